This design comes from an exercise in tuning for small area on the open sky130 flow, not from production work. Only simulation tests tie the RTL to the original design; equivalence was not proved. Runs are listed by start time; runs that overlapped did not see each other's results, and the first one shown may already differ from the original design. The series may have gaps, and a smaller design here may also do less where the tests do not look. The clock cells of runs 6 to 19 come from the design's own scripts or RTL, not from TritonCTS. The clock port is modelled as an ideal driver, which makes a skipped or thinned clock tree look cheaper than it is; a real chip needs a root buffer or a tree.

==> run.sh <==
#!/bin/bash
# synth_recipe.tcl (not shown) runs the flow's synth.tcl, then flattens the netlist and writes it again
# the make line also repeats each setting of config.mk as NAME=value (left out here)
make -C /OpenROAD-flow-scripts/flow DESIGN_CONFIG=/design/flow/config.mk WORK_HOME=/design/flow/orfs CLKGATE_MAP_FILE= SYNTH_SCRIPT=/design/flow/synth_recipe.tcl finish
==> config.mk <==
export PLATFORM = sky130hd
export DESIGN_NAME = vgx_rxcheck
export DESIGN_NICKNAME = vgx_rxcheck
export VERILOG_FILES = /design/flow/design.v
export SDC_FILE = /design/flow/constraint.sdc
export NUM_CORES = 4
export LEC_CHECK = 0
export CAP_MARGIN = 20
export CORE_MARGIN = 2
export CORE_UTILIZATION = 40
export SLEW_MARGIN = 20
==> constraint.sdc <==
create_clock -name core_clock -period 5.0 [get_ports {clk}]
set_input_delay 1.0000 -clock core_clock [delete_from_list [all_inputs] [get_ports {clk}]]
set_output_delay 1.0000 -clock core_clock [all_outputs]
set_load 0.01 [all_outputs]
==> design.v <==
module vgx_rxcheck (
    input             clk,
    input             rst,           
    input             rx_valid,      
    input      [2:0]  rx_kind,       
    input      [7:0]  rx_data,       
    output reg        v_valid,       
    output reg [2:0]  v_code,        
    output reg [7:0]  v_type,
    output reg        v_src,
    output reg        v_pos,
    output reg [7:0]  v_prod,
    output reg [7:0]  v_dst,
    output reg [4:0]  v_ring,
    output reg [9:0]  v_slot,
    output reg [15:0] v_epoch,
    output reg [31:0] v_seq,
    output reg [15:0] v_len,
    output reg        v_loop,
    output reg [6:0]  v_hops,
    output reg [31:0] v_crc          
);
    localparam [2:0] K_DATA = 3'd0, K_START = 3'd1, K_TERM = 3'd2, K_EBAD = 3'd3, K_IDLE = 3'd4;
    localparam [2:0] V_GOOD = 3'd0, V_RBERR = 3'd1, V_TYPE = 3'd2, V_CRC = 3'd3, V_EFRAME = 3'd4;
    reg        in_frame;
    reg [16:0] n;                
    reg [7:0]  hdr [0:15];
    reg [31:0] crc;              
    reg [31:0] fcs;              
    wire [7:0]  h_type  = hdr[0];
    wire [7:0]  h_b1    = hdr[1];
    wire [7:0]  h_prod  = hdr[2];
    wire [7:0]  h_dst   = hdr[3];
    wire [15:0] h_rs    = {hdr[5], hdr[4]};
    wire [15:0] h_epoch = {hdr[7], hdr[6]};
    wire [31:0] h_seq   = {hdr[11], hdr[10], hdr[9], hdr[8]};
    wire [15:0] h_len   = {hdr[13], hdr[12]};
    wire [7:0]  h_b14   = hdr[14];
    wire [7:0]  h_rbc   = hdr[15];
    function [31:0] crc_byte(input [31:0] c, input [7:0] d);
        integer i;
        reg [31:0] x;
        begin
            x = c ^ {24'd0, d};
            for (i = 0; i < 8; i = i + 1)
                x = x[0] ? ((x >> 1) ^ 32'hEDB8_8320) : (x >> 1);
            crc_byte = x;
        end
    endfunction
    reg        type_ok;
    reg [16:0] len_min, len_max;
    always @(*) begin
        type_ok = 1'b1;
        len_min = 17'd0;
        len_max = 17'd0;
        case (h_type)
            8'h01, 8'h02: begin len_min = 17'd1;  len_max = 17'd512;   end
            8'h03:        begin len_min = 17'd8;  len_max = 17'd512;   end
            8'h04:        begin len_min = 17'd32; len_max = 17'd32;    end
            8'h05:        begin len_min = 17'd16; len_max = 17'd16;    end
            8'h06:        begin len_min = 17'd8;  len_max = 17'd32768; end
            8'h07:        begin len_min = 17'd16; len_max = 17'd16;    end
            default:      type_ok = 1'b0;
        endcase
    end
    reg [2:0] term_code;
    reg       hdr_bad;
    always @(*) begin
        hdr_bad = !type_ok
               || h_dst > 8'h42
               || h_b1[7:2] != 6'd0
               || h_rs[10]
               || {1'b0, h_len} < len_min || {1'b0, h_len} > len_max
               || n != {1'b0, h_len} + 17'd20
               || (h_b1[1] && h_b1[0])                  
               || (!h_b1[1] && h_prod != 8'd0)          
               || (h_type != 8'h01 && h_type != 8'h02 && h_rs[9:0] != 10'd0);
        if (n < 17'd16)
            term_code = V_TYPE;
        else if (h_rbc != ~h_b14)
            term_code = V_RBERR;
        else if (hdr_bad)
            term_code = V_TYPE;
        else if (crc != ~fcs)
            term_code = V_CRC;
        else
            term_code = V_GOOD;
    end
    wire is_data  = rx_valid && rx_kind == K_DATA;
    wire is_start = rx_valid && rx_kind == K_START;
    wire is_term  = rx_valid && rx_kind == K_TERM;
    wire ends_bad = rx_valid && (rx_kind == K_EBAD || rx_kind == K_IDLE || rx_kind >= 3'd5);
    wire [16:0] crc_pos = {1'b0, h_len} + 17'd16;
    always @(posedge clk) begin
        if (rst) begin
            in_frame <= 1'b0;
            v_valid  <= 1'b0;
        end else begin
            v_valid <= 1'b0;
            if (in_frame) begin
                if (is_data) begin
                    if (n < 17'd16)
                        hdr[n[3:0]] <= rx_data;
                    if (n < 17'd14 || (n >= 17'd16 && n < crc_pos))
                        crc <= crc_byte(crc, rx_data);
                    if (n >= 17'd16 && n >= crc_pos && n < crc_pos + 17'd4)
                        case (n - crc_pos)
                            17'd0:   fcs[7:0]   <= rx_data;
                            17'd1:   fcs[15:8]  <= rx_data;
                            17'd2:   fcs[23:16] <= rx_data;
                            default: fcs[31:24] <= rx_data;
                        endcase
                    if (n != 17'h1FFFF)
                        n <= n + 17'd1;
                end else if (is_term) begin
                    in_frame <= 1'b0;
                    v_valid  <= 1'b1;
                    v_code   <= term_code;
                end else if (is_start || ends_bad) begin
                    in_frame <= 1'b0;
                    v_valid  <= 1'b1;
                    v_code   <= V_EFRAME;
                end
                v_type  <= h_type;
                v_src   <= h_b1[1];
                v_pos   <= h_b1[0];
                v_prod  <= h_prod;
                v_dst   <= h_dst;
                v_ring  <= h_rs[15:11];
                v_slot  <= h_rs[9:0];
                v_epoch <= h_epoch;
                v_seq   <= h_seq;
                v_len   <= h_len;
                v_loop  <= h_b14[7];
                v_hops  <= h_b14[6:0];
                v_crc   <= fcs;
            end
            if (is_start) begin
                in_frame <= 1'b1;
                n        <= 17'd0;
                crc      <= 32'hFFFF_FFFF;
            end
        end
    end
endmodule
==> run_results.csv, run 1 <==
group,metric,value,unit
timing,worst_slew_pin_slew,1.223,ns
synth,ys_ff_latch,359,
die,num_rows,71,
route,wl_per_cell,21.07,um
synth,yosys.area.top_type_share,70.43,%
die,die_area,39630,um^2
place,dp_hpwl,25.23,mm
global_route,grt_max_degree,148,
global_route,met3_usage,2.717,%
synth,ys_warn_count,1,
global_route,use_met2,30.00,%
synth,async_reset_ff_share,0,%
global_route,top_usage_layer,"met2",
global_route,grtUsageMet1,26.89,%
setup_path,cp-start-kind,"register",
cts,clk-insertion-delay-late,0.54,ns
global_route,antenna_found_initial,0,
global_route,grt_usage,18.76,%
hold_path,min_delay_worst_endpoint,"v_epoch[10]",
setup_path,r2r-end,"fcs[14]",
route,drt_iter0_drc,583,
cts,cts_max_path_buffers,3,
setup_path,critPathRequiredTime,5.24,ns
job,maxCapViolations,0,
setup_path,end_kind,"register",
place,portBuffers,162,
cts,cts_tree,"done",
synth,synth_edf_count,357,
synth,syn_area_per_cell,15.13,um^2
cts,cts_buffers,39,
global_route,grt_remaining_overflow,0,
timing,rsz0062_at_grt,"no",
status,outcome,"no timing/DRC/antenna violations",
die,core_region_area,37580,um^2
timing,slew_violations,0,
hold_path,worstHoldPathCells,0,
hold_path,holdCritPathClass,"register to register",
timing,max_freq,0.2209,GHz
cts,clockRootBuffer,"clkbuf_16",
synth,yosysSeqAreaShare,70.69,%
cts,cts_hold_buf,0,
synth,syn_area,15220,um^2
cts,htreeDepth,2,
synth,synth_cells,1006,
cts,clkTransAtPathRegs,0.06,ns
route,drc,0,
timing,relSlewSlack,17.82,%
setup_path,crit_type,"register to register",
route,wl,36.87,mm
global_route,grt_pass1_wl,54.49,mm
die,initial_core_util,40.51,%
timing,setup_violations,0,
synth,synth_cell_types,59,
route,firstDrtPassIters,5,
cts,clock_sinks,359,
cts,post_cts_buffers,0,
route,vias,8903,
cells_and_area,finalNetCount,1275,
place,gp_congestion,0.8315,
place,dp_slack,0.4211,ns
global_route,grt_pass1_vias,8722,
setup_path,worstRegToRegCells,19,
cells_and_area,n_antenna_cell,0,
die,chipHeight,199.1,um
setup_path,reg2reg_slack,0.47,ns
timing,finalHoldViolations,0,
die,io_pins,163,
die,die_x,199.1,um
cells_and_area,layout-drive-gt1-share,7.829,%
route,drtAntennaViolNets,0,
synth,netlist_top_cells_area,"edfxtp_1, xor2_1, xnor2_1",
hold_path,hp-start,"hdr[7][2]",
setup_path,reg2reg_from,"hdr[12][4]",
synth,ys.flop_type,"edfxtp_1",
route,viasPerCell,5.087,
timing,period_share,90.54,%
timing,period_minus_slack,4.527,ns
synth,yosysTopAreaCell,"edfxtp_1",
timing,setup_slack,0.4729,ns
cells_and_area,synthToLayoutAreaGrowth,23.81,%
setup_path,worstPathMaxFanout,8,
timing,skew,0.02251,ns
setup_path,cp.arrival,4.77,ns
Yosys cell counts, drive strengths merged, types with 9 or more instances:
master	count
o21ai	18
a21oi	39
inv	17
ha	48
clkbuf	23
and2	19
nand4	24
nand2	77
nor4	14
edfxtp	357
xor2	91
nor3	21
xnor2	85
a21o	12
nand3	20
nor2	49
nor3b	9
worst max-delay path, stage by stage, from the launching register on:
cell      delay (ns)
edfxtp_1        0.46
ha_1            0.30
and3_1          0.25
xnor2_1         0.16
buf_4           0.17
nor3b_2         0.23
nand2_1         0.12
nor3_1          0.26
xor2_1          0.19
ha_1            0.27
a21o_1          0.16
a21o_1          0.17
a32oi_1         0.15
nand4_1         0.11
nor3_1          0.22
o41ai_1         0.16
nor4b_1         0.34
buf_4           0.18
nor3b_2         0.14
buf_4           0.19
layout by cell type, fill, tap and decap left out, types with 5 or more instances in the layout:
cell	instances
nor2_1	48
clkinv_2	5
a21oi_1	39
clkinv_1	7
and3_1	7
nand2_1	76
ha_1	48
clkbuf_16	39
edfxtp_1	357
xor2_1	91
or4_1	5
nor3_1	17
buf_4	26
a31oi_1	5
a211oi_1	5
and4_1	7
nand4_1	24
nor4_1	13
a21o_1	12
xnor2_1	85
clkdlybuf4s50_1	162
and2_1	19
clkbuf_1	8
nor3b_1	6
inv_1	17
o21ai_0	15
nand3_1	20
what timing repair did:
action,CTS,global route
endpoints found under the setup margin,0,16
hold endpoints to repair,0,0
gates resized for setup,0,2
sequential cells by signal, summed over array words and instances, names as in the netlist, 8 cells and up:
name     count
v_type       8
v_len       16
v_crc       32
v_dst        8
v_seq       32
v_prod       8
n           17
v_epoch     16
crc         32
fcs         32
hdr        128
v_slot      10
how the worst max path moves through the flow:
stage | from | depth (start not counted) | to
6_report | hdr[12][4] | 19 | fcs[14]
5_1_grt | hdr[12][4] | 20 | fcs[6]
4_1_cts | hdr[12][4] | 19 | fcs[14]
3_5_place_dp | hdr[12][4] | 19 | fcs[8]
3_3_place_gp | hdr[12][4] | 19 | fcs[8]
2_1_floorplan | rst | 7 | fcs[0]
routing by layer:
layer / vias up / part of all wire (%)
met4: 0 / 1.8
met3: 44 / 5.5
li1: 4180 / -
met1: 4407 / 46
met2: 272 / 47
met5: - / 0
logic make-up after synthesis:
family          Yosys count  share of synthesized area [%]
simple gates            275                          9.610
fa+ha+maj                49                          4.077
compound gates          103                          4.267
mux                       3                         0.2055
buf+inv                  41                          1.019
xor+xnor                176                          10.13
flops                   359                          70.69
final cells by class:
cell class              count  area, um^2
multi-input cells         606        4355
well taps                 511       639.4
clock inverters            21       182.7
flip-flops and latches    359       10760
repair buffers            189        1837
fillers                  3191       18730
inverters                  17       63.81
clock buffers              47        1006
per-stage QoR:
stage	hold slack, ns	setup TNS (ns)	cells	utilization, %	instance area (um^2)
after floorplan	0.4003	-0.8335	1006	-	15240
after global placement	0.4005	0	1682	46.96	17650
after detailed placement	0.4045	0	1682	46.96	17650
after CTS	0.4028	0	1750	50.12	18830
after global routing	0.4066	0	1750	50.15	18840
final	0.4057	0	1750	50.15	18840
Power of run 1 is not shown: the default activity estimate is doubtful for this run.
==> run 2: changes to the inputs <==
==> design.v (replaced) <==
module vgx_rxcheck (
    input             clk,
    input             rst,           
    input             rx_valid,      
    input      [2:0]  rx_kind,       
    input      [7:0]  rx_data,       
    output reg        v_valid,       
    output     [2:0]  v_code,        
    output     [7:0]  v_type,
    output            v_src,
    output            v_pos,
    output     [7:0]  v_prod,
    output     [7:0]  v_dst,
    output     [4:0]  v_ring,
    output     [9:0]  v_slot,
    output     [15:0] v_epoch,
    output     [31:0] v_seq,
    output     [15:0] v_len,
    output            v_loop,
    output     [6:0]  v_hops,
    output     [31:0] v_crc          
);
    localparam [2:0] V_GOOD = 3'd0, V_RBERR = 3'd1, V_TYPE = 3'd2, V_CRC = 3'd3, V_EFRAME = 3'd4;
    reg        in_frame;
    reg        v_ef;             
    reg [2:0]  s;                
    reg [15:0] c;                
    reg [31:0] crc;              
    reg        rberr;            
    reg        hbad;             
    reg        crcbad;           
    reg [2:0]  h_type;
    reg [1:0]  h_b1;
    reg [7:0]  h_prod;
    reg [6:0]  h_dst;
    reg [7:0]  h_b4;
    reg [4:0]  h_ring;
    reg [1:0]  h_slot_hi;
    reg [15:0] h_epoch;
    reg [31:0] h_seq;
    reg [15:0] h_len;
    reg [7:0]  h_b14;
    function [31:0] crc_tab(input [7:0] d);
        integer i;
        reg [31:0] x;
        begin
            x = {24'd0, d};
            for (i = 0; i < 8; i = i + 1)
                x = x[0] ? ((x >> 1) ^ 32'hEDB8_8320) : (x >> 1);
            crc_tab = x;
        end
    endfunction
    wire is_data  = rx_valid && rx_kind == 3'd0;
    wire is_start = rx_valid && rx_kind == 3'd1;
    wire is_end   = rx_valid && rx_kind != 3'd0;
    wire hdr  = s == 3'd0;
    wire pay  = s == 3'd1;
    wire eq   = c == h_len;
    wire fcsb = (pay && eq) || s == 3'd2 || s == 3'd3 || s == 3'd4;
    wire s_inc = (hdr && c[3:0] == 4'd15) || (pay && eq) || (s >= 3'd2 && s <= 3'd5);
    wire [7:0]  x   = crc[7:0] ^ rx_data;
    wire [31:0] tg  = crc_tab(fcsb ? 8'd0 : x);
    wire [31:0] crc_next = {fcsb ? rx_data : tg[31:24], crc[31:8] ^ tg[23:0]};
    wire [7:0] d = rx_data;
    wire bad0 = d[7:3] != 5'd0 || d[2:0] == 3'd0;
    wire bad1 = d[7:2] != 6'd0;
    wire bad3 = d[7] || (d[6] && (d[5:2] != 4'd0 || d[1:0] == 2'd3));
    wire bad5 = d[2];
    wire [3:0]  c_lo_inc = c[3:0] + 4'd1;
    wire        c_cy     = c[3:0] == 4'd15 && !hdr;
    wire [11:0] c_hi_inc = c[15:4] + {11'd0, c_cy};
    always @(posedge clk) begin
        if (rst) begin
            in_frame <= 1'b0;
            v_valid  <= 1'b0;
        end else begin
            v_valid  <= in_frame && is_end;
            if (is_start)
                in_frame <= 1'b1;
            else if (is_end)
                in_frame <= 1'b0;
        end
        v_ef <= rx_kind != 3'd2;
        if (is_start) begin
            s   <= 3'd0;
            c   <= 16'd0;
            crc <= 32'hFFFF_FFFF;
        end else if (is_data) begin
            if (s_inc)
                s <= s + 3'd1;
            c <= {c_hi_inc, c_lo_inc};
            if (!(hdr && c[3:1] == 3'b111))
                crc <= crc_next;
            if (fcsb)
                crcbad <= (crcbad && !pay) || x != 8'hFF;
            if (hdr)
                case (c[3:0])
                    4'd0:  begin h_type <= d[2:0]; hbad <= bad0; end
                    4'd1:  begin h_b1 <= d[1:0]; hbad <= hbad || bad1; end
                    4'd2:  h_prod <= d;
                    4'd3:  begin h_dst <= d[6:0]; hbad <= hbad || bad3; end
                    4'd4:  h_b4 <= d;
                    4'd5:  begin h_ring <= d[7:3]; h_slot_hi <= d[1:0]; hbad <= hbad || bad5; end
                    4'd6:  h_epoch[7:0]  <= d;
                    4'd7:  h_epoch[15:8] <= d;
                    4'd8:  h_seq[7:0]    <= d;
                    4'd9:  h_seq[15:8]   <= d;
                    4'd10: h_seq[23:16]  <= d;
                    4'd11: h_seq[31:24]  <= d;
                    4'd12: h_len[7:0]    <= d;
                    4'd13: h_len[15:8]   <= d;
                    4'd14: h_b14 <= d;
                    default: rberr <= d != ~h_b14;
                endcase
        end
    end
    wire [9:0] h_slot = {h_slot_hi, h_b4};
    reg len_ok;
    always @(*) begin
        case (h_type)
            3'd1, 3'd2: len_ok = h_len != 16'd0 && (h_len[15:9] == 7'd0 || h_len == 16'd512);
            3'd3:       len_ok = h_len[15:3] != 13'd0 && (h_len[15:9] == 7'd0 || h_len == 16'd512);
            3'd4:       len_ok = h_len == 16'd32;
            3'd5, 3'd7: len_ok = h_len == 16'd16;
            3'd6:       len_ok = h_len[15:3] != 13'd0 && (!h_len[15] || h_len[14:0] == 15'd0);
            default:    len_ok = 1'b0;
        endcase
    end
    wire end_bad = !len_ok
                || (h_b1[1] && h_b1[0])
                || (!h_b1[1] && h_prod != 8'd0)
                || (h_type != 3'd1 && h_type != 3'd2 && h_slot != 10'd0);
    assign v_code = v_ef                          ? V_EFRAME :
                    hdr                           ? V_TYPE :
                    rberr                         ? V_RBERR :
                    (hbad || end_bad || s != 3'd5) ? V_TYPE :
                    crcbad                        ? V_CRC : V_GOOD;
    assign v_type  = {5'd0, h_type};
    assign v_src   = h_b1[1];
    assign v_pos   = h_b1[0];
    assign v_prod  = h_prod;
    assign v_dst   = {1'b0, h_dst};
    assign v_ring  = h_ring;
    assign v_slot  = h_slot;
    assign v_epoch = h_epoch;
    assign v_seq   = h_seq;
    assign v_len   = h_len;
    assign v_loop  = h_b14[7];
    assign v_hops  = h_b14[6:0];
    assign v_crc   = crc;
endmodule
==> run 2 against run 1 <==
Global-route usage is 1.6 points higher. Core utilization is 3.6 points higher. Via count is 42% lower. Design area is 49% lower. Clock skew is 0.0087 ns lower. Sequential share of layout area is 12 points lower. Non-clock buffer count is 22 lower. Area after synthesis is 52% lower. Critical path depth is 12 lower. Flip-flop and latch count is 195 lower. Cell count is 42% lower. Synthesized cell count is 40% lower.
==> run_results.csv, run 2 <==
group,metric,value,unit
die,die_area,19260,um^2
place,gp_congestion,0.8871,
synth,synth_cell_types,50,
place,portBuffers,156,
cts,cts_buffers,17,
synth,yosysMostFrequentCell,"edfxtp_1",
setup_path,critPathRequiredTime,4.00,ns
cells_and_area,final_common_cell,"clkdlybuf4s50_1",
cells_and_area,fin_area,9620,um^2
route,wl_per_cell,19.26,um
cts,clkTransAtPathRegs,0.07,ns
cts,clk-insertion-delay-late,0.43,ns
route,drc,0,
setup_path,crit_type,"register to primary output",
route,drt_iter0_drc,365,
timing,skew,0.01383,ns
global_route,grt_remaining_overflow,0,
synth,synth_commonest_cells,"edfxtp_1, nor2_1, dfxtp_1",
die,chipHeight,138.8,um
place,dp_hpwl,13.55,mm
global_route,grt_usage,20.39,%
die,initial_core_util,40.59,%
synth,yosysTopAreaCell,"edfxtp_1",
cells_and_area,finalNetCount,790,
job,maxCapViolations,0,
timing,max_freq,0.2503,GHz
timing,period_share,79.90,%
setup_path,critical-path-max-stage-delay,0.55,ns
die,die_x,138.8,um
global_route,grt_pass1_vias,5171,
cells_and_area,fillers,1532,
synth,synth_edf_count,110,
setup_path,cp-start-kind,"register",
synth,ys_ff_latch,164,
status,outcome,"no timing/DRC/antenna violations",
setup_path,crit_chain,"nor3_1, nand3_1, or4_1, nand3_1, a21oi_1, o41a_1, clkdlybuf4s50_1",
setup_path,end_kind,"primary output",
synth,netlist_top_cells_area,"edfxtp_1, dfxtp_1, xnor2_1",
timing,slew_violations,0,
setup_path,crit_top_cell,"nand3_1",
die,num_rows,49,
place,placed_area,9057,um^2
cells_and_area,layout-drive-gt1-share,7.969,%
global_route,grt_pass1_wl,30.12,mm
synth,syn_area_per_cell,12.01,um^2
timing,timing.setup.tns,0,ns
setup_path,critPathSlowestCell,"or4_1",
setup_path,worstPathMaxFanout,3,
cts,clock_sinks,164,
route,vias,5179,
cells_and_area,n_antenna_cell,0,
timing,period_minus_slack,3.995,ns
cts,cts_resized,0,
cts,clockRootBuffer,"clkbuf_16",
route,firstDrtPassIters,5,
timing,setup_slack,1.005,ns
hold_path,holdCritPathClass,"register to register",
cells_and_area,synthToLayoutAreaGrowth,32.41,%
timing,relSlewSlack,32.08,%
cts,cts_max_path_buffers,2,
setup_path,crit_buf_inv,1,
synth,ys_warn_count,1,
route,wl,19.39,mm
synth,yosysSeqAreaShare,60.34,%
route,viasPerCell,5.143,
timing,setup_violations,0,
synth,ys.flop_type,"edfxtp_1",
setup_path,cp.arrival,3.00,ns
cells_and_area,layout.cells.non_filler,1007,
setup_path,crit_family,"simple AND/OR/NAND/NOR gates",
cts,htreeDepth,4,
timing,finalHoldViolations,0,
cts,cts_tree,"done",
synth,synth_cells,605,
synth,syn_area,7266,um^2
cts,cts_hold_buf,0,
timing,rsz0062_at_grt,"no",
cells_and_area,reg_top3,"crc x32, h_seq x32",
place,place_inst,975,
route,drtAntennaViolNets,0,
global_route,antenna_found_initial,0,
timing,worst_slew_pin_slew,1.011,ns
synth,yosys.area.top_type_share,45.46,%
global_route,grt_max_degree,65,
synth,async_reset_ff_share,0,%
die,io_pins,163,
cells_and_area,mostFrequentLayoutCells,"clkdlybuf4s50_1, edfxtp_1, nor2_1",
cts,post_cts_buffers,0,
die,core_region_area,17900,um^2
place,dp_slack,1.281,ns
run 2: cell types whose count changed in the layout (fill, tap and decap cells not counted), sizes merged, moves of 9 or more:
cell / previous run / this run
xor2: 91 / 34
o21ai: 18 / 29
nand4: 24 / 8
ha: 48 / 11
dfxtp: 2 / 54
a21o: 12 / 0
nor3b: 9 / 0
buf: 27 / 11
clkinv: 15 / 3
xnor2: 85 / 60
nand2: 77 / 33
clkbuf: 47 / 17
edfxtp: 357 / 110
and2: 19 / 4
run 2: routing by layer:
metal  global-route usage, %  part of all wire, %  up-vias
met2                   34.02                   50      149
met5                       0                    0        -
li1                        -                    -     2483
met3                   4.351                  4.1       14
met1                   27.12                   45     2533
met4                   5.635                 0.98        0
run 2: cells by family after synthesis:
| family | Yosys count | synth area share, % |
|---|---|---|
| adders and majority gates | 11 | 1.894 |
| other | 1 | 0.05161 |
| DFF | 164 | 60.34 |
| muxes | 5 | 0.6889 |
| buffers and inverters | 40 | 2.635 |
| xor gates and xnor gates | 95 | 13.62 |
| and+or+nand+nor | 195 | 13.33 |
| AOI/OAI and AO/OA | 94 | 7.439 |
run 2: layout make-up:
cell class / count / area (um^2) / share of cell area [%]
tap: 229 / 286.5 / 2.978
clock inverter: 15 / 137.6 / 1.431
inverter: 9 / 33.78 / 0.3512
sequential: 164 / 4384 / 45.57
clock buffer: 17 / 425.4 / 4.422
timing repair buffer: 167 / 1644 / 17.09
multi-input combinational: 406 / 2709 / 28.16
run 2: worst reg2reg max path, delay by kind of cell, from the launching register on:
| family | cells | cell delay [ns] |
|---|---|---|
| flip-flops | 1 | 0.70 |
| buffers and inverters | 1 | 0.35 |
| XOR/XNOR | 1 | 0.15 |
| AND/OR/NAND/NOR | 4 | 0.80 |
| AO/OA/AOI/OAI | 2 | 0.53 |
run 2: final timing paths:
path / to / from / cells past startpoint / slack [ns]
hold reg to reg: v_valid / in_frame / 2 / 0.44
setup / recovery: v_code[1] / h_len[6] / 7 / 1.00
hold / removal: v_valid / in_frame / 2 / 0.44
setup reg to reg: crc[3] / c[3] / 8 / 2.35
run 2: metrics by stage:
step	hold WS [ns]	utilization, %
4_1_cts	0.4459	53.74
3_3_place_gp	0.4230	50.59
6_report	0.4409	53.74
2_1_floorplan	0.4139	-
3_5_place_dp	0.4367	50.59
5_1_grt	0.4714	53.74
Power of run 2 is not shown: the default activity estimate is doubtful for this run.
==> run 3: changes to the inputs <==
==> flow/run.sh (new file) <==
#!/bin/bash
# Standard layout, with the port buffers made from the smallest buffer cell
# and a clock tree of smaller buffers without dummy loads.
export BUFFER_PORTS_ARGS="-buffer_cell sky130_fd_sc_hd__buf_1"
export CTS_ARGS="-sink_clustering_enable -repair_clock_nets -dont_use_dummy_load -buf_list sky130_fd_sc_hd__clkbuf_8 -sink_clustering_size 20 -sink_clustering_max_diameter 100"
bash standard.sh > standard.log 2>&1
==> standard.sh (new file) <==
#!/bin/bash
# synth_recipe.tcl (not shown) runs the flow's synth.tcl, then flattens the netlist and writes it again
# the make line also repeats each setting of config.mk as NAME=value (left out here)
make -C /OpenROAD-flow-scripts/flow DESIGN_CONFIG=/design/flow/config.mk WORK_HOME=/design/flow/orfs CLKGATE_MAP_FILE= SYNTH_SCRIPT=/design/flow/synth_recipe.tcl "${@:-finish}"
--- a/config.mk
+++ b/config.mk
@@ -7,5 +7,5 @@
 export LEC_CHECK = 0
 export CAP_MARGIN = 20
 export CORE_MARGIN = 2
-export CORE_UTILIZATION = 40
+export CORE_UTILIZATION = 60
 export SLEW_MARGIN = 20
removed: run.sh
==> run 3 against run 2 <==
Sequential share of layout area up 7.8 points. Critical path type unchanged. Wire length decreased by 11%. Worst hold slack improved by 0.010 ns. Still clean. Critical path depth unchanged.
==> run_results.csv, run 3 <==
group,metric,value,unit
synth,ys_warn_count,1,
synth,yosysMostFrequentCell,"edfxtp_1",
cells_and_area,n_antenna_cell,0,
cells_and_area,mostFrequentLayoutCells,"buf_1, edfxtp_1, nor2_1",
die,io_pins,163,
setup_path,worstPathMaxFanout,3,
synth,muxShareOfSynthArea,0.6888,%
die,die_x,114.0,um
setup_path,end_kind,"primary output",
die,die_area,13010,um^2
global_route,use_met2,42.22,%
synth,syn_area,7266,um^2
cts,cts_buffers,17,
synth,yosysTopAreaCell,"edfxtp_1",
setup_path,cp.arrival,2.63,ns
place,dp_hpwl,12.05,mm
cells_and_area,finalNetCount,790,
die,core_region_area,11910,um^2
status,outcome,"no timing/DRC/antenna violations",
synth,ys.flop_type,"edfxtp_1",
job,maxCapViolations,0,
timing,timing.setup.tns,0,ns
global_route,antenna_found_initial,0,
route,vias,5199,
synth,synth-adder-area-share,1.894,%
synth,synth_compound_area_share,7.439,%
synth,synth_cells,605,
die,num_rows,40,
cts,cts_tree,"done",
setup_path,critPathRequiredTime,4.00,ns
route,wl_per_cell,18.91,um
global_route,top_usage_layer,"met2",
cts,post_cts_buffers,0,
cts,cts_max_path_buffers,2,
timing,rsz0062_at_grt,"no",
route,drc,0,
setup_path,cp-start-kind,"register",
cells_and_area,layout-drive-gt1-share,6.291,%
die,initial_core_util,61.00,%
synth,synth_xor_area_share,13.62,%
global_route,grt_usage,26.81,%
cts,cts_hold_buf,0,
timing,worst_slew_pin_slew,0.8720,ns
global_route,grtUsageMet1,35.94,%
route,viasPerCell,5.713,
hold_path,holdCritPathClass,"register to register",
timing,finalHoldViolations,0,
global_route,grt_pass1_wl,26.19,mm
route,drtAntennaViolNets,0,
synth,synth_comb_area_leader,"XOR/XNOR gates",
cts,clockRootBuffer,"clkbuf_8",
timing,relSlewSlack,41.42,%
route,drt_iter0_drc,400,
cells_and_area,synthToLayoutAreaGrowth,13.10,%
synth,synth_commonest_cells,"edfxtp_1, nor2_1, dfxtp_1",
timing,period_minus_slack,3.627,ns
cts,clock_sinks,164,
timing,slew_violations,0,
global_route,grt_remaining_overflow,0,
setup_path,crit_chain,"nor3_1, nand3_1, or4_1, nand3_1, a21oi_1, o41a_1, buf_1",
timing,setup_violations,0,
cts,cts_resized,0,
timing,max_freq,0.2757,GHz
synth,yosysSeqAreaShare,60.34,%
cells_and_area,reg_top3,"crc x32, h_seq x32",
setup_path,critical-path-max-stage-delay,0.55,ns
synth,synthSimpleGateAreaFrac,13.33,%
place,gp_congestion,0.9491,
setup_path,crit_top_cell,"nand3_1",
die,chipHeight,114.0,um
cts,clkTransAtPathRegs,0.07,ns
setup_path,critPathSlowestCell,"or4_1",
synth,ys_ff_latch,164,
synth,netlist_top_cells_area,"edfxtp_1, dfxtp_1, xnor2_1",
route,wl,17.21,mm
global_route,grt_pass1_vias,4891,
route,firstDrtPassIters,4,
global_route,met3_usage,6.482,%
cts,clk-insertion-delay-late,0.46,ns
synth,synth_edf_count,110,
timing,skew,0.02801,ns
cts,htreeDepth,4,
cells_and_area,final_common_cell,"buf_1",
place,portBuffers,156,
timing,period_share,72.54,%
cells_and_area,fillers,934,
synth,yosys.area.top_type_share,45.46,%
setup_path,crit_type,"register to primary output",
synth,async_reset_ff_share,0,%
synth,synth_cell_types,50,
global_route,grt_max_degree,65,
synth,syn_area_per_cell,12.01,um^2
-- run 3: metrics by stage --
| stage | cells | worst slack, ns | utilization (%) | hold WS, ns | cell area [um^2] |
|---|---|---|---|---|---|
| 6_report | 910 | 1.373 | 68.99 | 0.4513 | 8218 |
| 5_1_grt | 910 | 1.151 | 68.99 | 0.4890 | 8218 |
| 4_1_cts | 910 | 1.384 | 68.95 | 0.4529 | 8213 |
| 3_5_place_dp | 893 | 1.627 | 66.99 | 0.4369 | 7979 |
| 3_3_place_gp | 893 | 1.873 | 66.99 | 0.4270 | 7979 |
| 2_1_floorplan | 610 | 2.057 | - | 0.4139 | 7284 |
-- run 3: kinds of logic (layout without fill, tap and decap cells) --
family / after synthesis / count (layout)
flops: 164 / 164
buf+inv: 40 / 193
fa+ha+maj: 11 / 11
mux: 5 / 5
simple gates: 195 / 195
other cells: 1 / 6
compound gates: 94 / 94
xor+xnor: 95 / 95
-- run 3: layout make-up --
class | instances | area, um^2 | share of cell area (%)
inverter | 9 | 33.78 | 0.4111
multi-input combinational | 406 | 2714 | 33.02
tap | 147 | 183.9 | 2.238
clock buffer | 17 | 234.0 | 2.847
timing repair buffer | 167 | 668.1 | 8.130
sequential | 164 | 4384 | 53.35
-- run 3: final timing paths --
| check | start | endpoint | slack, ns | depth (start not counted) |
|---|---|---|---|---|
| hold reg to reg | in_frame | v_valid | 0.45 | 2 |
| setup / recovery | h_len[6] | v_code[1] | 1.37 | 7 |
| setup reg to reg | c[2] | crc[4] | 2.06 | 8 |
| hold / removal | in_frame | v_valid | 0.45 | 2 |
-- run 3: critical path: cells and delay by family (launching register included) --
family,cells,cell delay (ns)
buffers and inverters,1,0.13
flip-flops,1,0.43
AND/OR/NAND/NOR,4,1.18
AO/OA/AOI/OAI,2,0.46
-- run 3: metal layers --
metal	wire length, um	up-vias
met5	0	-
met4	335	0
met3	1123	28
met2	8349	183
met1	7400	2513
li1	-	2475
Power of run 3 is not shown: the default activity estimate is doubtful for this run.
==> run 4: changes to the inputs <==
==> flow/run.sh (replaced) <==
#!/bin/bash
# Standard layout, with the port buffers made from the smallest buffer cell
# and a clock tree of smaller buffers without dummy loads.
export BUFFER_PORTS_ARGS="-buffer_cell sky130_fd_sc_hd__buf_1"
export CTS_ARGS="-sink_clustering_enable -repair_clock_nets -dont_use_dummy_load -buf_list {sky130_fd_sc_hd__clkbuf_4 sky130_fd_sc_hd__clkbuf_8} -sink_clustering_size 12 -sink_clustering_max_diameter 60"
bash standard.sh > standard.log 2>&1
==> run 4 against run 3 <==
Still clean on timing, DRC and antenna. Fmax stayed put. Via count stayed put. Worst hold slack stayed put. Synthesized cell count stayed put.
==> run_results.csv, run 4 <==
group,metric,value,unit
route,vias,5199,
status,outcome,"no timing/DRC/antenna violations",
route,viasPerCell,5.713,
global_route,grtUsageMet1,35.94,%
synth,async_reset_ff_share,0,%
route,drt_iter0_drc,400,
setup_path,reg2reg_from,"c[2]",
timing,rsz0062_at_grt,"no",
die,die_x,114.0,um
global_route,met3_usage,6.482,%
cts,cts_hold_buf,0,
synth,yosysMostFrequentCell,"edfxtp_1",
route,wl_per_cell,18.91,um
global_route,grt_usage,26.81,%
setup_path,worstRegToRegCells,8,
setup_path,crit_top_cell,"nand3_1",
timing,worst_slew_pin_slew,0.8720,ns
job,maxCapViolations,0,
setup_path,end_kind,"primary output",
cts,post_cts_buffers,0,
timing,timing.setup.tns,0,ns
synth,synth_edf_count,110,
global_route,grt_max_degree,65,
cells_and_area,finalNetCount,790,
cts,cts_resized,0,
timing,finalHoldViolations,0,
global_route,grt_pass1_wl,26.19,mm
cells_and_area,mostFrequentLayoutCells,"buf_1, edfxtp_1, nor2_1",
hold_path,holdCritPathClass,"register to register",
place,gp_congestion,0.9491,
setup_path,crit_family,"simple AND/OR/NAND/NOR gates",
synth,yosys.area.top_type_share,45.46,%
setup_path,critPathRequiredTime,4.00,ns
die,chipHeight,114.0,um
cells_and_area,n_antenna_cell,0,
cts,clk-insertion-delay-late,0.46,ns
die,io_pins,163,
global_route,use_met2,42.22,%
cts,clockRootBuffer,"clkbuf_8",
global_route,grt_remaining_overflow,0,
synth,synth_commonest_cells,"edfxtp_1, nor2_1, dfxtp_1",
timing,max_freq,0.2757,GHz
global_route,grt_pass1_vias,4891,
hold_path,worstHoldPathCells,2,
timing,relSlewSlack,41.42,%
synth,synth_cell_types,50,
cells_and_area,layout-drive-gt1-share,6.291,%
synth,yosysSeqAreaShare,60.34,%
route,drc,0,
cts,cts_buffers,17,
cts,clkTransAtPathRegs,0.07,ns
timing,skew,0.02801,ns
timing,setup_violations,0,
setup_path,crit_type,"register to primary output",
setup_path,reg2reg_slack,2.06,ns
cts,cts_max_path_buffers,2,
setup_path,critical-path-max-stage-delay,0.55,ns
place,portBuffers,156,
synth,ys_warn_count,1,
setup_path,crit_chain,"nor3_1, nand3_1, or4_1, nand3_1, a21oi_1, o41a_1, buf_1",
synth,syn_area,7266,um^2
cells_and_area,fillers,934,
setup_path,crit_path_start,"h_len[6]",
die,initial_core_util,61.00,%
synth,syn_area_per_cell,12.01,um^2
setup_path,crit_buf_inv,1,
timing,period_minus_slack,3.627,ns
cells_and_area,synthToLayoutAreaGrowth,13.10,%
setup_path,cp-start-kind,"register",
setup_path,worstPathMaxFanout,3,
die,core_region_area,11910,um^2
hold_path,hp-start,"in_frame",
place,dp_hpwl,12.05,mm
timing,period_share,72.54,%
route,drtAntennaViolNets,0,
timing,slew_violations,0,
synth,synth_cells,605,
setup_path,r2r-end,"crc[4]",
cells_and_area,reg_top3,"crc x32, h_seq x32",
route,firstDrtPassIters,4,
setup_path,critPathSlowestCell,"or4_1",
global_route,antenna_found_initial,0,
synth,yosysTopAreaCell,"edfxtp_1",
cts,htreeDepth,4,
cts,cts_tree,"done",
synth,ys_ff_latch,164,
synth,ys.flop_type,"edfxtp_1",
cells_and_area,final_common_cell,"buf_1",
die,die_area,13010,um^2
hold_path,min_delay_worst_endpoint,"v_valid",
setup_path,cp.arrival,2.63,ns
route,wl,17.21,mm
cts,clock_sinks,164,
die,num_rows,40,
global_route,top_usage_layer,"met2",
synth,netlist_top_cells_area,"edfxtp_1, dfxtp_1, xnor2_1",
## run 4: final cells by class
type	instances	area, um^2	area share (%)
timing repair buffer	167	668.1	8.130
tap	147	183.9	2.238
sequential	164	4384	53.35
multi-input combinational	406	2714	33.02
clock buffer	17	234.0	2.847
inverter	9	33.78	0.4111
## run 4: worst min-delay path, delay by kind of cell, from the launching register on
| kind | cells | cell delay [ns] |
|---|---|---|
| flip-flops | 1 | 0.32 |
| AND/OR/NAND/NOR | 2 | 0.09 |
## run 4: logic make-up (layout without fill, tap and decap cells)
| family | Yosys count | after routing | share of synthesized area, % |
|---|---|---|---|
| simple gates | 195 | 195 | 13.33 |
| flops | 164 | 164 | 60.34 |
| xor+xnor | 95 | 95 | 13.62 |
| compound gates | 94 | 94 | 7.439 |
| buf+inv | 40 | 193 | 2.635 |
| fa+ha+maj | 11 | 11 | 1.894 |
| mux | 5 | 5 | 0.6889 |
| other cells | 1 | 6 | 0.05161 |
## run 4: layer usage
layer,up-vias,wire (um)
met5,-,0
met4,0,335
met3,28,1123
met2,183,8349
met1,2513,7400
li1,2475,-
## run 4: worst max path at each step
stage	endpoint	slack, ns	depth (start not counted)
after global placement	h_prod[5]	1.87	6
after detailed placement	h_prod[4]	1.63	6
final	v_code[1]	1.37	7
after global routing	v_code[1]	1.15	7
after floorplan	v_code[1]	2.06	6
after CTS	v_code[1]	1.38	7
## run 4: metrics by stage
stage	worst slack [ns]	hold slack [ns]	std cells	utilization, %	instance area (um^2)
after floorplan	2.057	0.4139	610	-	7284
after global placement	1.873	0.4270	893	66.99	7979
after detailed placement	1.627	0.4369	893	66.99	7979
after CTS	1.384	0.4529	910	68.95	8213
after global routing	1.151	0.4890	910	68.99	8218
final	1.373	0.4513	910	68.99	8218
Power of run 4 is not shown: the default activity estimate is doubtful for this run.
==> run 5: changes to the inputs <==
==> flow/run.sh (replaced) <==
#!/bin/bash
# The standard layout (standard.sh) with three changes:
#  - synthesis maps the logic with an area-oriented ABC script (flow/area.abc)
#    instead of ORFS's speed script; everything else in the synthesis,
#    including the flip-flop mapping, is the standard flow's own synth_recipe.tcl;
#  - every port gets a buffer as usual, but of the smallest buffer cell;
#  - the clock tree uses clkbuf_8 and no dummy loads.
# Each tool's output goes to the ORFS logs under orfs/logs; make's to standard.log.
set -euo pipefail
here=$(pwd)
{
  cat <<TCL
# Area-oriented mapping: swap the script of ORFS's combinational ABC call.
proc abc {args} {
  set i [lsearch -exact \$args -script]
  if {\$i >= 0 && [string match *abc_speed.script [lindex \$args [expr {\$i+1}]]]} {
    lset args [expr {\$i+1}] $here/flow/area.abc
  }
  yosys abc {*}\$args
}
TCL
  cat synth_recipe.tcl
} > my_synth.tcl
sed "s#SYNTH_SCRIPT=[^ ]*#SYNTH_SCRIPT=$here/my_synth.tcl#" standard.sh > my_standard.sh
export BUFFER_PORTS_ARGS="-buffer_cell sky130_fd_sc_hd__buf_1"
export CTS_ARGS="-sink_clustering_enable -repair_clock_nets -dont_use_dummy_load -buf_list sky130_fd_sc_hd__clkbuf_8"
bash my_standard.sh > standard.log 2>&1
==> flow/area.abc (new file) <==
&get -n
&st
&dch -f
&nf -a
&put
==> run 5 against run 4 <==
Still clean on timing, DRC and antenna. Critical path depth up 4. Flip-flop and latch count unchanged. Die area down 4.5%. Core utilization up 1.6 points. Synthesized cell count down 6.6%. Count of clock-buffer cells in the layout unchanged. Design area down 2.8%. Wire length down 5.8%. First-iteration DRC count down 2.8%. Via count down 1.9%. Global-route usage down 0.21 points. Critical endpoint is now v_code[0].
==> run_results.csv, run 5 <==
group,metric,value,unit
synth,syn_area_per_cell,12.26,um^2
hold_path,holdCritPathClass,"register to register",
cells_and_area,mostFrequentLayoutCells,"buf_1, edfxtp_1, xnor2_1",
synth,ys_ff_latch,164,
cts,clockRootBuffer,"clkbuf_8",
timing,finalHoldViolations,0,
timing,relSlewSlack,47.53,%
global_route,grt_pass1_wl,25.47,mm
global_route,grt_remaining_overflow,0,
synth,synth_cells,565,
synth,synth_commonest_cells,"edfxtp_1, xnor2_1, a21oi_1",
synth,syn_area,6928,um^2
cells_and_area,n_antenna_cell,0,
cells_and_area,synthToLayoutAreaGrowth,15.35,%
setup_path,critPathRequiredTime,4.00,ns
cells_and_area,layout-drive-gt1-share,4.139,%
hold_path,hp-start,"in_frame",
timing,period_minus_slack,4.143,ns
hold_path,worstHoldPathCells,2,
global_route,grt_max_degree,62,
die,initial_core_util,61.20,%
route,vias,5102,
place,gp_congestion,0.8836,
synth,ys_warn_count,1,
synth,yosysTopAreaCell,"edfxtp_1",
synth,ys.flop_type,"edfxtp_1",
setup_path,worstPathMaxFanout,4,
setup_path,cp-start-kind,"register",
cts,cts_resized,0,
status,outcome,"no timing/DRC/antenna violations",
cells_and_area,fillers,846,
place,portBuffers,156,
timing,rsz0062_at_grt,"no",
cts,cts_hold_buf,0,
cts,cts_buffers,17,
cts,clk-insertion-delay-late,0.45,ns
die,chipHeight,111.5,um
timing,setup_violations,0,
global_route,grt_pass1_vias,4792,
global_route,grt_usage,26.61,%
cts,htreeDepth,4,
setup_path,end_kind,"primary output",
place,dp_hpwl,11.34,mm
route,wl,16.21,mm
setup_path,reg2reg_slack,1.35,ns
setup_path,reg2reg_from,"h_len[9]",
cells_and_area,final_common_cell,"buf_1",
synth,yosysSeqAreaShare,63.28,%
route,drc,0,
cts,cts_max_path_buffers,2,
cells_and_area,reg_top3,"crc x32, h_seq x32",
synth,yosysMostFrequentCell,"edfxtp_1",
synth,async_reset_ff_share,0,%
timing,slew_violations,0,
cts,clock_sinks,164,
synth,yosys.area.top_type_share,47.68,%
die,io_pins,163,
synth,netlist_top_cells_area,"edfxtp_1, dfxtp_1, xnor2_1",
synth,synth_cell_types,42,
global_route,antenna_found_initial,0,
timing,skew,0.01955,ns
cts,cts_tree,"done",
cts,post_cts_buffers,0,
die,die_area,12420,um^2
timing,max_freq,0.2414,GHz
route,wl_per_cell,18.18,um
timing,period_share,82.87,%
job,maxCapViolations,0,
cells_and_area,finalNetCount,776,
route,firstDrtPassIters,5,
setup_path,worstRegToRegCells,11,
route,viasPerCell,5.720,
setup_path,cp.arrival,3.14,ns
synth,synth_edf_count,110,
die,die_x,111.5,um
die,num_rows,39,
timing,timing.setup.tns,0,ns
cts,clkTransAtPathRegs,0.07,ns
route,drt_iter0_drc,389,
die,core_region_area,11320,um^2
setup_path,r2r-end,"crc[22]",
timing,worst_slew_pin_slew,0.7842,ns
hold_path,min_delay_worst_endpoint,"in_frame",
setup_path,crit_type,"register to primary output",
route,drtAntennaViolNets,0,
run 5: changes by cell type after synthesis, sizes merged, moves of 6 or more:
| cell | previous run | this run |
|---|---|---|
| a21oi | 45 | 60 |
| clkbuf | 15 | 0 |
| nor2 | 56 | 43 |
| clkinv | 0 | 12 |
| nand3 | 25 | 14 |
| buf | 16 | 7 |
| inv | 9 | 0 |
| o21ai | 29 | 37 |
| or4 | 7 | 0 |
| nand2b | 8 | 2 |
| nor3 | 17 | 11 |
| or3 | 6 | 0 |
run 5: area by class of cell:
class                   instances  area (um^2)  area share [%]
flip-flops and latches        164         4384           54.86
multi-input cells             387         2466           30.86
repair buffers                169        683.2           8.549
well taps                     143        178.9           2.239
inverters                      12        45.04          0.5636
clock buffers                  17        234.0           2.928
run 5: worst max-delay path by stage:
stage                         from        end  depth (start not counted)
after floorplan               s[0]    crc[20]                         10
after global placement    h_len[3]  v_code[0]                         11
after detailed placement  h_len[5]  v_code[0]                         11
after CTS                 h_len[5]  v_code[0]                         11
final                     h_len[3]  v_code[0]                         11
after global routing      h_len[3]  v_code[0]                         11
run 5: stage by stage:
step	setup WS [ns]	instance area, um^2	utilization, %	hold slack [ns]	cells
floorplan	1.530	6947	-	0.4255	570
global placement	1.500	7756	68.51	0.4361	875
detailed placement	1.349	7756	68.51	0.4496	875
CTS	0.8545	7990	70.58	0.4602	892
global route	0.6230	7991	70.59	0.4818	892
finish	0.8567	7991	70.59	0.4538	892
run 5: layer usage:
metal	share of wire, %	track usage, %	vias to the layer above
li1	-	-	2427
met1	42	36.08	2442
met2	48	41.59	205
met3	7.7	7.349	28
met4	2.0	9.877	0
met5	0	0	-
run 5: cells by family (layout without fill, tap and decap cells):
group / count (synthesis) / count (layout) / share of synthesized area (%)
flip-flops: 164 / 164 / 63.28
AO/OA/AOI/OAI: 122 / 122 / 9.879
XOR/XNOR: 97 / 97 / 12.46
buffers and inverters: 19 / 198 / 1.409
adder cells (fa/ha/maj): 11 / 11 / 1.987
AND/OR/NAND/NOR: 151 / 151 / 10.93
other: 1 / 6 / 0.05413
run 5: critical path: stages (launching register included):
cell,delay [ns]
edfxtp_1,0.48
nor4_1,0.51
a31oi_1,0.16
nor2b_1,0.20
a21oi_1,0.06
nor3_1,0.20
a21oi_1,0.07
o31a_1,0.33
nor3_1,0.15
a21oi_1,0.09
nor3_1,0.27
buf_1,0.19
Power of run 5 is not shown: the default activity estimate is doubtful for this run.
==> run 6: changes to the inputs <==
--- a/flow/run.sh
+++ b/flow/run.sh
@@ -1,10 +1,12 @@
 #!/bin/bash
-# The standard layout (standard.sh) with three changes:
+# The standard layout (standard.sh) with these changes:
 #  - synthesis maps the logic with an area-oriented ABC script (flow/area.abc)
 #    instead of ORFS's speed script; everything else in the synthesis,
 #    including the flip-flop mapping, is the standard flow's own synth_recipe.tcl;
 #  - every port gets a buffer as usual, but of the smallest buffer cell;
-#  - the clock tree uses clkbuf_8 and no dummy loads.
+#  - the clock tree is built by flow/manual_cts.tcl: the clock port drives
+#    one root buffer, which drives a few large leaf buffers, each at the
+#    centre of an equal share of the flip-flops.
 # Each tool's output goes to the ORFS logs under orfs/logs; make's to standard.log.
 set -euo pipefail
 here=$(pwd)
@@ -23,5 +25,8 @@
 } > my_synth.tcl
 sed "s#SYNTH_SCRIPT=[^ ]*#SYNTH_SCRIPT=$here/my_synth.tcl#" standard.sh > my_standard.sh
 export BUFFER_PORTS_ARGS="-buffer_cell sky130_fd_sc_hd__buf_1"
-export CTS_ARGS="-sink_clustering_enable -repair_clock_nets -dont_use_dummy_load -buf_list sky130_fd_sc_hd__clkbuf_8"
+export PRE_CTS_TCL=$here/flow/manual_cts.tcl
+export MCTS_NLEAF=${MCTS_NLEAF:-5}
+export MCTS_LEAF=sky130_fd_sc_hd__clkbuf_16
+export MCTS_ROOT=sky130_fd_sc_hd__clkbuf_4
 bash my_standard.sh > standard.log 2>&1
==> flow/area.abc (replaced) <==
&get -n
&st
&dch -f
&nf -a -p -R 1000
&put
==> flow/manual_cts.tcl (new file) <==
proc mcts_split {items n} {
  # items: list of {x y iterm}; returns n groups of about equal size
  if {$n <= 1} { return [list $items] }
  set xs [lmap it $items {lindex $it 0}]
  set ys [lmap it $items {lindex $it 1}]
  set dx [expr {[tcl::mathfunc::max {*}$xs] - [tcl::mathfunc::min {*}$xs]}]
  set dy [expr {[tcl::mathfunc::max {*}$ys] - [tcl::mathfunc::min {*}$ys]}]
  set k [expr {$dx >= $dy ? 0 : 1}]
  set sorted [lsort -integer -index $k $items]
  set n1 [expr {$n / 2}]
  set cut [expr {int(round(double([llength $items]) * $n1 / $n))}]
  return [concat [mcts_split [lrange $sorted 0 [expr {$cut-1}]] $n1] \
                 [mcts_split [lrange $sorted $cut end] [expr {$n - $n1}]]]
}

proc manual_clock_tree {nleaf leafcell {rootcell {}}} {
  set db [ord::get_db]
  set block [ord::get_db_block]
  set clknet [[$block findBTerm clk] getNet]
  $clknet setSigType CLOCK
  set items {}
  foreach it [$clknet getITerms] {
    set inst [$it getInst]
    set bb [$inst getBBox]
    lappend items [list [expr {([$bb xMin]+[$bb xMax])/2}] [expr {([$bb yMin]+[$bb yMax])/2}] $it]
  }
  set master [$db findMaster $leafcell]
  set drv $clknet
  if {$rootcell ne {}} {
    set rm [$db findMaster $rootcell]
    set sx 0; set sy 0
    foreach g $items { incr sx [lindex $g 0]; incr sy [lindex $g 1] }
    set root [odb::dbInst_create $block $rm "clkbuf_root"]
    set drv [odb::dbNet_create $block "clknet_root"]
    $drv setSigType CLOCK
    [$root findITerm A] connect $clknet
    [$root findITerm X] connect $drv
    $root setLocation [expr {$sx / [llength $items] - [$rm getWidth]/2}] [expr {$sy / [llength $items]}]
    $root setPlacementStatus PLACED
  }
  set i 0
  foreach grp [mcts_split $items $nleaf] {
    set sx 0; set sy 0
    foreach g $grp { incr sx [lindex $g 0]; incr sy [lindex $g 1] }
    set cx [expr {$sx / [llength $grp]}]; set cy [expr {$sy / [llength $grp]}]
    set buf [odb::dbInst_create $block $master "clkbuf_leaf_$i"]
    set net [odb::dbNet_create $block "clknet_leaf_$i"]
    $net setSigType CLOCK
    foreach g $grp { set it [lindex $g 2]; $it disconnect; $it connect $net }
    [$buf findITerm A] connect $drv
    [$buf findITerm X] connect $net
    $buf setLocation [expr {$cx - [$master getWidth]/2}] $cy
    $buf setPlacementStatus PLACED
    puts "manual_clock_tree: $leafcell clkbuf_leaf_$i drives [llength $grp] flip-flops at ($cx, $cy)"
    incr i
  }
  set_propagated_clock [all_clocks]
}

# ORFS's cts.tcl calls clock_tree_synthesis; build the tree above instead.
proc clock_tree_synthesis {args} {
  manual_clock_tree $::env(MCTS_NLEAF) $::env(MCTS_LEAF) $::env(MCTS_ROOT)
}
==> run 6 against run 5 <==
Still clean on timing, DRC and antenna. Area after synthesis decreased by 0.85%. Register-to-register slack got worse by 0.24 ns. Critical path depth decreased by 1. Design area decreased by 2.1%. Cell count decreased by 1.8%. Worst setup slack got worse by 0.30 ns. Fmax decreased by 6.8%. Worst hold slack improved by 0.033 ns. Via count decreased by 0.98%.
==> run_results.csv, run 6 <==
group,metric,value,unit
status,outcome,"no timing/DRC/antenna violations",
timing,timing.setup.tns,0,ns
route,firstDrtPassIters,5,
job,maxCapViolations,0,
cells_and_area,multi_input_area,2399,um^2
setup_path,cp-start-kind,"register",
setup_path,cp.arrival,3.44,ns
timing,finalHoldViolations,0,
synth,yosysSeqAreaShare,63.83,%
synth,synth_cells,560,
setup_path,critPathRequiredTime,4.00,ns
cells_and_area,fillers,903,
global_route,top_usage_layer,"met2",
route,vias,5052,
global_route,grt_remaining_overflow,0,
global_route,met3_usage,3.882,%
route,drt_iter0_drc,341,
hold_path,hp-start,"in_frame",
timing,worst_slew_pin_slew,0.7643,ns
setup_path,crit_type,"register to primary output",
cells_and_area,finalNetCount,759,
global_route,grt_pass1_vias,4708,
timing,max_freq,0.2250,GHz
die,core_region_area,11270,um^2
synth,yosysTopAreaCell,"edfxtp_1",
cells_and_area,synthToLayoutAreaGrowth,13.92,%
die,die_area,12320,um^2
setup_path,worstRegToRegCells,13,
cells_and_area,mostFrequentLayoutCells,"buf_1, edfxtp_1, a21oi_1",
synth,syn_area,6869,um^2
route,drtAntennaViolNets,0,
synth,synth_commonest_cells,"edfxtp_1, a21oi_1, dfxtp_1",
synth,syn_area_per_cell,12.27,um^2
cts,post_cts_buffers,0,
global_route,antenna_found_initial,0,
cells_and_area,layout.cells.non_filler,876,
cts,clk-insertion-delay-late,0.50,ns
cells_and_area,seqCellArea,4384,um^2
setup_path,r2r-end,"crc[23]",
route,wl,15.87,mm
synth,yosys.area.top_type_share,48.09,%
synth,async_reset_ff_share,0,%
global_route,grtUsageMet1,34.59,%
synth,synth_edf_count,110,
hold_path,worstHoldPathCells,1,
cts,cts_hold_buf,0,
die,io_pins,163,
die,die_x,111.0,um
cells_and_area,reg_top3,"crc x32, h_seq x32",
timing,slew_violations,0,
timing,relSlewSlack,48.86,%
synth,synth_cell_types,40,
timing,rsz0062_at_grt,"no",
die,initial_core_util,60.94,%
global_route,grt_max_degree,65,
setup_path,reg2reg_slack,1.11,ns
die,chipHeight,111.0,um
synth,netlist_top_cells_area,"edfxtp_1, dfxtp_1, xnor2_1",
timing,skew,0.01173,ns
route,wl_per_cell,18.12,um
cells_and_area,final_common_cell,"buf_1",
cts,clkTransAtPathRegs,0.12,ns
global_route,use_met2,41.19,%
place,gp_congestion,0.9022,
route,drc,0,
timing,setup_violations,0,
global_route,grt_usage,24.62,%
hold_path,min_delay_worst_endpoint,"v_valid",
place,place_inst,869,
synth,ys_ff_latch,164,
timing,period_share,88.88,%
cells_and_area,layout-drive-gt1-share,2.459,%
place,dp_hpwl,11.17,mm
cts,cts_resized,0,
hold_path,holdCritPathClass,"register to register",
setup_path,end_kind,"primary output",
die,num_rows,39,
setup_path,worstPathMaxFanout,5,
global_route,grt_pass1_wl,24.68,mm
route,viasPerCell,5.767,
place,portBuffers,156,
synth,yosysMostFrequentCell,"edfxtp_1",
timing,period_minus_slack,4.444,ns
setup_path,reg2reg_from,"c[3]",
synth,ys_warn_count,1,
synth,ys.flop_type,"edfxtp_1",
==> run 6: cell types whose count changed in the layout (fill, tap and decap cells not counted), moves of 5 or more <==
cell / delta
xnor2_1: -18
clkbuf_8: -17
xor2_1: +11
nand2b_1: +7
nand3_1: -6
clkbuf_16: +5
==> run 6: worst max path at each step <==
stage,start,endpoint,slack [ns]
finish,h_len[13],v_code[0],0.56
global route,h_len[13],v_code[0],0.21
CTS,h_len[13],v_code[0],0.55
detailed placement,h_len[13],v_code[0],1.12
global placement,h_len[12],v_code[0],1.30
floorplan,h_len[12],v_code[0],1.56
==> run 6: cell type report <==
type                    count  area share (%)
inverters                  14          0.6716
multi-input cells         380           30.65
flip-flops and latches    164           56.03
plain buffers               6           1.695
diodes                      1         0.03198
well taps                 143           2.287
repair buffers            168           8.634
==> run 6: cells by family (layout without fill, tap and decap cells) <==
group	after synthesis	after routing	share of synthesized area (%)
AO/OA/AOI/OAI	133	133	11.06
adder cells (fa/ha/maj)	11	11	2.004
flip-flops	164	164	63.83
other	1	7	0.05459
XOR/XNOR	89	89	11.35
buffers and inverters	21	188	1.530
AND/OR/NAND/NOR	141	141	10.18
==> run 6: critical path, stage by stage, from the launching register on <==
cell and delay [ns]:
edfxtp_1 0.49, or4_1 0.60, nor2_1 0.13, nand4_1 0.10, a2111oi_0 0.45, a31oi_1 0.11, o31a_1 0.31, nor3_1 0.31
a21oi_1 0.12, nor3_1 0.14, buf_1 0.19
==> run 6: per-layer routing <==
layer	vias up	routed length (um)
li1	2395	-
met3	23	1077
met5	-	0
met4	0	364
met2	194	7505
met1	2440	6923
==> run 6: through the flow <==
step           hold slack (ns)  utilization [%]  instance area, um^2  setup WS [ns]
6_report                0.4869            69.42                 7825         0.5561
5_1_grt                 0.4946            69.40                 7823         0.2082
4_1_cts                 0.4871            69.40                 7823         0.5518
3_5_place_dp            0.4741            68.22                 7690          1.118
3_3_place_gp            0.4595            68.22                 7690          1.296
2_1_floorplan           0.4484                -                 6888          1.557
Power of run 6 is not shown: the default activity estimate is doubtful for this run.
==> run 7: changes to the inputs <==
--- a/flow/run.sh
+++ b/flow/run.sh
@@ -26,7 +26,7 @@
 sed "s#SYNTH_SCRIPT=[^ ]*#SYNTH_SCRIPT=$here/my_synth.tcl#" standard.sh > my_standard.sh
 export BUFFER_PORTS_ARGS="-buffer_cell sky130_fd_sc_hd__buf_1"
 export PRE_CTS_TCL=$here/flow/manual_cts.tcl
-export MCTS_NLEAF=${MCTS_NLEAF:-5}
+export MCTS_NLEAF=${MCTS_NLEAF:-6}
 export MCTS_LEAF=sky130_fd_sc_hd__clkbuf_16
 export MCTS_ROOT=sky130_fd_sc_hd__clkbuf_4
 bash my_standard.sh > standard.log 2>&1
==> run 7 against run 6 <==
Still clean on timing, DRC and antenna. Design area up 0.32%. Fmax up 0.30%. Synthesized cell count stayed put. Worst hold slack lost 0.0039 ns. Via count shrank 0.38%. Cell count increased by 0.11%. Largest cell class unchanged. Highest routed layer unchanged.
==> run_results.csv, run 7 <==
group,metric,value,unit
cells_and_area,layout.cells.non_filler,877,
route,viasPerCell,5.739,
synth,ys_warn_count,1,
cts,cts_hold_buf,0,
status,outcome,"no timing/DRC/antenna violations",
cells_and_area,seqCellArea,4384,um^2
synth,synth_commonest_cells,"edfxtp_1, a21oi_1, dfxtp_1",
global_route,grt_max_degree,65,
global_route,grt_remaining_overflow,0,
timing,slew_violations,0,
setup_path,crit_type,"register to primary output",
global_route,antenna_found_initial,0,
die,die_x,111.0,um
cells_and_area,mostFrequentLayoutCells,"buf_1, edfxtp_1, a21oi_1",
synth,syn_area,6869,um^2
setup_path,end_kind,"primary output",
global_route,grt_usage,24.83,%
hold_path,holdCritPathClass,"register to register",
setup_path,critPathRequiredTime,4.00,ns
timing,relSlewSlack,49.17,%
cells_and_area,synthToLayoutAreaGrowth,14.28,%
die,initial_core_util,60.94,%
route,drt_iter0_drc,361,
cells_and_area,fillers,896,
cts,clkTransAtPathRegs,0.11,ns
cts,clk-insertion-delay-late,0.52,ns
synth,yosysSeqAreaShare,63.83,%
global_route,grt_pass1_vias,4784,
die,io_pins,163,
place,place_inst,869,
route,drtAntennaViolNets,0,
route,firstDrtPassIters,5,
synth,ys.flop_type,"edfxtp_1",
cts,post_cts_buffers,0,
synth,yosysMostFrequentCell,"edfxtp_1",
timing,period_share,88.62,%
timing,rsz0062_at_grt,"no",
synth,ys_ff_latch,164,
die,core_region_area,11270,um^2
cells_and_area,reg_top3,"crc x32, h_seq x32",
timing,worst_slew_pin_slew,0.7596,ns
synth,yosys.area.top_type_share,48.09,%
route,wl,15.98,mm
route,wl_per_cell,18.22,um
die,num_rows,39,
setup_path,reg2reg_slack,1.11,ns
place,gp_congestion,0.9022,
synth,synth_edf_count,110,
synth,syn_area_per_cell,12.27,um^2
timing,period_minus_slack,4.431,ns
synth,yosysTopAreaCell,"edfxtp_1",
timing,setup_violations,0,
die,die_area,12320,um^2
timing,max_freq,0.2257,GHz
synth,synth_cell_types,40,
cells_and_area,layout-drive-gt1-share,2.592,%
global_route,grt_pass1_wl,24.98,mm
route,drc,0,
setup_path,worstPathMaxFanout,5,
job,maxCapViolations,0,
timing,finalHoldViolations,0,
cells_and_area,finalNetCount,760,
timing,holdWs,0.4830,ns
route,vias,5033,
synth,async_reset_ff_share,0,%
die,chipHeight,111.0,um
timing,skew,0.01625,ns
cells_and_area,multi_input_area,2399,um^2
synth,netlist_top_cells_area,"edfxtp_1, dfxtp_1, xnor2_1",
cells_and_area,final_common_cell,"buf_1",
place,dp_hpwl,11.17,mm
setup_path,cp-start-kind,"register",
synth,synth_cells,560,
setup_path,cp.arrival,3.43,ns
cts,cts_resized,0,
timing,timing.setup.tns,0,ns
place,portBuffers,156,
-- run 7: cell types whose count changed in the layout (fill, tap and decap cells not counted), sizes merged --
cell,delta
clkbuf,+1
-- run 7: final timing paths --
path,start,to,cells after the start
worst max register to register,c[3],crc[23],13
worst max-delay path,h_len[13],v_code[0],10
worst min register to register,in_frame,v_valid,1
worst min-delay path,in_frame,v_valid,1
-- run 7: layout make-up --
class | count | share of cell area (%)
buffer | 7 | 2.008
antenna | 1 | 0.03188
timing repair buffer | 168 | 8.607
sequential | 164 | 55.85
tap | 143 | 2.279
multi-input combinational | 380 | 30.55
inverter | 14 | 0.6694
-- run 7: cells by family after synthesis --
| logic type | Yosys count | share of synthesized area (%) |
|---|---|---|
| fa+ha+maj | 11 | 2.004 |
| other cells | 1 | 0.05459 |
| flops | 164 | 63.83 |
| simple gates | 141 | 10.18 |
| compound gates | 133 | 11.06 |
| buf+inv | 21 | 1.530 |
| xor+xnor | 89 | 11.35 |
-- run 7: stage by stage --
stage	instance area, um^2	setup WS [ns]	util, %
final	7850	0.5692	69.64
after global routing	7848	0.1607	69.62
after CTS	7848	0.5127	69.62
after detailed placement	7690	1.118	68.22
after global placement	7690	1.296	68.22
after floorplan	6888	1.557	-
-- run 7: critical path, stage by stage (launching register included) --
cell and delay, ns:
edfxtp_1 0.49, or4_1 0.60, nor2_1 0.13, nand4_1 0.10
a2111oi_0 0.43, a31oi_1 0.11, o31a_1 0.31, nor3_1 0.31
a21oi_1 0.12, nor3_1 0.14, buf_1 0.18
-- run 7: per-layer routing --
layer,vias up,track usage (%),share of wire (%)
met2,186,42.17,49
met3,22,4.811,6.8
li1,2392,-,-
met1,2433,33.91,42
met5,-,0,0
met4,0,4.750,2.0
Power of run 7 is not shown: the default activity estimate is doubtful for this run.
==> run 8: changes to the inputs <==
--- a/config.mk
+++ b/config.mk
@@ -8,4 +8,5 @@
 export CAP_MARGIN = 20
 export CORE_MARGIN = 2
 export CORE_UTILIZATION = 60
+export GPL_TIMING_DRIVEN = 0
 export SLEW_MARGIN = 20
==> run 8 against run 7 <==
Still clean on timing, DRC and antenna. Clock skew is 0.00060 ns higher. Core utilization is 0.33 points higher. Synthesized cell count stayed put. Register-to-register slack worse by 0.17 ns. Flip-flop and latch count stayed put. Critical path depth stayed put. Sequential share of layout area is 0.27 points lower. Worst setup slack worse by 0.080 ns. Critical path type unchanged. Largest cell class unchanged.
==> run_results.csv, run 8 <==
group,metric,value,unit
place,dp_hpwl,11.05,mm
setup_path,cp_num_cells,10,
setup_path,crit_buf_inv,1,
route,firstDrtPassIters,5,
synth,synth_commonest_cells,"edfxtp_1, a21oi_1, dfxtp_1",
synth,async_reset_ff_share,0,%
setup_path,critPathSlowestCell,"or4_1",
synth,netlist_top_cells_area,"edfxtp_1, dfxtp_1, xnor2_1",
job,maxCapViolations,0,
global_route,grt_max_degree,37,
synth,ys_warn_count,1,
hold_path,holdCritPathClass,"register to register",
synth,ys_ff_latch,164,
route,drt_iter0_drc,279,
route,drc,0,
setup_path,worstRegToRegCells,13,
die,initial_core_util,60.94,%
die,die_x,111.0,um
route,viasPerCell,5.680,
global_route,grt_usage,24.60,%
route,wl_per_cell,17.77,um
setup_path,reg2reg_from,"c[3]",
synth,yosys.area.top_type_share,48.09,%
cells_and_area,mostFrequentLayoutCells,"buf_1, edfxtp_1, a21oi_1",
cells_and_area,final_util,69.97,%
cts,cts_hold_buf,0,
timing,relSlewSlack,26.98,%
setup_path,end_kind,"primary output",
timing,rsz0062_at_grt,"no",
timing,finalHoldViolations,0,
die,core_region_area,11270,um^2
cells_and_area,final_common_cell,"buf_1",
timing,period_minus_slack,4.511,ns
cells_and_area,layout-drive-gt1-share,2.873,%
global_route,antenna_found_initial,1,
synth,yosysTopAreaCell,"edfxtp_1",
setup_path,reg2reg_slack,0.94,ns
route,vias,4970,
setup_path,cp.arrival,3.51,ns
timing,setup_violations,0,
global_route,grt_pass1_vias,4812,
die,die_area,12320,um^2
setup_path,crit_type,"register to primary output",
place,placed_area,7726,um^2
synth,yosysMostFrequentCell,"edfxtp_1",
synth,synth_cell_types,40,
setup_path,r2r-end,"crc[20]",
global_route,grt_pass1_wl,24.65,mm
setup_path,worstPathMaxFanout,4,
synth,yosysSeqAreaShare,63.83,%
synth,synth_edf_count,110,
setup_path,crit_family,"simple AND/OR/NAND/NOR gates",
synth,ys.flop_type,"edfxtp_1",
cells_and_area,finalNetCount,758,
cells_and_area,layout.cells.non_filler,875,
route,wl,15.55,mm
timing,skew,0.01685,ns
place,place_inst,867,
die,num_rows,39,
setup_path,critPathRequiredTime,4.00,ns
setup_path,crit_top_cell,"nor3_1",
cts,clkTransAtPathRegs,0.11,ns
setup_path,cp-start-kind,"register",
timing,slew_violations,0,
setup_path,critical-path-max-stage-delay,0.62,ns
route,drtAntennaViolNets,0,
place,gp_congestion,0.9175,
cells_and_area,synthToLayoutAreaGrowth,14.83,%
cts,cts_resized,0,
hold_path,hp-start,"in_frame",
timing,timing.setup.tns,0,ns
global_route,grt_remaining_overflow,0,
cells_and_area,reg_top3,"crc x32, h_seq x32",
synth,syn_area_per_cell,12.27,um^2
timing,max_freq,0.2217,GHz
status,outcome,"no timing/DRC/antenna violations",
cts,post_cts_buffers,0,
setup_path,crit_chain,"or4_1, nor2_1, nand4_1, a2111oi_0, a31oi_1, o31a_1, nor3_1, a21oi_1, nor3_1, buf_1",
die,chipHeight,111.0,um
die,io_pins,163,
timing,period_share,90.21,%
place,portBuffers,156,
hold_path,worstHoldPathCells,1,
synth,synth_cells,560,
cts,clk-insertion-delay-late,0.51,ns
synth,syn_area,6869,um^2
cells_and_area,fin_area,7888,um^2
timing,worst_slew_pin_slew,1.095,ns
hold_path,min_delay_worst_endpoint,"v_valid",
-- run 8: final cells by class --
type / count / area [um^2]
Sequential cell: 164 / 4384
Fill cell: 887 / 3385
Multi-Input combinational cell: 380 / 2410
Timing Repair Buffer: 159 / 649.4
Buffer: 14 / 210.2
Tap cell: 143 / 178.9
Inverter: 14 / 52.55
Antenna cell: 1 / 2.502
-- run 8: logic make-up (layout without fill, tap and decap cells) --
kind of cell / after synthesis / after routing / synth area share (%)
buffers and inverters: 21 / 187 / 1.530
xor gates and xnor gates: 89 / 89 / 11.35
DFF: 164 / 164 / 63.83
AOI/OAI and AO/OA: 133 / 133 / 11.06
other: 1 / 7 / 0.05459
adders and majority gates: 11 / 11 / 2.004
and+or+nand+nor: 141 / 141 / 10.18
-- run 8: how the worst max path moves through the flow --
| stage | start | to | slack (ns) |
|---|---|---|---|
| global placement | rx_data[1] | crc[20] | 0.80 |
| CTS | h_len[12] | v_code[0] | 0.46 |
| finish | h_len[12] | v_code[0] | 0.49 |
| detailed placement | rx_data[0] | crc[20] | 0.86 |
| floorplan | h_len[12] | v_code[0] | 1.56 |
| global route | h_len[12] | v_code[0] | 0.29 |
-- run 8: stage by stage --
stage / setup WS (ns) / hold slack (ns)
finish: 0.4895 / 0.4861
detailed placement: 0.8602 / 0.4711
global route: 0.2876 / 0.4974
global placement: 0.7993 / 0.4587
CTS: 0.4612 / 0.4869
floorplan: 1.557 / 0.4484
-- run 8: worst reg2reg max path, cell delays in order, from the launching register on --
cell and delay (ns):
dfxtp_1 0.62, o22ai_1 0.16, a221oi_1 0.21, o211ai_1 0.12
nor3_1 0.20, nand4_1 0.21, and2_0 0.36, nand2b_1 0.33
xor2_1 0.45, xor2_1 0.39, xor2_1 0.34, xor2_1 0.31
xnor2_1 0.15, o21ai_0 0.09
-- run 8: per-layer routing --
layer | routed length, um | vias to the layer above | part of all wire, % | GRT usage [%]
li1 | - | 2395 | - | -
met1 | 6534 | 2396 | 42 | 33.23
met2 | 7763 | 169 | 50 | 43.31
met3 | 1098 | 10 | 7.1 | 4.265
met4 | 155 | 0 | 1.0 | 3.250
met5 | 0 | - | 0 | 0
Power of run 8 is not shown: the default activity estimate is doubtful for this run.
==> run 9: changes to the inputs <==
--- a/config.mk
+++ b/config.mk
@@ -7,6 +7,7 @@
 export LEC_CHECK = 0
 export CAP_MARGIN = 20
 export CORE_MARGIN = 2
-export CORE_UTILIZATION = 60
+export CORE_UTILIZATION = 70
 export GPL_TIMING_DRIVEN = 0
+export PLACE_DENSITY = 0.75
 export SLEW_MARGIN = 20
==> run 9 against run 8 <==
Cell count is 1.4% lower. Global-route usage grew 5.1 points. Worst hold slack better by 0.0034 ns. Worst setup slack got worse by 0.13 ns. Wire length up 4.3%. Core utilization increased by 11 points.
==> run_results.csv, run 9 <==
group,metric,value,unit
timing,relSlewSlack,24.19,%
timing,slew_violations,0,
setup_path,crit_chain,"or4_1, nor2_1, nand4_1, a2111oi_0, a31oi_1, o31a_1, nor3_1, a21oi_1, nor3_1, buf_1",
hold_path,min_delay_worst_endpoint,"v_valid",
setup_path,crit_family,"simple AND/OR/NAND/NOR gates",
cells_and_area,layout-drive-gt1-share,2.603,%
cells_and_area,synthToLayoutAreaGrowth,14.26,%
global_route,grt_remaining_overflow,0,
global_route,grt_max_degree,54,
route,drc,0,
global_route,antenna_found_initial,0,
setup_path,r2r-end,"crc[25]",
setup_path,cp-start-kind,"register",
cells_and_area,n_antenna_cell,0,
route,viasPerCell,5.919,
synth,yosys.area.top_type_share,48.09,%
global_route,met3_usage,5.559,%
synth,yosysMostFrequentCell,"edfxtp_1",
route,drt_iter0_drc,345,
timing,period_minus_slack,4.642,ns
synth,ys.flop_type,"edfxtp_1",
hold_path,holdCritPathClass,"register to register",
setup_path,crit_buf_inv,1,
global_route,top_usage_layer,"met2",
synth,synth_cell_types,40,
setup_path,end_kind,"primary output",
hold_path,worstHoldPathCells,1,
setup_path,critPathSlowestCell,"or4_1",
synth,async_reset_ff_share,0,%
route,firstDrtPassIters,4,
cells_and_area,multi_input_area,2410,um^2
synth,yosysTopAreaCell,"edfxtp_1",
hold_path,hp-start,"in_frame",
setup_path,crit_top_cell,"nor3_1",
synth,ys_ff_latch,164,
setup_path,critical-path-max-stage-delay,0.64,ns
timing,timing.setup.tns,0,ns
cells_and_area,fillers,586,
job,maxCapViolations,0,
cts,clkTransAtPathRegs,0.11,ns
global_route,grt_pass1_vias,4693,
timing,setup_violations,0,
synth,netlist_top_cells_area,"edfxtp_1, dfxtp_1, xnor2_1",
setup_path,cp.arrival,3.64,ns
place,portBuffers,156,
cells_and_area,mostFrequentLayoutCells,"buf_1, edfxtp_1, a21oi_1",
route,wl,16.22,mm
synth,synth_edf_count,110,
die,num_rows,36,
synth,synth_cells,560,
cells_and_area,fin_area,7849,um^2
status,outcome,"no timing/DRC/antenna violations",
timing,period_share,92.85,%
die,initial_core_util,71.26,%
route,drtAntennaViolNets,0,
die,die_area,10620,um^2
timing,worst_slew_pin_slew,1.137,ns
setup_path,reg2reg_from,"s[0]",
place,dp_hpwl,11.31,mm
timing,rsz0062_at_grt,"no",
cells_and_area,reg_top3,"crc x32, h_seq x32",
setup_path,reg2reg_slack,0.86,ns
route,vias,5108,
cts,post_cts_buffers,0,
die,core_region_area,9639,um^2
setup_path,worstRegToRegCells,11,
synth,synth_commonest_cells,"edfxtp_1, a21oi_1, dfxtp_1",
synth,ys_warn_count,1,
cts,cts_resized,0,
timing,skew,0.01240,ns
place,placed_area,7691,um^2
synth,yosysSeqAreaShare,63.83,%
timing,finalHoldViolations,0,
die,chipHeight,103.1,um
synth,syn_area_per_cell,12.27,um^2
cells_and_area,seqCellArea,4384,um^2
route,wl_per_cell,18.79,um
place,gp_congestion,0.9348,
global_route,use_met2,53.50,%
timing,holdWs,0.4895,ns
cts,cts_hold_buf,0,
global_route,grt_usage,29.74,%
global_route,grtUsageMet1,38.04,%
cells_and_area,finalNetCount,757,
synth,syn_area,6869,um^2
setup_path,critPathRequiredTime,4.00,ns
cells_and_area,final_common_cell,"buf_1",
die,io_pins,163,
setup_path,crit_type,"register to primary output",
die,die_x,103.1,um
cts,clk-insertion-delay-late,0.53,ns
global_route,grt_pass1_wl,24.21,mm
setup_path,worstPathMaxFanout,4,
timing,max_freq,0.2154,GHz
[run 9: how the worst max path moves through the flow]
stage | slack (ns) | end | startpoint | cells past startpoint
3_3_place_gp | 0.79 | crc[23] | rx_data[1] | 8
4_1_cts | 0.42 | v_code[0] | h_len[12] | 10
2_1_floorplan | 1.56 | v_code[0] | h_len[12] | 9
5_1_grt | 0.16 | v_code[0] | h_len[12] | 10
6_report | 0.36 | v_code[0] | h_len[12] | 10
3_5_place_dp | 0.94 | crc[20] | rx_data[1] | 9
[run 9: per-stage QoR]
stage                     utilization, %  instances  worst slack [ns]
after floorplan                        -        565             1.557
after global placement             79.26        854            0.7944
after detailed placement           79.79        856            0.9446
after CTS                          81.43        863            0.4166
after global routing               81.43        863            0.1609
final                              81.43        863            0.3577
[run 9: logic make-up after synthesis]
kind of cell               synth area share (%)
xor gates and xnor gates                  11.35
buffers and inverters                     1.530
and+or+nand+nor                           10.18
AOI/OAI and AO/OA                         11.06
adders and majority gates                 2.004
DFF                                       63.83
other                                   0.05459
[run 9: layout make-up]
type,count,share of cell area (%)
Timing Repair Buffer,158,7.971
Buffer,14,2.678
Multi-Input combinational cell,380,30.70
Tap cell,133,2.120
Inverter,14,0.6695
Sequential cell,164,55.86
[run 9: metal layers]
layer / up-vias / wire length [um]
li1: 2390 / -
met1: 2439 / 6280
met2: 255 / 8235
met3: 24 / 1372
met4: 0 / 329
met5: - / 0
Power of run 9 is not shown: the default activity estimate is doubtful for this run.
==> run 10: changes to the inputs <==
--- a/flow/run.sh
+++ b/flow/run.sh
@@ -27,6 +27,6 @@
 export BUFFER_PORTS_ARGS="-buffer_cell sky130_fd_sc_hd__buf_1"
 export PRE_CTS_TCL=$here/flow/manual_cts.tcl
 export MCTS_NLEAF=${MCTS_NLEAF:-6}
-export MCTS_LEAF=sky130_fd_sc_hd__clkbuf_16
-export MCTS_ROOT=sky130_fd_sc_hd__clkbuf_4
+export MCTS_LEAF=sky130_fd_sc_hd__buf_12
+export MCTS_ROOT=sky130_fd_sc_hd__clkbuf_2
 bash my_standard.sh > standard.log 2>&1
--- a/config.mk
+++ b/config.mk
@@ -5,9 +5,8 @@
 export SDC_FILE = /design/flow/constraint.sdc
 export NUM_CORES = 4
 export LEC_CHECK = 0
-export CAP_MARGIN = 20
+export CAP_MARGIN = 0
 export CORE_MARGIN = 2
 export CORE_UTILIZATION = 70
-export GPL_TIMING_DRIVEN = 0
 export PLACE_DENSITY = 0.75
-export SLEW_MARGIN = 20
+export SLEW_MARGIN = 0
==> run 10 against run 9 <==
Core utilization decreased by 0.48 points. Clock skew increased by 0.0040 ns. Die area did not move. Worst setup slack worse by 0.049 ns. Critical path type unchanged. Fmax is 1.0% lower. Flip-flop and latch count unchanged. Critical endpoint unchanged. Area after synthesis unchanged. Worst hold slack gained 0.0015 ns. Synthesized cell count unchanged. Still clean on timing, DRC and antenna.
==> run_results.csv, run 10 <==
group,metric,value,unit
cells_and_area,layout-drive-gt1-share,2.592,%
route,vias,5210,
route,viasPerCell,6.016,
route,drtAntennaViolNets,0,
synth,synthSimpleGateAreaFrac,10.18,%
cells_and_area,layout.cells.non_filler,866,
global_route,grt_pass1_vias,4756,
timing,rsz0062_at_grt,"no",
synth,muxShareOfSynthArea,0,%
timing,period_share,93.83,%
global_route,top_usage_layer,"met2",
cells_and_area,mostFrequentLayoutCells,"buf_1, edfxtp_1, a21oi_1",
timing,finalHoldViolations,0,
cells_and_area,finalNetCount,760,
global_route,grt_max_degree,65,
cts,cts_hold_buf,0,
route,drc,0,
timing,max_freq,0.2132,GHz
place,gp_congestion,0.9443,
cells_and_area,synthToLayoutAreaGrowth,13.59,%
route,wl_per_cell,19.22,um
synth,async_reset_ff_share,0,%
die,die_area,10620,um^2
cells_and_area,final_util,80.95,%
route,drt_iter0_drc,357,
synth,synth_compound_area_share,11.06,%
synth,synth_cell_types,40,
place,portBuffers,156,
synth,synth_edf_count,110,
hold_path,worstHoldPathCells,1,
die,core_region_area,9639,um^2
die,die_x,103.1,um
synth,ys.flop_type,"edfxtp_1",
synth,ys_warn_count,1,
global_route,grt_usage,30.56,%
cts,post_cts_buffers,0,
setup_path,worstRegToRegCells,13,
cells_and_area,reg_top3,"crc x32, h_seq x32",
global_route,grtUsageMet1,40.83,%
setup_path,critPathRequiredTime,4.00,ns
cells_and_area,final_common_cell,"buf_1",
timing,slew_violations,0,
cells_and_area,fillers,606,
synth,yosysMostFrequentCell,"edfxtp_1",
setup_path,crit_type,"register to primary output",
status,outcome,"no timing/DRC/antenna violations",
synth,synth_commonest_cells,"edfxtp_1, a21oi_1, dfxtp_1",
synth,syn_area_per_cell,12.27,um^2
synth,yosysSeqAreaShare,63.83,%
global_route,met3_usage,5.559,%
global_route,grt_remaining_overflow,0,
timing,skew,0.01637,ns
synth,synth-adder-area-share,2.004,%
timing,period_minus_slack,4.692,ns
place,dp_slack,1.134,ns
synth,synth_comb_area_leader,"XOR/XNOR gates",
die,initial_core_util,71.26,%
cts,clk-insertion-delay-late,0.64,ns
hold_path,holdCritPathClass,"register to register",
timing,relSlewSlack,48.51,%
synth,synth_xor_area_share,11.35,%
global_route,use_met2,53.60,%
synth,synth_cells,560,
setup_path,cp-start-kind,"register",
route,firstDrtPassIters,5,
global_route,antenna_found_initial,0,
setup_path,end_kind,"primary output",
timing,setup_slack,0.3085,ns
cts,cts_resized,0,
synth,netlist_top_cells_area,"edfxtp_1, dfxtp_1, xnor2_1",
timing,worst_slew_pin_slew,0.7695,ns
synth,ys_ff_latch,164,
die,num_rows,36,
die,chipHeight,103.1,um
place,place_inst,859,
place,dp_hpwl,11.73,mm
setup_path,worstPathMaxFanout,4,
synth,yosysTopAreaCell,"edfxtp_1",
global_route,grt_pass1_wl,24.87,mm
setup_path,cp.arrival,3.69,ns
timing,setup_violations,0,
synth,yosys.area.top_type_share,48.09,%
job,maxCapViolations,0,
synth,syn_area,6869,um^2
die,io_pins,163,
cells_and_area,n_antenna_cell,0,
cts,clkTransAtPathRegs,0.11,ns
timing,timing.setup.tns,0,ns
route,wl,16.65,mm
[run 10: cell counts after synthesis]
No cell type changed its count.
[run 10: layout make-up]
class	instances	area [um^2]	share of cell area, %
Buffer	7	125.1	1.604
Inverter	14	52.55	0.6735
Multi-Input combinational cell	380	2399	30.74
Sequential cell	164	4384	56.19
Tap cell	133	166.4	2.133
Timing Repair Buffer	168	675.6	8.659
[run 10: logic make-up (layout without fill, tap and decap cells)]
group	after synthesis	after routing
xor gates and xnor gates	89	89
and+or+nand+nor	141	141
DFF	164	164
AOI/OAI and AO/OA	133	133
adders and majority gates	11	11
other	1	6
buffers and inverters	21	189
[run 10: path summary, 6_finish.rpt]
path	startpoint	endpoint	slack, ns
setup / recovery	h_len[12]	v_code[0]	0.31
hold / removal	in_frame	v_valid	0.49
setup reg to reg	c[3]	crc[23]	1.04
hold reg to reg	in_frame	v_valid	0.49
[run 10: layer usage]
layer	vias to the layer above	part of all wire (%)
li1	2393	-
met1	2515	39
met2	265	51
met3	37	9.0
met5	-	0
met4	0	1.8
[run 10: worst max-delay path: stages, from the launching register on]
cell       delay [ns]
edfxtp_1         0.46
or4_1            0.62
nor2_1           0.15
nand4_1          0.12
a2111oi_0        0.47
a31oi_1          0.08
o31a_1           0.29
nor3_1           0.40
a21oi_1          0.13
nor3_1           0.15
buf_1            0.17
[run 10: per-stage QoR]
stage	instance area, um^2	hold WS (ns)
after floorplan	6888	0.4484
after global placement	7677	0.4593
after detailed placement	7677	0.4702
after CTS	7802	0.4946
after global routing	7802	0.5272
final	7802	0.4911
Power of run 10 is not shown: the default activity estimate is doubtful for this run.
==> run 11: changes to the inputs <==
--- a/config.mk
+++ b/config.mk
@@ -8,5 +8,6 @@
 export CAP_MARGIN = 0
 export CORE_MARGIN = 2
 export CORE_UTILIZATION = 70
+export GPL_TIMING_DRIVEN = 0
 export PLACE_DENSITY = 0.75
 export SLEW_MARGIN = 0
==> run 11 against run 10 <==
Worst hold slack lost 0.0034 ns. Global-route usage shrank 1.1 points. Critical endpoint unchanged. Flip-flop and latch count is the same. Area after synthesis did not move. Critical path type unchanged.
==> run_results.csv, run 11 <==
group,metric,value,unit
timing,finalHoldViolations,0,
global_route,antenna_found_initial,0,
synth,ys_ff_latch,164,
timing,relSlewSlack,18.25,%
synth,syn_area,6869,um^2
timing,rsz0062_at_grt,"no",
synth,yosys.area.top_type_share,48.09,%
cells_and_area,n_antenna_cell,0,
global_route,grt_pass1_vias,4706,
synth,muxShareOfSynthArea,0,%
global_route,grt_max_degree,65,
synth,synth_xor_area_share,11.35,%
setup_path,worstPathMaxFanout,4,
cells_and_area,reg_top3,"crc x32, h_seq x32",
route,wl,16.08,mm
timing,setup_slack,0.2736,ns
synth,synth_edf_count,110,
synth,synth_comb_area_leader,"XOR/XNOR gates",
cts,cts_resized,0,
synth,yosysMostFrequentCell,"edfxtp_1",
setup_path,crit_type,"register to primary output",
synth,synth-adder-area-share,2.004,%
route,viasPerCell,5.943,
synth,synthSimpleGateAreaFrac,10.18,%
synth,yosysSeqAreaShare,63.83,%
synth,synth_compound_area_share,11.06,%
global_route,grt_usage,29.44,%
die,chipHeight,103.1,um
die,io_pins,163,
timing,timing.setup.tns,0,ns
cells_and_area,layout.cells.non_filler,861,
route,wl_per_cell,18.67,um
synth,synth_cell_types,40,
route,drc,0,
cells_and_area,final_common_cell,"buf_1",
die,num_rows,36,
timing,max_freq,0.2116,GHz
place,dp_slack,0.7389,ns
cells_and_area,layout-drive-gt1-share,2.198,%
global_route,grt_remaining_overflow,0,
setup_path,cp.arrival,3.73,ns
place,place_inst,854,
route,drt_iter0_drc,333,
synth,synth_commonest_cells,"edfxtp_1, a21oi_1, dfxtp_1",
status,outcome,"no timing/DRC/antenna violations",
timing,worst_slew_pin_slew,1.222,ns
synth,ys.flop_type,"edfxtp_1",
die,die_area,10620,um^2
place,gp_congestion,0.9348,
cts,clk-insertion-delay-late,0.65,ns
cts,clkTransAtPathRegs,0.12,ns
place,dp_hpwl,11.20,mm
setup_path,critPathRequiredTime,4.00,ns
cts,cts_hold_buf,0,
route,firstDrtPassIters,5,
synth,netlist_top_cells_area,"edfxtp_1, dfxtp_1, xnor2_1",
cells_and_area,mostFrequentLayoutCells,"buf_1, edfxtp_1, a21oi_1",
cells_and_area,final_util,80.59,%
global_route,grt_pass1_wl,24.14,mm
synth,async_reset_ff_share,0,%
synth,yosysTopAreaCell,"edfxtp_1",
cts,post_cts_buffers,0,
timing,period_minus_slack,4.726,ns
timing,slew_violations,0,
setup_path,end_kind,"primary output",
timing,setup_violations,0,
cells_and_area,finalNetCount,755,
job,maxCapViolations,0,
route,drtAntennaViolNets,0,
synth,syn_area_per_cell,12.27,um^2
die,core_region_area,9639,um^2
die,die_x,103.1,um
timing,period_share,94.53,%
route,vias,5117,
hold_path,holdCritPathClass,"register to register",
place,portBuffers,156,
die,initial_core_util,71.26,%
setup_path,cp-start-kind,"register",
synth,ys_warn_count,1,
cells_and_area,synthToLayoutAreaGrowth,13.10,%
timing,skew,0.01417,ns
synth,synth_cells,560,
[run 11: cell count changes in the layout (fill, tap and decap cells not counted)]
cell	change
buf_4	-5
and3_1	-1
nand2_2	+1
nand2_1	-1
and3_2	+1
[run 11: layer usage]
metal	up-vias	share of wire (%)	global-route usage (%)
li1	2390	-	-
met1	2459	38	39.17
met2	244	52	52.00
met3	24	8.8	5.220
met4	0	1.7	4.960
met5	-	0	0
[run 11: logic make-up after synthesis]
family                   after synthesis
AND/OR/NAND/NOR                      141
AO/OA/AOI/OAI                        133
adder cells (fa/ha/maj)               11
XOR/XNOR                              89
other                                  1
buffers and inverters                 21
flip-flops                           164
[run 11: cell type report]
type                    count  area [um^2]
repair buffers            156        585.6
flip-flops and latches    164         4384
inverters                  14        52.55
fillers                   621         1871
multi-input cells         380         2402
plain buffers              14        177.7
well taps                 133        166.4
[run 11: worst paths after layout]
check                           startpoint   endpoint  slack [ns]  cells after the start
worst min register to register    in_frame    v_valid        0.49                      1
worst min-delay path              in_frame    v_valid        0.49                      1
worst max register to register        s[0]    crc[23]        0.76                     11
worst max-delay path             h_len[12]  v_code[0]        0.27                     10
[run 11: worst max-delay path, stage by stage, from the launching register on]
cell and delay [ns]:
edfxtp_1 0.48, or4_1 0.65, nor2_1 0.14, nand4_1 0.10, a2111oi_0 0.41, a31oi_1 0.10, o31a_1 0.30, nor3_1 0.43
a21oi_1 0.14, nor3_1 0.14, buf_1 0.18
[run 11: metrics by stage]
step / area, um^2 / hold WS (ns)
2_1_floorplan: 6888 / 0.4484
3_3_place_gp: 7640 / 0.4591
3_5_place_dp: 7644 / 0.4726
4_1_cts: 7769 / 0.4892
5_1_grt: 7769 / 0.5006
6_report: 7769 / 0.4877
Power of run 11 is not shown: the default activity estimate is doubtful for this run.
==> run 12: changes to the inputs <==
--- a/flow/run.sh
+++ b/flow/run.sh
@@ -24,6 +24,7 @@
   cat synth_recipe.tcl
 } > my_synth.tcl
 sed "s#SYNTH_SCRIPT=[^ ]*#SYNTH_SCRIPT=$here/my_synth.tcl#" standard.sh > my_standard.sh
+export REMOVE_ABC_BUFFERS=1
 export BUFFER_PORTS_ARGS="-buffer_cell sky130_fd_sc_hd__buf_1"
 export PRE_CTS_TCL=$here/flow/manual_cts.tcl
 export MCTS_NLEAF=${MCTS_NLEAF:-6}
==> run 12 against run 11 <==
Still clean. Design area shrank 0.68%. Flip-flop and latch count unchanged. First-iteration DRC count rose by 3.6%. Worst setup slack better by 0.15 ns. Cell count decreased by 0.81%. Clock skew is 0.0027 ns higher. Critical path depth is the same. Die area stayed put. Global-route usage down 1.3 points.
==> run_results.csv, run 12 <==
group,metric,value,unit
status,outcome,"no timing/DRC/antenna violations",
timing,slew_violations,0,
timing,skew,0.01689,ns
global_route,met3_usage,4.949,%
global_route,grt_pass1_wl,23.03,mm
synth,async_reset_ff_share,0,%
setup_path,worstPathMaxFanout,4,
die,die_area,10620,um^2
timing,max_freq,0.2186,GHz
route,drt_iter0_drc,345,
global_route,grt_remaining_overflow,0,
timing,timing.setup.tns,0,ns
synth,yosys.area.top_type_share,48.09,%
die,chipHeight,103.1,um
setup_path,cp.arrival,3.57,ns
cells_and_area,finalNetCount,748,
cts,clkTransAtPathRegs,0.12,ns
die,num_rows,36,
timing,setup_violations,0,
route,vias,5091,
cts,cts_hold_buf,0,
setup_path,crit_type,"register to primary output",
setup_path,cp-start-kind,"register",
route,drtAntennaViolNets,0,
hold_path,hp-start,"in_frame",
timing,period_share,91.48,%
synth,yosysSeqAreaShare,63.83,%
timing,setup_slack,0.4259,ns
global_route,antenna_found_initial,0,
hold_path,holdCritPathClass,"register to register",
route,drc,0,
timing,worst_slew_pin_slew,1.252,ns
place,gp_congestion,0.9019,
synth,synth_commonest_cells,"edfxtp_1, a21oi_1, dfxtp_1",
global_route,grtUsageMet1,38.20,%
place,dp_hpwl,10.74,mm
job,maxCapViolations,0,
setup_path,crit_path_start,"h_len[12]",
setup_path,reg2reg_from,"c[3]",
synth,netlist_top_cells_area,"edfxtp_1, dfxtp_1, xnor2_1",
place,portBuffers,156,
synth,ys.flop_type,"edfxtp_1",
route,wl,15.52,mm
synth,yosysMostFrequentCell,"edfxtp_1",
global_route,grt_pass1_vias,4560,
timing,finalHoldViolations,0,
synth,synth_edf_count,110,
cells_and_area,mostFrequentLayoutCells,"buf_1, edfxtp_1, a21oi_1",
cells_and_area,n_antenna_cell,0,
cells_and_area,synthToLayoutAreaGrowth,12.33,%
place,dp_slack,0.6991,ns
global_route,grt_max_degree,65,
setup_path,end_kind,"primary output",
timing,rsz0062_at_grt,"no",
die,core_region_area,9639,um^2
timing,period_minus_slack,4.574,ns
synth,yosysTopAreaCell,"edfxtp_1",
cts,post_cts_buffers,0,
global_route,grt_usage,28.15,%
synth,synth_cell_types,40,
route,wl_per_cell,18.17,um
synth,syn_area,6869,um^2
cts,clk-insertion-delay-late,0.63,ns
die,initial_core_util,71.26,%
route,firstDrtPassIters,5,
global_route,use_met2,49.25,%
setup_path,critPathRequiredTime,4.00,ns
cells_and_area,final_common_cell,"buf_1",
synth,ys_ff_latch,164,
synth,synth_cells,560,
global_route,top_usage_layer,"met2",
cells_and_area,layout-drive-gt1-share,1.248,%
cts,cts_resized,0,
route,viasPerCell,5.961,
cells_and_area,reg_top3,"crc x32, h_seq x32",
synth,ys_warn_count,1,
die,die_x,103.1,um
die,io_pins,163,
synth,syn_area_per_cell,12.27,um^2
timing,relSlewSlack,16.27,%
[run 12: metal layers]
layer  wire, um  vias to the layer above
met4        201                        0
met2       7791                      253
li1           -                     2390
met5          0                        -
met3       1531                       17
met1       5993                     2431
[run 12: worst paths after layout]
check	endpoint	slack [ns]	cells after the start
worst max register to register	crc[23]	0.57	12
worst min register to register	v_valid	0.47	1
worst min-delay path	v_valid	0.47	1
worst max-delay path	v_code[0]	0.43	10
[run 12: worst max-delay path, cell delays in order, from the launching register on]
cell and delay (ns):
edfxtp_1 0.46, or4_1 0.62, nor2_1 0.14, nand4_1 0.10, a2111oi_0 0.43, a31oi_1 0.10
o31a_1 0.31, nor3_1 0.33, a21oi_1 0.13, nor3_1 0.13, buf_1 0.19
[run 12: cell families (layout without fill, tap and decap cells)]
kind of cell | after synthesis | after routing | synth area share (%)
xor gates and xnor gates | 89 | 89 | 11.35
buffers and inverters | 21 | 177 | 1.530
AOI/OAI and AO/OA | 133 | 133 | 11.06
and+or+nand+nor | 141 | 141 | 10.18
other | 1 | 6 | 0.05459
DFF | 164 | 164 | 63.83
adders and majority gates | 11 | 11 | 2.004
[run 12: per-stage QoR]
stage	hold WS, ns	instances	area [um^2]	utilization (%)
floorplan	0.4484	558	6835	-
global placement	0.4588	847	7587	78.71
detailed placement	0.4669	847	7591	78.75
CTS	0.4760	854	7716	80.05
global route	0.4880	854	7716	80.05
finish	0.4743	854	7716	80.05
[run 12: area by class of cell]
| type | count | area (um^2) |
|---|---|---|
| tap | 133 | 166.4 |
| multi-input combinational | 380 | 2402 |
| buffer | 7 | 125.1 |
| inverter | 14 | 52.55 |
| fill | 635 | 1923 |
| sequential | 164 | 4384 |
| timing repair buffer | 156 | 585.6 |
Power of run 12 is not shown: the default activity estimate is doubtful for this run.
==> run 13: changes to the inputs <==
--- a/flow/run.sh
+++ b/flow/run.sh
@@ -27,7 +27,7 @@
 export REMOVE_ABC_BUFFERS=1
 export BUFFER_PORTS_ARGS="-buffer_cell sky130_fd_sc_hd__buf_1"
 export PRE_CTS_TCL=$here/flow/manual_cts.tcl
-export MCTS_NLEAF=${MCTS_NLEAF:-6}
+export MCTS_NLEAF=${MCTS_NLEAF:-7}
 export MCTS_LEAF=sky130_fd_sc_hd__buf_12
 export MCTS_ROOT=sky130_fd_sc_hd__clkbuf_2
 bash my_standard.sh > standard.log 2>&1
==> flow/area.abc (replaced) <==
&get -n
&st
&dc2
&put
&get -n
&st
&dch -f
&nf -a -p -R 1000
&put
mfs3 -ae
&get -n
&st
&dch -f
&nf -a -p -R 1000
&put
mfs3 -ae
&get -n
&st
&dch -f
&nf -a -p -R 1000
&put
mfs3 -ae
==> run 13 against run 12 <==
First-iteration DRC count is 1.4% higher. Synthesized cell count shrank 2.0%. Register-to-register slack lost 0.06 ns. Via count down 0.24%. Flip-flop and latch count is the same. Area after synthesis fell by 1.8%. Critical endpoint unchanged. Highest routed layer is now met5.
==> run_results.csv, run 13 <==
group,metric,value,unit
die,die_area,10440,um^2
synth,ys_warn_count,1,
global_route,grt_max_degree,25,
route,drtAntennaViolNets,0,
synth,yosysSeqAreaShare,64.99,%
setup_path,end_kind,"primary output",
cells_and_area,layout.cells.non_filler,847,
route,wl_per_cell,18.21,um
cells_and_area,finalNetCount,745,
die,num_rows,35,
place,dp_hpwl,10.71,mm
global_route,grt_pass1_vias,4667,
global_route,grtUsageMet1,40.05,%
die,io_pins,163,
global_route,grt_remaining_overflow,0,
timing,relSlewSlack,19.54,%
timing,finalHoldViolations,0,
synth,synth_cell_types,40,
synth,ys_ff_latch,164,
cts,cts_hold_buf,0,
place,portBuffers,156,
global_route,use_met2,49.24,%
route,viasPerCell,5.996,
synth,async_reset_ff_share,0,%
die,core_region_area,9284,um^2
status,outcome,"no timing/DRC/antenna violations",
synth,netlist_top_cells_area,"edfxtp_1, dfxtp_1, xnor2_1",
setup_path,worstPathMaxFanout,4,
die,initial_core_util,72.67,%
cts,post_cts_buffers,0,
synth,syn_area,6746,um^2
global_route,top_usage_layer,"met2",
global_route,antenna_found_initial,1,
cts,clk-insertion-delay-late,0.69,ns
setup_path,cp.arrival,3.74,ns
route,vias,5079,
route,drc,0,
synth,synth_commonest_cells,"edfxtp_1, a21oi_1, dfxtp_1",
setup_path,crit_chain,"or4_1, or3_1, a21oi_1, nand3_1, a21oi_1, a31oi_1, o32a_1, nor3_1, a21oi_1, nor3_1, buf_1",
setup_path,critPathRequiredTime,4.00,ns
cts,clkTransAtPathRegs,0.11,ns
route,firstDrtPassIters,5,
timing,max_freq,0.2108,GHz
timing,period_minus_slack,4.744,ns
cells_and_area,reg_top3,"crc x32, h_seq x32",
setup_path,crit_top_cell,"a21oi_1",
setup_path,crit_type,"register to primary output",
setup_path,critical-path-max-stage-delay,0.62,ns
synth,yosysTopAreaCell,"edfxtp_1",
synth,synth_cells,549,
route,wl,15.42,mm
route,drt_iter0_drc,350,
cells_and_area,layout-drive-gt1-share,2.368,%
synth,yosys.area.top_type_share,48.96,%
global_route,met3_usage,3.557,%
timing,rsz0062_at_grt,"no",
timing,timing.setup.tns,0,ns
synth,synth_edf_count,110,
timing,setup_violations,0,
timing,holdWs,0.4969,ns
timing,skew,0.01879,ns
timing,worst_slew_pin_slew,1.207,ns
cells_and_area,final_util,82.86,%
timing,slew_violations,0,
synth,yosysMostFrequentCell,"edfxtp_1",
timing,period_share,94.89,%
place,gp_congestion,0.9422,
global_route,grt_usage,29.08,%
synth,ys.flop_type,"edfxtp_1",
cells_and_area,synthToLayoutAreaGrowth,14.02,%
place,place_inst,839,
cts,cts_resized,0,
cells_and_area,n_antenna_cell,0,
die,chipHeight,102.2,um
setup_path,critPathSlowestCell,"or4_1",
hold_path,holdCritPathClass,"primary input to register",
synth,syn_area_per_cell,12.29,um^2
global_route,grt_pass1_wl,23.83,mm
setup_path,cp-start-kind,"register",
die,die_x,102.2,um
cells_and_area,final_common_cell,"buf_1",
job,maxCapViolations,0,
cells_and_area,mostFrequentLayoutCells,"buf_1, edfxtp_1, a21oi_1",
-- run 13: layer usage --
metal / part of all wire (%) / vias up
met5: 0.084 / -
met4: 2.4 / 2
met3: 8.2 / 36
met2: 50 / 300
met1: 40 / 2394
li1: - / 2347
-- run 13: kinds of logic (layout without fill, tap and decap cells) --
kind of cell             after synthesis  in the layout  synth area share [%]
AO/OA/AOI/OAI                        134            134                 11.41
adder cells (fa/ha/maj)               11             11                 2.040
flip-flops                           164            164                 64.99
multiplexers                           4              4                0.5935
AND/OR/NAND/NOR                      136            136                 9.533
other                                  1              6               0.05558
buffers and inverters                 25            189                 1.780
XOR/XNOR                              74             74                 9.607
-- run 13: cell type report --
cell class,instances,area (um^2)
Buffer,8,145.1
Fill cell,553,1592
Inverter,18,67.56
Multi-Input combinational cell,365,2273
Sequential cell,164,4384
Tap cell,129,161.4
Timing Repair Buffer,163,660.6
-- run 13: worst paths after layout --
kind | endpoint | depth (start not counted) | slack (ns) | from
worst max-delay path | v_code[0] | 11 | 0.26 | h_len[4]
worst min-delay path | v_ef | 2 | 0.50 | rx_kind[1]
worst max register to register | crc[23] | 13 | 0.51 | c[3]
worst min register to register | c[4] | 2 | 0.50 | c[4]
-- run 13: critical path: cells and delay by family (launching register included) --
family,cells,cell delay (ns)
flops,1,0.47
buf+inv,1,0.22
simple gates,5,1.53
compound gates,5,0.83
-- run 13: metrics by stage --
stage	instance area (um^2)	setup slack [ns]
2_1_floorplan	6713	-0.6814
3_3_place_gp	7460	-2.572
3_5_place_dp	7547	0.6633
4_1_cts	7692	0.2460
5_1_grt	7692	0.01282
6_report	7692	0.2557
Power of run 13 is not shown: the default activity estimate is doubtful for this run.
==> run 14: changes to the inputs <==
--- a/flow/run.sh
+++ b/flow/run.sh
@@ -27,7 +27,7 @@
 export REMOVE_ABC_BUFFERS=1
 export BUFFER_PORTS_ARGS="-buffer_cell sky130_fd_sc_hd__buf_1"
 export PRE_CTS_TCL=$here/flow/manual_cts.tcl
-export MCTS_NLEAF=${MCTS_NLEAF:-7}
+export MCTS_NLEAF=${MCTS_NLEAF:-6}
 export MCTS_LEAF=sky130_fd_sc_hd__buf_12
 export MCTS_ROOT=sky130_fd_sc_hd__clkbuf_2
 bash my_standard.sh > standard.log 2>&1
==> run 14 against run 13 <==
Flip-flop and latch count unchanged. Wire length down 1.6%. Core utilization down 0.22 points.
==> run_results.csv, run 14 <==
group,metric,value,unit
status,outcome,"no timing/DRC/antenna violations",
cells_and_area,finalNetCount,744,
cells_and_area,layout.cells.non_filler,846,
hold_path,hp-start,"in_frame",
synth,yosysMostFrequentCell,"edfxtp_1",
place,gp_congestion,0.9422,
setup_path,critical-path-max-stage-delay,0.62,ns
setup_path,reg2reg_slack,0.57,ns
route,drc,0,
route,viasPerCell,5.966,
setup_path,worstPathMaxFanout,4,
cells_and_area,final_common_cell,"buf_1",
setup_path,crit_family,"simple AND/OR/NAND/NOR gates",
cells_and_area,layout-drive-gt1-share,2.232,%
cells_and_area,n_antenna_cell,0,
die,die_area,10440,um^2
synth,syn_area_per_cell,12.29,um^2
route,vias,5047,
die,chipHeight,102.2,um
route,drtAntennaViolNets,0,
hold_path,worstHoldPathCells,1,
die,initial_core_util,72.67,%
timing,setup_slack,0.3178,ns
setup_path,critPathRequiredTime,4.00,ns
timing,skew,0.01859,ns
timing,slew_violations,0,
synth,syn_area,6746,um^2
global_route,grt_pass1_vias,4566,
global_route,antenna_found_initial,1,
cts,cts_hold_buf,0,
synth,ys.flop_type,"edfxtp_1",
synth,yosysTopAreaCell,"edfxtp_1",
cells_and_area,reg_top3,"crc x32, h_seq x32",
setup_path,cp-start-kind,"register",
timing,timing.setup.tns,0,ns
setup_path,crit_path_start,"h_len[4]",
die,io_pins,163,
place,dp_hpwl,10.71,mm
timing,setup_violations,0,
setup_path,crit_buf_inv,1,
timing,max_freq,0.2136,GHz
setup_path,worstRegToRegCells,12,
setup_path,reg2reg_from,"c[3]",
route,firstDrtPassIters,6,
timing,period_minus_slack,4.682,ns
setup_path,end_kind,"primary output",
synth,synth_cell_types,40,
die,die_x,102.2,um
synth,synth_commonest_cells,"edfxtp_1, a21oi_1, dfxtp_1",
timing,finalHoldViolations,0,
setup_path,crit_chain,"or4_1, or3_1, a21oi_1, nand3_1, a21oi_1, a31oi_1, o32a_1, nor3_1, a21oi_1, nor3_1, buf_1",
timing,worst_slew_pin_slew,1.202,ns
die,num_rows,35,
setup_path,crit_top_cell,"a21oi_1",
cts,clk-insertion-delay-late,0.63,ns
route,drt_iter0_drc,383,
timing,rsz0062_at_grt,"no",
timing,relSlewSlack,19.86,%
synth,netlist_top_cells_area,"edfxtp_1, dfxtp_1, xnor2_1",
route,wl,15.18,mm
synth,ys_warn_count,1,
global_route,grt_pass1_wl,23.47,mm
place,dp_slack,0.6633,ns
global_route,grt_remaining_overflow,0,
global_route,grt_max_degree,29,
synth,yosysSeqAreaShare,64.99,%
timing,holdWs,0.5002,ns
setup_path,crit_type,"register to primary output",
place,place_inst,839,
synth,async_reset_ff_share,0,%
cts,clkTransAtPathRegs,0.10,ns
cts,post_cts_buffers,0,
setup_path,r2r-end,"crc[19]",
synth,ys_ff_latch,164,
job,maxCapViolations,0,
die,core_region_area,9284,um^2
cells_and_area,mostFrequentLayoutCells,"buf_1, edfxtp_1, a21oi_1",
route,wl_per_cell,17.94,um
synth,synth_edf_count,110,
cts,cts_resized,0,
cells_and_area,synthToLayoutAreaGrowth,13.72,%
hold_path,min_delay_worst_endpoint,"v_valid",
timing,period_share,93.64,%
setup_path,critPathSlowestCell,"or4_1",
global_route,grt_usage,28.61,%
place,portBuffers,156,
synth,yosys.area.top_type_share,48.96,%
hold_path,holdCritPathClass,"register to register",
synth,synth_cells,549,
setup_path,cp.arrival,3.68,ns
## run 14: stage by stage
stage                     utilization (%)  cell area [um^2]
after floorplan                         -              6713
after global placement              80.35              7460
after detailed placement            81.29              7547
after CTS                           82.64              7672
after global routing                82.64              7672
final                               82.64              7672
## run 14: cells by family after synthesis
group,share of synthesized area [%]
flops,64.99
simple gates,9.533
compound gates,11.41
xor+xnor,9.607
buf+inv,1.780
fa+ha+maj,2.040
mux,0.5935
other cells,0.05558
## run 14: area by class of cell
| cell class | instances | area (um^2) |
|---|---|---|
| inverter | 18 | 67.56 |
| timing repair buffer | 163 | 660.6 |
| tap | 129 | 161.4 |
| fill | 562 | 1612 |
| multi-input combinational | 365 | 2273 |
| buffer | 7 | 125.1 |
| sequential | 164 | 4384 |
## run 14: per-layer routing
layer / global-route usage, % / routed length, um
met1: 40.26 / 6110
met2: 48.23 / 7447
met3: 3.215 / 1252
met4: 7.590 / 351
met5: 0 / 13
## run 14: how the worst max path moves through the flow
stage                 to  slack, ns  cells past startpoint
4_1_cts        v_code[0]       0.31                     11
2_1_floorplan     crc[0]      -0.68                      3
3_3_place_gp     crc[18]      -2.57                      3
6_report       v_code[0]       0.32                     11
3_5_place_dp     crc[23]       0.66                      9
5_1_grt        v_code[0]       0.08                     11
Power of run 14 is not shown: the default activity estimate is doubtful for this run.
==> run 15: changes to the inputs <==
--- a/flow/run.sh
+++ b/flow/run.sh
@@ -25,6 +25,7 @@
 } > my_synth.tcl
 sed "s#SYNTH_SCRIPT=[^ ]*#SYNTH_SCRIPT=$here/my_synth.tcl#" standard.sh > my_standard.sh
 export REMOVE_ABC_BUFFERS=1
+export SKIP_REPAIR_TIE_FANOUT=1
 export BUFFER_PORTS_ARGS="-buffer_cell sky130_fd_sc_hd__buf_1"
 export PRE_CTS_TCL=$here/flow/manual_cts.tcl
 export MCTS_NLEAF=${MCTS_NLEAF:-6}
==> run 15 against run 14 <==
Still clean. Via count is 0.28% lower. Design area is 0.20% lower. Worst setup slack hardly changed. Worst hold slack worse by 0.015 ns. Critical endpoint is now crc[23]. Largest cell class unchanged.
==> run_results.csv, run 15 <==
group,metric,value,unit
status,outcome,"no timing/DRC/antenna violations",
timing,max_freq,0.2136,GHz
cells_and_area,fillers,550,
cells_and_area,n_antenna_cell,0,
cells_and_area,reg_top3,"crc x32, h_seq x32",
route,vias,5033,
timing,holdWs,0.4855,ns
hold_path,hp-start,"in_frame",
synth,synth_edf_count,110,
synth,ys_ff_latch,164,
synth,netlist_top_cells_area,"edfxtp_1, dfxtp_1, xnor2_1",
cts,cts_resized,0,
timing,finalHoldViolations,0,
die,chipHeight,102.2,um
place,dp_hpwl,10.85,mm
global_route,grt_pass1_wl,23.43,mm
cells_and_area,final_util,82.48,%
setup_path,reg2reg_slack,0.32,ns
cts,cts_hold_buf,0,
timing,period_minus_slack,4.682,ns
place,gp_congestion,0.9498,
cells_and_area,layout-drive-gt1-share,2.384,%
cts,clkTransAtPathRegs,0.11,ns
global_route,antenna_found_initial,0,
job,maxCapViolations,0,
synth,synth_cells,549,
synth,yosys.area.top_type_share,48.96,%
timing,period_share,93.65,%
cells_and_area,final_common_cell,"buf_1",
synth,syn_area_per_cell,12.29,um^2
synth,yosysMostFrequentCell,"edfxtp_1",
global_route,grt_remaining_overflow,0,
route,drc,0,
timing,rsz0062_at_grt,"no",
synth,async_reset_ff_share,0,%
setup_path,crit_buf_inv,1,
cts,clk-insertion-delay-late,0.63,ns
setup_path,worstPathMaxFanout,16,
setup_path,reg2reg_from,"c[3]",
setup_path,critPathRequiredTime,5.52,ns
setup_path,crit_top_cell,"nand3_1",
setup_path,critical-path-max-stage-delay,0.71,ns
cells_and_area,fin_area,7657,um^2
setup_path,crit_path_start,"c[3]",
hold_path,holdCritPathClass,"register to register",
route,wl,15.27,mm
route,viasPerCell,5.977,
timing,setup_violations,0,
place,portBuffers,156,
die,io_pins,163,
timing,slew_violations,0,
setup_path,crit_family,"simple AND/OR/NAND/NOR gates",
cells_and_area,mostFrequentLayoutCells,"buf_1, edfxtp_1, a21oi_1",
synth,yosysSeqAreaShare,64.99,%
synth,synth_cell_types,40,
global_route,grt_usage,28.83,%
route,firstDrtPassIters,7,
die,die_x,102.2,um
synth,syn_area,6746,um^2
die,initial_core_util,72.67,%
cts,post_cts_buffers,0,
die,die_area,10440,um^2
global_route,grt_pass1_vias,4634,
route,drt_iter0_drc,311,
timing,worst_slew_pin_slew,1.144,ns
setup_path,cp-start-kind,"register",
synth,ys_warn_count,1,
setup_path,end_kind,"register",
setup_path,critPathSlowestCell,"a22oi_1",
synth,ys.flop_type,"edfxtp_1",
setup_path,cp.arrival,5.20,ns
synth,yosysTopAreaCell,"edfxtp_1",
synth,synth_commonest_cells,"edfxtp_1, a21oi_1, dfxtp_1",
cells_and_area,synthToLayoutAreaGrowth,13.50,%
setup_path,crit_chain,"clkinv_1, a2111oi_0, nand3_1, nor4_1, nand3_1, nand3_1, nor2_1, a22oi_1, xor2_1, xor2_1, xnor2_1, o21ai_0",
cells_and_area,finalNetCount,740,
die,num_rows,35,
place,dp_slack,0.5163,ns
timing,relSlewSlack,23.72,%
global_route,grt_max_degree,29,
timing,setup_slack,0.3177,ns
route,drtAntennaViolNets,0,
timing,skew,0.01389,ns
die,core_region_area,9284,um^2
route,wl_per_cell,18.13,um
place,placed_area,7532,um^2
setup_path,crit_type,"register to register",
-- run 15: final cells by class --
class	count	area [um^2]	area share (%)
flip-flops and latches	164	4384	57.25
well taps	129	161.4	2.108
multi-input cells	360	2255	29.44
plain buffers	7	125.1	1.634
inverters	18	67.56	0.8824
repair buffers	164	664.4	8.676
-- run 15: cell families (layout without fill, tap and decap cells) --
logic type	after synthesis	after routing	synth area share (%)
AO/OA/AOI/OAI	134	134	11.41
flip-flops	164	164	64.99
XOR/XNOR	74	74	9.607
multiplexers	4	4	0.5935
adder cells (fa/ha/maj)	11	11	2.040
other	1	1	0.05558
AND/OR/NAND/NOR	136	136	9.533
buffers and inverters	25	189	1.780
-- run 15: final timing paths --
| kind | endpoint | cells after the start |
|---|---|---|
| worst max-delay path | crc[23] | 12 |
| worst min-delay path | v_valid | 1 |
| worst max register to register | crc[23] | 12 |
| worst min register to register | v_valid | 1 |
-- run 15: metal layers --
| metal | global-route usage, % | part of all wire [%] | vias up | wire length, um |
|---|---|---|---|---|
| met4 | 6.359 | 2.2 | 0 | 335 |
| met1 | 38.43 | 38 | 2352 | 5768 |
| met2 | 50.10 | 50 | 288 | 7671 |
| met5 | 0 | 0 | - | 0 |
| met3 | 5.267 | 9.8 | 36 | 1492 |
| li1 | - | - | 2357 | - |
-- run 15: per-stage QoR --
step / TNS, ns / std cells
after floorplan: -21.14 / 542
after detailed placement: 0 / 835
final: 0 / 842
after global routing: 0 / 842
after global placement: -96.01 / 827
after CTS: 0 / 842
-- run 15: worst register-to-register path: cells and delay by family (launching register included) --
family,cells,cell delay [ns]
xor gates and xnor gates,3,1.01
buffers and inverters,1,0.28
and+or+nand+nor,5,1.44
DFF,1,0.53
AOI/OAI and AO/OA,3,1.31
Power of run 15 is not shown: the default activity estimate is doubtful for this run.
==> run 16: changes to the inputs <==
--- a/flow/run.sh
+++ b/flow/run.sh
@@ -27,6 +27,9 @@
 export REMOVE_ABC_BUFFERS=1
 export SKIP_REPAIR_TIE_FANOUT=1
 export BUFFER_PORTS_ARGS="-buffer_cell sky130_fd_sc_hd__buf_1"
+export PRE_RESIZE_TCL=$here/flow/fanout.tcl
+export FANOUT_LIMIT=30
+export FANOUT_BUF=sky130_fd_sc_hd__buf_6
 export PRE_CTS_TCL=$here/flow/manual_cts.tcl
 export MCTS_NLEAF=${MCTS_NLEAF:-6}
 export MCTS_LEAF=sky130_fd_sc_hd__buf_12
==> flow/fanout.tcl (new file) <==
# Before ORFS's repair_design: give each signal net with many loads one
# buffer, instead of the tree of buffers repair_design would build for it.
foreach net [[ord::get_db_block] getNets] {
  if {[$net getSigType] ne "SIGNAL"} { continue }
  set loads 0
  set drvr 0
  foreach it [$net getITerms] {
    if {[[$it getMTerm] getSigType] eq "CLOCK"} { set drvr -1; break }
    if {[$it isInputSignal]} { incr loads } elseif {[$it isOutputSignal]} { incr drvr }
  }
  if {$drvr == 1 && $loads > $::env(FANOUT_LIMIT)} {
    puts "fanout.tcl: [$net getName] has $loads loads; one $::env(FANOUT_BUF)"
    insert_buffer -buffer_cell $::env(FANOUT_BUF) -net [$net getName]
  }
}
==> run 16 against run 15 <==
Register-to-register slack is essentially flat. Fmax up 0.32%. Core utilization is 0.74 points lower. Die area did not move. Area after synthesis is the same. Global-route usage fell by 0.42 points. Largest cell class unchanged.
==> run_results.csv, run 16 <==
group,metric,value,unit
synth,synth_commonest_cells,"edfxtp_1, a21oi_1, dfxtp_1",
place,dp_hpwl,10.42,mm
die,chipHeight,102.2,um
die,io_pins,163,
global_route,antenna_found_initial,0,
cells_and_area,finalNetCount,734,
synth,ys.flop_type,"edfxtp_1",
synth,ys_ff_latch,164,
setup_path,worstPathMaxFanout,16,
route,met3_length,1.380,mm
timing,timing.setup.tns,0,ns
cells_and_area,layout-drive-gt1-share,1.273,%
synth,async_reset_ff_share,0,%
die,die_area,10440,um^2
synth,yosysMostFrequentCell,"edfxtp_1",
setup_path,cp-start-kind,"register",
route,drc,0,
cells_and_area,n_antenna_cell,0,
timing,worst_slew_pin_slew,1.193,ns
route,wl_per_cell,18.22,um
cts,cts_hold_buf,0,
setup_path,reg2reg_from,"c[3]",
synth,syn_area,6746,um^2
synth,yosys.area.top_type_share,48.96,%
route,routed.top_layer,"met4",
route,viasPerCell,5.932,
route,drt_iter0_drc,286,
synth,yosysSeqAreaShare,64.99,%
synth,synth_cell_types,40,
job,maxCapViolations,0,
cts,clkTransAtPathRegs,0.11,ns
global_route,grt_pass1_wl,23.07,mm
cells_and_area,synthToLayoutAreaGrowth,12.48,%
synth,synth_edf_count,110,
cts,clk-insertion-delay-late,0.63,ns
route,drtAntennaViolNets,0,
die,num_rows,35,
setup_path,reg2reg_slack,0.33,ns
cts,cts_resized,0,
cts,post_cts_buffers,0,
die,die_x,102.2,um
route,firstDrtPassIters,4,
timing,setup_violations,0,
synth,netlist_top_cells_area,"edfxtp_1, dfxtp_1, xnor2_1",
place,gp_congestion,0.9498,
route,vias,4959,
timing,finalHoldViolations,0,
synth,synth_cells,549,
global_route,grt_usage,28.41,%
route,wl_met1,5.841,mm
timing,relSlewSlack,20.46,%
timing,max_freq,0.2143,GHz
timing,period_minus_slack,4.667,ns
timing,rsz0062_at_grt,"no",
route,met2WireLength,7.715,mm
timing,period_share,93.35,%
setup_path,critPathRequiredTime,5.51,ns
setup_path,crit_type,"register to register",
status,outcome,"no timing/DRC/antenna violations",
synth,yosysTopAreaCell,"edfxtp_1",
hold_path,hp-start,"in_frame",
timing,holdWs,0.4840,ns
setup_path,end_kind,"register",
synth,syn_area_per_cell,12.29,um^2
global_route,grt_remaining_overflow,0,
global_route,grt_max_degree,65,
hold_path,holdCritPathClass,"register to register",
global_route,grt_pass1_vias,4614,
cells_and_area,mostFrequentLayoutCells,"buf_1, edfxtp_1, a21oi_1",
timing,slew_violations,0,
cells_and_area,final_common_cell,"buf_1",
setup_path,cp.arrival,5.18,ns
die,core_region_area,9284,um^2
route,wl,15.23,mm
synth,ys_warn_count,1,
setup_path,crit_path_start,"c[3]",
place,portBuffers,156,
cells_and_area,reg_top3,"crc x32, h_seq x32",
timing,skew,0.01350,ns
die,initial_core_util,72.67,%
==> run 16: critical path, cell delays in order (launching register included) <==
cell and delay (ns):
dfxtp_1 0.53, clkinv_1 0.28, a2111oi_0 0.48, nand3_1 0.12
nor4_1 0.29, nand3_1 0.20, nand3_1 0.55, nor2_1 0.26
a22oi_1 0.74, xor2_1 0.38, xor2_1 0.42, xnor2_1 0.18
o21ai_0 0.10
==> run 16: routing by layer <==
metal	GRT usage, %	vias to the layer above
li1	-	2343
met1	36.83	2358
met5	0	-
met2	49.80	231
met3	5.814	27
met4	6.667	0
==> run 16: area by class of cell <==
class | instances | area, um^2
multi-input combinational | 360 | 2242
buffer | 7 | 125.1
tap | 129 | 161.4
sequential | 164 | 4384
timing repair buffer | 158 | 608.1
fill | 558 | 1695
inverter | 18 | 67.56
==> run 16: cell families (layout without fill, tap and decap cells) <==
kind of cell	count (synthesis)	count (layout)	synth area share (%)
flip-flops	164	164	64.99
AND/OR/NAND/NOR	136	136	9.533
AO/OA/AOI/OAI	134	134	11.41
XOR/XNOR	74	74	9.607
buffers and inverters	25	183	1.780
adder cells (fa/ha/maj)	11	11	2.040
multiplexers	4	4	0.5935
other	1	1	0.05558
==> run 16: metrics by stage <==
| stage | utilization (%) | setup slack, ns | instances | area, um^2 |
|---|---|---|---|---|
| floorplan | - | -0.6814 | 542 | 6694 |
| global placement | 80.15 | -2.708 | 827 | 7441 |
| detailed placement | 80.39 | 0.5606 | 829 | 7463 |
| CTS | 81.74 | 0.3691 | 836 | 7589 |
| global route | 81.74 | 0.01682 | 836 | 7589 |
| finish | 81.74 | 0.3326 | 836 | 7589 |
==> run 16: worst paths after layout <==
check | endpoint | cells past startpoint
max | crc[23] | 12
min | v_valid | 1
max reg2reg | crc[23] | 12
min reg2reg | v_valid | 1
Power of run 16 is not shown: the default activity estimate is doubtful for this run.
==> run 17: changes to the inputs <==
--- a/flow/run.sh
+++ b/flow/run.sh
@@ -29,7 +29,7 @@
 export BUFFER_PORTS_ARGS="-buffer_cell sky130_fd_sc_hd__buf_1"
 export PRE_RESIZE_TCL=$here/flow/fanout.tcl
 export FANOUT_LIMIT=30
-export FANOUT_BUF=sky130_fd_sc_hd__buf_6
+export FANOUT_BUF=sky130_fd_sc_hd__buf_4
 export PRE_CTS_TCL=$here/flow/manual_cts.tcl
 export MCTS_NLEAF=${MCTS_NLEAF:-6}
 export MCTS_LEAF=sky130_fd_sc_hd__buf_12
==> run 17 against run 16 <==
Still clean. Register-to-register slack gained 0.09 ns. Worst hold slack improved by 0.0016 ns. Global-route usage is 0.16 points lower. Area after synthesis did not move. Die area did not move. Design area hardly changed. Critical path type is now register to primary output.
==> run_results.csv, run 17 <==
group,metric,value,unit
setup_path,crit_top_cell,"a21oi_1",
synth,syn_area_per_cell,12.29,um^2
die,die_area,10440,um^2
timing,finalHoldViolations,0,
cells_and_area,fillers,565,
setup_path,critPathRequiredTime,4.00,ns
route,drtAntennaViolNets,0,
synth,synth_cells,549,
cells_and_area,synthToLayoutAreaGrowth,12.37,%
synth,yosysSeqAreaShare,64.99,%
setup_path,crit_type,"register to primary output",
synth,async_reset_ff_share,0,%
global_route,grt_remaining_overflow,0,
die,initial_core_util,72.67,%
global_route,antenna_found_initial,0,
cts,cts_resized,0,
status,outcome,"no timing/DRC/antenna violations",
setup_path,critical-path-max-stage-delay,0.61,ns
synth,ys_warn_count,1,
cells_and_area,fin_area,7581,um^2
setup_path,cp-start-kind,"register",
route,vias,4973,
cts,clkTransAtPathRegs,0.11,ns
setup_path,reg2reg_slack,0.42,ns
cts,post_cts_buffers,0,
die,chipHeight,102.2,um
place,portBuffers,156,
synth,ys.flop_type,"edfxtp_1",
die,num_rows,35,
place,dp_hpwl,10.39,mm
setup_path,cp.arrival,3.61,ns
timing,skew,0.009435,ns
timing,relSlewSlack,23.74,%
timing,setup_violations,0,
job,maxCapViolations,0,
route,wl_per_cell,17.97,um
timing,max_freq,0.2170,GHz
setup_path,critPathSlowestCell,"or4_1",
global_route,grt_max_degree,65,
synth,netlist_top_cells_area,"edfxtp_1, dfxtp_1, xnor2_1",
route,firstDrtPassIters,5,
timing,slew_violations,0,
route,viasPerCell,5.949,
synth,synth_edf_count,110,
route,drc,0,
setup_path,crit_chain,"or4_1, or3_1, a21oi_1, nand3_1, a21oi_1, a31oi_1, o32a_1, nor3_1, a21oi_1, nor3_1, buf_1",
timing,period_share,92.15,%
cells_and_area,finalNetCount,734,
timing,rsz0062_at_grt,"no",
synth,synth_cell_types,40,
cells_and_area,mostFrequentLayoutCells,"buf_1, edfxtp_1, a21oi_1",
synth,synth_commonest_cells,"edfxtp_1, a21oi_1, dfxtp_1",
die,core_region_area,9284,um^2
die,die_x,102.2,um
cts,clk-insertion-delay-late,0.63,ns
timing,period_minus_slack,4.607,ns
synth,yosys.area.top_type_share,48.96,%
cells_and_area,layout.cells.non_filler,836,
cells_and_area,n_antenna_cell,0,
synth,syn_area,6746,um^2
global_route,grt_usage,28.25,%
cts,cts_hold_buf,0,
cells_and_area,final_common_cell,"buf_1",
setup_path,worstPathMaxFanout,4,
timing,worst_slew_pin_slew,1.144,ns
cells_and_area,layout-drive-gt1-share,1.273,%
cells_and_area,reg_top3,"crc x32, h_seq x32",
hold_path,holdCritPathClass,"register to register",
synth,ys_ff_latch,164,
route,wl,15.02,mm
place,place_inst,829,
global_route,grt_pass1_vias,4581,
synth,yosysMostFrequentCell,"edfxtp_1",
route,drt_iter0_drc,315,
place,gp_congestion,0.9498,
global_route,grt_pass1_wl,22.93,mm
die,io_pins,163,
setup_path,end_kind,"primary output",
place,placed_area,7456,um^2
synth,yosysTopAreaCell,"edfxtp_1",
-- run 17: cell families (layout without fill, tap and decap cells) --
logic type      count (synthesis)  count (layout)  share of synthesized area (%)
flops                         164             164                          64.99
other cells                     1               1                        0.05558
simple gates                  136             136                          9.533
buf+inv                        25             183                          1.780
xor+xnor                       74              74                          9.607
mux                             4               4                         0.5935
compound gates                134             134                          11.41
fa+ha+maj                      11              11                          2.040
-- run 17: layer usage --
layer,vias up,wire (um),share of wire (%),track usage [%]
met3,21,1388,9.2,5.746
met5,-,0,0,0
li1,2344,-,-,-
met4,0,239,1.6,5.128
met1,2353,5640,38,37.02
met2,255,7752,52,49.85
-- run 17: worst paths after layout --
| check | startpoint | endpoint | depth (start not counted) |
|---|---|---|---|
| worst max-delay path | h_len[4] | v_code[0] | 11 |
| worst max register to register | c[3] | crc[23] | 12 |
| worst min-delay path | in_frame | v_valid | 1 |
| worst min register to register | in_frame | v_valid | 1 |
-- run 17: layout make-up --
class | count | area (um^2) | share of cell area, %
multi-input cells | 360 | 2242 | 29.58
plain buffers | 7 | 125.1 | 1.650
repair buffers | 158 | 600.6 | 7.922
well taps | 129 | 161.4 | 2.129
flip-flops and latches | 164 | 4384 | 57.83
inverters | 18 | 67.56 | 0.8912
-- run 17: metrics by stage --
stage          hold WS (ns)  utilization (%)  setup TNS (ns)  worst slack, ns
2_1_floorplan        0.4484                -          -21.14          -0.6814
3_3_place_gp         0.4581            80.15          -96.01           -2.708
3_5_place_dp         0.4708            80.31               0           0.5676
4_1_cts              0.4867            81.66               0           0.3742
5_1_grt              0.5113            81.66               0          0.07480
6_report             0.4856            81.66               0           0.3925
-- run 17: worst max-delay path: cells and delay by family, from the launching register on --
family          cells  cell delay (ns)
compound gates      5             0.86
flops               1             0.48
buf+inv             1             0.18
simple gates        5             1.48
Power of run 17 is not shown: the default activity estimate is doubtful for this run.
==> run 18: changes to the inputs <==
--- a/flow/run.sh
+++ b/flow/run.sh
@@ -31,7 +31,7 @@
 export FANOUT_LIMIT=30
 export FANOUT_BUF=sky130_fd_sc_hd__buf_4
 export PRE_CTS_TCL=$here/flow/manual_cts.tcl
-export MCTS_NLEAF=${MCTS_NLEAF:-6}
-export MCTS_LEAF=sky130_fd_sc_hd__buf_12
+export MCTS_NLEAF=${MCTS_NLEAF:-5}
+export MCTS_LEAF=sky130_fd_sc_hd__buf_16
 export MCTS_ROOT=sky130_fd_sc_hd__clkbuf_2
 bash my_standard.sh > standard.log 2>&1
==> run 18 against run 17 <==
Global-route usage is 0.93 points higher. Worst hold slack improved by 0.0056 ns. Register-to-register slack improved by 0.04 ns. Die area is the same. Clock skew shrank 0.0013 ns. Flip-flop and latch count stayed put. Critical endpoint unchanged. Fmax down 2.3%. Still clean. Via count is 1.3% higher. Synthesized cell count did not move. Sequential share of layout area shrank 0.13 points. Largest cell class unchanged. Design area increased by 0.23%. Area after synthesis is the same.
==> run_results.csv, run 18 <==
group,metric,value,unit
job,maxCapViolations,0,
timing,relSlewSlack,23.17,%
place,portBuffers,156,
synth,yosysMostFrequentCell,"edfxtp_1",
cts,cts_hold_buf,0,
cts,clk-insertion-delay-late,0.68,ns
setup_path,crit_buf_inv,1,
setup_path,crit_type,"register to primary output",
synth,ys.flop_type,"edfxtp_1",
setup_path,r2r-end,"crc[23]",
synth,synth_cell_types,40,
cells_and_area,final_common_cell,"buf_1",
timing,slew_violations,0,
timing,max_freq,0.2122,GHz
timing,skew,0.008173,ns
cells_and_area,finalNetCount,733,
synth,async_reset_ff_share,0,%
setup_path,crit_chain,"or4_1, or3_1, a21oi_1, nand3_1, a21oi_1, a31oi_1, o32a_1, nor3_1, a21oi_1, nor3_1, buf_1",
route,drtAntennaViolNets,0,
route,wl,15.28,mm
die,die_area,10440,um^2
global_route,grt_max_degree,65,
route,wl_per_cell,18.30,um
route,vias,5036,
global_route,antenna_found_initial,0,
synth,synth_commonest_cells,"edfxtp_1, a21oi_1, dfxtp_1",
die,die_x,102.2,um
setup_path,crit_family,"simple AND/OR/NAND/NOR gates",
route,drt_iter0_drc,380,
cells_and_area,layout.cells.non_filler,835,
route,viasPerCell,6.031,
route,drc,0,
global_route,grt_pass1_wl,23.63,mm
cells_and_area,fillers,562,
hold_path,min_delay_worst_endpoint,"v_valid",
synth,synth_edf_count,110,
timing,worst_slew_pin_slew,1.152,ns
setup_path,worstRegToRegCells,12,
timing,period_share,94.27,%
synth,yosys.area.top_type_share,48.96,%
timing,finalHoldViolations,0,
setup_path,worstPathMaxFanout,4,
setup_path,end_kind,"primary output",
cells_and_area,fin_area,7599,um^2
place,placed_area,7456,um^2
global_route,top_usage_layer,"met2",
die,initial_core_util,72.67,%
global_route,grt_remaining_overflow,0,
synth,synth_cells,549,
setup_path,reg2reg_slack,0.46,ns
place,dp_hpwl,10.39,mm
die,num_rows,35,
route,firstDrtPassIters,5,
global_route,met3_usage,5.335,%
cells_and_area,synthToLayoutAreaGrowth,12.63,%
die,chipHeight,102.2,um
timing,period_minus_slack,4.714,ns
global_route,grt_usage,29.18,%
hold_path,hp-start,"in_frame",
synth,syn_area_per_cell,12.29,um^2
synth,netlist_top_cells_area,"edfxtp_1, dfxtp_1, xnor2_1",
hold_path,holdCritPathClass,"register to register",
cells_and_area,reg_top3,"crc x32, h_seq x32",
cells_and_area,n_antenna_cell,0,
place,place_inst,829,
status,outcome,"no timing/DRC/antenna violations",
hold_path,worstHoldPathCells,1,
cells_and_area,mostFrequentLayoutCells,"buf_1, edfxtp_1, a21oi_1",
setup_path,critPathRequiredTime,4.00,ns
timing,setup_violations,0,
global_route,use_met2,51.32,%
setup_path,reg2reg_from,"c[3]",
cells_and_area,layout-drive-gt1-share,1.133,%
setup_path,cp.arrival,3.71,ns
cts,cts_resized,0,
synth,syn_area,6746,um^2
place,gp_congestion,0.9498,
setup_path,critical-path-max-stage-delay,0.61,ns
die,io_pins,163,
setup_path,cp-start-kind,"register",
setup_path,critPathSlowestCell,"or4_1",
synth,ys_warn_count,1,
setup_path,crit_top_cell,"a21oi_1",
synth,ys_ff_latch,164,
timing,rsz0062_at_grt,"no",
synth,yosysSeqAreaShare,64.99,%
cts,clkTransAtPathRegs,0.12,ns
die,core_region_area,9284,um^2
synth,yosysTopAreaCell,"edfxtp_1",
global_route,grtUsageMet1,37.74,%
cts,post_cts_buffers,0,
global_route,grt_pass1_vias,4690,
## run 18: cell counts after synthesis
Identical to the previous run, type by type.
## run 18: cells by family (layout without fill, tap and decap cells)
group | Yosys count | count (layout) | share of synthesized area (%)
flops | 164 | 164 | 64.99
mux | 4 | 4 | 0.5935
simple gates | 136 | 136 | 9.533
other cells | 1 | 1 | 0.05558
fa+ha+maj | 11 | 11 | 2.040
compound gates | 134 | 134 | 11.41
xor+xnor | 74 | 74 | 9.607
buf+inv | 25 | 182 | 1.780
## run 18: worst reg2reg max path, stage by stage, from the launching register on
cell       delay, ns
dfxtp_1         0.53
clkinv_1        0.29
a2111oi_0       0.43
nand3_1         0.12
nor4_1          0.29
nand3_1         0.20
nand3_1         0.52
nor2_1          0.25
a22oi_1         0.69
xor2_1          0.38
xor2_1          0.42
xnor2_1         0.18
o21ai_0         0.10
## run 18: area by class of cell
class	count	area [um^2]	area share, %
repair buffers	158	600.6	7.904
flip-flops and latches	164	4384	57.70
well taps	129	161.4	2.124
plain buffers	6	142.6	1.877
multi-input cells	360	2242	29.51
inverters	18	67.56	0.8892
## run 18: metal layers
| metal | vias to the layer above | wire length (um) | share of wire, % |
|---|---|---|---|
| met3 | 31 | 1278 | 8.4 |
| met5 | - | 0 | 0 |
| met2 | 260 | 7783 | 51 |
| met4 | 0 | 377 | 2.5 |
| li1 | 2338 | - | - |
| met1 | 2407 | 5842 | 38 |
## run 18: how the worst max path moves through the flow
stage                  start   endpoint  slack, ns  cells after the start
finish              h_len[4]  v_code[0]       0.29                     11
global placement        c[2]    crc[13]      -2.71                      3
detailed placement      c[3]    crc[23]       0.57                     12
global route        h_len[5]  v_code[0]       0.09                     11
floorplan               c[2]     crc[0]      -0.68                      3
CTS                 h_len[4]  v_code[0]       0.34                     11
## run 18: metrics by stage
step / utilization, % / hold slack (ns) / TNS [ns] / worst slack [ns]
2_1_floorplan: - / 0.4484 / -21.14 / -0.6814
3_3_place_gp: 80.15 / 0.4581 / -96.01 / -2.708
3_5_place_dp: 80.31 / 0.4708 / 0 / 0.5676
4_1_cts: 81.85 / 0.4818 / 0 / 0.3395
5_1_grt: 81.85 / 0.4966 / 0 / 0.09277
6_report: 81.85 / 0.4912 / 0 / 0.2863
Power of run 18 is not shown: the default activity estimate is doubtful for this run.
==> run 19: changes to the inputs <==
--- a/flow/run.sh
+++ b/flow/run.sh
@@ -3,10 +3,14 @@
 #  - synthesis maps the logic with an area-oriented ABC script (flow/area.abc)
 #    instead of ORFS's speed script; everything else in the synthesis,
 #    including the flip-flop mapping, is the standard flow's own synth_recipe.tcl;
+#  - the buffers synthesis puts on assigned outputs are removed at floorplan
+#    (REMOVE_ABC_BUFFERS), and the constant outputs share one tie cell;
 #  - every port gets a buffer as usual, but of the smallest buffer cell;
+#  - before repair_design, each net with more than 30 loads gets one buffer
+#    (flow/fanout.tcl) instead of the tree repair_design would build;
 #  - the clock tree is built by flow/manual_cts.tcl: the clock port drives
-#    one root buffer, which drives a few large leaf buffers, each at the
-#    centre of an equal share of the flip-flops.
+#    one root buffer, which drives six large leaf buffers, each at the
+#    centre of an equal share of the flip-flops (same depth for all).
 # Each tool's output goes to the ORFS logs under orfs/logs; make's to standard.log.
 set -euo pipefail
 here=$(pwd)
@@ -31,7 +35,7 @@
 export FANOUT_LIMIT=30
 export FANOUT_BUF=sky130_fd_sc_hd__buf_4
 export PRE_CTS_TCL=$here/flow/manual_cts.tcl
-export MCTS_NLEAF=${MCTS_NLEAF:-5}
-export MCTS_LEAF=sky130_fd_sc_hd__buf_16
+export MCTS_NLEAF=6
+export MCTS_LEAF=sky130_fd_sc_hd__buf_12
 export MCTS_ROOT=sky130_fd_sc_hd__clkbuf_2
 bash my_standard.sh > standard.log 2>&1
==> run 19 against run 18 <==
Global-route usage down 0.93 points. Fmax up 2.3%. Clock skew up 0.0013 ns. Critical path type unchanged. Highest routed layer unchanged. Design area down 0.23%. Largest cell class unchanged.
==> run_results.csv, run 19 <==
group,metric,value,unit
route,viasPerCell,5.949,
status,outcome,"no timing/DRC/antenna violations",
setup_path,critPathSlowestCell,"or4_1",
synth,synth_compound_area_share,11.41,%
die,die_area,10440,um^2
synth,yosys.area.top_type_share,48.96,%
cells_and_area,synthToLayoutAreaGrowth,12.37,%
global_route,grt_pass1_wl,22.93,mm
cts,post_cts_buffers,0,
hold_path,holdCritPathClass,"register to register",
route,firstDrtPassIters,5,
setup_path,end_kind,"primary output",
global_route,grt_max_degree,65,
global_route,grt_pass1_vias,4581,
synth,async_reset_ff_share,0,%
timing,worst_slew_pin_slew,1.144,ns
place,dp_slack,0.5676,ns
die,initial_core_util,72.67,%
place,gp_congestion,0.9498,
setup_path,worstPathMaxFanout,4,
setup_path,cp-start-kind,"register",
route,drc,0,
synth,ys.flop_type,"edfxtp_1",
synth,synth_cells,549,
synth,yosysMostFrequentCell,"edfxtp_1",
synth,yosysSeqAreaShare,64.99,%
synth,synth-adder-area-share,2.040,%
timing,slew_violations,0,
job,maxCapViolations,0,
setup_path,critPathRequiredTime,4.00,ns
global_route,grt_remaining_overflow,0,
synth,ys_ff_latch,164,
place,placed_area,7456,um^2
cts,clkTransAtPathRegs,0.11,ns
timing,relSlewSlack,23.74,%
route,drtAntennaViolNets,0,
timing,setup_slack,0.3925,ns
timing,period_minus_slack,4.607,ns
die,chipHeight,102.2,um
cts,cts_resized,0,
cells_and_area,mostFrequentLayoutCells,"buf_1, edfxtp_1, a21oi_1",
setup_path,crit_chain,"or4_1, or3_1, a21oi_1, nand3_1, a21oi_1, a31oi_1, o32a_1, nor3_1, a21oi_1, nor3_1, buf_1",
synth,synth_cell_types,40,
cells_and_area,n_antenna_cell,0,
synth,netlist_top_cells_area,"edfxtp_1, dfxtp_1, xnor2_1",
synth,syn_area,6746,um^2
place,dp_hpwl,10.39,mm
timing,max_freq,0.2170,GHz
global_route,antenna_found_initial,0,
synth,yosysTopAreaCell,"edfxtp_1",
place,portBuffers,156,
synth,syn_area_per_cell,12.29,um^2
timing,setup_violations,0,
timing,skew,0.009435,ns
synth,ys_warn_count,1,
global_route,grt_usage,28.25,%
route,vias,4973,
setup_path,crit_top_cell,"a21oi_1",
timing,holdWs,0.4856,ns
cells_and_area,reg_top3,"crc x32, h_seq x32",
die,core_region_area,9284,um^2
die,die_x,102.2,um
synth,synth_commonest_cells,"edfxtp_1, a21oi_1, dfxtp_1",
setup_path,critical-path-max-stage-delay,0.61,ns
synth,synthSimpleGateAreaFrac,9.533,%
cells_and_area,final_common_cell,"buf_1",
timing,rsz0062_at_grt,"no",
timing,period_share,92.15,%
synth,muxShareOfSynthArea,0.5935,%
cells_and_area,fin_area,7581,um^2
synth,synth_comb_area_leader,"compound AO/OA/AOI/OAI gates",
cells_and_area,finalNetCount,734,
die,io_pins,163,
route,wl,15.02,mm
route,drt_iter0_drc,315,
route,wl_per_cell,17.97,um
setup_path,cp.arrival,3.61,ns
cts,cts_hold_buf,0,
setup_path,crit_type,"register to primary output",
timing,finalHoldViolations,0,
synth,synth_xor_area_share,9.607,%
cells_and_area,layout-drive-gt1-share,1.273,%
die,num_rows,35,
synth,synth_edf_count,110,
cts,clk-insertion-delay-late,0.63,ns
run 19: logic make-up after synthesis:
family	after synthesis
other	1
muxes	4
xor gates and xnor gates	74
and+or+nand+nor	136
DFF	164
AOI/OAI and AO/OA	134
adders and majority gates	11
buffers and inverters	25
run 19: through the flow:
stage	utilization [%]	std cells	TNS, ns
final	81.66	836	0
after detailed placement	80.31	829	0
after global placement	80.15	827	-96.01
after global routing	81.66	836	0
after CTS	81.66	836	0
after floorplan	-	542	-21.14
run 19: routing by layer:
metal,vias to the layer above,track usage (%),part of all wire [%]
met2,255,49.85,52
met3,21,5.746,9.2
li1,2344,-,-
met1,2353,37.02,38
met4,0,5.128,1.6
met5,-,0,0
run 19: path summary, 6_finish.rpt:
check        slack (ns)   endpoint  cells past startpoint      from
max                0.39  v_code[0]                     11  h_len[4]
min                0.49    v_valid                      1  in_frame
max reg2reg        0.42    crc[23]                     12      c[3]
min reg2reg        0.49    v_valid                      1  in_frame
run 19: layout make-up:
class | count | area, um^2
well taps | 129 | 161.4
inverters | 18 | 67.56
plain buffers | 7 | 125.1
repair buffers | 158 | 600.6
flip-flops and latches | 164 | 4384
multi-input cells | 360 | 2242
fillers | 565 | 1703
run 19: worst max-delay path: cells and delay by family, from the launching register on:
kind	cells	cell delay [ns]
AO/OA/AOI/OAI	5	0.86
buffers and inverters	1	0.18
flip-flops	1	0.48
AND/OR/NAND/NOR	5	1.48
Power of run 19 is not shown: the default activity estimate is doubtful for this run.

## separate check: timing with driven ports
Ports are ideal in the flow. The routed layouts listed here were re-timed in OpenROAD.
Step 1, drivers: a clkbuf_16 drives clk and a buf_2 each remaining input, both assumed.
Step 2 adds t to the input delays and takes it off the output delays; t is the mean of the earliest and latest rising clock arrival at the registers after step 1. Input paths then give back, and output paths get back, about the clock's delay inside the block.
Three values: ideal, step 1, step 2; two values: the first two.
run | t (ns) | slack for setup (ns) | hold slack, ns | worst setup path at the end
run 1 | 0.578 | 0.473 / 0.473 / 0.473 | 0.406 / 0.406 / 0.406 | register to register
run 2 | 0.474 | 1.005 / 0.959 / 1.284 | 0.441 / 0.441 / 0.441 | input to register
run 3 | 0.480 | 1.373 / 1.338 / 1.802 | 0.451 / 0.451 / 0.451 | input to register
run 4 | 0.480 | 1.373 / 1.338 / 1.802 | 0.451 / 0.451 / 0.451 | input to register
run 5 | 0.471 | 0.857 / 0.822 / 1.293 | 0.454 / 0.454 / 0.454 | register to output
run 6 | 0.530 | 0.556 / 0.522 / 1.052 | 0.487 / 0.487 / 0.487 | register to output
run 7 | 0.545 | 0.569 / 0.536 / 1.081 | 0.483 / 0.483 / 0.483 | register to output
run 8 | 0.543 | 0.489 / 0.454 / 0.771 | 0.486 / 0.486 / 0.486 | input to register
run 9 | 0.553 | 0.358 / 0.324 / 0.862 | 0.490 / 0.490 / 0.490 | register to register
run 10 | 0.665 | 0.308 / 0.276 / 0.941 | 0.491 / 0.491 / 0.491 | register to output
run 11 | 0.675 | 0.274 / 0.241 / 0.706 | 0.488 / 0.488 / 0.488 | input to register
run 12 | 0.657 | 0.426 / 0.393 / 0.575 | 0.474 / 0.474 / 0.474 | register to register
run 13 | 0.716 | 0.256 / 0.224 / 0.507 | 0.497 / 0.485 / 0.499 | register to register
run 14 | 0.652 | 0.318 / 0.287 / 0.571 | 0.500 / 0.500 / 0.500 | register to register
run 15 | 0.654 | 0.318 / 0.305 / 0.318 | 0.485 / 0.485 / 0.485 | register to register
run 16 | 0.658 | 0.333 / 0.330 / 0.333 | 0.484 / 0.484 / 0.484 | register to register
run 17 | 0.652 | 0.393 / 0.361 / 0.419 | 0.486 / 0.486 / 0.486 | register to register
run 18 | 0.707 | 0.286 / 0.253 / 0.464 | 0.491 / 0.491 / 0.491 | register to register
run 19 | 0.652 | 0.393 / 0.361 / 0.419 | 0.486 / 0.486 / 0.486 | register to register
After both steps every run listed still meets setup and hold.
